From an optimization exercise on the open Yosys and OpenROAD flow, aimed at small area, a short achievable clock period and few clock cycles; shortcuts taken in it are not production practice.
Where RTL was checked, it was by simulation tests only, not by an equivalence proof against the original.
The runs stand in the order in which they began. Some may have run side by side, so a run need not build on the results above it, and the first need not be the original design.
Not every run is shown, and edits may drop behaviour that the tests do not exercise.
Function not checked in runs 2 and 3: the RTL went through the layout flow alone.
Power is estimated from default activity; no workload was simulated.

### flow/design.v
module vbsort16 (
    input  wire         clk,
    input  wire         rst,           
    input  wire         in_valid,
    output wire         in_ready,
    input  wire [511:0] in_key,        
    input  wire [15:0]  in_s,          
    input  wire [15:0]  in_n,          
    input  wire [511:0] in_pay,        
    input  wire         desc,
    input  wire         nulls_first,
    input  wire         unsigned_key,
    output wire         out_valid,
    input  wire         out_ready,
    output wire [511:0] out_key,
    output wire [15:0]  out_s,
    output wire [15:0]  out_n,
    output wire [511:0] out_pay
);
    localparam [1:0] S_IDLE = 2'd0,
                     S_SORT = 2'd1,
                     S_OUT  = 2'd2;
    localparam EW = 66;            
    reg [1:0]        state;
    reg [3:0]        step;         
    reg [EW*16-1:0]  ev;           
    reg              desc_r, nf_r, uns_r;
    assign in_ready  = (state == S_IDLE);
    assign out_valid = (state == S_OUT);
    reg [2:0] st_t;
    reg [1:0] st_d;
    always @(*) begin
        case (step)
            4'd0:    begin st_t = 3'd1; st_d = 2'd0; end
            4'd1:    begin st_t = 3'd2; st_d = 2'd1; end
            4'd2:    begin st_t = 3'd2; st_d = 2'd0; end
            4'd3:    begin st_t = 3'd3; st_d = 2'd2; end
            4'd4:    begin st_t = 3'd3; st_d = 2'd1; end
            4'd5:    begin st_t = 3'd3; st_d = 2'd0; end
            4'd6:    begin st_t = 3'd4; st_d = 2'd3; end
            4'd7:    begin st_t = 3'd4; st_d = 2'd2; end
            4'd8:    begin st_t = 3'd4; st_d = 2'd1; end
            default: begin st_t = 3'd4; st_d = 2'd0; end
        endcase
    end
    function [1:0] cls(input s, input n, input nf);
        if (n)       cls = nf ? 2'd0 : 2'd1;
        else if (s)  cls = nf ? 2'd1 : 2'd0;
        else         cls = 2'd2;
    endfunction
    function earlier(input [EW-1:0] x, input [EW-1:0] y, input nf, input dsc, input uns);
        reg [1:0]  cx, cy;
        reg [31:0] kx, ky;
        reg        klt, kgt;
        begin
            cx = cls(x[65], x[64], nf);
            cy = cls(y[65], y[64], nf);
            kx = {x[63] ^ ~uns, x[62:32]};
            ky = {y[63] ^ ~uns, y[62:32]};
            klt = dsc ? (kx > ky) : (kx < ky);
            kgt = dsc ? (kx < ky) : (kx > ky);
            earlier = (cx < cy) || (cx == cy && (klt || (!kgt && x[31:0] < y[31:0])));
        end
    endfunction
    wire [EW*16-1:0] nv;
    genvar gp;
    generate
        for (gp = 0; gp < 16; gp = gp + 1) begin : g_pos
            wire [EW-1:0] self = ev[EW*gp +: EW];
            reg  [EW-1:0] partner;
            reg           lower, asc;
            always @(*) begin
                case (st_d)
                    2'd0:    partner = ev[EW*(gp ^ 1) +: EW];
                    2'd1:    partner = ev[EW*(gp ^ 2) +: EW];
                    2'd2:    partner = ev[EW*(gp ^ 4) +: EW];
                    default: partner = ev[EW*(gp ^ 8) +: EW];
                endcase
                lower = ((gp >> st_d) & 1) == 0;
                asc   = ((gp >> st_t) & 1) == 0;
            end
            wire take_earlier = (lower == asc);
            wire use_partner  = take_earlier ? earlier(partner, self, nf_r, desc_r, uns_r)
                                             : earlier(self, partner, nf_r, desc_r, uns_r);
            assign nv[EW*gp +: EW] = use_partner ? partner : self;
            assign out_s[gp]            = self[65];
            assign out_n[gp]            = self[64];
            assign out_key[32*gp +: 32] = self[63:32];
            assign out_pay[32*gp +: 32] = self[31:0];
        end
    endgenerate
    integer i;
    always @(posedge clk) begin
        if (rst) begin
            state <= S_IDLE;
        end else begin
            case (state)
                S_IDLE: begin
                    if (in_valid) begin
                        for (i = 0; i < 16; i = i + 1)
                            ev[EW*i +: EW] <= {in_s[i], in_n[i], in_key[32*i +: 32], in_pay[32*i +: 32]};
                        desc_r <= desc;
                        nf_r   <= nulls_first;
                        uns_r  <= unsigned_key;
                        step   <= 4'd0;
                        state  <= S_SORT;
                    end
                end
                S_SORT: begin
                    ev   <= nv;
                    step <= step + 4'd1;
                    if (step == 4'd9)
                        state <= S_OUT;
                end
                S_OUT: begin
                    if (out_ready)
                        state <= S_IDLE;
                end
                default: state <= S_IDLE;
            endcase
        end
    end
endmodule
### flow/run.sh
#!/bin/bash
# synth_recipe.tcl (not shown) runs the flow's synth.tcl, then flattens the netlist and writes it again
# the make line also repeats each setting of config.mk as NAME=value (left out here)
make -C /OpenROAD-flow-scripts/flow DESIGN_CONFIG=/design/flow/config.mk WORK_HOME=/design/flow/orfs CLKGATE_MAP_FILE= SYNTH_SCRIPT=/design/flow/synth_recipe.tcl finish
### flow/config.mk
export PLATFORM = sky130hd
export DESIGN_NAME = vbsort16
export DESIGN_NICKNAME = vbsort16
export VERILOG_FILES = /design/flow/design.v
export SDC_FILE = /design/flow/constraint.sdc
export NUM_CORES = 8
export LEC_CHECK = 0
export CAP_MARGIN = 20
export CORE_AREA = 10 10 790 790
export DIE_AREA = 0 0 800 800
export PLACE_DENSITY = 0.4
export SLEW_MARGIN = 20
### flow/constraint.sdc
create_clock -name core_clock -period 9.0 [get_ports {clk}]
set_input_delay 1.8000 -clock core_clock [delete_from_list [all_inputs] [get_ports {clk}]]
set_output_delay 1.8000 -clock core_clock [all_outputs]
set_load 0.01 [all_outputs]
==> results of run 1 <==
layout make-up:
class	instances	area [um2]
Clock inverter	91	882
Timing Repair Buffer	2433	24400
Fill cell	66999	479000
Sequential cell	1070	32100
Clock buffer	208	4440
Antenna cell	83	208
Multi-Input combinational cell	8141	54800
Inverter	160	608
Tap cell	8064	10100
path summary, 6_finish.rpt:
check	start	slack, ps	cells after the start	endpoint
setup reg to reg	st_d[1]	540	20	ev[118]
hold / removal	step[3]	680	2	step[3]
setup / recovery	st_d[1]	540	20	ev[118]
hold reg to reg	step[3]	680	2	step[3]
per-stage QoR:
stage               area [um2]  std cells  hold WS, ps
finish                  127000      20250          675
global route            127000      20200          738
CTS                     127000      20167          682
detailed placement      122000      19868          667
global placement        122000      19859          662
floorplan                90100      10202          588
where the power goes:
| part | internal (W) | switching, W | total [W] |
|---|---|---|---|
| sequential | 0.00687 | 0.00324 | 0.0101 |
| combinational | 0.00638 | 0.0118 | 0.0182 |
| clock | 0.00388 | 0.00303 | 0.00691 |
| total | 0.0171 | 0.0181 | 0.0352 |
registers in the layout (all words and copies together) (netlist names):
signal  flops
ev       1056
step        4
st_t        3
st_d        2
state       2
desc_r      1
nf_r        1
uns_r       1
worst register-to-register path, stage by stage (launching register included):
cell	delay, ps
dfxtp_1	420
inv_1	240
ha_4	700
buf_4	480
buf_12	430
buf_4	500
a222oi_1	150
nand2_1	110
o21ai_0	160
ha_1	370
and4_1	400
and4bb_1	870
and2_1	420
o31a_1	840
a211oi_2	260
nor2_1	290
a21oi_1	110
o21a_1	220
a211oi_4	280
buf_12	340
buf_4	470
placed cells by master, fill, tap and decap left out, types with 190 or more instances in the layout:
cell	instances
a21o_1	227
nand4_1	190
clkdlybuf4s50_1	2118
ha_1	1073
nor2_1	194
a21oi_1	405
o21ai_0	2056
nand2_1	2127
edfxtp_1	1063
buf_4	245
a222oi_1	1056
layer usage:
metal / routed length (um) / share of wire / global-route usage / vias to the layer above
li1: - / - / - / 44102
met1: 338000 / 0.37 / 0.317 / 54063
met2: 422000 / 0.46 / 0.443 / 7500
met3: 94800 / 0.10 / 0.0768 / 1379
met4: 60200 / 0.066 / 0.145 / 88
met5: 574 / 0.00063 / 0 / -
logic make-up after synthesis:
logic type | after synthesis | synth area share
mux | 151 | 0.0183
buf+inv | 991 | 0.0414
compound gates | 4019 | 0.297
xor+xnor | 50 | 0.00486
flops | 1070 | 0.356
fa+ha+maj | 1076 | 0.149
simple gates | 2845 | 0.133
==> run summary, run 1 <==
Pleak: 49.4 nW
Total Die Area: 0.640 mm2
Max stage delay on crit path: 860 ps
Root Driver: clkbuf_16
CTS tree: built
Hold_buf cts: 0
Mapped Area: 0.0901 mm2
Crit path max fanout: 105
Critical Path AT: 8990 ps
GP Congestion: 0.953
First-pass DRT Iterations: 17
Clock latency (worst-skew pair): 940 ps
Total track usage: 0.270
Mapped Cells: 10202
Final #Nets: 14114
Commonest cells post-synth: nand2_1, o21ai_0, ha_1, edfxtp_1, a222oi_1
DRC errors left: 0
Mapped Avg Cell Area: 8.83 um2
Critical path class: reg -> reg
Most frequent cell after synthesis: nand2_1
Status: no timing/DRC/antenna violations
Routed len/inst: 45.2 um
Synth area leaders: edfxtp_1, ha_1, a222oi_1
CP Cell Sequence: inv_1 > ha_4 > buf_4 > buf_12 > buf_4 > a222oi_1 > nand2_1 > o21ai_0 > ha_1 > and4_1 > and4bb_1 > and2_1 > o31a_1 > a211oi_2 > nor2_1 > a21oi_1 > o21a_1 > a211oi_4 > buf_12 > buf_4
Final Hold Fails: 0
Total CTS buffers: 169
Initial DRC Count: 23545
Top achievable clock speed: 118 MHz
Ys async rst share: 0
Share of post-route cells with drive strength above 1: 0.0633
Initial core utilization: 0.148
Worst-path clk slew: 50 ps
Antenna viol nets, final: 0
Layout area overhead: 41.5%
Post-synth EDFFs: 1063
Worst-margin pin slew: 1240 ps
Bufs on Longest Clock Path: 4
Setup repair bufs after CTS: 0
Top cell type by total area after synthesis: edfxtp_1
Final Core Density: 0.210
Worst Path Buf+Inv: 6
Post-synth top area share: 0.354
Worst Hold Class: reg -> reg
Period utilisation layout: 0.940
PwrDens: 276 mW/mm2
RSZ-0062 raised after global routing: false
H-Tree Depth: 4
Synth unique cells: 82
Setup Viol. Count Final: 0
Final wirelength: 916000 um
Largest net degree at the start of global routing: 195
Fin. max-slew vios: 0
Die extent in x: 800 um
Rows: 286
Critical Path Start Type: flop
Vias: 107132
DP HPWL: 748000 um
Clock period minus worst slack: 8460 ps
Clock Skews: 98.3 ps
First-pass GRT wire length: 1140000 um
Post-place setup slack: 415 ps
Final worst setup slack: 543 ps
# port buffers: 2120
# IOs: 2121
Post-synth net total: 12341
Top delay family on crit path: buffers and inverters
Max-slew headroom: 0.152
Ys flop type: edfxtp_1
Crit-path most repeated cell: buf_4
Element type at the critical path end: flop
Critical Path RT: 9530 ps
IR drop worst, VDD: 216 uV
Setup TNS: 0 ps
Total gr overflow: 0
Yosys warns: 1
CTS Sinks: 1070
Total power draw: 0.0352 W
Synth Register Bits: 1070
Post_cts resized: 0
Core Area: 0.607 mm2
Initial antenna violation count: 205
Via count of the first global-routing pass: 99797
Seq/Total Area, Yosys: 0.356
Via density: 5.29
Critical Path Slowest Stage Cell: and4bb_1
Maxcap violations: 0
Die Span Y: 800 um
Testbench counts, summed over its fixed seeds: cycles 6,144.
==> run 2, diff against run 1 <==
==> flow/design.v (replaced) <==
module vbsort16 (
    input  wire         clk,
    input  wire         rst,           
    input  wire         in_valid,
    output wire         in_ready,
    input  wire [511:0] in_key,        
    input  wire [15:0]  in_s,          
    input  wire [15:0]  in_n,          
    input  wire [511:0] in_pay,        
    input  wire         desc,
    input  wire         nulls_first,
    input  wire         unsigned_key,
    output wire         out_valid,
    input  wire         out_ready,
    output wire [511:0] out_key,
    output wire [15:0]  out_s,
    output wire [15:0]  out_n,
    output wire [511:0] out_pay
);
    wire [65:0] sv [0:15];
    genvar gi, gj;
    generate
        for (gi = 0; gi < 16; gi = gi + 1) begin : g_sv
            wire s = in_s[gi];
            wire n = in_n[gi];
            wire c_hi = ~s & ~n;                        
            wire c_lo = nulls_first ? (s & ~n) : n;     
            wire [31:0] k = in_key[32*gi +: 32] ^ {~unsigned_key, 31'b0} ^ {32{desc}};
            assign sv[gi] = {c_hi, c_lo, k, in_pay[32*gi +: 32]};
        end
    endgenerate
    wire [119:0] lt;
    generate
        for (gi = 0; gi < 16; gi = gi + 1) begin : g_ca
            for (gj = gi + 1; gj < 16; gj = gj + 1) begin : g_cb
                assign lt[gi*15 - gi*(gi-1)/2 + gj - gi - 1] = sv[gi] < sv[gj];
            end
        end
    endgenerate
    reg          ov;
    reg  [511:0] r_key, r_pay;
    reg  [15:0]  r_s, r_n;
    reg  [119:0] r_lt;
    assign in_ready  = ~ov | out_ready;
    assign out_valid = ov;
    wire take = in_valid & in_ready;
    always @(posedge clk) begin
        if (rst)
            ov <= 1'b0;
        else if (in_ready)
            ov <= in_valid;
    end
    always @(posedge clk) begin
        if (take) begin
            r_key <= in_key;
            r_pay <= in_pay;
            r_s   <= in_s;
            r_n   <= in_n;
            r_lt  <= lt;
        end
    end
    reg [3:0] rank [0:15];
    integer a, b;
    always @(*) begin
        for (a = 0; a < 16; a = a + 1) begin
            rank[a] = 4'd0;
            for (b = 0; b < 16; b = b + 1) begin
                if (b < a)
                    rank[a] = rank[a] + {3'd0, r_lt[b*15 - b*(b-1)/2 + a - b - 1]};
                else if (b > a)
                    rank[a] = rank[a] + {3'd0, ~r_lt[a*15 - a*(a-1)/2 + b - a - 1]};
            end
        end
    end
    generate
        for (gi = 0; gi < 16; gi = gi + 1) begin : g_out
            reg [65:0] o;
            integer e;
            always @(*) begin
                o = 66'd0;
                for (e = 0; e < 16; e = e + 1)
                    o = o | ({66{rank[e] == gi}} & {r_s[e], r_n[e], r_key[32*e +: 32], r_pay[32*e +: 32]});
            end
            assign out_s[gi]            = o[65];
            assign out_n[gi]            = o[64];
            assign out_key[32*gi +: 32] = o[63:32];
            assign out_pay[32*gi +: 32] = o[31:0];
        end
    endgenerate
endmodule
==> run 2 against run 1 <==
  * The run now fails in global routing
  * Synthesized area grew to 3.5 times the previous value
  * Synthesized cell count increased to 4.0 times the previous value
==> run summary, run 2 <==
Yosys warns: 2
Top cell type by total area after synthesis: ha_1
H-Tree Depth: 4
Hold_buf cts: 0
Mapped Area: 0.317 mm2
Synth unique cells: 86
Initial core utilization: 0.522
Largest net degree at the start of global routing: 167
Most frequent cell after synthesis: ha_1
Total gr overflow: 69610
# port buffers: 2120
Status: did not finish
Tool error: [ERROR GRT-0116] Global routing finished with congestion. Check the congestion regions in the DRC Viewer.
Root Driver: clkbuf_16
Synth Register Bits: 1177
Die extent in x: 800 um
Post-synth top area share: 0.309
Bufs on Longest Clock Path: 4
Ys flop type: edfxtp_1
Total track usage: 1.09
Seq/Total Area, Yosys: 0.112
Mapped Cells: 40452
Rows: 286
Ys async rst share: 0
# IOs: 2121
Post-synth net total: 49507
First-pass GRT wire length: 4890000 um
GP Congestion: 1.66
DP HPWL: 2440000 um
Via count of the first global-routing pass: 495566
Post-synth EDFFs: 1176
Mapped Avg Cell Area: 7.83 um2
Total CTS buffers: 135
CTS Sinks: 1177
Die Span Y: 800 um
Commonest cells post-synth: ha_1, nand2_1, o22ai_1, a21oi_1, a21o_1
Synth area leaders: ha_1, edfxtp_1, o22ai_1
Exit stage: global routing
==> run 2: cell types whose count changed after synthesis, sizes merged, moves of 1100 or more <==
cell	change
a21oi	+2201
nand2	+1819
nand4	+1756
o22ai	+3670
buf	+1183
inv	+1100
ha	+6756
nor2	+1676
a21o	+1961
==> run 2: cell families after synthesis <==
group	count (synthesis)	synth area share
and+or+nand+nor	11092	0.168
DFF	1177	0.112
muxes	3	0.0000987
adders and majority gates	7992	0.319
AOI/OAI and AO/OA	15462	0.334
buffers and inverters	4202	0.0529
xor gates and xnor gates	524	0.0145
==> run 2: worst max-delay path by stage <==
stage / depth (start not counted) / slack [ps] / startpoint / endpoint
CTS: 21 / -120 / r_lt[19] / out_pay[59]
detailed placement: 19 / -330 / r_lt[13] / out_pay[93]
floorplan: 2 / -1510 / out_ready / r_key[0]
global placement: 19 / -190 / r_lt[13] / out_pay[93]
==> run 2: metal layers <==
layer	overflow	track usage
met3	10610	1.03
met4	8003	1.06
met5	1169	0.959
met2	30388	1.21
met1	19440	1.06
==> run 2: repair_timing <==
action | 4_1_cts
setup buffers | 403
endpoints found under the setup margin | 974
gates cloned | 47
gates resized for setup | 561
pin swaps | 177
endpoints found under the hold margin | 0
==> run 2: metrics by stage <==
stage	area [um2]	hold WS, ps	utilization	cells	setup slack [ps]
floorplan	317000	545	-	40452	-1510
global placement	370000	720	0.610	50775	-186
detailed placement	370000	731	0.611	50798	-330
CTS	383000	750	0.631	51484	-116
==> run 3, diff against run 2 <==
==> flow/design.v (replaced) <==
module vbsort16 (
    input  wire         clk,
    input  wire         rst,           
    input  wire         in_valid,
    output wire         in_ready,
    input  wire [511:0] in_key,        
    input  wire [15:0]  in_s,          
    input  wire [15:0]  in_n,          
    input  wire [511:0] in_pay,        
    input  wire         desc,
    input  wire         nulls_first,
    input  wire         unsigned_key,
    output wire         out_valid,
    input  wire         out_ready,
    output wire [511:0] out_key,
    output wire [15:0]  out_s,
    output wire [15:0]  out_n,
    output wire [511:0] out_pay
);
    wire [65:0] sv [0:15];
    genvar gi, gj, gk;
    generate
        for (gi = 0; gi < 16; gi = gi + 1) begin : g_sv
            wire s = in_s[gi];
            wire n = in_n[gi];
            wire c_hi = ~s & ~n;                        
            wire c_lo = nulls_first ? (s & ~n) : n;     
            wire [31:0] k = in_key[32*gi +: 32] ^ {~unsigned_key, 31'b0} ^ {32{desc}};
            assign sv[gi] = {c_hi, c_lo, k, in_pay[32*gi +: 32]};
        end
    endgenerate
    wire [119:0] lt;
    generate
        for (gi = 0; gi < 16; gi = gi + 1) begin : g_ca
            for (gj = gi + 1; gj < 16; gj = gj + 1) begin : g_cb
                wire [65:0] x = sv[gi], y = sv[gj];
                wire [66:0] bw;
                assign bw[0] = 1'b0;
                for (gk = 0; gk < 66; gk = gk + 1) begin : g_bit
                    assign bw[gk+1] = (~x[gk] & y[gk]) | (~x[gk] & bw[gk]) | (y[gk] & bw[gk]);
                end
                assign lt[gi*15 - gi*(gi-1)/2 + gj - gi - 1] = bw[66];
            end
        end
    endgenerate
    reg  v1, v2;
    wire adv2 = ~v2 | out_ready;
    wire adv1 = ~v1 | adv2;
    assign in_ready  = adv1;
    assign out_valid = v2;
    always @(posedge clk) begin
        if (rst) begin
            v1 <= 1'b0;
            v2 <= 1'b0;
        end else begin
            if (adv1) v1 <= in_valid;
            if (adv2) v2 <= v1;
        end
    end
    reg  [511:0] r_key, r_pay;
    reg  [15:0]  r_s, r_n;
    reg  [119:0] r_lt;
    always @(posedge clk) begin
        if (adv1) begin
            r_key <= in_key;
            r_pay <= in_pay;
            r_s   <= in_s;
            r_n   <= in_n;
            r_lt  <= lt;
        end
    end
    wire t0_1 = ~r_lt[2] | ~r_lt[1];
    wire t0_2 = (~r_lt[1] & ~r_lt[2]);
    wire t0_3 = t0_1 | ~r_lt[0];
    wire t0_4 = t0_2 | (~r_lt[0] & t0_1);
    wire t0_5 = (~r_lt[0] & t0_2);
    wire t0_6 = ~r_lt[4] | ~r_lt[3];
    wire t0_7 = (~r_lt[3] & ~r_lt[4]);
    wire t0_8 = ~r_lt[6] | ~r_lt[5];
    wire t0_9 = (~r_lt[5] & ~r_lt[6]);
    wire t0_10 = t0_8 | t0_6;
    wire t0_11 = t0_9 | (t0_6 & t0_8) | t0_7;
    wire t0_12 = (t0_6 & t0_9) | (t0_7 & t0_8);
    wire t0_13 = (t0_7 & t0_9);
    wire t0_14 = t0_10 | t0_3;
    wire t0_15 = t0_11 | (t0_3 & t0_10) | t0_4;
    wire t0_16 = t0_12 | (t0_3 & t0_11) | (t0_4 & t0_10) | t0_5;
    wire t0_17 = t0_13 | (t0_3 & t0_12) | (t0_4 & t0_11) | (t0_5 & t0_10);
    wire t0_18 = (t0_3 & t0_13) | (t0_4 & t0_12) | (t0_5 & t0_11);
    wire t0_19 = (t0_4 & t0_13) | (t0_5 & t0_12);
    wire t0_20 = (t0_5 & t0_13);
    wire t0_21 = ~r_lt[8] | ~r_lt[7];
    wire t0_22 = (~r_lt[7] & ~r_lt[8]);
    wire t0_23 = ~r_lt[10] | ~r_lt[9];
    wire t0_24 = (~r_lt[9] & ~r_lt[10]);
    wire t0_25 = t0_23 | t0_21;
    wire t0_26 = t0_24 | (t0_21 & t0_23) | t0_22;
    wire t0_27 = (t0_21 & t0_24) | (t0_22 & t0_23);
    wire t0_28 = (t0_22 & t0_24);
    wire t0_29 = ~r_lt[12] | ~r_lt[11];
    wire t0_30 = (~r_lt[11] & ~r_lt[12]);
    wire t0_31 = ~r_lt[14] | ~r_lt[13];
    wire t0_32 = (~r_lt[13] & ~r_lt[14]);
    wire t0_33 = t0_31 | t0_29;
    wire t0_34 = t0_32 | (t0_29 & t0_31) | t0_30;
    wire t0_35 = (t0_29 & t0_32) | (t0_30 & t0_31);
    wire t0_36 = (t0_30 & t0_32);
    wire t0_37 = t0_33 | t0_25;
    wire t0_38 = t0_34 | (t0_25 & t0_33) | t0_26;
    wire t0_39 = t0_35 | (t0_25 & t0_34) | (t0_26 & t0_33) | t0_27;
    wire t0_40 = t0_36 | (t0_25 & t0_35) | (t0_26 & t0_34) | (t0_27 & t0_33) | t0_28;
    wire t0_41 = (t0_25 & t0_36) | (t0_26 & t0_35) | (t0_27 & t0_34) | (t0_28 & t0_33);
    wire t0_42 = (t0_26 & t0_36) | (t0_27 & t0_35) | (t0_28 & t0_34);
    wire t0_43 = (t0_27 & t0_36) | (t0_28 & t0_35);
    wire t0_44 = (t0_28 & t0_36);
    wire t0_45 = t0_37 | t0_14;
    wire t0_46 = t0_38 | (t0_14 & t0_37) | t0_15;
    wire t0_47 = t0_39 | (t0_14 & t0_38) | (t0_15 & t0_37) | t0_16;
    wire t0_48 = t0_40 | (t0_14 & t0_39) | (t0_15 & t0_38) | (t0_16 & t0_37) | t0_17;
    wire t0_49 = t0_41 | (t0_14 & t0_40) | (t0_15 & t0_39) | (t0_16 & t0_38) | (t0_17 & t0_37) | t0_18;
    wire t0_50 = t0_42 | (t0_14 & t0_41) | (t0_15 & t0_40) | (t0_16 & t0_39) | (t0_17 & t0_38) | (t0_18 & t0_37) | t0_19;
    wire t0_51 = t0_43 | (t0_14 & t0_42) | (t0_15 & t0_41) | (t0_16 & t0_40) | (t0_17 & t0_39) | (t0_18 & t0_38) | (t0_19 & t0_37) | t0_20;
    wire t0_52 = t0_44 | (t0_14 & t0_43) | (t0_15 & t0_42) | (t0_16 & t0_41) | (t0_17 & t0_40) | (t0_18 & t0_39) | (t0_19 & t0_38) | (t0_20 & t0_37);
    wire t0_53 = (t0_14 & t0_44) | (t0_15 & t0_43) | (t0_16 & t0_42) | (t0_17 & t0_41) | (t0_18 & t0_40) | (t0_19 & t0_39) | (t0_20 & t0_38);
    wire t0_54 = (t0_15 & t0_44) | (t0_16 & t0_43) | (t0_17 & t0_42) | (t0_18 & t0_41) | (t0_19 & t0_40) | (t0_20 & t0_39);
    wire t0_55 = (t0_16 & t0_44) | (t0_17 & t0_43) | (t0_18 & t0_42) | (t0_19 & t0_41) | (t0_20 & t0_40);
    wire t0_56 = (t0_17 & t0_44) | (t0_18 & t0_43) | (t0_19 & t0_42) | (t0_20 & t0_41);
    wire t0_57 = (t0_18 & t0_44) | (t0_19 & t0_43) | (t0_20 & t0_42);
    wire t0_58 = (t0_19 & t0_44) | (t0_20 & t0_43);
    wire t0_59 = (t0_20 & t0_44);
    wire [15:0] sel0;
    assign sel0[0] = 1'b1 & ~t0_45;
    assign sel0[1] = t0_45 & ~t0_46;
    assign sel0[2] = t0_46 & ~t0_47;
    assign sel0[3] = t0_47 & ~t0_48;
    assign sel0[4] = t0_48 & ~t0_49;
    assign sel0[5] = t0_49 & ~t0_50;
    assign sel0[6] = t0_50 & ~t0_51;
    assign sel0[7] = t0_51 & ~t0_52;
    assign sel0[8] = t0_52 & ~t0_53;
    assign sel0[9] = t0_53 & ~t0_54;
    assign sel0[10] = t0_54 & ~t0_55;
    assign sel0[11] = t0_55 & ~t0_56;
    assign sel0[12] = t0_56 & ~t0_57;
    assign sel0[13] = t0_57 & ~t0_58;
    assign sel0[14] = t0_58 & ~t0_59;
    assign sel0[15] = t0_59;
    wire t1_1 = ~r_lt[16] | ~r_lt[15];
    wire t1_2 = (~r_lt[15] & ~r_lt[16]);
    wire t1_3 = t1_1 | r_lt[0];
    wire t1_4 = t1_2 | (r_lt[0] & t1_1);
    wire t1_5 = (r_lt[0] & t1_2);
    wire t1_6 = ~r_lt[18] | ~r_lt[17];
    wire t1_7 = (~r_lt[17] & ~r_lt[18]);
    wire t1_8 = ~r_lt[20] | ~r_lt[19];
    wire t1_9 = (~r_lt[19] & ~r_lt[20]);
    wire t1_10 = t1_8 | t1_6;
    wire t1_11 = t1_9 | (t1_6 & t1_8) | t1_7;
    wire t1_12 = (t1_6 & t1_9) | (t1_7 & t1_8);
    wire t1_13 = (t1_7 & t1_9);
    wire t1_14 = t1_10 | t1_3;
    wire t1_15 = t1_11 | (t1_3 & t1_10) | t1_4;
    wire t1_16 = t1_12 | (t1_3 & t1_11) | (t1_4 & t1_10) | t1_5;
    wire t1_17 = t1_13 | (t1_3 & t1_12) | (t1_4 & t1_11) | (t1_5 & t1_10);
    wire t1_18 = (t1_3 & t1_13) | (t1_4 & t1_12) | (t1_5 & t1_11);
    wire t1_19 = (t1_4 & t1_13) | (t1_5 & t1_12);
    wire t1_20 = (t1_5 & t1_13);
    wire t1_21 = ~r_lt[22] | ~r_lt[21];
    wire t1_22 = (~r_lt[21] & ~r_lt[22]);
    wire t1_23 = ~r_lt[24] | ~r_lt[23];
    wire t1_24 = (~r_lt[23] & ~r_lt[24]);
    wire t1_25 = t1_23 | t1_21;
    wire t1_26 = t1_24 | (t1_21 & t1_23) | t1_22;
    wire t1_27 = (t1_21 & t1_24) | (t1_22 & t1_23);
    wire t1_28 = (t1_22 & t1_24);
    wire t1_29 = ~r_lt[26] | ~r_lt[25];
    wire t1_30 = (~r_lt[25] & ~r_lt[26]);
    wire t1_31 = ~r_lt[28] | ~r_lt[27];
    wire t1_32 = (~r_lt[27] & ~r_lt[28]);
    wire t1_33 = t1_31 | t1_29;
    wire t1_34 = t1_32 | (t1_29 & t1_31) | t1_30;
    wire t1_35 = (t1_29 & t1_32) | (t1_30 & t1_31);
    wire t1_36 = (t1_30 & t1_32);
    wire t1_37 = t1_33 | t1_25;
    wire t1_38 = t1_34 | (t1_25 & t1_33) | t1_26;
    wire t1_39 = t1_35 | (t1_25 & t1_34) | (t1_26 & t1_33) | t1_27;
    wire t1_40 = t1_36 | (t1_25 & t1_35) | (t1_26 & t1_34) | (t1_27 & t1_33) | t1_28;
    wire t1_41 = (t1_25 & t1_36) | (t1_26 & t1_35) | (t1_27 & t1_34) | (t1_28 & t1_33);
    wire t1_42 = (t1_26 & t1_36) | (t1_27 & t1_35) | (t1_28 & t1_34);
    wire t1_43 = (t1_27 & t1_36) | (t1_28 & t1_35);
    wire t1_44 = (t1_28 & t1_36);
    wire t1_45 = t1_37 | t1_14;
    wire t1_46 = t1_38 | (t1_14 & t1_37) | t1_15;
    wire t1_47 = t1_39 | (t1_14 & t1_38) | (t1_15 & t1_37) | t1_16;
    wire t1_48 = t1_40 | (t1_14 & t1_39) | (t1_15 & t1_38) | (t1_16 & t1_37) | t1_17;
    wire t1_49 = t1_41 | (t1_14 & t1_40) | (t1_15 & t1_39) | (t1_16 & t1_38) | (t1_17 & t1_37) | t1_18;
    wire t1_50 = t1_42 | (t1_14 & t1_41) | (t1_15 & t1_40) | (t1_16 & t1_39) | (t1_17 & t1_38) | (t1_18 & t1_37) | t1_19;
    wire t1_51 = t1_43 | (t1_14 & t1_42) | (t1_15 & t1_41) | (t1_16 & t1_40) | (t1_17 & t1_39) | (t1_18 & t1_38) | (t1_19 & t1_37) | t1_20;
    wire t1_52 = t1_44 | (t1_14 & t1_43) | (t1_15 & t1_42) | (t1_16 & t1_41) | (t1_17 & t1_40) | (t1_18 & t1_39) | (t1_19 & t1_38) | (t1_20 & t1_37);
    wire t1_53 = (t1_14 & t1_44) | (t1_15 & t1_43) | (t1_16 & t1_42) | (t1_17 & t1_41) | (t1_18 & t1_40) | (t1_19 & t1_39) | (t1_20 & t1_38);
    wire t1_54 = (t1_15 & t1_44) | (t1_16 & t1_43) | (t1_17 & t1_42) | (t1_18 & t1_41) | (t1_19 & t1_40) | (t1_20 & t1_39);
    wire t1_55 = (t1_16 & t1_44) | (t1_17 & t1_43) | (t1_18 & t1_42) | (t1_19 & t1_41) | (t1_20 & t1_40);
    wire t1_56 = (t1_17 & t1_44) | (t1_18 & t1_43) | (t1_19 & t1_42) | (t1_20 & t1_41);
    wire t1_57 = (t1_18 & t1_44) | (t1_19 & t1_43) | (t1_20 & t1_42);
    wire t1_58 = (t1_19 & t1_44) | (t1_20 & t1_43);
    wire t1_59 = (t1_20 & t1_44);
    wire [15:0] sel1;
    assign sel1[0] = 1'b1 & ~t1_45;
    assign sel1[1] = t1_45 & ~t1_46;
    assign sel1[2] = t1_46 & ~t1_47;
    assign sel1[3] = t1_47 & ~t1_48;
    assign sel1[4] = t1_48 & ~t1_49;
    assign sel1[5] = t1_49 & ~t1_50;
    assign sel1[6] = t1_50 & ~t1_51;
    assign sel1[7] = t1_51 & ~t1_52;
    assign sel1[8] = t1_52 & ~t1_53;
    assign sel1[9] = t1_53 & ~t1_54;
    assign sel1[10] = t1_54 & ~t1_55;
    assign sel1[11] = t1_55 & ~t1_56;
    assign sel1[12] = t1_56 & ~t1_57;
    assign sel1[13] = t1_57 & ~t1_58;
    assign sel1[14] = t1_58 & ~t1_59;
    assign sel1[15] = t1_59;
    wire t2_1 = ~r_lt[29] | r_lt[15];
    wire t2_2 = (r_lt[15] & ~r_lt[29]);
    wire t2_3 = t2_1 | r_lt[1];
    wire t2_4 = t2_2 | (r_lt[1] & t2_1);
    wire t2_5 = (r_lt[1] & t2_2);
    wire t2_6 = ~r_lt[31] | ~r_lt[30];
    wire t2_7 = (~r_lt[30] & ~r_lt[31]);
    wire t2_8 = ~r_lt[33] | ~r_lt[32];
    wire t2_9 = (~r_lt[32] & ~r_lt[33]);
    wire t2_10 = t2_8 | t2_6;
    wire t2_11 = t2_9 | (t2_6 & t2_8) | t2_7;
    wire t2_12 = (t2_6 & t2_9) | (t2_7 & t2_8);
    wire t2_13 = (t2_7 & t2_9);
    wire t2_14 = t2_10 | t2_3;
    wire t2_15 = t2_11 | (t2_3 & t2_10) | t2_4;
    wire t2_16 = t2_12 | (t2_3 & t2_11) | (t2_4 & t2_10) | t2_5;
    wire t2_17 = t2_13 | (t2_3 & t2_12) | (t2_4 & t2_11) | (t2_5 & t2_10);
    wire t2_18 = (t2_3 & t2_13) | (t2_4 & t2_12) | (t2_5 & t2_11);
    wire t2_19 = (t2_4 & t2_13) | (t2_5 & t2_12);
    wire t2_20 = (t2_5 & t2_13);
    wire t2_21 = ~r_lt[35] | ~r_lt[34];
    wire t2_22 = (~r_lt[34] & ~r_lt[35]);
    wire t2_23 = ~r_lt[37] | ~r_lt[36];
    wire t2_24 = (~r_lt[36] & ~r_lt[37]);
    wire t2_25 = t2_23 | t2_21;
    wire t2_26 = t2_24 | (t2_21 & t2_23) | t2_22;
    wire t2_27 = (t2_21 & t2_24) | (t2_22 & t2_23);
    wire t2_28 = (t2_22 & t2_24);
    wire t2_29 = ~r_lt[39] | ~r_lt[38];
    wire t2_30 = (~r_lt[38] & ~r_lt[39]);
    wire t2_31 = ~r_lt[41] | ~r_lt[40];
    wire t2_32 = (~r_lt[40] & ~r_lt[41]);
    wire t2_33 = t2_31 | t2_29;
    wire t2_34 = t2_32 | (t2_29 & t2_31) | t2_30;
    wire t2_35 = (t2_29 & t2_32) | (t2_30 & t2_31);
    wire t2_36 = (t2_30 & t2_32);
    wire t2_37 = t2_33 | t2_25;
    wire t2_38 = t2_34 | (t2_25 & t2_33) | t2_26;
    wire t2_39 = t2_35 | (t2_25 & t2_34) | (t2_26 & t2_33) | t2_27;
    wire t2_40 = t2_36 | (t2_25 & t2_35) | (t2_26 & t2_34) | (t2_27 & t2_33) | t2_28;
    wire t2_41 = (t2_25 & t2_36) | (t2_26 & t2_35) | (t2_27 & t2_34) | (t2_28 & t2_33);
    wire t2_42 = (t2_26 & t2_36) | (t2_27 & t2_35) | (t2_28 & t2_34);
    wire t2_43 = (t2_27 & t2_36) | (t2_28 & t2_35);
    wire t2_44 = (t2_28 & t2_36);
    wire t2_45 = t2_37 | t2_14;
    wire t2_46 = t2_38 | (t2_14 & t2_37) | t2_15;
    wire t2_47 = t2_39 | (t2_14 & t2_38) | (t2_15 & t2_37) | t2_16;
    wire t2_48 = t2_40 | (t2_14 & t2_39) | (t2_15 & t2_38) | (t2_16 & t2_37) | t2_17;
    wire t2_49 = t2_41 | (t2_14 & t2_40) | (t2_15 & t2_39) | (t2_16 & t2_38) | (t2_17 & t2_37) | t2_18;
    wire t2_50 = t2_42 | (t2_14 & t2_41) | (t2_15 & t2_40) | (t2_16 & t2_39) | (t2_17 & t2_38) | (t2_18 & t2_37) | t2_19;
    wire t2_51 = t2_43 | (t2_14 & t2_42) | (t2_15 & t2_41) | (t2_16 & t2_40) | (t2_17 & t2_39) | (t2_18 & t2_38) | (t2_19 & t2_37) | t2_20;
    wire t2_52 = t2_44 | (t2_14 & t2_43) | (t2_15 & t2_42) | (t2_16 & t2_41) | (t2_17 & t2_40) | (t2_18 & t2_39) | (t2_19 & t2_38) | (t2_20 & t2_37);
    wire t2_53 = (t2_14 & t2_44) | (t2_15 & t2_43) | (t2_16 & t2_42) | (t2_17 & t2_41) | (t2_18 & t2_40) | (t2_19 & t2_39) | (t2_20 & t2_38);
    wire t2_54 = (t2_15 & t2_44) | (t2_16 & t2_43) | (t2_17 & t2_42) | (t2_18 & t2_41) | (t2_19 & t2_40) | (t2_20 & t2_39);
    wire t2_55 = (t2_16 & t2_44) | (t2_17 & t2_43) | (t2_18 & t2_42) | (t2_19 & t2_41) | (t2_20 & t2_40);
    wire t2_56 = (t2_17 & t2_44) | (t2_18 & t2_43) | (t2_19 & t2_42) | (t2_20 & t2_41);
    wire t2_57 = (t2_18 & t2_44) | (t2_19 & t2_43) | (t2_20 & t2_42);
    wire t2_58 = (t2_19 & t2_44) | (t2_20 & t2_43);
    wire t2_59 = (t2_20 & t2_44);
    wire [15:0] sel2;
    assign sel2[0] = 1'b1 & ~t2_45;
    assign sel2[1] = t2_45 & ~t2_46;
    assign sel2[2] = t2_46 & ~t2_47;
    assign sel2[3] = t2_47 & ~t2_48;
    assign sel2[4] = t2_48 & ~t2_49;
    assign sel2[5] = t2_49 & ~t2_50;
    assign sel2[6] = t2_50 & ~t2_51;
    assign sel2[7] = t2_51 & ~t2_52;
    assign sel2[8] = t2_52 & ~t2_53;
    assign sel2[9] = t2_53 & ~t2_54;
    assign sel2[10] = t2_54 & ~t2_55;
    assign sel2[11] = t2_55 & ~t2_56;
    assign sel2[12] = t2_56 & ~t2_57;
    assign sel2[13] = t2_57 & ~t2_58;
    assign sel2[14] = t2_58 & ~t2_59;
    assign sel2[15] = t2_59;
    wire t3_1 = r_lt[29] | r_lt[16];
    wire t3_2 = (r_lt[16] & r_lt[29]);
    wire t3_3 = t3_1 | r_lt[2];
    wire t3_4 = t3_2 | (r_lt[2] & t3_1);
    wire t3_5 = (r_lt[2] & t3_2);
    wire t3_6 = ~r_lt[43] | ~r_lt[42];
    wire t3_7 = (~r_lt[42] & ~r_lt[43]);
    wire t3_8 = ~r_lt[45] | ~r_lt[44];
    wire t3_9 = (~r_lt[44] & ~r_lt[45]);
    wire t3_10 = t3_8 | t3_6;
    wire t3_11 = t3_9 | (t3_6 & t3_8) | t3_7;
    wire t3_12 = (t3_6 & t3_9) | (t3_7 & t3_8);
    wire t3_13 = (t3_7 & t3_9);
    wire t3_14 = t3_10 | t3_3;
    wire t3_15 = t3_11 | (t3_3 & t3_10) | t3_4;
    wire t3_16 = t3_12 | (t3_3 & t3_11) | (t3_4 & t3_10) | t3_5;
    wire t3_17 = t3_13 | (t3_3 & t3_12) | (t3_4 & t3_11) | (t3_5 & t3_10);
    wire t3_18 = (t3_3 & t3_13) | (t3_4 & t3_12) | (t3_5 & t3_11);
    wire t3_19 = (t3_4 & t3_13) | (t3_5 & t3_12);
    wire t3_20 = (t3_5 & t3_13);
    wire t3_21 = ~r_lt[47] | ~r_lt[46];
    wire t3_22 = (~r_lt[46] & ~r_lt[47]);
    wire t3_23 = ~r_lt[49] | ~r_lt[48];
    wire t3_24 = (~r_lt[48] & ~r_lt[49]);
    wire t3_25 = t3_23 | t3_21;
    wire t3_26 = t3_24 | (t3_21 & t3_23) | t3_22;
    wire t3_27 = (t3_21 & t3_24) | (t3_22 & t3_23);
    wire t3_28 = (t3_22 & t3_24);
    wire t3_29 = ~r_lt[51] | ~r_lt[50];
    wire t3_30 = (~r_lt[50] & ~r_lt[51]);
    wire t3_31 = ~r_lt[53] | ~r_lt[52];
    wire t3_32 = (~r_lt[52] & ~r_lt[53]);
    wire t3_33 = t3_31 | t3_29;
    wire t3_34 = t3_32 | (t3_29 & t3_31) | t3_30;
    wire t3_35 = (t3_29 & t3_32) | (t3_30 & t3_31);
    wire t3_36 = (t3_30 & t3_32);
    wire t3_37 = t3_33 | t3_25;
    wire t3_38 = t3_34 | (t3_25 & t3_33) | t3_26;
    wire t3_39 = t3_35 | (t3_25 & t3_34) | (t3_26 & t3_33) | t3_27;
    wire t3_40 = t3_36 | (t3_25 & t3_35) | (t3_26 & t3_34) | (t3_27 & t3_33) | t3_28;
    wire t3_41 = (t3_25 & t3_36) | (t3_26 & t3_35) | (t3_27 & t3_34) | (t3_28 & t3_33);
    wire t3_42 = (t3_26 & t3_36) | (t3_27 & t3_35) | (t3_28 & t3_34);
    wire t3_43 = (t3_27 & t3_36) | (t3_28 & t3_35);
    wire t3_44 = (t3_28 & t3_36);
    wire t3_45 = t3_37 | t3_14;
    wire t3_46 = t3_38 | (t3_14 & t3_37) | t3_15;
    wire t3_47 = t3_39 | (t3_14 & t3_38) | (t3_15 & t3_37) | t3_16;
    wire t3_48 = t3_40 | (t3_14 & t3_39) | (t3_15 & t3_38) | (t3_16 & t3_37) | t3_17;
    wire t3_49 = t3_41 | (t3_14 & t3_40) | (t3_15 & t3_39) | (t3_16 & t3_38) | (t3_17 & t3_37) | t3_18;
    wire t3_50 = t3_42 | (t3_14 & t3_41) | (t3_15 & t3_40) | (t3_16 & t3_39) | (t3_17 & t3_38) | (t3_18 & t3_37) | t3_19;
    wire t3_51 = t3_43 | (t3_14 & t3_42) | (t3_15 & t3_41) | (t3_16 & t3_40) | (t3_17 & t3_39) | (t3_18 & t3_38) | (t3_19 & t3_37) | t3_20;
    wire t3_52 = t3_44 | (t3_14 & t3_43) | (t3_15 & t3_42) | (t3_16 & t3_41) | (t3_17 & t3_40) | (t3_18 & t3_39) | (t3_19 & t3_38) | (t3_20 & t3_37);
    wire t3_53 = (t3_14 & t3_44) | (t3_15 & t3_43) | (t3_16 & t3_42) | (t3_17 & t3_41) | (t3_18 & t3_40) | (t3_19 & t3_39) | (t3_20 & t3_38);
    wire t3_54 = (t3_15 & t3_44) | (t3_16 & t3_43) | (t3_17 & t3_42) | (t3_18 & t3_41) | (t3_19 & t3_40) | (t3_20 & t3_39);
    wire t3_55 = (t3_16 & t3_44) | (t3_17 & t3_43) | (t3_18 & t3_42) | (t3_19 & t3_41) | (t3_20 & t3_40);
    wire t3_56 = (t3_17 & t3_44) | (t3_18 & t3_43) | (t3_19 & t3_42) | (t3_20 & t3_41);
    wire t3_57 = (t3_18 & t3_44) | (t3_19 & t3_43) | (t3_20 & t3_42);
    wire t3_58 = (t3_19 & t3_44) | (t3_20 & t3_43);
    wire t3_59 = (t3_20 & t3_44);
    wire [15:0] sel3;
    assign sel3[0] = 1'b1 & ~t3_45;
    assign sel3[1] = t3_45 & ~t3_46;
    assign sel3[2] = t3_46 & ~t3_47;
    assign sel3[3] = t3_47 & ~t3_48;
    assign sel3[4] = t3_48 & ~t3_49;
    assign sel3[5] = t3_49 & ~t3_50;
    assign sel3[6] = t3_50 & ~t3_51;
    assign sel3[7] = t3_51 & ~t3_52;
    assign sel3[8] = t3_52 & ~t3_53;
    assign sel3[9] = t3_53 & ~t3_54;
    assign sel3[10] = t3_54 & ~t3_55;
    assign sel3[11] = t3_55 & ~t3_56;
    assign sel3[12] = t3_56 & ~t3_57;
    assign sel3[13] = t3_57 & ~t3_58;
    assign sel3[14] = t3_58 & ~t3_59;
    assign sel3[15] = t3_59;
    wire t4_1 = r_lt[30] | r_lt[17];
    wire t4_2 = (r_lt[17] & r_lt[30]);
    wire t4_3 = t4_1 | r_lt[3];
    wire t4_4 = t4_2 | (r_lt[3] & t4_1);
    wire t4_5 = (r_lt[3] & t4_2);
    wire t4_6 = ~r_lt[54] | r_lt[42];
    wire t4_7 = (r_lt[42] & ~r_lt[54]);
    wire t4_8 = ~r_lt[56] | ~r_lt[55];
    wire t4_9 = (~r_lt[55] & ~r_lt[56]);
    wire t4_10 = t4_8 | t4_6;
    wire t4_11 = t4_9 | (t4_6 & t4_8) | t4_7;
    wire t4_12 = (t4_6 & t4_9) | (t4_7 & t4_8);
    wire t4_13 = (t4_7 & t4_9);
    wire t4_14 = t4_10 | t4_3;
    wire t4_15 = t4_11 | (t4_3 & t4_10) | t4_4;
    wire t4_16 = t4_12 | (t4_3 & t4_11) | (t4_4 & t4_10) | t4_5;
    wire t4_17 = t4_13 | (t4_3 & t4_12) | (t4_4 & t4_11) | (t4_5 & t4_10);
    wire t4_18 = (t4_3 & t4_13) | (t4_4 & t4_12) | (t4_5 & t4_11);
    wire t4_19 = (t4_4 & t4_13) | (t4_5 & t4_12);
    wire t4_20 = (t4_5 & t4_13);
    wire t4_21 = ~r_lt[58] | ~r_lt[57];
    wire t4_22 = (~r_lt[57] & ~r_lt[58]);
    wire t4_23 = ~r_lt[60] | ~r_lt[59];
    wire t4_24 = (~r_lt[59] & ~r_lt[60]);
    wire t4_25 = t4_23 | t4_21;
    wire t4_26 = t4_24 | (t4_21 & t4_23) | t4_22;
    wire t4_27 = (t4_21 & t4_24) | (t4_22 & t4_23);
    wire t4_28 = (t4_22 & t4_24);
    wire t4_29 = ~r_lt[62] | ~r_lt[61];
    wire t4_30 = (~r_lt[61] & ~r_lt[62]);
    wire t4_31 = ~r_lt[64] | ~r_lt[63];
    wire t4_32 = (~r_lt[63] & ~r_lt[64]);
    wire t4_33 = t4_31 | t4_29;
    wire t4_34 = t4_32 | (t4_29 & t4_31) | t4_30;
    wire t4_35 = (t4_29 & t4_32) | (t4_30 & t4_31);
    wire t4_36 = (t4_30 & t4_32);
    wire t4_37 = t4_33 | t4_25;
    wire t4_38 = t4_34 | (t4_25 & t4_33) | t4_26;
    wire t4_39 = t4_35 | (t4_25 & t4_34) | (t4_26 & t4_33) | t4_27;
    wire t4_40 = t4_36 | (t4_25 & t4_35) | (t4_26 & t4_34) | (t4_27 & t4_33) | t4_28;
    wire t4_41 = (t4_25 & t4_36) | (t4_26 & t4_35) | (t4_27 & t4_34) | (t4_28 & t4_33);
    wire t4_42 = (t4_26 & t4_36) | (t4_27 & t4_35) | (t4_28 & t4_34);
    wire t4_43 = (t4_27 & t4_36) | (t4_28 & t4_35);
    wire t4_44 = (t4_28 & t4_36);
    wire t4_45 = t4_37 | t4_14;
    wire t4_46 = t4_38 | (t4_14 & t4_37) | t4_15;
    wire t4_47 = t4_39 | (t4_14 & t4_38) | (t4_15 & t4_37) | t4_16;
    wire t4_48 = t4_40 | (t4_14 & t4_39) | (t4_15 & t4_38) | (t4_16 & t4_37) | t4_17;
    wire t4_49 = t4_41 | (t4_14 & t4_40) | (t4_15 & t4_39) | (t4_16 & t4_38) | (t4_17 & t4_37) | t4_18;
    wire t4_50 = t4_42 | (t4_14 & t4_41) | (t4_15 & t4_40) | (t4_16 & t4_39) | (t4_17 & t4_38) | (t4_18 & t4_37) | t4_19;
    wire t4_51 = t4_43 | (t4_14 & t4_42) | (t4_15 & t4_41) | (t4_16 & t4_40) | (t4_17 & t4_39) | (t4_18 & t4_38) | (t4_19 & t4_37) | t4_20;
    wire t4_52 = t4_44 | (t4_14 & t4_43) | (t4_15 & t4_42) | (t4_16 & t4_41) | (t4_17 & t4_40) | (t4_18 & t4_39) | (t4_19 & t4_38) | (t4_20 & t4_37);
    wire t4_53 = (t4_14 & t4_44) | (t4_15 & t4_43) | (t4_16 & t4_42) | (t4_17 & t4_41) | (t4_18 & t4_40) | (t4_19 & t4_39) | (t4_20 & t4_38);
    wire t4_54 = (t4_15 & t4_44) | (t4_16 & t4_43) | (t4_17 & t4_42) | (t4_18 & t4_41) | (t4_19 & t4_40) | (t4_20 & t4_39);
    wire t4_55 = (t4_16 & t4_44) | (t4_17 & t4_43) | (t4_18 & t4_42) | (t4_19 & t4_41) | (t4_20 & t4_40);
    wire t4_56 = (t4_17 & t4_44) | (t4_18 & t4_43) | (t4_19 & t4_42) | (t4_20 & t4_41);
    wire t4_57 = (t4_18 & t4_44) | (t4_19 & t4_43) | (t4_20 & t4_42);
    wire t4_58 = (t4_19 & t4_44) | (t4_20 & t4_43);
    wire t4_59 = (t4_20 & t4_44);
    wire [15:0] sel4;
    assign sel4[0] = 1'b1 & ~t4_45;
    assign sel4[1] = t4_45 & ~t4_46;
    assign sel4[2] = t4_46 & ~t4_47;
    assign sel4[3] = t4_47 & ~t4_48;
    assign sel4[4] = t4_48 & ~t4_49;
    assign sel4[5] = t4_49 & ~t4_50;
    assign sel4[6] = t4_50 & ~t4_51;
    assign sel4[7] = t4_51 & ~t4_52;
    assign sel4[8] = t4_52 & ~t4_53;
    assign sel4[9] = t4_53 & ~t4_54;
    assign sel4[10] = t4_54 & ~t4_55;
    assign sel4[11] = t4_55 & ~t4_56;
    assign sel4[12] = t4_56 & ~t4_57;
    assign sel4[13] = t4_57 & ~t4_58;
    assign sel4[14] = t4_58 & ~t4_59;
    assign sel4[15] = t4_59;
    wire t5_1 = r_lt[31] | r_lt[18];
    wire t5_2 = (r_lt[18] & r_lt[31]);
    wire t5_3 = t5_1 | r_lt[4];
    wire t5_4 = t5_2 | (r_lt[4] & t5_1);
    wire t5_5 = (r_lt[4] & t5_2);
    wire t5_6 = r_lt[54] | r_lt[43];
    wire t5_7 = (r_lt[43] & r_lt[54]);
    wire t5_8 = ~r_lt[66] | ~r_lt[65];
    wire t5_9 = (~r_lt[65] & ~r_lt[66]);
    wire t5_10 = t5_8 | t5_6;
    wire t5_11 = t5_9 | (t5_6 & t5_8) | t5_7;
    wire t5_12 = (t5_6 & t5_9) | (t5_7 & t5_8);
    wire t5_13 = (t5_7 & t5_9);
    wire t5_14 = t5_10 | t5_3;
    wire t5_15 = t5_11 | (t5_3 & t5_10) | t5_4;
    wire t5_16 = t5_12 | (t5_3 & t5_11) | (t5_4 & t5_10) | t5_5;
    wire t5_17 = t5_13 | (t5_3 & t5_12) | (t5_4 & t5_11) | (t5_5 & t5_10);
    wire t5_18 = (t5_3 & t5_13) | (t5_4 & t5_12) | (t5_5 & t5_11);
    wire t5_19 = (t5_4 & t5_13) | (t5_5 & t5_12);
    wire t5_20 = (t5_5 & t5_13);
    wire t5_21 = ~r_lt[68] | ~r_lt[67];
    wire t5_22 = (~r_lt[67] & ~r_lt[68]);
    wire t5_23 = ~r_lt[70] | ~r_lt[69];
    wire t5_24 = (~r_lt[69] & ~r_lt[70]);
    wire t5_25 = t5_23 | t5_21;
    wire t5_26 = t5_24 | (t5_21 & t5_23) | t5_22;
    wire t5_27 = (t5_21 & t5_24) | (t5_22 & t5_23);
    wire t5_28 = (t5_22 & t5_24);
    wire t5_29 = ~r_lt[72] | ~r_lt[71];
    wire t5_30 = (~r_lt[71] & ~r_lt[72]);
    wire t5_31 = ~r_lt[74] | ~r_lt[73];
    wire t5_32 = (~r_lt[73] & ~r_lt[74]);
    wire t5_33 = t5_31 | t5_29;
    wire t5_34 = t5_32 | (t5_29 & t5_31) | t5_30;
    wire t5_35 = (t5_29 & t5_32) | (t5_30 & t5_31);
    wire t5_36 = (t5_30 & t5_32);
    wire t5_37 = t5_33 | t5_25;
    wire t5_38 = t5_34 | (t5_25 & t5_33) | t5_26;
    wire t5_39 = t5_35 | (t5_25 & t5_34) | (t5_26 & t5_33) | t5_27;
    wire t5_40 = t5_36 | (t5_25 & t5_35) | (t5_26 & t5_34) | (t5_27 & t5_33) | t5_28;
    wire t5_41 = (t5_25 & t5_36) | (t5_26 & t5_35) | (t5_27 & t5_34) | (t5_28 & t5_33);
    wire t5_42 = (t5_26 & t5_36) | (t5_27 & t5_35) | (t5_28 & t5_34);
    wire t5_43 = (t5_27 & t5_36) | (t5_28 & t5_35);
    wire t5_44 = (t5_28 & t5_36);
    wire t5_45 = t5_37 | t5_14;
    wire t5_46 = t5_38 | (t5_14 & t5_37) | t5_15;
    wire t5_47 = t5_39 | (t5_14 & t5_38) | (t5_15 & t5_37) | t5_16;
    wire t5_48 = t5_40 | (t5_14 & t5_39) | (t5_15 & t5_38) | (t5_16 & t5_37) | t5_17;
    wire t5_49 = t5_41 | (t5_14 & t5_40) | (t5_15 & t5_39) | (t5_16 & t5_38) | (t5_17 & t5_37) | t5_18;
    wire t5_50 = t5_42 | (t5_14 & t5_41) | (t5_15 & t5_40) | (t5_16 & t5_39) | (t5_17 & t5_38) | (t5_18 & t5_37) | t5_19;
    wire t5_51 = t5_43 | (t5_14 & t5_42) | (t5_15 & t5_41) | (t5_16 & t5_40) | (t5_17 & t5_39) | (t5_18 & t5_38) | (t5_19 & t5_37) | t5_20;
    wire t5_52 = t5_44 | (t5_14 & t5_43) | (t5_15 & t5_42) | (t5_16 & t5_41) | (t5_17 & t5_40) | (t5_18 & t5_39) | (t5_19 & t5_38) | (t5_20 & t5_37);
    wire t5_53 = (t5_14 & t5_44) | (t5_15 & t5_43) | (t5_16 & t5_42) | (t5_17 & t5_41) | (t5_18 & t5_40) | (t5_19 & t5_39) | (t5_20 & t5_38);
    wire t5_54 = (t5_15 & t5_44) | (t5_16 & t5_43) | (t5_17 & t5_42) | (t5_18 & t5_41) | (t5_19 & t5_40) | (t5_20 & t5_39);
    wire t5_55 = (t5_16 & t5_44) | (t5_17 & t5_43) | (t5_18 & t5_42) | (t5_19 & t5_41) | (t5_20 & t5_40);
    wire t5_56 = (t5_17 & t5_44) | (t5_18 & t5_43) | (t5_19 & t5_42) | (t5_20 & t5_41);
    wire t5_57 = (t5_18 & t5_44) | (t5_19 & t5_43) | (t5_20 & t5_42);
    wire t5_58 = (t5_19 & t5_44) | (t5_20 & t5_43);
    wire t5_59 = (t5_20 & t5_44);
    wire [15:0] sel5;
    assign sel5[0] = 1'b1 & ~t5_45;
    assign sel5[1] = t5_45 & ~t5_46;
    assign sel5[2] = t5_46 & ~t5_47;
    assign sel5[3] = t5_47 & ~t5_48;
    assign sel5[4] = t5_48 & ~t5_49;
    assign sel5[5] = t5_49 & ~t5_50;
    assign sel5[6] = t5_50 & ~t5_51;
    assign sel5[7] = t5_51 & ~t5_52;
    assign sel5[8] = t5_52 & ~t5_53;
    assign sel5[9] = t5_53 & ~t5_54;
    assign sel5[10] = t5_54 & ~t5_55;
    assign sel5[11] = t5_55 & ~t5_56;
    assign sel5[12] = t5_56 & ~t5_57;
    assign sel5[13] = t5_57 & ~t5_58;
    assign sel5[14] = t5_58 & ~t5_59;
    assign sel5[15] = t5_59;
    wire t6_1 = r_lt[32] | r_lt[19];
    wire t6_2 = (r_lt[19] & r_lt[32]);
    wire t6_3 = t6_1 | r_lt[5];
    wire t6_4 = t6_2 | (r_lt[5] & t6_1);
    wire t6_5 = (r_lt[5] & t6_2);
    wire t6_6 = r_lt[55] | r_lt[44];
    wire t6_7 = (r_lt[44] & r_lt[55]);
    wire t6_8 = ~r_lt[75] | r_lt[65];
    wire t6_9 = (r_lt[65] & ~r_lt[75]);
    wire t6_10 = t6_8 | t6_6;
    wire t6_11 = t6_9 | (t6_6 & t6_8) | t6_7;
    wire t6_12 = (t6_6 & t6_9) | (t6_7 & t6_8);
    wire t6_13 = (t6_7 & t6_9);
    wire t6_14 = t6_10 | t6_3;
    wire t6_15 = t6_11 | (t6_3 & t6_10) | t6_4;
    wire t6_16 = t6_12 | (t6_3 & t6_11) | (t6_4 & t6_10) | t6_5;
    wire t6_17 = t6_13 | (t6_3 & t6_12) | (t6_4 & t6_11) | (t6_5 & t6_10);
    wire t6_18 = (t6_3 & t6_13) | (t6_4 & t6_12) | (t6_5 & t6_11);
    wire t6_19 = (t6_4 & t6_13) | (t6_5 & t6_12);
    wire t6_20 = (t6_5 & t6_13);
    wire t6_21 = ~r_lt[77] | ~r_lt[76];
    wire t6_22 = (~r_lt[76] & ~r_lt[77]);
    wire t6_23 = ~r_lt[79] | ~r_lt[78];
    wire t6_24 = (~r_lt[78] & ~r_lt[79]);
    wire t6_25 = t6_23 | t6_21;
    wire t6_26 = t6_24 | (t6_21 & t6_23) | t6_22;
    wire t6_27 = (t6_21 & t6_24) | (t6_22 & t6_23);
    wire t6_28 = (t6_22 & t6_24);
    wire t6_29 = ~r_lt[81] | ~r_lt[80];
    wire t6_30 = (~r_lt[80] & ~r_lt[81]);
    wire t6_31 = ~r_lt[83] | ~r_lt[82];
    wire t6_32 = (~r_lt[82] & ~r_lt[83]);
    wire t6_33 = t6_31 | t6_29;
    wire t6_34 = t6_32 | (t6_29 & t6_31) | t6_30;
    wire t6_35 = (t6_29 & t6_32) | (t6_30 & t6_31);
    wire t6_36 = (t6_30 & t6_32);
    wire t6_37 = t6_33 | t6_25;
    wire t6_38 = t6_34 | (t6_25 & t6_33) | t6_26;
    wire t6_39 = t6_35 | (t6_25 & t6_34) | (t6_26 & t6_33) | t6_27;
    wire t6_40 = t6_36 | (t6_25 & t6_35) | (t6_26 & t6_34) | (t6_27 & t6_33) | t6_28;
    wire t6_41 = (t6_25 & t6_36) | (t6_26 & t6_35) | (t6_27 & t6_34) | (t6_28 & t6_33);
    wire t6_42 = (t6_26 & t6_36) | (t6_27 & t6_35) | (t6_28 & t6_34);
    wire t6_43 = (t6_27 & t6_36) | (t6_28 & t6_35);
    wire t6_44 = (t6_28 & t6_36);
    wire t6_45 = t6_37 | t6_14;
    wire t6_46 = t6_38 | (t6_14 & t6_37) | t6_15;
    wire t6_47 = t6_39 | (t6_14 & t6_38) | (t6_15 & t6_37) | t6_16;
    wire t6_48 = t6_40 | (t6_14 & t6_39) | (t6_15 & t6_38) | (t6_16 & t6_37) | t6_17;
    wire t6_49 = t6_41 | (t6_14 & t6_40) | (t6_15 & t6_39) | (t6_16 & t6_38) | (t6_17 & t6_37) | t6_18;
    wire t6_50 = t6_42 | (t6_14 & t6_41) | (t6_15 & t6_40) | (t6_16 & t6_39) | (t6_17 & t6_38) | (t6_18 & t6_37) | t6_19;
    wire t6_51 = t6_43 | (t6_14 & t6_42) | (t6_15 & t6_41) | (t6_16 & t6_40) | (t6_17 & t6_39) | (t6_18 & t6_38) | (t6_19 & t6_37) | t6_20;
    wire t6_52 = t6_44 | (t6_14 & t6_43) | (t6_15 & t6_42) | (t6_16 & t6_41) | (t6_17 & t6_40) | (t6_18 & t6_39) | (t6_19 & t6_38) | (t6_20 & t6_37);
    wire t6_53 = (t6_14 & t6_44) | (t6_15 & t6_43) | (t6_16 & t6_42) | (t6_17 & t6_41) | (t6_18 & t6_40) | (t6_19 & t6_39) | (t6_20 & t6_38);
    wire t6_54 = (t6_15 & t6_44) | (t6_16 & t6_43) | (t6_17 & t6_42) | (t6_18 & t6_41) | (t6_19 & t6_40) | (t6_20 & t6_39);
    wire t6_55 = (t6_16 & t6_44) | (t6_17 & t6_43) | (t6_18 & t6_42) | (t6_19 & t6_41) | (t6_20 & t6_40);
    wire t6_56 = (t6_17 & t6_44) | (t6_18 & t6_43) | (t6_19 & t6_42) | (t6_20 & t6_41);
    wire t6_57 = (t6_18 & t6_44) | (t6_19 & t6_43) | (t6_20 & t6_42);
    wire t6_58 = (t6_19 & t6_44) | (t6_20 & t6_43);
    wire t6_59 = (t6_20 & t6_44);
    wire [15:0] sel6;
    assign sel6[0] = 1'b1 & ~t6_45;
    assign sel6[1] = t6_45 & ~t6_46;
    assign sel6[2] = t6_46 & ~t6_47;
    assign sel6[3] = t6_47 & ~t6_48;
    assign sel6[4] = t6_48 & ~t6_49;
    assign sel6[5] = t6_49 & ~t6_50;
    assign sel6[6] = t6_50 & ~t6_51;
    assign sel6[7] = t6_51 & ~t6_52;
    assign sel6[8] = t6_52 & ~t6_53;
    assign sel6[9] = t6_53 & ~t6_54;
    assign sel6[10] = t6_54 & ~t6_55;
    assign sel6[11] = t6_55 & ~t6_56;
    assign sel6[12] = t6_56 & ~t6_57;
    assign sel6[13] = t6_57 & ~t6_58;
    assign sel6[14] = t6_58 & ~t6_59;
    assign sel6[15] = t6_59;
    wire t7_1 = r_lt[33] | r_lt[20];
    wire t7_2 = (r_lt[20] & r_lt[33]);
    wire t7_3 = t7_1 | r_lt[6];
    wire t7_4 = t7_2 | (r_lt[6] & t7_1);
    wire t7_5 = (r_lt[6] & t7_2);
    wire t7_6 = r_lt[56] | r_lt[45];
    wire t7_7 = (r_lt[45] & r_lt[56]);
    wire t7_8 = r_lt[75] | r_lt[66];
    wire t7_9 = (r_lt[66] & r_lt[75]);
    wire t7_10 = t7_8 | t7_6;
    wire t7_11 = t7_9 | (t7_6 & t7_8) | t7_7;
    wire t7_12 = (t7_6 & t7_9) | (t7_7 & t7_8);
    wire t7_13 = (t7_7 & t7_9);
    wire t7_14 = t7_10 | t7_3;
    wire t7_15 = t7_11 | (t7_3 & t7_10) | t7_4;
    wire t7_16 = t7_12 | (t7_3 & t7_11) | (t7_4 & t7_10) | t7_5;
    wire t7_17 = t7_13 | (t7_3 & t7_12) | (t7_4 & t7_11) | (t7_5 & t7_10);
    wire t7_18 = (t7_3 & t7_13) | (t7_4 & t7_12) | (t7_5 & t7_11);
    wire t7_19 = (t7_4 & t7_13) | (t7_5 & t7_12);
    wire t7_20 = (t7_5 & t7_13);
    wire t7_21 = ~r_lt[85] | ~r_lt[84];
    wire t7_22 = (~r_lt[84] & ~r_lt[85]);
    wire t7_23 = ~r_lt[87] | ~r_lt[86];
    wire t7_24 = (~r_lt[86] & ~r_lt[87]);
    wire t7_25 = t7_23 | t7_21;
    wire t7_26 = t7_24 | (t7_21 & t7_23) | t7_22;
    wire t7_27 = (t7_21 & t7_24) | (t7_22 & t7_23);
    wire t7_28 = (t7_22 & t7_24);
    wire t7_29 = ~r_lt[89] | ~r_lt[88];
    wire t7_30 = (~r_lt[88] & ~r_lt[89]);
    wire t7_31 = ~r_lt[91] | ~r_lt[90];
    wire t7_32 = (~r_lt[90] & ~r_lt[91]);
    wire t7_33 = t7_31 | t7_29;
    wire t7_34 = t7_32 | (t7_29 & t7_31) | t7_30;
    wire t7_35 = (t7_29 & t7_32) | (t7_30 & t7_31);
    wire t7_36 = (t7_30 & t7_32);
    wire t7_37 = t7_33 | t7_25;
    wire t7_38 = t7_34 | (t7_25 & t7_33) | t7_26;
    wire t7_39 = t7_35 | (t7_25 & t7_34) | (t7_26 & t7_33) | t7_27;
    wire t7_40 = t7_36 | (t7_25 & t7_35) | (t7_26 & t7_34) | (t7_27 & t7_33) | t7_28;
    wire t7_41 = (t7_25 & t7_36) | (t7_26 & t7_35) | (t7_27 & t7_34) | (t7_28 & t7_33);
    wire t7_42 = (t7_26 & t7_36) | (t7_27 & t7_35) | (t7_28 & t7_34);
    wire t7_43 = (t7_27 & t7_36) | (t7_28 & t7_35);
    wire t7_44 = (t7_28 & t7_36);
    wire t7_45 = t7_37 | t7_14;
    wire t7_46 = t7_38 | (t7_14 & t7_37) | t7_15;
    wire t7_47 = t7_39 | (t7_14 & t7_38) | (t7_15 & t7_37) | t7_16;
    wire t7_48 = t7_40 | (t7_14 & t7_39) | (t7_15 & t7_38) | (t7_16 & t7_37) | t7_17;
    wire t7_49 = t7_41 | (t7_14 & t7_40) | (t7_15 & t7_39) | (t7_16 & t7_38) | (t7_17 & t7_37) | t7_18;
    wire t7_50 = t7_42 | (t7_14 & t7_41) | (t7_15 & t7_40) | (t7_16 & t7_39) | (t7_17 & t7_38) | (t7_18 & t7_37) | t7_19;
    wire t7_51 = t7_43 | (t7_14 & t7_42) | (t7_15 & t7_41) | (t7_16 & t7_40) | (t7_17 & t7_39) | (t7_18 & t7_38) | (t7_19 & t7_37) | t7_20;
    wire t7_52 = t7_44 | (t7_14 & t7_43) | (t7_15 & t7_42) | (t7_16 & t7_41) | (t7_17 & t7_40) | (t7_18 & t7_39) | (t7_19 & t7_38) | (t7_20 & t7_37);
    wire t7_53 = (t7_14 & t7_44) | (t7_15 & t7_43) | (t7_16 & t7_42) | (t7_17 & t7_41) | (t7_18 & t7_40) | (t7_19 & t7_39) | (t7_20 & t7_38);
    wire t7_54 = (t7_15 & t7_44) | (t7_16 & t7_43) | (t7_17 & t7_42) | (t7_18 & t7_41) | (t7_19 & t7_40) | (t7_20 & t7_39);
    wire t7_55 = (t7_16 & t7_44) | (t7_17 & t7_43) | (t7_18 & t7_42) | (t7_19 & t7_41) | (t7_20 & t7_40);
    wire t7_56 = (t7_17 & t7_44) | (t7_18 & t7_43) | (t7_19 & t7_42) | (t7_20 & t7_41);
    wire t7_57 = (t7_18 & t7_44) | (t7_19 & t7_43) | (t7_20 & t7_42);
    wire t7_58 = (t7_19 & t7_44) | (t7_20 & t7_43);
    wire t7_59 = (t7_20 & t7_44);
    wire [15:0] sel7;
    assign sel7[0] = 1'b1 & ~t7_45;
    assign sel7[1] = t7_45 & ~t7_46;
    assign sel7[2] = t7_46 & ~t7_47;
    assign sel7[3] = t7_47 & ~t7_48;
    assign sel7[4] = t7_48 & ~t7_49;
    assign sel7[5] = t7_49 & ~t7_50;
    assign sel7[6] = t7_50 & ~t7_51;
    assign sel7[7] = t7_51 & ~t7_52;
    assign sel7[8] = t7_52 & ~t7_53;
    assign sel7[9] = t7_53 & ~t7_54;
    assign sel7[10] = t7_54 & ~t7_55;
    assign sel7[11] = t7_55 & ~t7_56;
    assign sel7[12] = t7_56 & ~t7_57;
    assign sel7[13] = t7_57 & ~t7_58;
    assign sel7[14] = t7_58 & ~t7_59;
    assign sel7[15] = t7_59;
    wire t8_1 = r_lt[34] | r_lt[21];
    wire t8_2 = (r_lt[21] & r_lt[34]);
    wire t8_3 = t8_1 | r_lt[7];
    wire t8_4 = t8_2 | (r_lt[7] & t8_1);
    wire t8_5 = (r_lt[7] & t8_2);
    wire t8_6 = r_lt[57] | r_lt[46];
    wire t8_7 = (r_lt[46] & r_lt[57]);
    wire t8_8 = r_lt[76] | r_lt[67];
    wire t8_9 = (r_lt[67] & r_lt[76]);
    wire t8_10 = t8_8 | t8_6;
    wire t8_11 = t8_9 | (t8_6 & t8_8) | t8_7;
    wire t8_12 = (t8_6 & t8_9) | (t8_7 & t8_8);
    wire t8_13 = (t8_7 & t8_9);
    wire t8_14 = t8_10 | t8_3;
    wire t8_15 = t8_11 | (t8_3 & t8_10) | t8_4;
    wire t8_16 = t8_12 | (t8_3 & t8_11) | (t8_4 & t8_10) | t8_5;
    wire t8_17 = t8_13 | (t8_3 & t8_12) | (t8_4 & t8_11) | (t8_5 & t8_10);
    wire t8_18 = (t8_3 & t8_13) | (t8_4 & t8_12) | (t8_5 & t8_11);
    wire t8_19 = (t8_4 & t8_13) | (t8_5 & t8_12);
    wire t8_20 = (t8_5 & t8_13);
    wire t8_21 = ~r_lt[92] | r_lt[84];
    wire t8_22 = (r_lt[84] & ~r_lt[92]);
    wire t8_23 = ~r_lt[94] | ~r_lt[93];
    wire t8_24 = (~r_lt[93] & ~r_lt[94]);
    wire t8_25 = t8_23 | t8_21;
    wire t8_26 = t8_24 | (t8_21 & t8_23) | t8_22;
    wire t8_27 = (t8_21 & t8_24) | (t8_22 & t8_23);
    wire t8_28 = (t8_22 & t8_24);
    wire t8_29 = ~r_lt[96] | ~r_lt[95];
    wire t8_30 = (~r_lt[95] & ~r_lt[96]);
    wire t8_31 = ~r_lt[98] | ~r_lt[97];
    wire t8_32 = (~r_lt[97] & ~r_lt[98]);
    wire t8_33 = t8_31 | t8_29;
    wire t8_34 = t8_32 | (t8_29 & t8_31) | t8_30;
    wire t8_35 = (t8_29 & t8_32) | (t8_30 & t8_31);
    wire t8_36 = (t8_30 & t8_32);
    wire t8_37 = t8_33 | t8_25;
    wire t8_38 = t8_34 | (t8_25 & t8_33) | t8_26;
    wire t8_39 = t8_35 | (t8_25 & t8_34) | (t8_26 & t8_33) | t8_27;
    wire t8_40 = t8_36 | (t8_25 & t8_35) | (t8_26 & t8_34) | (t8_27 & t8_33) | t8_28;
    wire t8_41 = (t8_25 & t8_36) | (t8_26 & t8_35) | (t8_27 & t8_34) | (t8_28 & t8_33);
    wire t8_42 = (t8_26 & t8_36) | (t8_27 & t8_35) | (t8_28 & t8_34);
    wire t8_43 = (t8_27 & t8_36) | (t8_28 & t8_35);
    wire t8_44 = (t8_28 & t8_36);
    wire t8_45 = t8_37 | t8_14;
    wire t8_46 = t8_38 | (t8_14 & t8_37) | t8_15;
    wire t8_47 = t8_39 | (t8_14 & t8_38) | (t8_15 & t8_37) | t8_16;
    wire t8_48 = t8_40 | (t8_14 & t8_39) | (t8_15 & t8_38) | (t8_16 & t8_37) | t8_17;
    wire t8_49 = t8_41 | (t8_14 & t8_40) | (t8_15 & t8_39) | (t8_16 & t8_38) | (t8_17 & t8_37) | t8_18;
    wire t8_50 = t8_42 | (t8_14 & t8_41) | (t8_15 & t8_40) | (t8_16 & t8_39) | (t8_17 & t8_38) | (t8_18 & t8_37) | t8_19;
    wire t8_51 = t8_43 | (t8_14 & t8_42) | (t8_15 & t8_41) | (t8_16 & t8_40) | (t8_17 & t8_39) | (t8_18 & t8_38) | (t8_19 & t8_37) | t8_20;
    wire t8_52 = t8_44 | (t8_14 & t8_43) | (t8_15 & t8_42) | (t8_16 & t8_41) | (t8_17 & t8_40) | (t8_18 & t8_39) | (t8_19 & t8_38) | (t8_20 & t8_37);
    wire t8_53 = (t8_14 & t8_44) | (t8_15 & t8_43) | (t8_16 & t8_42) | (t8_17 & t8_41) | (t8_18 & t8_40) | (t8_19 & t8_39) | (t8_20 & t8_38);
    wire t8_54 = (t8_15 & t8_44) | (t8_16 & t8_43) | (t8_17 & t8_42) | (t8_18 & t8_41) | (t8_19 & t8_40) | (t8_20 & t8_39);
    wire t8_55 = (t8_16 & t8_44) | (t8_17 & t8_43) | (t8_18 & t8_42) | (t8_19 & t8_41) | (t8_20 & t8_40);
    wire t8_56 = (t8_17 & t8_44) | (t8_18 & t8_43) | (t8_19 & t8_42) | (t8_20 & t8_41);
    wire t8_57 = (t8_18 & t8_44) | (t8_19 & t8_43) | (t8_20 & t8_42);
    wire t8_58 = (t8_19 & t8_44) | (t8_20 & t8_43);
    wire t8_59 = (t8_20 & t8_44);
    wire [15:0] sel8;
    assign sel8[0] = 1'b1 & ~t8_45;
    assign sel8[1] = t8_45 & ~t8_46;
    assign sel8[2] = t8_46 & ~t8_47;
    assign sel8[3] = t8_47 & ~t8_48;
    assign sel8[4] = t8_48 & ~t8_49;
    assign sel8[5] = t8_49 & ~t8_50;
    assign sel8[6] = t8_50 & ~t8_51;
    assign sel8[7] = t8_51 & ~t8_52;
    assign sel8[8] = t8_52 & ~t8_53;
    assign sel8[9] = t8_53 & ~t8_54;
    assign sel8[10] = t8_54 & ~t8_55;
    assign sel8[11] = t8_55 & ~t8_56;
    assign sel8[12] = t8_56 & ~t8_57;
    assign sel8[13] = t8_57 & ~t8_58;
    assign sel8[14] = t8_58 & ~t8_59;
    assign sel8[15] = t8_59;
    wire t9_1 = r_lt[35] | r_lt[22];
    wire t9_2 = (r_lt[22] & r_lt[35]);
    wire t9_3 = t9_1 | r_lt[8];
    wire t9_4 = t9_2 | (r_lt[8] & t9_1);
    wire t9_5 = (r_lt[8] & t9_2);
    wire t9_6 = r_lt[58] | r_lt[47];
    wire t9_7 = (r_lt[47] & r_lt[58]);
    wire t9_8 = r_lt[77] | r_lt[68];
    wire t9_9 = (r_lt[68] & r_lt[77]);
    wire t9_10 = t9_8 | t9_6;
    wire t9_11 = t9_9 | (t9_6 & t9_8) | t9_7;
    wire t9_12 = (t9_6 & t9_9) | (t9_7 & t9_8);
    wire t9_13 = (t9_7 & t9_9);
    wire t9_14 = t9_10 | t9_3;
    wire t9_15 = t9_11 | (t9_3 & t9_10) | t9_4;
    wire t9_16 = t9_12 | (t9_3 & t9_11) | (t9_4 & t9_10) | t9_5;
    wire t9_17 = t9_13 | (t9_3 & t9_12) | (t9_4 & t9_11) | (t9_5 & t9_10);
    wire t9_18 = (t9_3 & t9_13) | (t9_4 & t9_12) | (t9_5 & t9_11);
    wire t9_19 = (t9_4 & t9_13) | (t9_5 & t9_12);
    wire t9_20 = (t9_5 & t9_13);
    wire t9_21 = r_lt[92] | r_lt[85];
    wire t9_22 = (r_lt[85] & r_lt[92]);
    wire t9_23 = ~r_lt[100] | ~r_lt[99];
    wire t9_24 = (~r_lt[99] & ~r_lt[100]);
    wire t9_25 = t9_23 | t9_21;
    wire t9_26 = t9_24 | (t9_21 & t9_23) | t9_22;
    wire t9_27 = (t9_21 & t9_24) | (t9_22 & t9_23);
    wire t9_28 = (t9_22 & t9_24);
    wire t9_29 = ~r_lt[102] | ~r_lt[101];
    wire t9_30 = (~r_lt[101] & ~r_lt[102]);
    wire t9_31 = ~r_lt[104] | ~r_lt[103];
    wire t9_32 = (~r_lt[103] & ~r_lt[104]);
    wire t9_33 = t9_31 | t9_29;
    wire t9_34 = t9_32 | (t9_29 & t9_31) | t9_30;
    wire t9_35 = (t9_29 & t9_32) | (t9_30 & t9_31);
    wire t9_36 = (t9_30 & t9_32);
    wire t9_37 = t9_33 | t9_25;
    wire t9_38 = t9_34 | (t9_25 & t9_33) | t9_26;
    wire t9_39 = t9_35 | (t9_25 & t9_34) | (t9_26 & t9_33) | t9_27;
    wire t9_40 = t9_36 | (t9_25 & t9_35) | (t9_26 & t9_34) | (t9_27 & t9_33) | t9_28;
    wire t9_41 = (t9_25 & t9_36) | (t9_26 & t9_35) | (t9_27 & t9_34) | (t9_28 & t9_33);
    wire t9_42 = (t9_26 & t9_36) | (t9_27 & t9_35) | (t9_28 & t9_34);
    wire t9_43 = (t9_27 & t9_36) | (t9_28 & t9_35);
    wire t9_44 = (t9_28 & t9_36);
    wire t9_45 = t9_37 | t9_14;
    wire t9_46 = t9_38 | (t9_14 & t9_37) | t9_15;
    wire t9_47 = t9_39 | (t9_14 & t9_38) | (t9_15 & t9_37) | t9_16;
    wire t9_48 = t9_40 | (t9_14 & t9_39) | (t9_15 & t9_38) | (t9_16 & t9_37) | t9_17;
    wire t9_49 = t9_41 | (t9_14 & t9_40) | (t9_15 & t9_39) | (t9_16 & t9_38) | (t9_17 & t9_37) | t9_18;
    wire t9_50 = t9_42 | (t9_14 & t9_41) | (t9_15 & t9_40) | (t9_16 & t9_39) | (t9_17 & t9_38) | (t9_18 & t9_37) | t9_19;
    wire t9_51 = t9_43 | (t9_14 & t9_42) | (t9_15 & t9_41) | (t9_16 & t9_40) | (t9_17 & t9_39) | (t9_18 & t9_38) | (t9_19 & t9_37) | t9_20;
    wire t9_52 = t9_44 | (t9_14 & t9_43) | (t9_15 & t9_42) | (t9_16 & t9_41) | (t9_17 & t9_40) | (t9_18 & t9_39) | (t9_19 & t9_38) | (t9_20 & t9_37);
    wire t9_53 = (t9_14 & t9_44) | (t9_15 & t9_43) | (t9_16 & t9_42) | (t9_17 & t9_41) | (t9_18 & t9_40) | (t9_19 & t9_39) | (t9_20 & t9_38);
    wire t9_54 = (t9_15 & t9_44) | (t9_16 & t9_43) | (t9_17 & t9_42) | (t9_18 & t9_41) | (t9_19 & t9_40) | (t9_20 & t9_39);
    wire t9_55 = (t9_16 & t9_44) | (t9_17 & t9_43) | (t9_18 & t9_42) | (t9_19 & t9_41) | (t9_20 & t9_40);
    wire t9_56 = (t9_17 & t9_44) | (t9_18 & t9_43) | (t9_19 & t9_42) | (t9_20 & t9_41);
    wire t9_57 = (t9_18 & t9_44) | (t9_19 & t9_43) | (t9_20 & t9_42);
    wire t9_58 = (t9_19 & t9_44) | (t9_20 & t9_43);
    wire t9_59 = (t9_20 & t9_44);
    wire [15:0] sel9;
    assign sel9[0] = 1'b1 & ~t9_45;
    assign sel9[1] = t9_45 & ~t9_46;
    assign sel9[2] = t9_46 & ~t9_47;
    assign sel9[3] = t9_47 & ~t9_48;
    assign sel9[4] = t9_48 & ~t9_49;
    assign sel9[5] = t9_49 & ~t9_50;
    assign sel9[6] = t9_50 & ~t9_51;
    assign sel9[7] = t9_51 & ~t9_52;
    assign sel9[8] = t9_52 & ~t9_53;
    assign sel9[9] = t9_53 & ~t9_54;
    assign sel9[10] = t9_54 & ~t9_55;
    assign sel9[11] = t9_55 & ~t9_56;
    assign sel9[12] = t9_56 & ~t9_57;
    assign sel9[13] = t9_57 & ~t9_58;
    assign sel9[14] = t9_58 & ~t9_59;
    assign sel9[15] = t9_59;
    wire t10_1 = r_lt[36] | r_lt[23];
    wire t10_2 = (r_lt[23] & r_lt[36]);
    wire t10_3 = t10_1 | r_lt[9];
    wire t10_4 = t10_2 | (r_lt[9] & t10_1);
    wire t10_5 = (r_lt[9] & t10_2);
    wire t10_6 = r_lt[59] | r_lt[48];
    wire t10_7 = (r_lt[48] & r_lt[59]);
    wire t10_8 = r_lt[78] | r_lt[69];
    wire t10_9 = (r_lt[69] & r_lt[78]);
    wire t10_10 = t10_8 | t10_6;
    wire t10_11 = t10_9 | (t10_6 & t10_8) | t10_7;
    wire t10_12 = (t10_6 & t10_9) | (t10_7 & t10_8);
    wire t10_13 = (t10_7 & t10_9);
    wire t10_14 = t10_10 | t10_3;
    wire t10_15 = t10_11 | (t10_3 & t10_10) | t10_4;
    wire t10_16 = t10_12 | (t10_3 & t10_11) | (t10_4 & t10_10) | t10_5;
    wire t10_17 = t10_13 | (t10_3 & t10_12) | (t10_4 & t10_11) | (t10_5 & t10_10);
    wire t10_18 = (t10_3 & t10_13) | (t10_4 & t10_12) | (t10_5 & t10_11);
    wire t10_19 = (t10_4 & t10_13) | (t10_5 & t10_12);
    wire t10_20 = (t10_5 & t10_13);
    wire t10_21 = r_lt[93] | r_lt[86];
    wire t10_22 = (r_lt[86] & r_lt[93]);
    wire t10_23 = ~r_lt[105] | r_lt[99];
    wire t10_24 = (r_lt[99] & ~r_lt[105]);
    wire t10_25 = t10_23 | t10_21;
    wire t10_26 = t10_24 | (t10_21 & t10_23) | t10_22;
    wire t10_27 = (t10_21 & t10_24) | (t10_22 & t10_23);
    wire t10_28 = (t10_22 & t10_24);
    wire t10_29 = ~r_lt[107] | ~r_lt[106];
    wire t10_30 = (~r_lt[106] & ~r_lt[107]);
    wire t10_31 = ~r_lt[109] | ~r_lt[108];
    wire t10_32 = (~r_lt[108] & ~r_lt[109]);
    wire t10_33 = t10_31 | t10_29;
    wire t10_34 = t10_32 | (t10_29 & t10_31) | t10_30;
    wire t10_35 = (t10_29 & t10_32) | (t10_30 & t10_31);
    wire t10_36 = (t10_30 & t10_32);
    wire t10_37 = t10_33 | t10_25;
    wire t10_38 = t10_34 | (t10_25 & t10_33) | t10_26;
    wire t10_39 = t10_35 | (t10_25 & t10_34) | (t10_26 & t10_33) | t10_27;
    wire t10_40 = t10_36 | (t10_25 & t10_35) | (t10_26 & t10_34) | (t10_27 & t10_33) | t10_28;
    wire t10_41 = (t10_25 & t10_36) | (t10_26 & t10_35) | (t10_27 & t10_34) | (t10_28 & t10_33);
    wire t10_42 = (t10_26 & t10_36) | (t10_27 & t10_35) | (t10_28 & t10_34);
    wire t10_43 = (t10_27 & t10_36) | (t10_28 & t10_35);
    wire t10_44 = (t10_28 & t10_36);
    wire t10_45 = t10_37 | t10_14;
    wire t10_46 = t10_38 | (t10_14 & t10_37) | t10_15;
    wire t10_47 = t10_39 | (t10_14 & t10_38) | (t10_15 & t10_37) | t10_16;
    wire t10_48 = t10_40 | (t10_14 & t10_39) | (t10_15 & t10_38) | (t10_16 & t10_37) | t10_17;
    wire t10_49 = t10_41 | (t10_14 & t10_40) | (t10_15 & t10_39) | (t10_16 & t10_38) | (t10_17 & t10_37) | t10_18;
    wire t10_50 = t10_42 | (t10_14 & t10_41) | (t10_15 & t10_40) | (t10_16 & t10_39) | (t10_17 & t10_38) | (t10_18 & t10_37) | t10_19;
    wire t10_51 = t10_43 | (t10_14 & t10_42) | (t10_15 & t10_41) | (t10_16 & t10_40) | (t10_17 & t10_39) | (t10_18 & t10_38) | (t10_19 & t10_37) | t10_20;
    wire t10_52 = t10_44 | (t10_14 & t10_43) | (t10_15 & t10_42) | (t10_16 & t10_41) | (t10_17 & t10_40) | (t10_18 & t10_39) | (t10_19 & t10_38) | (t10_20 & t10_37);
    wire t10_53 = (t10_14 & t10_44) | (t10_15 & t10_43) | (t10_16 & t10_42) | (t10_17 & t10_41) | (t10_18 & t10_40) | (t10_19 & t10_39) | (t10_20 & t10_38);
    wire t10_54 = (t10_15 & t10_44) | (t10_16 & t10_43) | (t10_17 & t10_42) | (t10_18 & t10_41) | (t10_19 & t10_40) | (t10_20 & t10_39);
    wire t10_55 = (t10_16 & t10_44) | (t10_17 & t10_43) | (t10_18 & t10_42) | (t10_19 & t10_41) | (t10_20 & t10_40);
    wire t10_56 = (t10_17 & t10_44) | (t10_18 & t10_43) | (t10_19 & t10_42) | (t10_20 & t10_41);
    wire t10_57 = (t10_18 & t10_44) | (t10_19 & t10_43) | (t10_20 & t10_42);
    wire t10_58 = (t10_19 & t10_44) | (t10_20 & t10_43);
    wire t10_59 = (t10_20 & t10_44);
    wire [15:0] sel10;
    assign sel10[0] = 1'b1 & ~t10_45;
    assign sel10[1] = t10_45 & ~t10_46;
    assign sel10[2] = t10_46 & ~t10_47;
    assign sel10[3] = t10_47 & ~t10_48;
    assign sel10[4] = t10_48 & ~t10_49;
    assign sel10[5] = t10_49 & ~t10_50;
    assign sel10[6] = t10_50 & ~t10_51;
    assign sel10[7] = t10_51 & ~t10_52;
    assign sel10[8] = t10_52 & ~t10_53;
    assign sel10[9] = t10_53 & ~t10_54;
    assign sel10[10] = t10_54 & ~t10_55;
    assign sel10[11] = t10_55 & ~t10_56;
    assign sel10[12] = t10_56 & ~t10_57;
    assign sel10[13] = t10_57 & ~t10_58;
    assign sel10[14] = t10_58 & ~t10_59;
    assign sel10[15] = t10_59;
    wire t11_1 = r_lt[37] | r_lt[24];
    wire t11_2 = (r_lt[24] & r_lt[37]);
    wire t11_3 = t11_1 | r_lt[10];
    wire t11_4 = t11_2 | (r_lt[10] & t11_1);
    wire t11_5 = (r_lt[10] & t11_2);
    wire t11_6 = r_lt[60] | r_lt[49];
    wire t11_7 = (r_lt[49] & r_lt[60]);
    wire t11_8 = r_lt[79] | r_lt[70];
    wire t11_9 = (r_lt[70] & r_lt[79]);
    wire t11_10 = t11_8 | t11_6;
    wire t11_11 = t11_9 | (t11_6 & t11_8) | t11_7;
    wire t11_12 = (t11_6 & t11_9) | (t11_7 & t11_8);
    wire t11_13 = (t11_7 & t11_9);
    wire t11_14 = t11_10 | t11_3;
    wire t11_15 = t11_11 | (t11_3 & t11_10) | t11_4;
    wire t11_16 = t11_12 | (t11_3 & t11_11) | (t11_4 & t11_10) | t11_5;
    wire t11_17 = t11_13 | (t11_3 & t11_12) | (t11_4 & t11_11) | (t11_5 & t11_10);
    wire t11_18 = (t11_3 & t11_13) | (t11_4 & t11_12) | (t11_5 & t11_11);
    wire t11_19 = (t11_4 & t11_13) | (t11_5 & t11_12);
    wire t11_20 = (t11_5 & t11_13);
    wire t11_21 = r_lt[94] | r_lt[87];
    wire t11_22 = (r_lt[87] & r_lt[94]);
    wire t11_23 = r_lt[105] | r_lt[100];
    wire t11_24 = (r_lt[100] & r_lt[105]);
    wire t11_25 = t11_23 | t11_21;
    wire t11_26 = t11_24 | (t11_21 & t11_23) | t11_22;
    wire t11_27 = (t11_21 & t11_24) | (t11_22 & t11_23);
    wire t11_28 = (t11_22 & t11_24);
    wire t11_29 = ~r_lt[111] | ~r_lt[110];
    wire t11_30 = (~r_lt[110] & ~r_lt[111]);
    wire t11_31 = ~r_lt[113] | ~r_lt[112];
    wire t11_32 = (~r_lt[112] & ~r_lt[113]);
    wire t11_33 = t11_31 | t11_29;
    wire t11_34 = t11_32 | (t11_29 & t11_31) | t11_30;
    wire t11_35 = (t11_29 & t11_32) | (t11_30 & t11_31);
    wire t11_36 = (t11_30 & t11_32);
    wire t11_37 = t11_33 | t11_25;
    wire t11_38 = t11_34 | (t11_25 & t11_33) | t11_26;
    wire t11_39 = t11_35 | (t11_25 & t11_34) | (t11_26 & t11_33) | t11_27;
    wire t11_40 = t11_36 | (t11_25 & t11_35) | (t11_26 & t11_34) | (t11_27 & t11_33) | t11_28;
    wire t11_41 = (t11_25 & t11_36) | (t11_26 & t11_35) | (t11_27 & t11_34) | (t11_28 & t11_33);
    wire t11_42 = (t11_26 & t11_36) | (t11_27 & t11_35) | (t11_28 & t11_34);
    wire t11_43 = (t11_27 & t11_36) | (t11_28 & t11_35);
    wire t11_44 = (t11_28 & t11_36);
    wire t11_45 = t11_37 | t11_14;
    wire t11_46 = t11_38 | (t11_14 & t11_37) | t11_15;
    wire t11_47 = t11_39 | (t11_14 & t11_38) | (t11_15 & t11_37) | t11_16;
    wire t11_48 = t11_40 | (t11_14 & t11_39) | (t11_15 & t11_38) | (t11_16 & t11_37) | t11_17;
    wire t11_49 = t11_41 | (t11_14 & t11_40) | (t11_15 & t11_39) | (t11_16 & t11_38) | (t11_17 & t11_37) | t11_18;
    wire t11_50 = t11_42 | (t11_14 & t11_41) | (t11_15 & t11_40) | (t11_16 & t11_39) | (t11_17 & t11_38) | (t11_18 & t11_37) | t11_19;
    wire t11_51 = t11_43 | (t11_14 & t11_42) | (t11_15 & t11_41) | (t11_16 & t11_40) | (t11_17 & t11_39) | (t11_18 & t11_38) | (t11_19 & t11_37) | t11_20;
    wire t11_52 = t11_44 | (t11_14 & t11_43) | (t11_15 & t11_42) | (t11_16 & t11_41) | (t11_17 & t11_40) | (t11_18 & t11_39) | (t11_19 & t11_38) | (t11_20 & t11_37);
    wire t11_53 = (t11_14 & t11_44) | (t11_15 & t11_43) | (t11_16 & t11_42) | (t11_17 & t11_41) | (t11_18 & t11_40) | (t11_19 & t11_39) | (t11_20 & t11_38);
    wire t11_54 = (t11_15 & t11_44) | (t11_16 & t11_43) | (t11_17 & t11_42) | (t11_18 & t11_41) | (t11_19 & t11_40) | (t11_20 & t11_39);
    wire t11_55 = (t11_16 & t11_44) | (t11_17 & t11_43) | (t11_18 & t11_42) | (t11_19 & t11_41) | (t11_20 & t11_40);
    wire t11_56 = (t11_17 & t11_44) | (t11_18 & t11_43) | (t11_19 & t11_42) | (t11_20 & t11_41);
    wire t11_57 = (t11_18 & t11_44) | (t11_19 & t11_43) | (t11_20 & t11_42);
    wire t11_58 = (t11_19 & t11_44) | (t11_20 & t11_43);
    wire t11_59 = (t11_20 & t11_44);
    wire [15:0] sel11;
    assign sel11[0] = 1'b1 & ~t11_45;
    assign sel11[1] = t11_45 & ~t11_46;
    assign sel11[2] = t11_46 & ~t11_47;
    assign sel11[3] = t11_47 & ~t11_48;
    assign sel11[4] = t11_48 & ~t11_49;
    assign sel11[5] = t11_49 & ~t11_50;
    assign sel11[6] = t11_50 & ~t11_51;
    assign sel11[7] = t11_51 & ~t11_52;
    assign sel11[8] = t11_52 & ~t11_53;
    assign sel11[9] = t11_53 & ~t11_54;
    assign sel11[10] = t11_54 & ~t11_55;
    assign sel11[11] = t11_55 & ~t11_56;
    assign sel11[12] = t11_56 & ~t11_57;
    assign sel11[13] = t11_57 & ~t11_58;
    assign sel11[14] = t11_58 & ~t11_59;
    assign sel11[15] = t11_59;
    wire t12_1 = r_lt[38] | r_lt[25];
    wire t12_2 = (r_lt[25] & r_lt[38]);
    wire t12_3 = t12_1 | r_lt[11];
    wire t12_4 = t12_2 | (r_lt[11] & t12_1);
    wire t12_5 = (r_lt[11] & t12_2);
    wire t12_6 = r_lt[61] | r_lt[50];
    wire t12_7 = (r_lt[50] & r_lt[61]);
    wire t12_8 = r_lt[80] | r_lt[71];
    wire t12_9 = (r_lt[71] & r_lt[80]);
    wire t12_10 = t12_8 | t12_6;
    wire t12_11 = t12_9 | (t12_6 & t12_8) | t12_7;
    wire t12_12 = (t12_6 & t12_9) | (t12_7 & t12_8);
    wire t12_13 = (t12_7 & t12_9);
    wire t12_14 = t12_10 | t12_3;
    wire t12_15 = t12_11 | (t12_3 & t12_10) | t12_4;
    wire t12_16 = t12_12 | (t12_3 & t12_11) | (t12_4 & t12_10) | t12_5;
    wire t12_17 = t12_13 | (t12_3 & t12_12) | (t12_4 & t12_11) | (t12_5 & t12_10);
    wire t12_18 = (t12_3 & t12_13) | (t12_4 & t12_12) | (t12_5 & t12_11);
    wire t12_19 = (t12_4 & t12_13) | (t12_5 & t12_12);
    wire t12_20 = (t12_5 & t12_13);
    wire t12_21 = r_lt[95] | r_lt[88];
    wire t12_22 = (r_lt[88] & r_lt[95]);
    wire t12_23 = r_lt[106] | r_lt[101];
    wire t12_24 = (r_lt[101] & r_lt[106]);
    wire t12_25 = t12_23 | t12_21;
    wire t12_26 = t12_24 | (t12_21 & t12_23) | t12_22;
    wire t12_27 = (t12_21 & t12_24) | (t12_22 & t12_23);
    wire t12_28 = (t12_22 & t12_24);
    wire t12_29 = ~r_lt[114] | r_lt[110];
    wire t12_30 = (r_lt[110] & ~r_lt[114]);
    wire t12_31 = ~r_lt[116] | ~r_lt[115];
    wire t12_32 = (~r_lt[115] & ~r_lt[116]);
    wire t12_33 = t12_31 | t12_29;
    wire t12_34 = t12_32 | (t12_29 & t12_31) | t12_30;
    wire t12_35 = (t12_29 & t12_32) | (t12_30 & t12_31);
    wire t12_36 = (t12_30 & t12_32);
    wire t12_37 = t12_33 | t12_25;
    wire t12_38 = t12_34 | (t12_25 & t12_33) | t12_26;
    wire t12_39 = t12_35 | (t12_25 & t12_34) | (t12_26 & t12_33) | t12_27;
    wire t12_40 = t12_36 | (t12_25 & t12_35) | (t12_26 & t12_34) | (t12_27 & t12_33) | t12_28;
    wire t12_41 = (t12_25 & t12_36) | (t12_26 & t12_35) | (t12_27 & t12_34) | (t12_28 & t12_33);
    wire t12_42 = (t12_26 & t12_36) | (t12_27 & t12_35) | (t12_28 & t12_34);
    wire t12_43 = (t12_27 & t12_36) | (t12_28 & t12_35);
    wire t12_44 = (t12_28 & t12_36);
    wire t12_45 = t12_37 | t12_14;
    wire t12_46 = t12_38 | (t12_14 & t12_37) | t12_15;
    wire t12_47 = t12_39 | (t12_14 & t12_38) | (t12_15 & t12_37) | t12_16;
    wire t12_48 = t12_40 | (t12_14 & t12_39) | (t12_15 & t12_38) | (t12_16 & t12_37) | t12_17;
    wire t12_49 = t12_41 | (t12_14 & t12_40) | (t12_15 & t12_39) | (t12_16 & t12_38) | (t12_17 & t12_37) | t12_18;
    wire t12_50 = t12_42 | (t12_14 & t12_41) | (t12_15 & t12_40) | (t12_16 & t12_39) | (t12_17 & t12_38) | (t12_18 & t12_37) | t12_19;
    wire t12_51 = t12_43 | (t12_14 & t12_42) | (t12_15 & t12_41) | (t12_16 & t12_40) | (t12_17 & t12_39) | (t12_18 & t12_38) | (t12_19 & t12_37) | t12_20;
    wire t12_52 = t12_44 | (t12_14 & t12_43) | (t12_15 & t12_42) | (t12_16 & t12_41) | (t12_17 & t12_40) | (t12_18 & t12_39) | (t12_19 & t12_38) | (t12_20 & t12_37);
    wire t12_53 = (t12_14 & t12_44) | (t12_15 & t12_43) | (t12_16 & t12_42) | (t12_17 & t12_41) | (t12_18 & t12_40) | (t12_19 & t12_39) | (t12_20 & t12_38);
    wire t12_54 = (t12_15 & t12_44) | (t12_16 & t12_43) | (t12_17 & t12_42) | (t12_18 & t12_41) | (t12_19 & t12_40) | (t12_20 & t12_39);
    wire t12_55 = (t12_16 & t12_44) | (t12_17 & t12_43) | (t12_18 & t12_42) | (t12_19 & t12_41) | (t12_20 & t12_40);
    wire t12_56 = (t12_17 & t12_44) | (t12_18 & t12_43) | (t12_19 & t12_42) | (t12_20 & t12_41);
    wire t12_57 = (t12_18 & t12_44) | (t12_19 & t12_43) | (t12_20 & t12_42);
    wire t12_58 = (t12_19 & t12_44) | (t12_20 & t12_43);
    wire t12_59 = (t12_20 & t12_44);
    wire [15:0] sel12;
    assign sel12[0] = 1'b1 & ~t12_45;
    assign sel12[1] = t12_45 & ~t12_46;
    assign sel12[2] = t12_46 & ~t12_47;
    assign sel12[3] = t12_47 & ~t12_48;
    assign sel12[4] = t12_48 & ~t12_49;
    assign sel12[5] = t12_49 & ~t12_50;
    assign sel12[6] = t12_50 & ~t12_51;
    assign sel12[7] = t12_51 & ~t12_52;
    assign sel12[8] = t12_52 & ~t12_53;
    assign sel12[9] = t12_53 & ~t12_54;
    assign sel12[10] = t12_54 & ~t12_55;
    assign sel12[11] = t12_55 & ~t12_56;
    assign sel12[12] = t12_56 & ~t12_57;
    assign sel12[13] = t12_57 & ~t12_58;
    assign sel12[14] = t12_58 & ~t12_59;
    assign sel12[15] = t12_59;
    wire t13_1 = r_lt[39] | r_lt[26];
    wire t13_2 = (r_lt[26] & r_lt[39]);
    wire t13_3 = t13_1 | r_lt[12];
    wire t13_4 = t13_2 | (r_lt[12] & t13_1);
    wire t13_5 = (r_lt[12] & t13_2);
    wire t13_6 = r_lt[62] | r_lt[51];
    wire t13_7 = (r_lt[51] & r_lt[62]);
    wire t13_8 = r_lt[81] | r_lt[72];
    wire t13_9 = (r_lt[72] & r_lt[81]);
    wire t13_10 = t13_8 | t13_6;
    wire t13_11 = t13_9 | (t13_6 & t13_8) | t13_7;
    wire t13_12 = (t13_6 & t13_9) | (t13_7 & t13_8);
    wire t13_13 = (t13_7 & t13_9);
    wire t13_14 = t13_10 | t13_3;
    wire t13_15 = t13_11 | (t13_3 & t13_10) | t13_4;
    wire t13_16 = t13_12 | (t13_3 & t13_11) | (t13_4 & t13_10) | t13_5;
    wire t13_17 = t13_13 | (t13_3 & t13_12) | (t13_4 & t13_11) | (t13_5 & t13_10);
    wire t13_18 = (t13_3 & t13_13) | (t13_4 & t13_12) | (t13_5 & t13_11);
    wire t13_19 = (t13_4 & t13_13) | (t13_5 & t13_12);
    wire t13_20 = (t13_5 & t13_13);
    wire t13_21 = r_lt[96] | r_lt[89];
    wire t13_22 = (r_lt[89] & r_lt[96]);
    wire t13_23 = r_lt[107] | r_lt[102];
    wire t13_24 = (r_lt[102] & r_lt[107]);
    wire t13_25 = t13_23 | t13_21;
    wire t13_26 = t13_24 | (t13_21 & t13_23) | t13_22;
    wire t13_27 = (t13_21 & t13_24) | (t13_22 & t13_23);
    wire t13_28 = (t13_22 & t13_24);
    wire t13_29 = r_lt[114] | r_lt[111];
    wire t13_30 = (r_lt[111] & r_lt[114]);
    wire t13_31 = ~r_lt[118] | ~r_lt[117];
    wire t13_32 = (~r_lt[117] & ~r_lt[118]);
    wire t13_33 = t13_31 | t13_29;
    wire t13_34 = t13_32 | (t13_29 & t13_31) | t13_30;
    wire t13_35 = (t13_29 & t13_32) | (t13_30 & t13_31);
    wire t13_36 = (t13_30 & t13_32);
    wire t13_37 = t13_33 | t13_25;
    wire t13_38 = t13_34 | (t13_25 & t13_33) | t13_26;
    wire t13_39 = t13_35 | (t13_25 & t13_34) | (t13_26 & t13_33) | t13_27;
    wire t13_40 = t13_36 | (t13_25 & t13_35) | (t13_26 & t13_34) | (t13_27 & t13_33) | t13_28;
    wire t13_41 = (t13_25 & t13_36) | (t13_26 & t13_35) | (t13_27 & t13_34) | (t13_28 & t13_33);
    wire t13_42 = (t13_26 & t13_36) | (t13_27 & t13_35) | (t13_28 & t13_34);
    wire t13_43 = (t13_27 & t13_36) | (t13_28 & t13_35);
    wire t13_44 = (t13_28 & t13_36);
    wire t13_45 = t13_37 | t13_14;
    wire t13_46 = t13_38 | (t13_14 & t13_37) | t13_15;
    wire t13_47 = t13_39 | (t13_14 & t13_38) | (t13_15 & t13_37) | t13_16;
    wire t13_48 = t13_40 | (t13_14 & t13_39) | (t13_15 & t13_38) | (t13_16 & t13_37) | t13_17;
    wire t13_49 = t13_41 | (t13_14 & t13_40) | (t13_15 & t13_39) | (t13_16 & t13_38) | (t13_17 & t13_37) | t13_18;
    wire t13_50 = t13_42 | (t13_14 & t13_41) | (t13_15 & t13_40) | (t13_16 & t13_39) | (t13_17 & t13_38) | (t13_18 & t13_37) | t13_19;
    wire t13_51 = t13_43 | (t13_14 & t13_42) | (t13_15 & t13_41) | (t13_16 & t13_40) | (t13_17 & t13_39) | (t13_18 & t13_38) | (t13_19 & t13_37) | t13_20;
    wire t13_52 = t13_44 | (t13_14 & t13_43) | (t13_15 & t13_42) | (t13_16 & t13_41) | (t13_17 & t13_40) | (t13_18 & t13_39) | (t13_19 & t13_38) | (t13_20 & t13_37);
    wire t13_53 = (t13_14 & t13_44) | (t13_15 & t13_43) | (t13_16 & t13_42) | (t13_17 & t13_41) | (t13_18 & t13_40) | (t13_19 & t13_39) | (t13_20 & t13_38);
    wire t13_54 = (t13_15 & t13_44) | (t13_16 & t13_43) | (t13_17 & t13_42) | (t13_18 & t13_41) | (t13_19 & t13_40) | (t13_20 & t13_39);
    wire t13_55 = (t13_16 & t13_44) | (t13_17 & t13_43) | (t13_18 & t13_42) | (t13_19 & t13_41) | (t13_20 & t13_40);
    wire t13_56 = (t13_17 & t13_44) | (t13_18 & t13_43) | (t13_19 & t13_42) | (t13_20 & t13_41);
    wire t13_57 = (t13_18 & t13_44) | (t13_19 & t13_43) | (t13_20 & t13_42);
    wire t13_58 = (t13_19 & t13_44) | (t13_20 & t13_43);
    wire t13_59 = (t13_20 & t13_44);
    wire [15:0] sel13;
    assign sel13[0] = 1'b1 & ~t13_45;
    assign sel13[1] = t13_45 & ~t13_46;
    assign sel13[2] = t13_46 & ~t13_47;
    assign sel13[3] = t13_47 & ~t13_48;
    assign sel13[4] = t13_48 & ~t13_49;
    assign sel13[5] = t13_49 & ~t13_50;
    assign sel13[6] = t13_50 & ~t13_51;
    assign sel13[7] = t13_51 & ~t13_52;
    assign sel13[8] = t13_52 & ~t13_53;
    assign sel13[9] = t13_53 & ~t13_54;
    assign sel13[10] = t13_54 & ~t13_55;
    assign sel13[11] = t13_55 & ~t13_56;
    assign sel13[12] = t13_56 & ~t13_57;
    assign sel13[13] = t13_57 & ~t13_58;
    assign sel13[14] = t13_58 & ~t13_59;
    assign sel13[15] = t13_59;
    wire t14_1 = r_lt[40] | r_lt[27];
    wire t14_2 = (r_lt[27] & r_lt[40]);
    wire t14_3 = t14_1 | r_lt[13];
    wire t14_4 = t14_2 | (r_lt[13] & t14_1);
    wire t14_5 = (r_lt[13] & t14_2);
    wire t14_6 = r_lt[63] | r_lt[52];
    wire t14_7 = (r_lt[52] & r_lt[63]);
    wire t14_8 = r_lt[82] | r_lt[73];
    wire t14_9 = (r_lt[73] & r_lt[82]);
    wire t14_10 = t14_8 | t14_6;
    wire t14_11 = t14_9 | (t14_6 & t14_8) | t14_7;
    wire t14_12 = (t14_6 & t14_9) | (t14_7 & t14_8);
    wire t14_13 = (t14_7 & t14_9);
    wire t14_14 = t14_10 | t14_3;
    wire t14_15 = t14_11 | (t14_3 & t14_10) | t14_4;
    wire t14_16 = t14_12 | (t14_3 & t14_11) | (t14_4 & t14_10) | t14_5;
    wire t14_17 = t14_13 | (t14_3 & t14_12) | (t14_4 & t14_11) | (t14_5 & t14_10);
    wire t14_18 = (t14_3 & t14_13) | (t14_4 & t14_12) | (t14_5 & t14_11);
    wire t14_19 = (t14_4 & t14_13) | (t14_5 & t14_12);
    wire t14_20 = (t14_5 & t14_13);
    wire t14_21 = r_lt[97] | r_lt[90];
    wire t14_22 = (r_lt[90] & r_lt[97]);
    wire t14_23 = r_lt[108] | r_lt[103];
    wire t14_24 = (r_lt[103] & r_lt[108]);
    wire t14_25 = t14_23 | t14_21;
    wire t14_26 = t14_24 | (t14_21 & t14_23) | t14_22;
    wire t14_27 = (t14_21 & t14_24) | (t14_22 & t14_23);
    wire t14_28 = (t14_22 & t14_24);
    wire t14_29 = r_lt[115] | r_lt[112];
    wire t14_30 = (r_lt[112] & r_lt[115]);
    wire t14_31 = ~r_lt[119] | r_lt[117];
    wire t14_32 = (r_lt[117] & ~r_lt[119]);
    wire t14_33 = t14_31 | t14_29;
    wire t14_34 = t14_32 | (t14_29 & t14_31) | t14_30;
    wire t14_35 = (t14_29 & t14_32) | (t14_30 & t14_31);
    wire t14_36 = (t14_30 & t14_32);
    wire t14_37 = t14_33 | t14_25;
    wire t14_38 = t14_34 | (t14_25 & t14_33) | t14_26;
    wire t14_39 = t14_35 | (t14_25 & t14_34) | (t14_26 & t14_33) | t14_27;
    wire t14_40 = t14_36 | (t14_25 & t14_35) | (t14_26 & t14_34) | (t14_27 & t14_33) | t14_28;
    wire t14_41 = (t14_25 & t14_36) | (t14_26 & t14_35) | (t14_27 & t14_34) | (t14_28 & t14_33);
    wire t14_42 = (t14_26 & t14_36) | (t14_27 & t14_35) | (t14_28 & t14_34);
    wire t14_43 = (t14_27 & t14_36) | (t14_28 & t14_35);
    wire t14_44 = (t14_28 & t14_36);
    wire t14_45 = t14_37 | t14_14;
    wire t14_46 = t14_38 | (t14_14 & t14_37) | t14_15;
    wire t14_47 = t14_39 | (t14_14 & t14_38) | (t14_15 & t14_37) | t14_16;
    wire t14_48 = t14_40 | (t14_14 & t14_39) | (t14_15 & t14_38) | (t14_16 & t14_37) | t14_17;
    wire t14_49 = t14_41 | (t14_14 & t14_40) | (t14_15 & t14_39) | (t14_16 & t14_38) | (t14_17 & t14_37) | t14_18;
    wire t14_50 = t14_42 | (t14_14 & t14_41) | (t14_15 & t14_40) | (t14_16 & t14_39) | (t14_17 & t14_38) | (t14_18 & t14_37) | t14_19;
    wire t14_51 = t14_43 | (t14_14 & t14_42) | (t14_15 & t14_41) | (t14_16 & t14_40) | (t14_17 & t14_39) | (t14_18 & t14_38) | (t14_19 & t14_37) | t14_20;
    wire t14_52 = t14_44 | (t14_14 & t14_43) | (t14_15 & t14_42) | (t14_16 & t14_41) | (t14_17 & t14_40) | (t14_18 & t14_39) | (t14_19 & t14_38) | (t14_20 & t14_37);
    wire t14_53 = (t14_14 & t14_44) | (t14_15 & t14_43) | (t14_16 & t14_42) | (t14_17 & t14_41) | (t14_18 & t14_40) | (t14_19 & t14_39) | (t14_20 & t14_38);
    wire t14_54 = (t14_15 & t14_44) | (t14_16 & t14_43) | (t14_17 & t14_42) | (t14_18 & t14_41) | (t14_19 & t14_40) | (t14_20 & t14_39);
    wire t14_55 = (t14_16 & t14_44) | (t14_17 & t14_43) | (t14_18 & t14_42) | (t14_19 & t14_41) | (t14_20 & t14_40);
    wire t14_56 = (t14_17 & t14_44) | (t14_18 & t14_43) | (t14_19 & t14_42) | (t14_20 & t14_41);
    wire t14_57 = (t14_18 & t14_44) | (t14_19 & t14_43) | (t14_20 & t14_42);
    wire t14_58 = (t14_19 & t14_44) | (t14_20 & t14_43);
    wire t14_59 = (t14_20 & t14_44);
    wire [15:0] sel14;
    assign sel14[0] = 1'b1 & ~t14_45;
    assign sel14[1] = t14_45 & ~t14_46;
    assign sel14[2] = t14_46 & ~t14_47;
    assign sel14[3] = t14_47 & ~t14_48;
    assign sel14[4] = t14_48 & ~t14_49;
    assign sel14[5] = t14_49 & ~t14_50;
    assign sel14[6] = t14_50 & ~t14_51;
    assign sel14[7] = t14_51 & ~t14_52;
    assign sel14[8] = t14_52 & ~t14_53;
    assign sel14[9] = t14_53 & ~t14_54;
    assign sel14[10] = t14_54 & ~t14_55;
    assign sel14[11] = t14_55 & ~t14_56;
    assign sel14[12] = t14_56 & ~t14_57;
    assign sel14[13] = t14_57 & ~t14_58;
    assign sel14[14] = t14_58 & ~t14_59;
    assign sel14[15] = t14_59;
    wire t15_1 = r_lt[41] | r_lt[28];
    wire t15_2 = (r_lt[28] & r_lt[41]);
    wire t15_3 = t15_1 | r_lt[14];
    wire t15_4 = t15_2 | (r_lt[14] & t15_1);
    wire t15_5 = (r_lt[14] & t15_2);
    wire t15_6 = r_lt[64] | r_lt[53];
    wire t15_7 = (r_lt[53] & r_lt[64]);
    wire t15_8 = r_lt[83] | r_lt[74];
    wire t15_9 = (r_lt[74] & r_lt[83]);
    wire t15_10 = t15_8 | t15_6;
    wire t15_11 = t15_9 | (t15_6 & t15_8) | t15_7;
    wire t15_12 = (t15_6 & t15_9) | (t15_7 & t15_8);
    wire t15_13 = (t15_7 & t15_9);
    wire t15_14 = t15_10 | t15_3;
    wire t15_15 = t15_11 | (t15_3 & t15_10) | t15_4;
    wire t15_16 = t15_12 | (t15_3 & t15_11) | (t15_4 & t15_10) | t15_5;
    wire t15_17 = t15_13 | (t15_3 & t15_12) | (t15_4 & t15_11) | (t15_5 & t15_10);
    wire t15_18 = (t15_3 & t15_13) | (t15_4 & t15_12) | (t15_5 & t15_11);
    wire t15_19 = (t15_4 & t15_13) | (t15_5 & t15_12);
    wire t15_20 = (t15_5 & t15_13);
    wire t15_21 = r_lt[98] | r_lt[91];
    wire t15_22 = (r_lt[91] & r_lt[98]);
    wire t15_23 = r_lt[109] | r_lt[104];
    wire t15_24 = (r_lt[104] & r_lt[109]);
    wire t15_25 = t15_23 | t15_21;
    wire t15_26 = t15_24 | (t15_21 & t15_23) | t15_22;
    wire t15_27 = (t15_21 & t15_24) | (t15_22 & t15_23);
    wire t15_28 = (t15_22 & t15_24);
    wire t15_29 = r_lt[116] | r_lt[113];
    wire t15_30 = (r_lt[113] & r_lt[116]);
    wire t15_31 = r_lt[119] | r_lt[118];
    wire t15_32 = (r_lt[118] & r_lt[119]);
    wire t15_33 = t15_31 | t15_29;
    wire t15_34 = t15_32 | (t15_29 & t15_31) | t15_30;
    wire t15_35 = (t15_29 & t15_32) | (t15_30 & t15_31);
    wire t15_36 = (t15_30 & t15_32);
    wire t15_37 = t15_33 | t15_25;
    wire t15_38 = t15_34 | (t15_25 & t15_33) | t15_26;
    wire t15_39 = t15_35 | (t15_25 & t15_34) | (t15_26 & t15_33) | t15_27;
    wire t15_40 = t15_36 | (t15_25 & t15_35) | (t15_26 & t15_34) | (t15_27 & t15_33) | t15_28;
    wire t15_41 = (t15_25 & t15_36) | (t15_26 & t15_35) | (t15_27 & t15_34) | (t15_28 & t15_33);
    wire t15_42 = (t15_26 & t15_36) | (t15_27 & t15_35) | (t15_28 & t15_34);
    wire t15_43 = (t15_27 & t15_36) | (t15_28 & t15_35);
    wire t15_44 = (t15_28 & t15_36);
    wire t15_45 = t15_37 | t15_14;
    wire t15_46 = t15_38 | (t15_14 & t15_37) | t15_15;
    wire t15_47 = t15_39 | (t15_14 & t15_38) | (t15_15 & t15_37) | t15_16;
    wire t15_48 = t15_40 | (t15_14 & t15_39) | (t15_15 & t15_38) | (t15_16 & t15_37) | t15_17;
    wire t15_49 = t15_41 | (t15_14 & t15_40) | (t15_15 & t15_39) | (t15_16 & t15_38) | (t15_17 & t15_37) | t15_18;
    wire t15_50 = t15_42 | (t15_14 & t15_41) | (t15_15 & t15_40) | (t15_16 & t15_39) | (t15_17 & t15_38) | (t15_18 & t15_37) | t15_19;
    wire t15_51 = t15_43 | (t15_14 & t15_42) | (t15_15 & t15_41) | (t15_16 & t15_40) | (t15_17 & t15_39) | (t15_18 & t15_38) | (t15_19 & t15_37) | t15_20;
    wire t15_52 = t15_44 | (t15_14 & t15_43) | (t15_15 & t15_42) | (t15_16 & t15_41) | (t15_17 & t15_40) | (t15_18 & t15_39) | (t15_19 & t15_38) | (t15_20 & t15_37);
    wire t15_53 = (t15_14 & t15_44) | (t15_15 & t15_43) | (t15_16 & t15_42) | (t15_17 & t15_41) | (t15_18 & t15_40) | (t15_19 & t15_39) | (t15_20 & t15_38);
    wire t15_54 = (t15_15 & t15_44) | (t15_16 & t15_43) | (t15_17 & t15_42) | (t15_18 & t15_41) | (t15_19 & t15_40) | (t15_20 & t15_39);
    wire t15_55 = (t15_16 & t15_44) | (t15_17 & t15_43) | (t15_18 & t15_42) | (t15_19 & t15_41) | (t15_20 & t15_40);
    wire t15_56 = (t15_17 & t15_44) | (t15_18 & t15_43) | (t15_19 & t15_42) | (t15_20 & t15_41);
    wire t15_57 = (t15_18 & t15_44) | (t15_19 & t15_43) | (t15_20 & t15_42);
    wire t15_58 = (t15_19 & t15_44) | (t15_20 & t15_43);
    wire t15_59 = (t15_20 & t15_44);
    wire [15:0] sel15;
    assign sel15[0] = 1'b1 & ~t15_45;
    assign sel15[1] = t15_45 & ~t15_46;
    assign sel15[2] = t15_46 & ~t15_47;
    assign sel15[3] = t15_47 & ~t15_48;
    assign sel15[4] = t15_48 & ~t15_49;
    assign sel15[5] = t15_49 & ~t15_50;
    assign sel15[6] = t15_50 & ~t15_51;
    assign sel15[7] = t15_51 & ~t15_52;
    assign sel15[8] = t15_52 & ~t15_53;
    assign sel15[9] = t15_53 & ~t15_54;
    assign sel15[10] = t15_54 & ~t15_55;
    assign sel15[11] = t15_55 & ~t15_56;
    assign sel15[12] = t15_56 & ~t15_57;
    assign sel15[13] = t15_57 & ~t15_58;
    assign sel15[14] = t15_58 & ~t15_59;
    assign sel15[15] = t15_59;
    wire [15:0] sel [0:15];
    assign sel[0] = sel0;
    assign sel[1] = sel1;
    assign sel[2] = sel2;
    assign sel[3] = sel3;
    assign sel[4] = sel4;
    assign sel[5] = sel5;
    assign sel[6] = sel6;
    assign sel[7] = sel7;
    assign sel[8] = sel8;
    assign sel[9] = sel9;
    assign sel[10] = sel10;
    assign sel[11] = sel11;
    assign sel[12] = sel12;
    assign sel[13] = sel13;
    assign sel[14] = sel14;
    assign sel[15] = sel15;
    reg [65:0] xb [0:15];
    integer p, e;
    always @(*) begin
        for (p = 0; p < 16; p = p + 1) begin
            xb[p] = 66'd0;
            for (e = 0; e < 16; e = e + 1)
                xb[p] = xb[p] | ({66{sel[e][p]}} & {r_s[e], r_n[e], r_key[32*e +: 32], r_pay[32*e +: 32]});
        end
    end
    reg [65:0] r_out [0:15];
    always @(posedge clk) begin
        if (adv2) begin
            for (p = 0; p < 16; p = p + 1)
                r_out[p] <= xb[p];
        end
    end
    generate
        for (gi = 0; gi < 16; gi = gi + 1) begin : g_out
            assign out_s[gi]            = r_out[gi][65];
            assign out_n[gi]            = r_out[gi][64];
            assign out_key[32*gi +: 32] = r_out[gi][63:32];
            assign out_pay[32*gi +: 32] = r_out[gi][31:0];
        end
    endgenerate
endmodule
--- a/flow/config.mk
+++ b/flow/config.mk
@@ -6,7 +6,7 @@
 export NUM_CORES = 8
 export LEC_CHECK = 0
 export CAP_MARGIN = 20
-export CORE_AREA = 10 10 790 790
-export DIE_AREA = 0 0 800 800
+export CORE_AREA = 10 10 1090 1090
+export DIE_AREA = 0 0 1100 1100
 export PLACE_DENSITY = 0.4
 export SLEW_MARGIN = 20
==> run 3 against run 2 <==
  * The flow again stops in global routing
  * Synthesized area increased by 6.7%
  * Synthesized cell count increased by 13%
==> run summary, run 3 <==
Root Driver: clkbuf_16
GP Congestion: 1.39
# IOs: 2121
Exit stage: global routing
Hold_buf cts: 0
Die extent in x: 1100 um
H-Tree Depth: 5
Mapped Cells: 45733
Ys flop type: edfxtp_1
Synth unique cells: 124
Die Span Y: 1100 um
Ys async rst share: 0
First-pass GRT wire length: 6810000 um
Commonest cells post-synth: clkbuf_1, a221oi_1, a22o_1, nand2_1, o21ai_0
Post-synth top area share: 0.198
Total gr overflow: 4193
Post-synth EDFFs: 2232
Synth Register Bits: 2234
Most frequent cell after synthesis: clkbuf_1
Placed Cells: 61164
Post_cts resized: 0
Post-synth net total: 46796
Via count of the first global-routing pass: 573844
Mapped Avg Cell Area: 7.39 um2
CTS Sinks: 2234
DP HPWL: 3840000 um
Rows: 396
Bufs on Longest Clock Path: 5
Tool error: [ERROR GRT-0116] Global routing finished with congestion. Check the congestion regions in the DRC Viewer.
Status: did not finish
Largest net degree at the start of global routing: 180
Initial core utilization: 0.291
Yosys warns: 3
Seq/Total Area, Yosys: 0.198
Total CTS buffers: 300
Top cell type by total area after synthesis: edfxtp_1
Synth area leaders: edfxtp_1, a221oi_1, a22o_1
# port buffers: 2120
Setup repair bufs after CTS: 0
Total track usage: 0.842
Mapped Area: 0.338 mm2
-- run 3: changes by cell type after synthesis, sizes merged, moves of 1056 or more --
cell,change
o22ai,-1751
a221oi,+3365
edfxtp,+1056
o21ai,+1398
a21o,-2047
clkbuf,+4162
ha,-7832
a22oi,+1155
a22o,+2452
-- run 3: logic make-up after synthesis --
family,count (synthesis),share of synthesized area
mux,96,0.00289
buf+inv,8886,0.105
compound gates,22440,0.497
simple gates,10389,0.148
flops,2234,0.198
xor+xnor,714,0.0191
fa+ha+maj,974,0.0289
-- run 3: worst min path at each step --
stage	depth (start not counted)	to
2_1_floorplan	2	v2
3_3_place_gp	2	v2
3_5_place_dp	2	v2
4_1_cts	2	v2
-- run 3: per-stage QoR --
step / util / cell area (um2) / worst slack, ps
2_1_floorplan: - / 338000 / -9230
3_3_place_gp: 0.340 / 395000 / -2500
3_5_place_dp: 0.344 / 400000 / -460
4_1_cts: 0.352 / 409000 / 611
-- run 3: per-layer routing --
metal	overflow	global-route usage
met5	93	0.671
met4	1196	0.794
met3	609	0.776
met2	1814	0.905
met1	481	0.863
==> run 4, diff against run 3 <==
==> flow/design.v (replaced) <==
module vb_cmp (
    input  wire [1:0]  cx,
    input  wire [1:0]  cy,
    input  wire [31:0] kx,
    input  wire [31:0] nkx,
    input  wire [31:0] ky,
    input  wire [31:0] nky,
    input  wire [31:0] px,
    input  wire [31:0] npx,
    input  wire [31:0] py,
    input  wire [31:0] npy,
    input  wire        desc,
    output wire        lt
);
    wire [62:0] kl, kg, pl, pg;
    assign kl[31:0] = nkx & ky;
    assign kg[31:0] = kx & nky;
    assign pl[31:0] = npx & py;
    assign pg[31:0] = px & npy;
    genvar i;
    generate
        for (i = 0; i < 31; i = i + 1) begin : t
            assign kl[32+i] = kl[2*i+1] | (~kg[2*i+1] & kl[2*i]);
            assign kg[32+i] = kg[2*i+1] | (~kl[2*i+1] & kg[2*i]);
            assign pl[32+i] = pl[2*i+1] | (~pg[2*i+1] & pl[2*i]);
            assign pg[32+i] = pg[2*i+1] | (~pl[2*i+1] & pg[2*i]);
        end
    endgenerate
    wire klt = kl[62], kgt = kg[62], plt = pl[62];
    wire kb  = desc ? kgt : klt;      
    wire ka  = desc ? klt : kgt;      
    wire clt = cx < cy;
    wire cgt = cx > cy;
    assign lt = clt | (~cgt & (kb | (~ka & plt)));
endmodule
module vb_nand2 (input wire a, input wire b, output wire y); assign y = ~(a & b); endmodule
module vb_nor2  (input wire a, input wire b, output wire y); assign y = ~(a | b); endmodule
module vb_inv   (input wire a, output wire y); assign y = ~a; endmodule
module vb_and2  (input wire a, input wire b, output wire y); assign y = a & b; endmodule
module vb_nor2b (input wire a, input wire bn, output wire y); assign y = ~(a | ~bn); endmodule
module vb_nand3 (input wire a, input wire b, input wire c, output wire y); assign y = ~(a & b & c); endmodule
module vb_or2   (input wire a, input wire b, output wire y); assign y = a | b; endmodule
module vb_a222oi (
    input wire a1, input wire a2, input wire b1, input wire b2, input wire c1, input wire c2,
    output wire y
);
    assign y = ~((a1 & a2) | (b1 & b2) | (c1 & c2));
endmodule
module vb_pos (
    input  wire [14:0] b,
    output wire [15:0] pos
);
    wire n1, n2;
    vb_nor2 u1 (.a(b[0]), .b(b[1]), .y(n1));
    vb_nand2 u2 (.a(b[0]), .b(b[1]), .y(n2));
    wire n3, n4;
    vb_nor2 u3 (.a(b[2]), .b(b[3]), .y(n3));
    vb_nand2 u4 (.a(b[2]), .b(b[3]), .y(n4));
    wire n5, n6;
    vb_nor2 u5 (.a(b[4]), .b(b[5]), .y(n5));
    vb_nand2 u6 (.a(b[4]), .b(b[5]), .y(n6));
    wire n7, n8;
    vb_nor2 u7 (.a(b[6]), .b(b[7]), .y(n7));
    vb_nand2 u8 (.a(b[6]), .b(b[7]), .y(n8));
    wire n9, n10;
    vb_nor2 u9 (.a(b[8]), .b(b[9]), .y(n9));
    vb_nand2 u10 (.a(b[8]), .b(b[9]), .y(n10));
    wire n11, n12;
    vb_nor2 u11 (.a(b[10]), .b(b[11]), .y(n11));
    vb_nand2 u12 (.a(b[10]), .b(b[11]), .y(n12));
    wire n13, n14;
    vb_nor2 u13 (.a(b[12]), .b(b[13]), .y(n13));
    vb_nand2 u14 (.a(b[12]), .b(b[13]), .y(n14));
    wire n15, n16;
    vb_nand2 u15 (.a(n1), .b(n3), .y(n15));
    vb_nor2 u16 (.a(n1), .b(n3), .y(n16));
    wire n17, n18;
    vb_nand2 u17 (.a(n2), .b(n4), .y(n17));
    vb_nor2 u18 (.a(n2), .b(n4), .y(n18));
    wire n19, n20;
    vb_nand2 u19 (.a(n5), .b(n7), .y(n19));
    vb_nor2 u20 (.a(n5), .b(n7), .y(n20));
    wire n21, n22;
    vb_nand2 u21 (.a(n6), .b(n8), .y(n21));
    vb_nor2 u22 (.a(n6), .b(n8), .y(n22));
    wire n23, n24;
    vb_nand2 u23 (.a(n9), .b(n11), .y(n23));
    vb_nor2 u24 (.a(n9), .b(n11), .y(n24));
    wire n25, n26;
    vb_nand2 u25 (.a(n10), .b(n12), .y(n25));
    vb_nor2 u26 (.a(n10), .b(n12), .y(n26));
    wire n27;
    vb_inv u27 (.a(b[14]), .y(n27));
    wire n28, n29;
    vb_nand2 u28 (.a(n13), .b(n27), .y(n28));
    vb_nor2 u29 (.a(n13), .b(n27), .y(n29));
    wire n30, n31;
    vb_nor2 u30 (.a(n17), .b(n16), .y(n30));
    vb_nand2 u31 (.a(n17), .b(n16), .y(n31));
    wire n32, n33;
    vb_nor2 u32 (.a(n21), .b(n20), .y(n32));
    vb_nand2 u33 (.a(n21), .b(n20), .y(n33));
    wire n34, n35;
    vb_nor2 u34 (.a(n25), .b(n24), .y(n34));
    vb_nand2 u35 (.a(n25), .b(n24), .y(n35));
    wire n36;
    vb_inv u36 (.a(n29), .y(n36));
    wire n37, n38;
    vb_nand2 u37 (.a(n14), .b(n36), .y(n37));
    vb_nor2 u38 (.a(n14), .b(n36), .y(n38));
    wire n39, n40;
    vb_nor2 u39 (.a(n15), .b(n19), .y(n39));
    vb_nand2 u40 (.a(n15), .b(n19), .y(n40));
    wire n41, n42;
    vb_nand2 u41 (.a(n30), .b(n32), .y(n41));
    vb_nor2 u42 (.a(n30), .b(n32), .y(n42));
    wire n43, n44;
    vb_nand2 u43 (.a(n31), .b(n33), .y(n43));
    vb_nor2 u44 (.a(n31), .b(n33), .y(n44));
    wire n45, n46;
    vb_nor2 u45 (.a(n18), .b(n22), .y(n45));
    vb_nand2 u46 (.a(n18), .b(n22), .y(n46));
    wire n47, n48;
    vb_nor2 u47 (.a(n23), .b(n28), .y(n47));
    vb_nand2 u48 (.a(n23), .b(n28), .y(n48));
    wire n49;
    vb_inv u49 (.a(n37), .y(n49));
    wire n50, n51;
    vb_nand2 u50 (.a(n34), .b(n49), .y(n50));
    vb_nor2 u51 (.a(n34), .b(n49), .y(n51));
    wire n52;
    vb_inv u52 (.a(n38), .y(n52));
    wire n53, n54;
    vb_nand2 u53 (.a(n35), .b(n52), .y(n53));
    vb_nor2 u54 (.a(n35), .b(n52), .y(n54));
    wire n55;
    vb_inv u55 (.a(n40), .y(n55));
    wire n56, n57;
    vb_nor2 u56 (.a(n43), .b(n55), .y(n56));
    vb_nand2 u57 (.a(n43), .b(n55), .y(n57));
    wire n58;
    vb_inv u58 (.a(n42), .y(n58));
    wire n59, n60;
    vb_nand2 u59 (.a(n45), .b(n58), .y(n59));
    vb_nor2 u60 (.a(n45), .b(n58), .y(n60));
    wire n61;
    vb_inv u61 (.a(n48), .y(n61));
    wire n62, n63;
    vb_nor2 u62 (.a(n53), .b(n61), .y(n62));
    vb_nand2 u63 (.a(n53), .b(n61), .y(n63));
    wire n64, n65;
    vb_nor2 u64 (.a(n26), .b(n51), .y(n64));
    vb_nand2 u65 (.a(n26), .b(n51), .y(n65));
    wire n66;
    vb_inv u66 (.a(n56), .y(n66));
    wire n67, n68;
    vb_nor2 u67 (.a(n41), .b(n66), .y(n67));
    vb_nand2 u68 (.a(n41), .b(n66), .y(n68));
    wire n69;
    vb_inv u69 (.a(n57), .y(n69));
    wire n70, n71;
    vb_nor2 u70 (.a(n59), .b(n69), .y(n70));
    vb_nand2 u71 (.a(n59), .b(n69), .y(n71));
    wire n72, n73;
    vb_nor2 u72 (.a(n60), .b(n44), .y(n72));
    vb_nand2 u73 (.a(n60), .b(n44), .y(n73));
    wire n74;
    vb_inv u74 (.a(n62), .y(n74));
    wire n75, n76;
    vb_nor2 u75 (.a(n50), .b(n74), .y(n75));
    vb_nand2 u76 (.a(n50), .b(n74), .y(n76));
    wire n77, n78;
    vb_nand2 u77 (.a(n64), .b(n63), .y(n77));
    vb_nor2 u78 (.a(n64), .b(n63), .y(n78));
    wire n79;
    vb_inv u79 (.a(n54), .y(n79));
    wire n80, n81;
    vb_nand2 u80 (.a(n65), .b(n79), .y(n80));
    vb_nor2 u81 (.a(n65), .b(n79), .y(n81));
    wire n82, n83;
    vb_nand2 u82 (.a(n39), .b(n47), .y(n82));
    vb_nor2 u83 (.a(n39), .b(n47), .y(n83));
    wire n84, n85;
    vb_nand2 u84 (.a(n67), .b(n75), .y(n84));
    vb_nor2 u85 (.a(n67), .b(n75), .y(n85));
    wire n86, n87;
    vb_nand2 u86 (.a(n68), .b(n76), .y(n86));
    vb_nor2 u87 (.a(n68), .b(n76), .y(n87));
    wire n88;
    vb_inv u88 (.a(n77), .y(n88));
    wire n89, n90;
    vb_nand2 u89 (.a(n70), .b(n88), .y(n89));
    vb_nor2 u90 (.a(n70), .b(n88), .y(n90));
    wire n91;
    vb_inv u91 (.a(n78), .y(n91));
    wire n92, n93;
    vb_nand2 u92 (.a(n71), .b(n91), .y(n92));
    vb_nor2 u93 (.a(n71), .b(n91), .y(n93));
    wire n94;
    vb_inv u94 (.a(n80), .y(n94));
    wire n95, n96;
    vb_nand2 u95 (.a(n72), .b(n94), .y(n95));
    vb_nor2 u96 (.a(n72), .b(n94), .y(n96));
    wire n97;
    vb_inv u97 (.a(n81), .y(n97));
    wire n98, n99;
    vb_nand2 u98 (.a(n73), .b(n97), .y(n98));
    vb_nor2 u99 (.a(n73), .b(n97), .y(n99));
    wire n100, n101;
    vb_nor2 u100 (.a(n92), .b(n83), .y(n100));
    vb_nand2 u101 (.a(n92), .b(n83), .y(n101));
    wire n102, n103;
    vb_nor2 u102 (.a(n95), .b(n85), .y(n102));
    vb_nand2 u103 (.a(n95), .b(n85), .y(n103));
    wire n104, n105;
    vb_nor2 u104 (.a(n98), .b(n87), .y(n104));
    vb_nand2 u105 (.a(n98), .b(n87), .y(n105));
    wire n106;
    vb_inv u106 (.a(n90), .y(n106));
    wire n107, n108;
    vb_nand2 u107 (.a(n46), .b(n106), .y(n107));
    vb_nor2 u108 (.a(n46), .b(n106), .y(n108));
    wire n109;
    vb_inv u109 (.a(n100), .y(n109));
    wire n110, n111;
    vb_nor2 u110 (.a(n86), .b(n109), .y(n110));
    vb_nand2 u111 (.a(n86), .b(n109), .y(n111));
    wire n112;
    vb_inv u112 (.a(n102), .y(n112));
    wire n113, n114;
    vb_nor2 u113 (.a(n89), .b(n112), .y(n113));
    vb_nand2 u114 (.a(n89), .b(n112), .y(n114));
    wire n115, n116;
    vb_nand2 u115 (.a(n104), .b(n101), .y(n115));
    vb_nor2 u116 (.a(n104), .b(n101), .y(n116));
    wire n117;
    vb_inv u117 (.a(n103), .y(n117));
    wire n118, n119;
    vb_nor2 u118 (.a(n107), .b(n117), .y(n118));
    vb_nand2 u119 (.a(n107), .b(n117), .y(n119));
    wire n120;
    vb_inv u120 (.a(n93), .y(n120));
    wire n121, n122;
    vb_nand2 u121 (.a(n105), .b(n120), .y(n121));
    vb_nor2 u122 (.a(n105), .b(n120), .y(n122));
    wire n123, n124;
    vb_nor2 u123 (.a(n108), .b(n96), .y(n123));
    vb_nand2 u124 (.a(n108), .b(n96), .y(n124));
    wire n125;
    vb_inv u125 (.a(n110), .y(n125));
    wire n126, n127;
    vb_nor2 u126 (.a(n84), .b(n125), .y(n126));
    vb_nand2 u127 (.a(n84), .b(n125), .y(n127));
    wire n128, n129;
    vb_nand2 u128 (.a(n113), .b(n111), .y(n128));
    vb_nor2 u129 (.a(n113), .b(n111), .y(n129));
    wire n130;
    vb_inv u130 (.a(n115), .y(n130));
    wire n131, n132;
    vb_nand2 u131 (.a(n114), .b(n130), .y(n131));
    vb_nor2 u132 (.a(n114), .b(n130), .y(n132));
    wire n133;
    vb_inv u133 (.a(n116), .y(n133));
    wire n134, n135;
    vb_nand2 u134 (.a(n118), .b(n133), .y(n134));
    vb_nor2 u135 (.a(n118), .b(n133), .y(n135));
    wire n136;
    vb_inv u136 (.a(n121), .y(n136));
    wire n137, n138;
    vb_nand2 u137 (.a(n119), .b(n136), .y(n137));
    vb_nor2 u138 (.a(n119), .b(n136), .y(n138));
    wire n139;
    vb_inv u139 (.a(n122), .y(n139));
    wire n140, n141;
    vb_nand2 u140 (.a(n123), .b(n139), .y(n140));
    vb_nor2 u141 (.a(n123), .b(n139), .y(n141));
    wire n142;
    vb_inv u142 (.a(n99), .y(n142));
    wire n143, n144;
    vb_nand2 u143 (.a(n124), .b(n142), .y(n143));
    vb_nor2 u144 (.a(n124), .b(n142), .y(n144));
    vb_inv u145 (.a(n82), .y(pos[0]));
    vb_and2 u146 (.a(n82), .b(n126), .y(pos[1]));
    vb_nor2b u147 (.a(n126), .bn(n127), .y(pos[2]));
    vb_nor2 u148 (.a(n127), .b(n128), .y(pos[3]));
    vb_nor2b u149 (.a(n129), .bn(n128), .y(pos[4]));
    vb_nor2b u150 (.a(n131), .bn(n129), .y(pos[5]));
    vb_nor2b u151 (.a(n132), .bn(n131), .y(pos[6]));
    vb_nor2b u152 (.a(n134), .bn(n132), .y(pos[7]));
    vb_nor2b u153 (.a(n135), .bn(n134), .y(pos[8]));
    vb_nor2b u154 (.a(n137), .bn(n135), .y(pos[9]));
    vb_nor2b u155 (.a(n138), .bn(n137), .y(pos[10]));
    vb_nor2b u156 (.a(n140), .bn(n138), .y(pos[11]));
    vb_nor2b u157 (.a(n141), .bn(n140), .y(pos[12]));
    vb_nor2b u158 (.a(n143), .bn(n141), .y(pos[13]));
    vb_nor2b u159 (.a(n144), .bn(n143), .y(pos[14]));
    assign pos[15] = n144;
endmodule
module vb_xbit (
    input  wire [15:0] s,
    input  wire [15:0] d,
    output wire        o
);
    wire [5:0] n;
    vb_a222oi u0 (.a1(s[0]),  .a2(d[0]),  .b1(s[1]),  .b2(d[1]),  .c1(s[2]),  .c2(d[2]),  .y(n[0]));
    vb_a222oi u1 (.a1(s[3]),  .a2(d[3]),  .b1(s[4]),  .b2(d[4]),  .c1(s[5]),  .c2(d[5]),  .y(n[1]));
    vb_a222oi u2 (.a1(s[6]),  .a2(d[6]),  .b1(s[7]),  .b2(d[7]),  .c1(s[8]),  .c2(d[8]),  .y(n[2]));
    vb_a222oi u3 (.a1(s[9]),  .a2(d[9]),  .b1(s[10]), .b2(d[10]), .c1(s[11]), .c2(d[11]), .y(n[3]));
    vb_a222oi u4 (.a1(s[12]), .a2(d[12]), .b1(s[13]), .b2(d[13]), .c1(s[14]), .c2(d[14]), .y(n[4]));
    vb_nand2  u5 (.a(s[15]), .b(d[15]), .y(n[5]));
    wire p0, p1;
    vb_nand3  u6 (.a(n[0]), .b(n[1]), .c(n[2]), .y(p0));
    vb_nand3  u7 (.a(n[3]), .b(n[4]), .c(n[5]), .y(p1));
    vb_or2    u8 (.a(p0), .b(p1), .y(o));
endmodule
module vbsort16 (
    input  wire         clk,
    input  wire         rst,           
    input  wire         in_valid,
    output wire         in_ready,
    input  wire [511:0] in_key,        
    input  wire [15:0]  in_s,          
    input  wire [15:0]  in_n,          
    input  wire [511:0] in_pay,        
    input  wire         desc,
    input  wire         nulls_first,
    input  wire         unsigned_key,
    output wire         out_valid,
    input  wire         out_ready,
    output wire [511:0] out_key,
    output wire [15:0]  out_s,
    output wire [15:0]  out_n,
    output wire [511:0] out_pay
);
    wire [1:0]  cls [0:15];
    wire [31:0] kv  [0:15];
    genvar gi, gj;
    generate
        for (gi = 0; gi < 16; gi = gi + 1) begin : g_el
            wire s = in_s[gi];
            wire n = in_n[gi];
            assign cls[gi] = {~s & ~n, nulls_first ? (s & ~n) : n};
            assign kv[gi]  = {in_key[32*gi+31] ^ ~unsigned_key, in_key[32*gi +: 31]};
        end
    endgenerate
    wire [119:0] lt;
    generate
        for (gi = 0; gi < 16; gi = gi + 1) begin : g_ca
            for (gj = gi + 1; gj < 16; gj = gj + 1) begin : g_cb
                vb_cmp u_cmp (
                    .cx(cls[gi]), .cy(cls[gj]),
                    .kx(kv[gi]), .nkx(~kv[gi]), .ky(kv[gj]), .nky(~kv[gj]),
                    .px(in_pay[32*gi +: 32]), .npx(~in_pay[32*gi +: 32]),
                    .py(in_pay[32*gj +: 32]), .npy(~in_pay[32*gj +: 32]),
                    .desc(desc),
                    .lt(lt[gi*15 - gi*(gi-1)/2 + gj - gi - 1])
                );
            end
        end
    endgenerate
    reg  v1, v2;
    wire adv2 = ~v2 | out_ready;
    wire adv1 = ~v1 | adv2;
    assign in_ready  = adv1;
    assign out_valid = v2;
    always @(posedge clk) begin
        if (rst) begin
            v1 <= 1'b0;
            v2 <= 1'b0;
        end else begin
            if (adv1) v1 <= in_valid;
            if (adv2) v2 <= v1;
        end
    end
    reg  [511:0] r_key, r_pay;
    reg  [15:0]  r_s, r_n;
    reg  [119:0] r_lt;
    always @(posedge clk) begin
        if (adv1) begin
            r_key <= in_key;
            r_pay <= in_pay;
            r_s   <= in_s;
            r_n   <= in_n;
            r_lt  <= lt;
        end
    end
    wire [16*66-1:0] d;
    wire [15:0] pos [0:15];
    wire [15:0] sel [0:15];
    genvar ge, gp, gb;
    generate
        for (ge = 0; ge < 16; ge = ge + 1) begin : g_pos
            wire [14:0] b;
            for (gj = 0; gj < 16; gj = gj + 1) begin : g_b
                if (gj < ge)
                    assign b[gj] = r_lt[gj*15 - gj*(gj-1)/2 + ge - gj - 1];
                else if (gj > ge)
                    assign b[gj-1] = ~r_lt[ge*15 - ge*(ge-1)/2 + gj - ge - 1];
            end
            vb_pos u_pos (.b(b), .pos(pos[ge]));
            assign d[66*ge +: 66] = {r_s[ge], r_n[ge], r_key[32*ge +: 32], r_pay[32*ge +: 32]};
        end
        for (gp = 0; gp < 16; gp = gp + 1) begin : g_sel
            for (ge = 0; ge < 16; ge = ge + 1) begin : g_se
                assign sel[gp][ge] = pos[ge][gp];
            end
        end
    endgenerate
    reg [65:0] r_out [0:15];
    generate
        for (gp = 0; gp < 16; gp = gp + 1) begin : g_out
            wire [65:0] o;
            for (gb = 0; gb < 66; gb = gb + 1) begin : g_bit
                wire [15:0] db;
                for (ge = 0; ge < 16; ge = ge + 1) begin : g_db
                    assign db[ge] = d[66*ge + gb];
                end
                vb_xbit u_xbit (.s(sel[gp]), .d(db), .o(o[gb]));
            end
            always @(posedge clk) begin
                if (adv2)
                    r_out[gp] <= o;
            end
            assign out_s[gp]            = r_out[gp][65];
            assign out_n[gp]            = r_out[gp][64];
            assign out_key[32*gp +: 32] = r_out[gp][63:32];
            assign out_pay[32*gp +: 32] = r_out[gp][31:0];
        end
    endgenerate
endmodule
--- a/flow/config.mk
+++ b/flow/config.mk
@@ -6,7 +6,9 @@
 export NUM_CORES = 8
 export LEC_CHECK = 0
 export CAP_MARGIN = 20
-export CORE_AREA = 10 10 1090 1090
-export DIE_AREA = 0 0 1100 1100
+export CORE_AREA = 10 10 1790 1790
+export DIE_AREA = 0 0 1800 1800
 export PLACE_DENSITY = 0.4
+export SETUP_SLACK_MARGIN = 5
 export SLEW_MARGIN = 20
+export SYNTH_HIERARCHICAL = 1
==> run 4 against run 3 <==
  * The flow again stops in global routing
  * Synthesized cell count down 15%
  * Synthesized area down 10%
==> run summary, run 4 <==
Total track usage: 0.337
Mapped Avg Cell Area: 7.85 um2
Total gr overflow: 1
Rows: 654
Root Driver: clkbuf_16
DP HPWL: 3950000 um
Yosys warns: 9
Largest net degree at the start of global routing: 146
Die extent in x: 1800 um
Post-place setup slack: 1940 ps
Initial core utilization: 0.0958
Mapped Area: 0.303 mm2
Die Span Y: 1800 um
CTS Sinks: 2234
Status: did not finish
H-Tree Depth: 5
Post-synth net total: 39979
GP Congestion: 1.09
Tool error: [ERROR GRT-0232] Routing congestion too high. Check the congestion heatmap in the GUI.
Total CTS buffers: 369
Exit stage: global routing
Bufs on Longest Clock Path: 6
Mapped Cells: 38676
# port buffers: 2120
# IOs: 2121
## run 4: worst max path at each step
stage	end	startpoint	cells past startpoint
after floorplan	r_key[0]	out_ready	1
after global placement	r_lt[119]	in_pay[494]	12
after detailed placement	r_lt[118]	in_pay[507]	10
after CTS	out_pay[27]	r_out[0][27]	1
## run 4: what timing repair did
item	in CTS
gates cloned	170
endpoints found under the setup margin	2234
gates resized for setup	9214
setup buffers	1433
pin swaps	1176
hold endpoints to repair	0
hold buffers	0
## run 4: stage by stage
step / std cells / cell area, um2 / utilization / hold WS [ps]
2_1_floorplan: 38676 / 303000 / - / 412
3_3_place_gp: 86358 / 406000 / 0.128 / 434
3_5_place_dp: 86458 / 408000 / 0.129 / 438
4_1_cts: 88714 / 454000 / 0.144 / 447
## run 4: per-layer routing
metal	global-route usage	GRT overflow
met2	0.417	0
met1	0.348	0
met3	0.236	1
met5	0.116	0
met4	0.346	0
Testbench counts for the RTL of run 4, summed over its fixed seeds: cycles 528.
==> run 5, diff against run 4 <==
==> flow/design.v (replaced) <==
module vbsort16 (
    input  wire         clk,
    input  wire         rst,           
    input  wire         in_valid,
    output wire         in_ready,
    input  wire [511:0] in_key,        
    input  wire [15:0]  in_s,          
    input  wire [15:0]  in_n,          
    input  wire [511:0] in_pay,        
    input  wire         desc,
    input  wire         nulls_first,
    input  wire         unsigned_key,
    output wire         out_valid,
    input  wire         out_ready,
    output wire [511:0] out_key,
    output wire [15:0]  out_s,
    output wire [15:0]  out_n,
    output wire [511:0] out_pay
);
    localparam [1:0] S_IDLE = 2'd0,
                     S_SORT = 2'd1,
                     S_OUT  = 2'd2;
    localparam EW = 66;            
    reg [1:0]        state;
    reg [3:0]        step;         
    reg [EW*16-1:0]  ev;           
    reg              desc_r, nf_r, uns_r;
    assign in_ready  = (state == S_IDLE) | ((state == S_OUT) & out_ready);
    assign out_valid = (state == S_OUT);
    reg [2:0] st_t;
    reg [1:0] st_d;
    always @(*) begin
        case (step)
            4'd0:    begin st_t = 3'd1; st_d = 2'd0; end
            4'd1:    begin st_t = 3'd2; st_d = 2'd1; end
            4'd2:    begin st_t = 3'd2; st_d = 2'd0; end
            4'd3:    begin st_t = 3'd3; st_d = 2'd2; end
            4'd4:    begin st_t = 3'd3; st_d = 2'd1; end
            4'd5:    begin st_t = 3'd3; st_d = 2'd0; end
            4'd6:    begin st_t = 3'd4; st_d = 2'd3; end
            4'd7:    begin st_t = 3'd4; st_d = 2'd2; end
            4'd8:    begin st_t = 3'd4; st_d = 2'd1; end
            default: begin st_t = 3'd4; st_d = 2'd0; end
        endcase
    end
    function [1:0] cls(input s, input n, input nf);
        if (n)       cls = nf ? 2'd0 : 2'd1;
        else if (s)  cls = nf ? 2'd1 : 2'd0;
        else         cls = 2'd2;
    endfunction
    function earlier(input [EW-1:0] x, input [EW-1:0] y, input nf, input dsc, input uns);
        reg [1:0]  cx, cy;
        reg [31:0] kx, ky;
        reg        klt, kgt;
        begin
            cx = cls(x[65], x[64], nf);
            cy = cls(y[65], y[64], nf);
            kx = {x[63] ^ ~uns, x[62:32]};
            ky = {y[63] ^ ~uns, y[62:32]};
            klt = dsc ? (kx > ky) : (kx < ky);
            kgt = dsc ? (kx < ky) : (kx > ky);
            earlier = (cx < cy) || (cx == cy && (klt || (!kgt && x[31:0] < y[31:0])));
        end
    endfunction
    wire [EW*16-1:0] nv;
    genvar gp;
    generate
        for (gp = 0; gp < 16; gp = gp + 1) begin : g_pos
            wire [EW-1:0] self = ev[EW*gp +: EW];
            reg  [EW-1:0] partner;
            reg           lower, asc;
            always @(*) begin
                case (st_d)
                    2'd0:    partner = ev[EW*(gp ^ 1) +: EW];
                    2'd1:    partner = ev[EW*(gp ^ 2) +: EW];
                    2'd2:    partner = ev[EW*(gp ^ 4) +: EW];
                    default: partner = ev[EW*(gp ^ 8) +: EW];
                endcase
                lower = ((gp >> st_d) & 1) == 0;
                asc   = ((gp >> st_t) & 1) == 0;
            end
            wire take_earlier = (lower == asc);
            wire use_partner  = take_earlier ? earlier(partner, self, nf_r, desc_r, uns_r)
                                             : earlier(self, partner, nf_r, desc_r, uns_r);
            assign nv[EW*gp +: EW] = use_partner ? partner : self;
            assign out_s[gp]            = self[65];
            assign out_n[gp]            = self[64];
            assign out_key[32*gp +: 32] = self[63:32];
            assign out_pay[32*gp +: 32] = self[31:0];
        end
    endgenerate
    integer i;
    always @(posedge clk) begin
        if (rst) begin
            state <= S_IDLE;
        end else begin
            case (state)
                S_IDLE: begin
                    if (in_valid) begin
                        for (i = 0; i < 16; i = i + 1)
                            ev[EW*i +: EW] <= {in_s[i], in_n[i], in_key[32*i +: 32], in_pay[32*i +: 32]};
                        desc_r <= desc;
                        nf_r   <= nulls_first;
                        uns_r  <= unsigned_key;
                        step   <= 4'd0;
                        state  <= S_SORT;
                    end
                end
                S_SORT: begin
                    ev   <= nv;
                    step <= step + 4'd1;
                    if (step == 4'd9)
                        state <= S_OUT;
                end
                S_OUT: begin
                    if (out_ready) begin
                        if (in_valid) begin
                            for (i = 0; i < 16; i = i + 1)
                                ev[EW*i +: EW] <= {in_s[i], in_n[i], in_key[32*i +: 32], in_pay[32*i +: 32]};
                            desc_r <= desc;
                            nf_r   <= nulls_first;
                            uns_r  <= unsigned_key;
                            step   <= 4'd0;
                            state  <= S_SORT;
                        end else begin
                            state <= S_IDLE;
                        end
                    end
                end
                default: state <= S_IDLE;
            endcase
        end
    end
endmodule
==> flow/config.mk (replaced) <==
export PLATFORM = sky130hd
export DESIGN_NAME = vbsort16
export DESIGN_NICKNAME = vbsort16
export VERILOG_FILES = /design/flow/design.v
export SDC_FILE = /design/flow/constraint.sdc
export NUM_CORES = 8
export LEC_CHECK = 0
export CAP_MARGIN = 20
export CORE_AREA = 10 10 790 790
export DIE_AREA = 0 0 800 800
export PLACE_DENSITY = 0.4
export SLEW_MARGIN = 20
==> run 5 against run 4 <==
  * Now clean on timing, DRC and antenna
  * Synthesized cell count fell by 73%
  * Synthesized area fell by 70%
==> run summary, run 5 <==
Status: no timing/DRC/antenna violations
Min-delay src: step[2]
DP HPWL: 782000 um
Worst r2r src: st_d[1]
Synth area leaders: edfxtp_1, ha_1, a222oi_1
Mapped Cells: 10264
Post-synth net total: 12403
Final Hold Fails: 0
Mapped Area: 0.0903 mm2
Reg-to-Reg End: ev[462]
Critical Path Start Type: flop
Clock period minus worst slack: 7760 ps
Commonest non-fill, non-tap cells in the layout: nand2_1, clkdlybuf4s50_1, o21ai_0
Initial core utilization: 0.149
Hold depth: 1
Fin. max-slew vios: 0
Yosys warns: 1
Ys flop type: edfxtp_1
Seq/Total Area, Yosys: 0.355
Die extent in x: 800 um
Final wirelength: 954000 um
Most flops, register: ev
Routed len/inst: 46.9 um
Share of post-route cells with drive strength above 1: 0.0620
Via count of the first global-routing pass: 99854
Clock Skews: 67.8 ps
Initial antenna violation count: 213
Total gr overflow: 0
Commonest cells post-synth: nand2_1, o21ai_0, ha_1, edfxtp_1, a222oi_1
RSZ-0062 raised after global routing: false
H-Tree Depth: 4
Total Die Area: 0.640 mm2
Critical path class: reg -> reg
Vias: 108591
Top achievable clock speed: 129 MHz
Worst-path clk slew: 60 ps
Die Span Y: 800 um
Reg-to-reg slack, setup: 1240 ps
Maxcap violations: 0
Layout area overhead: 41.6%
Final #Nets: 14157
# port buffers: 2120
Post-synth top area share: 0.353
Critical Path Slowest Stage Cell: a21oi_1
Total CTS buffers: 168
Period utilisation layout: 0.862
First-pass DRT Iterations: 22
Mapped Avg Cell Area: 8.80 um2
Critical Path RT: 9500 ps
Antenna viol nets, final: 0
Root Driver: clkbuf_16
Commonest non-fill, non-tap cell in the layout: nand2_1
Worst-margin pin slew: 1350 ps
Synth unique cells: 81
Post_cts resized: 0
Setup TNS: 0 ps
Largest net degree at the start of global routing: 180
First-pass GRT wire length: 1180000 um
Post-synth EDFFs: 1063
Ys async rst share: 0
Via density: 5.34
Clock latency (worst-skew pair): 920 ps
Max stage delay on crit path: 920 ps
Setup repair bufs after CTS: 0
Synth Register Bits: 1070
Hold Path End: step[2]
CTS Sinks: 1070
Total track usage: 0.281
Worst Hold Class: reg -> reg
DRC errors left: 0
R2R cell count: 20
Crit path max fanout: 56
Max FFs per register: 1056
Initial DRC Count: 23903
Critical Path AT: 8250 ps
Crit-path most repeated cell: buf_12
GP Congestion: 0.990
CP Cell Sequence: inv_1 > ha_4 > buf_12 > buf_12 > buf_12 > a222oi_1 > nand2_1 > o21ai_0 > ha_1 > nand4_1 > nor3_1 > buf_4 > nand3_1 > a21oi_1 > o21a_1 > nor3_4 > o311ai_1 > a211oi_1 > o22ai_4 > buf_4
Core Area: 0.607 mm2
Rows: 286
Bufs on Longest Clock Path: 4
# IOs: 2121
CTS tree: built
Fill cells: 67022
Max-slew headroom: 0.0968
Element type at the critical path end: flop
Top cell type by total area after synthesis: edfxtp_1
Most frequent cell after synthesis: nand2_1
Hold_buf cts: 0
Setup Viol. Count Final: 0
run 5: per-stage QoR:
step / setup WS [ps] / instances / util / hold slack, ps / instance area [um2]
global placement: 303 / 19905 / 0.201 / 664 / 122000
floorplan: 1100 / 10264 / - / 620 / 90400
finish: 1240 / 20334 / 0.211 / 684 / 128000
CTS: 1110 / 20216 / 0.210 / 678 / 128000
detailed placement: 1100 / 19912 / 0.201 / 672 / 122000
global route: 1210 / 20267 / 0.211 / 727 / 128000
run 5: worst max path at each step:
stage | slack (ps) | from | to
after floorplan | 1100 | st_d[0] | ev[1000]
after global placement | 300 | st_d[0] | ev[538]
after detailed placement | 1100 | st_d[0] | ev[536]
after CTS | 1110 | st_d[0] | ev[541]
after global routing | 1210 | st_d[1] | ev[100]
final | 1240 | st_d[1] | ev[462]
run 5: cell type report:
cell class / instances / area [um2] / share of cell area
timing repair buffer: 2412 / 24300 / 0.190
tap: 8064 / 10100 / 0.0789
multi-input combinational: 8179 / 55000 / 0.430
antenna: 118 / 295 / 0.00231
sequential: 1070 / 32100 / 0.251
clock buffer: 201 / 4400 / 0.0344
inverter: 187 / 709 / 0.00555
clock inverter: 103 / 1070 / 0.00838
run 5: logic make-up (layout without fill, tap and decap cells):
| logic type | Yosys count | in the layout | share of synthesized area |
|---|---|---|---|
| compound gates | 3980 | 3980 | 0.292 |
| simple gates | 2890 | 2890 | 0.134 |
| fa+ha+maj | 1076 | 1076 | 0.149 |
| flops | 1070 | 1070 | 0.355 |
| buf+inv | 1015 | 2903 | 0.0423 |
| mux | 183 | 183 | 0.0222 |
| xor+xnor | 50 | 50 | 0.00493 |
| other cells | 0 | 118 | 0 |
run 5: critical path, delay by kind of cell, from the launching register on:
| kind | cells | cell delay [ps] |
|---|---|---|
| DFF | 1 | 370 |
| adders and majority gates | 2 | 980 |
| and+or+nand+nor | 5 | 1170 |
| AOI/OAI and AO/OA | 7 | 2410 |
| buffers and inverters | 6 | 2190 |
run 5: routing by layer:
| metal | up-vias | wire length [um] | global-route usage |
|---|---|---|---|
| li1 | 44346 | - | - |
| met1 | 54742 | 379000 | 0.356 |
| met2 | 8002 | 379000 | 0.393 |
| met3 | 1435 | 121000 | 0.109 |
| met4 | 66 | 74500 | 0.180 |
| met5 | - | 423 | 0 |
Testbench counts for the RTL of run 5, summed over its fixed seeds: cycles 5,640.
Power of run 5 is not shown: the default activity estimate is doubtful for this run.

-- port drivers added, routing unchanged --
The results above use ideal ports. As a check the final layouts listed here were re-extracted and re-timed, cells and wires unchanged. Step 1, drivers: a clkbuf_16 drives clk and a buf_2 each remaining input, both assumed. Step 2 times the ports against the registers' clock, not the clock port: input delays grow and output delays shrink by t, the midpoint of the rising clock arrivals with the driver on. Slacks: ideal / step 1 / step 2; pairs: ideal / step 1.
run	t, ns	slack for setup (ns)	hold slack, ns
run 1	1.026	0.543 / 0.543 / 0.543	0.675 / 0.675 / 0.675
run 5	1.017	1.243 / 1.243 / 1.243	0.684 / 0.684 / 0.684
After both steps setup and hold are still met in every run listed.
